From an optimization exercise on the open Yosys and OpenROAD flow, aimed at small area, a short achievable clock period and few clock cycles per item; shortcuts taken in it are not production practice.
Function was checked by simulation only, so behaviour that the tests miss may differ from the original.
Order is by start time. A run may have started before the one above it ended, and the first run may already hold edits.
The series may have gaps, and a smaller design here may also do less where the tests do not look.

==> design.v <==
module sha256_core (
    input  wire         clk,
    input  wire         rst,
    input  wire         start,
    input  wire         init,
    input  wire [511:0] block,      
    output wire         ready,
    output reg          done,
    output wire [255:0] digest      
);
    localparam [255:0] IV = {
        32'h6a09e667, 32'hbb67ae85, 32'h3c6ef372, 32'ha54ff53a,
        32'h510e527f, 32'h9b05688c, 32'h1f83d9ab, 32'h5be0cd19
    };
    function automatic [31:0] rotr(input [31:0] x, input integer n);
        rotr = (x >> n) | (x << (32 - n));
    endfunction
    reg         busy;
    reg  [5:0]  t;
    reg  [31:0] H [0:7];
    reg  [31:0] a, b, c, d, e, f, g, h;
    reg  [31:0] w [0:15];
    assign ready = !busy;
    reg  [31:0] k_t;
    always @* begin
        case (t)
            6'd0:  k_t = 32'h428a2f98;  6'd1:  k_t = 32'h71374491;
            6'd2:  k_t = 32'hb5c0fbcf;  6'd3:  k_t = 32'he9b5dba5;
            6'd4:  k_t = 32'h3956c25b;  6'd5:  k_t = 32'h59f111f1;
            6'd6:  k_t = 32'h923f82a4;  6'd7:  k_t = 32'hab1c5ed5;
            6'd8:  k_t = 32'hd807aa98;  6'd9:  k_t = 32'h12835b01;
            6'd10: k_t = 32'h243185be;  6'd11: k_t = 32'h550c7dc3;
            6'd12: k_t = 32'h72be5d74;  6'd13: k_t = 32'h80deb1fe;
            6'd14: k_t = 32'h9bdc06a7;  6'd15: k_t = 32'hc19bf174;
            6'd16: k_t = 32'he49b69c1;  6'd17: k_t = 32'hefbe4786;
            6'd18: k_t = 32'h0fc19dc6;  6'd19: k_t = 32'h240ca1cc;
            6'd20: k_t = 32'h2de92c6f;  6'd21: k_t = 32'h4a7484aa;
            6'd22: k_t = 32'h5cb0a9dc;  6'd23: k_t = 32'h76f988da;
            6'd24: k_t = 32'h983e5152;  6'd25: k_t = 32'ha831c66d;
            6'd26: k_t = 32'hb00327c8;  6'd27: k_t = 32'hbf597fc7;
            6'd28: k_t = 32'hc6e00bf3;  6'd29: k_t = 32'hd5a79147;
            6'd30: k_t = 32'h06ca6351;  6'd31: k_t = 32'h14292967;
            6'd32: k_t = 32'h27b70a85;  6'd33: k_t = 32'h2e1b2138;
            6'd34: k_t = 32'h4d2c6dfc;  6'd35: k_t = 32'h53380d13;
            6'd36: k_t = 32'h650a7354;  6'd37: k_t = 32'h766a0abb;
            6'd38: k_t = 32'h81c2c92e;  6'd39: k_t = 32'h92722c85;
            6'd40: k_t = 32'ha2bfe8a1;  6'd41: k_t = 32'ha81a664b;
            6'd42: k_t = 32'hc24b8b70;  6'd43: k_t = 32'hc76c51a3;
            6'd44: k_t = 32'hd192e819;  6'd45: k_t = 32'hd6990624;
            6'd46: k_t = 32'hf40e3585;  6'd47: k_t = 32'h106aa070;
            6'd48: k_t = 32'h19a4c116;  6'd49: k_t = 32'h1e376c08;
            6'd50: k_t = 32'h2748774c;  6'd51: k_t = 32'h34b0bcb5;
            6'd52: k_t = 32'h391c0cb3;  6'd53: k_t = 32'h4ed8aa4a;
            6'd54: k_t = 32'h5b9cca4f;  6'd55: k_t = 32'h682e6ff3;
            6'd56: k_t = 32'h748f82ee;  6'd57: k_t = 32'h78a5636f;
            6'd58: k_t = 32'h84c87814;  6'd59: k_t = 32'h8cc70208;
            6'd60: k_t = 32'h90befffa;  6'd61: k_t = 32'ha4506ceb;
            6'd62: k_t = 32'hbef9a3f7;  default: k_t = 32'hc67178f2;
        endcase
    end
    assign digest = {H[0], H[1], H[2], H[3], H[4], H[5], H[6], H[7]};
    wire [31:0] s1  = rotr(e, 6) ^ rotr(e, 11) ^ rotr(e, 25);
    wire [31:0] ch  = (e & f) ^ (~e & g);
    wire [31:0] t1  = h + s1 + ch + k_t + w[0];
    wire [31:0] s0  = rotr(a, 2) ^ rotr(a, 13) ^ rotr(a, 22);
    wire [31:0] maj = (a & b) ^ (a & c) ^ (b & c);
    wire [31:0] t2  = s0 + maj;
    wire [31:0] ws0 = rotr(w[1], 7) ^ rotr(w[1], 18) ^ (w[1] >> 3);
    wire [31:0] ws1 = rotr(w[14], 17) ^ rotr(w[14], 19) ^ (w[14] >> 10);
    wire [31:0] wn  = ws1 + w[9] + ws0 + w[0];
    integer i;
    always @(posedge clk) begin
        if (rst) begin
            busy <= 1'b0;
            done <= 1'b0;
            t    <= 6'd0;
            for (i = 0; i < 8; i = i + 1) H[i] <= IV[255 - 32*i -: 32];
        end else begin
            done <= 1'b0;
            if (!busy) begin
                if (start) begin
                    for (i = 0; i < 16; i = i + 1) w[i] <= block[511 - 32*i -: 32];
                    if (init) begin
                        for (i = 0; i < 8; i = i + 1) H[i] <= IV[255 - 32*i -: 32];
                        {a, b, c, d, e, f, g, h} <= IV;
                    end else begin
                        {a, b, c, d, e, f, g, h} <= {H[0], H[1], H[2], H[3], H[4], H[5], H[6], H[7]};
                    end
                    t    <= 6'd0;
                    busy <= 1'b1;
                end
            end else begin
                h <= g;
                g <= f;
                f <= e;
                e <= d + t1;
                d <= c;
                c <= b;
                b <= a;
                a <= t1 + t2;
                for (i = 0; i < 15; i = i + 1) w[i] <= w[i + 1];
                w[15] <= wn;
                t <= t + 6'd1;
                if (t == 6'd63) begin
                    busy <= 1'b0;
                    done <= 1'b1;
                    H[0] <= H[0] + t1 + t2;
                    H[1] <= H[1] + a;
                    H[2] <= H[2] + b;
                    H[3] <= H[3] + c;
                    H[4] <= H[4] + d + t1;
                    H[5] <= H[5] + e;
                    H[6] <= H[6] + f;
                    H[7] <= H[7] + g;
                end
            end
        end
    end
endmodule
==> run.sh <==
#!/bin/bash
# synth_recipe.tcl (not shown) runs the flow's synth.tcl, then flattens the netlist and writes it again
# the make line also repeats each setting of config.mk as NAME=value (left out here)
make -C /OpenROAD-flow-scripts/flow DESIGN_CONFIG=/design/flow/config.mk WORK_HOME=/design/flow/orfs CLKGATE_MAP_FILE= SYNTH_SCRIPT=/design/flow/synth_recipe.tcl finish
==> config.mk <==
export PLATFORM = sky130hd
export DESIGN_NAME = sha256_core
export DESIGN_NICKNAME = sha256_core
export VERILOG_FILES = /design/flow/design.v
export SDC_FILE = /design/flow/constraint.sdc
export NUM_CORES = 4
export LEC_CHECK = 0
export CAP_MARGIN = 20
export CORE_MARGIN = 2
export CORE_UTILIZATION = 40
export SLEW_MARGIN = 20
==> constraint.sdc <==
create_clock -name core_clock -period 12.0 [get_ports {clk}]
set_input_delay 2.4000 -clock core_clock [delete_from_list [all_inputs] [get_ports {clk}]]
set_output_delay 2.4000 -clock core_clock [all_outputs]
set_load 0.01 [all_outputs]
==> notes.md, run 1 <==
Finish:
- At the end of the flow, the number of nets in the layout was 8,848.
- The number of fillers in the final layout is 16,700.
- The multi-input logic area is 0.0396 mm².
- Across the whole layout, storage elements account for 0.0290 mm².
- The area growth from synthesis to layout is 20.0%.
- The library cells used most frequently in the layout, excluding fill and tap cells, are clkdlybuf4s50_1, edfxtp_1, nand2_1.
- The fraction of final layout cells sized beyond drive strength 1 is 10.8%.
- The most common cell after layout, fill and taps aside is clkdlybuf4s50_1.

Route:
- In the routed design, unresolved DRC markers number 0.
- After detailed routing, the total wire length is 292,000 µm.
- The detailed-route wire length per cell is 28.8 µm.
- The number of search-and-repair iterations in the first detailed-routing pass is 5.
- The detailed router placed 57,900 vias in this run.
- In this run, the number of DRC markers left after iteration 0 of detailed routing was 5,918.
- The number of nets still failing antenna checks after routing is 0.
- In the routed layout, each cell is associated on average with a via count of 5.70.

Global routing:
- The global routing usage summed across all routing layers is 31.3%.
- Entering global routing, the biggest net connects 179 pins.
- The via count of the first global-routing pass is 56,500.
- The first global-routing pass estimated 411,000 µm of wire.
- The total overflow left after global routing is 0.
- The number of antenna violations at the first check in global routing was 44.

Critical path:
- The critical path required time is 12.66 ns.
- The cell that appears most often on the critical path is fa_1.
- Together, buffers and inverters on the worst path number 4.
- The standard cell with the maximum stage delay on the critical path is xor2_1.
- The data arrival at the endpoint of the critical path is 9.31 ns.
- STA classifies the critical path endpoint as a flop.
- The maximum fanout along the worst path is 6.
- The cell type group with the largest total delay on the critical path is compound AO/OA/AOI/OAI gates.
- The count of cells along the worst register-to-register path is 33.
- The setup path with the least slack is of type reg -> reg.
- The critical path runs through a total of 33 cells.
- STA classifies the critical path startpoint as a flop.
- For this run, the slowest stage of the critical path takes 0.62 ns.

Die:
- The die outline area is 0.183 mm².
- In this run the standard cell core region covers 0.178 mm².
- The floorplan step set the die height to 428 µm.
- For this design the top-level I/O count stands at 774.
- The initial utilization of the core area, before any placement, comes to 40.3%.
- The floorplan has 155 rows.
- The die is 428 µm wide.

Timing:
- The clock period could shrink to 8.65 ns.
- The worst pin sits at a relative slew slack of 20.7%.
- The worst clock skew on the final layout is 0.0410 ns.
- The final setup violation count is 0.
- Derived from the worst setup path, the maximum achievable clock frequency is 116 MHz.
- For the pin with the worst max-slew slack, the measured transition is 1.19 ns.
- Setup repair after global routing left no endpoint under its margin.
- The post-route worst hold slack is 0.504 ns.
- The final count of hold timing violations is 0.
- The worst path uses 72.1% of the clock period.
- The count of pins over their slew limit came to 0.

CTS:
- The cell at the root of the clock tree is clkbuf_16.
- Once the clock tree was built, the resizer swapped 0 gates to a different size.
- After clock tree synthesis, the clock-pin slew on the worst setup and hold paths is 0.06 ns.
- The clock sink total is 1,064.
- The number of buffers added to fix hold violations after cts is 0.
- Counting the buffers created by CTS gives 134.
- No sink is reached through more buffers than the 3 on the longest clock path.
- The number of setup buffers added after CTS is 0.
- The total number of H-tree levels is 4.
- The TritonCTS clock tree is done.
- The latest clock arrival within the worst-skew pair is 0.83 ns.

Yosys:
- The synthesis warning total is 3.
- The number of library cell types mapped by synthesis is 93.
- After synthesis, the share of flip-flops with an asynchronous set or reset is 0%.
- The number of nets in the synthesized netlist is 8,236.
- The sequential cell area fraction in the yosys report is 40.4%.
- The gate count after technology mapping is 7,074.
- The average cell area after synthesis is 10.2 µm².
- The mapped netlist covers 0.0718 mm².
- The number of enable-type register cells in the synthesized netlist is 768.
- The number of flip-flops and latches in the synthesized netlist is 1,064.
- The top flip-flop cell by instance count after synthesis is edfxtp_1.

Min path:
- The number of cells traversed by the worst hold path is 2.
- The min-delay analysis places its worst path in the category reg -> reg.

Place:
- The half-perimeter wire length of the detailed placement result is 225,000 µm.
- In this run the tool buffered the top-level ports with 773 buffer cells.
- The placer congestion estimate is 0.988.

Flow run:
- The max-capacitance violation count is 0.

Outcome:
- The flow ran to the end and the layout has no timing, DRC or antenna violations.
-- Yosys cell counts (24+ instances only) --
cell type	number	share of area, %
a211oi_1	44	0.46
a21o_1	186	1.9
a21oi_1	466	3.2
a22oi_1	78	0.82
a31oi_1	47	0.41
and2_1	24	0.21
and3_1	27	0.24
clkbuf_1	339	1.8
dfxtp_1	296	8.2
edfxtp_1	768	32
fa_1	227	6.3
ha_1	419	7.3
inv_1	511	2.7
maj3_1	31	0.43
mux2_2	533	8.4
nand2_1	543	2.8
nand2b_1	160	1.4
nand3_1	76	0.53
nand4_1	24	0.21
nor2_1	480	2.5
nor2b_1	44	0.38
nor3_1	78	0.54
o211ai_1	38	0.40
o21a_1	59	0.62
o21ai_0	474	3.3
o21bai_1	54	0.56
o22ai_1	113	0.98
or3_1	27	0.24
xnor2_1	423	5.2
xor2_1	168	2.0
-- area by class of cell --
| class | instances | area share [%] |
|---|---|---|
| Clock inverter | 70 | 0.925 |
| Sequential cell | 1064 | 33.6 |
| Clock buffer | 174 | 4.17 |
| Multi-Input combinational cell | 5139 | 46.0 |
| Tap cell | 2355 | 3.42 |
| Timing Repair Buffer | 833 | 9.59 |
| Antenna cell | 11 | 0.0319 |
| Inverter | 514 | 2.24 |
-- routing by layer --
metal	GRT usage (%)	vias up	wire [µm]	part of all wire, %
li1	-	26500	-	-
met1	39.5	28600	118000	40
met2	51.0	2341	137000	47
met3	7.23	501	22400	7.7
met4	13.7	38	14500	4.9
met5	0	-	251	0.086
-- metrics by stage --
step | instances | setup slack (ns) | setup TNS [ns] | area [µm²] | utilization, %
after floorplan | 7074 | -2.73 | -2093.60 | 71900 | -
after global placement | 9905 | 3.59 | 0 | 81800 | 45.8
after detailed placement | 9905 | 3.49 | 0 | 81800 | 45.8
after CTS | 10100 | 3.49 | 0 | 86200 | 48.3
after global routing | 10200 | 2.91 | 0 | 86200 | 48.3
final | 10200 | 3.35 | 0 | 86200 | 48.3
-- worst reg2reg max path, delay by kind of cell, from the launching register on --
kind            cells  cell delay [ns]
compound gates     13             3.07
fa+ha+maj           7             2.73
xor+xnor            4             1.28
flops               1             0.55
simple gates        5             0.55
buf+inv             4             0.30
-- sequential cells by signal (all words and copies together) (netlist names) --
register / flops
b: 32
g: 32
e: 32
done: 1
a: 32
f: 32
w: 512
H: 256
k_t: 32
h: 32
c: 32
busy: 1
t: 6
d: 32
-- logic make-up after synthesis --
logic type                 after synthesis  share of synthesized area [%]
buffers and inverters                  871                           4.55
AOI/OAI and AO/OA                     1788                           15.6
and+or+nand+nor                       1540                           9.69
xor gates and xnor gates               593                           7.26
adders and majority gates              677                           14.1
DFF                                   1064                           40.4
muxes                                  541                           8.47
-- final timing paths --
kind / startpoint / to / slack, ns
setup / recovery: e[12]$_DFFE_PP_ / H[4][31]$_SDFFE_PP0P_ / 3.35
hold / removal: H[6][31]$_SDFFE_PP0P_ / H[6][31]$_SDFFE_PP0P_ / 0.50
setup reg to reg: e[12]$_DFFE_PP_ / H[4][31]$_SDFFE_PP0P_ / 3.35
hold reg to reg: H[6][31]$_SDFFE_PP0P_ / H[6][31]$_SDFFE_PP0P_ / 0.50
Testbench counts, summed over its fixed seeds: cycles 133,120, blocks 2,048.
Power of run 1 is not shown: default switching activity piles up to over one toggle a cycle in this logic, so the estimate is an artifact.
==> run 2, diff against run 1 <==
==> design.v (replaced) <==
module sha256_core (
    input  wire         clk,
    input  wire         rst,
    input  wire         start,
    input  wire         init,
    input  wire [511:0] block,      
    output wire         ready,
    output reg          done,
    output wire [255:0] digest      
);
    localparam [255:0] IV = {
        32'h6a09e667, 32'hbb67ae85, 32'h3c6ef372, 32'ha54ff53a,
        32'h510e527f, 32'h9b05688c, 32'h1f83d9ab, 32'h5be0cd19
    };
    function automatic [31:0] rotr(input [31:0] x, input integer n);
        rotr = (x >> n) | (x << (32 - n));
    endfunction
    function automatic [31:0] maj3(input [31:0] x, input [31:0] y, input [31:0] z);
        maj3 = (x & y) | (x & z) | (y & z);
    endfunction
    reg         run;       
    reg         pend;      
    reg         init_r;    
    reg  [5:0]  t;         
    reg  [31:0] H [0:7];
    reg  [31:0] a, b, c, d, e, f, g, p;
    reg  [31:0] w [0:15];
    wire last = (t == 6'd63);
    assign ready  = !pend && (!run || t == 6'd62);
    assign digest = {H[0], H[1], H[2], H[3], H[4], H[5], H[6], H[7]};
    reg  [31:0] k_n;
    always @* begin
        case (t)
            6'd63: k_n = 32'h428a2f98;  6'd0:  k_n = 32'h71374491;
            6'd1:  k_n = 32'hb5c0fbcf;  6'd2:  k_n = 32'he9b5dba5;
            6'd3:  k_n = 32'h3956c25b;  6'd4:  k_n = 32'h59f111f1;
            6'd5:  k_n = 32'h923f82a4;  6'd6:  k_n = 32'hab1c5ed5;
            6'd7:  k_n = 32'hd807aa98;  6'd8:  k_n = 32'h12835b01;
            6'd9:  k_n = 32'h243185be;  6'd10: k_n = 32'h550c7dc3;
            6'd11: k_n = 32'h72be5d74;  6'd12: k_n = 32'h80deb1fe;
            6'd13: k_n = 32'h9bdc06a7;  6'd14: k_n = 32'hc19bf174;
            6'd15: k_n = 32'he49b69c1;  6'd16: k_n = 32'hefbe4786;
            6'd17: k_n = 32'h0fc19dc6;  6'd18: k_n = 32'h240ca1cc;
            6'd19: k_n = 32'h2de92c6f;  6'd20: k_n = 32'h4a7484aa;
            6'd21: k_n = 32'h5cb0a9dc;  6'd22: k_n = 32'h76f988da;
            6'd23: k_n = 32'h983e5152;  6'd24: k_n = 32'ha831c66d;
            6'd25: k_n = 32'hb00327c8;  6'd26: k_n = 32'hbf597fc7;
            6'd27: k_n = 32'hc6e00bf3;  6'd28: k_n = 32'hd5a79147;
            6'd29: k_n = 32'h06ca6351;  6'd30: k_n = 32'h14292967;
            6'd31: k_n = 32'h27b70a85;  6'd32: k_n = 32'h2e1b2138;
            6'd33: k_n = 32'h4d2c6dfc;  6'd34: k_n = 32'h53380d13;
            6'd35: k_n = 32'h650a7354;  6'd36: k_n = 32'h766a0abb;
            6'd37: k_n = 32'h81c2c92e;  6'd38: k_n = 32'h92722c85;
            6'd39: k_n = 32'ha2bfe8a1;  6'd40: k_n = 32'ha81a664b;
            6'd41: k_n = 32'hc24b8b70;  6'd42: k_n = 32'hc76c51a3;
            6'd43: k_n = 32'hd192e819;  6'd44: k_n = 32'hd6990624;
            6'd45: k_n = 32'hf40e3585;  6'd46: k_n = 32'h106aa070;
            6'd47: k_n = 32'h19a4c116;  6'd48: k_n = 32'h1e376c08;
            6'd49: k_n = 32'h2748774c;  6'd50: k_n = 32'h34b0bcb5;
            6'd51: k_n = 32'h391c0cb3;  6'd52: k_n = 32'h4ed8aa4a;
            6'd53: k_n = 32'h5b9cca4f;  6'd54: k_n = 32'h682e6ff3;
            6'd55: k_n = 32'h748f82ee;  6'd56: k_n = 32'h78a5636f;
            6'd57: k_n = 32'h84c87814;  6'd58: k_n = 32'h8cc70208;
            6'd59: k_n = 32'h90befffa;  6'd60: k_n = 32'ha4506ceb;
            6'd61: k_n = 32'hbef9a3f7;  default: k_n = 32'hc67178f2;
        endcase
    end
    wire [31:0] s1  = rotr(e, 6) ^ rotr(e, 11) ^ rotr(e, 25);
    wire [31:0] ch  = (e & f) | (~e & g);
    wire [31:0] s0  = rotr(a, 2) ^ rotr(a, 13) ^ rotr(a, 22);
    wire [31:0] mj  = maj3(a, b, c);
    wire [31:0] xa_s = p ^ ch ^ mj;
    wire [31:0] xa_c = maj3(p, ch, mj) << 1;
    wire [31:0] ya_s = xa_s ^ xa_c ^ s1;
    wire [31:0] ya_c = maj3(xa_s, xa_c, s1) << 1;
    wire [31:0] za_s = ya_s ^ ya_c ^ s0;
    wire [31:0] za_c = maj3(ya_s, ya_c, s0) << 1;
    wire [31:0] a_rnd = za_s + za_c;
    wire [31:0] xe_s = p ^ ch ^ d;
    wire [31:0] xe_c = maj3(p, ch, d) << 1;
    wire [31:0] ye_s = xe_s ^ xe_c ^ s1;
    wire [31:0] ye_c = maj3(xe_s, xe_c, s1) << 1;
    wire [31:0] e_rnd = ye_s + ye_c;
    wire [31:0] ws0 = rotr(w[1], 7) ^ rotr(w[1], 18) ^ (w[1] >> 3);
    wire [31:0] ws1 = rotr(w[14], 17) ^ rotr(w[14], 19) ^ (w[14] >> 10);
    wire [31:0] wn  = ws1 + w[9] + ws0 + w[0];
    wire [31:0] h_n = last ? (init_r ? IV[31:0] : H[7]) : g;
    wire [31:0] p_n = h_n + k_n + w[0] + ((t == 6'd62) ? H[0] : 32'd0);
    wire [31:0] d_fold = c + H[4] - H[0];
    wire [31:0] ha_op = (t == 6'd61) ? H[3] : (t == 6'd62) ? H[2] : H[1];
    wire [31:0] he_op = (t == 6'd61) ? H[7] : (t == 6'd62) ? H[6] : H[5];
    wire [31:0] ha = ha_op + a;
    wire [31:0] he = he_op + e;
    wire [31:0] iv0 = IV[255:224], iv1 = IV[223:192], iv2 = IV[191:160], iv3 = IV[159:128];
    wire [31:0] iv4 = IV[127:96],  iv5 = IV[95:64],   iv6 = IV[63:32];
    integer i;
    always @(posedge clk) begin
        for (i = 0; i < 15; i = i + 1) w[i] <= ready ? block[511 - 32*i -: 32] : w[i + 1];
        w[15] <= ready ? block[31:0] : wn;
        p <= p_n;
        if (run && !last) begin
            a <= a_rnd;
            b <= a;
            c <= b;
            d <= (t == 6'd62) ? d_fold : c;
            e <= e_rnd;
            f <= e;
            g <= f;
        end else begin
            a <= init_r ? iv0 : run ? a_rnd : H[0];
            b <= init_r ? iv1 : run ? ha    : H[1];
            c <= init_r ? iv2 : H[2];
            d <= init_r ? iv3 : H[3];
            e <= init_r ? iv4 : run ? e_rnd : H[4];
            f <= init_r ? iv5 : run ? he    : H[5];
            g <= init_r ? iv6 : H[6];
        end
        if (rst) begin
            run  <= 1'b0;
            pend <= 1'b0;
            done <= 1'b0;
            t    <= 6'd63;
            for (i = 0; i < 8; i = i + 1) H[i] <= IV[255 - 32*i -: 32];
        end else begin
            done <= run && last;
            if (ready && start) begin
                pend   <= 1'b1;
                init_r <= init;
            end
            if (last) begin
                if (pend) begin
                    run  <= 1'b1;
                    pend <= 1'b0;
                    t    <= 6'd0;
                end else begin
                    run  <= 1'b0;
                end
            end else if (run) begin
                t <= t + 6'd1;
            end
            if (run) begin
                if (t == 6'd0 && init_r) begin
                    for (i = 0; i < 8; i = i + 1) H[i] <= IV[255 - 32*i -: 32];
                end
                if (t == 6'd61) begin
                    H[3] <= ha;
                    H[7] <= he;
                end
                if (t == 6'd62) begin
                    H[2] <= ha;
                    H[6] <= he;
                end
                if (last) begin
                    H[0] <= a_rnd;
                    H[1] <= ha;
                    H[4] <= e_rnd;
                    H[5] <= he;
                end
            end
        end
    end
endmodule
==> notes.md, run 2 <==
Finish:
- The layout has 14,900 filler cells.
- The flip-flop count of the largest register after layout is 512.
- In the final design database the tool counted 9,063 nets.
- The most common cell after layout, fill and taps aside is nand2_1.
- Ranked by flip-flop count, first place goes to w.
- Leaving out fill and tap cells, the most frequent cells in the layout are nand2_1, dfxtp_1, clkdlybuf4s50_1.
- The storage element area is 0.0214 mm².
- Cells fill 49.0% of the core in the end.
- The area growth from synthesis to layout is 21.9%.
- The largest registers in the layout are w: 512 flops, H: 256 flops.
- The fraction of final layout cells sized beyond drive strength 1 is 4.66%.
- In the final layout, the multi-input gates occupy 0.0358 mm².

Critical path:
- The reg-to-reg critical path startpoint is t[0]$_SDFFE_PP1P_.
- The maximum fanout along the worst path is 34.
- The endpoint identified for the worst register-to-register timing path is H[6][30]$_SDFFE_PP0P_.
- The count of cells along the worst register-to-register path is 19.
- For flop-to-flop paths, the worst setup slack is 5.59 ns.
- The path type of the worst setup path is reg -> reg.
- The largest stage delay on the critical path is 0.70 ns.
- STA classifies the critical path endpoint as a flop.
- The standard cell with the maximum stage delay on the critical path is and2_4.
- At the worst endpoint, the required time is 12.68 ns.
- STA puts the critical path data arrival time at 7.09 ns.
- The startpoint type of the worst setup path is a flop.
- Walking the worst path, the cells encountered are inv_1 > ha_1 > and2_4 > buf_4 > mux2i_1 > o21ai_0 > ha_1 > inv_1 > fa_1 > nand2b_1 > a21oi_1 > o21bai_1 > a211oi_1 > o21ai_0 > a21oi_1 > a311oi_1 > xnor2_1 > a22oi_1 > nor2_1.

Yosys:
- Of the total synthesized cell area, the portion taken by full adders, half adders and majority gates is 15.7%.
- The Yosys step of the flow raised 3 warnings.
- After synthesis, the cell types taking the most area are dfxtp_1, nand2_1, fa_1.
- Counting instances in the post-synthesis netlist gives the leading cell types as nand2_1, dfxtp_1, inv_1.
- The top flip-flop cell by instance count after synthesis is dfxtp_1.
- By instance count, the leading cell after synthesis is nand2_1.
- Sequential cells were found to cover 35.1% of the synthesized design area.
- The fraction of the mapped netlist area in compound gates is 15.7%.
- In the synthesized netlist, the number of instances is 7,468.
- After Yosys synthesis, XOR and XNOR cells account for 6.43% of the synthesized area.
- The synthesized design devotes to its leading area cell type 35.0% of total area.
- Counting flops with a built-in enable in the synthesized netlist gives 1.
- The netlist uses 98 different library cells.
- The dominant cell type by area after synthesis is dfxtp_1.
- The average cell area after synthesis is 8.15 µm².
- The synthesized netlist devotes 18.6% of its cell area to simple gates.
- The cell area after synthesis is 0.0609 mm².
- After synthesis, the largest family of logic cells by area is simple AND/OR/NAND/NOR gates.
- The number of nets in the synthesized netlist is 8,539.
- The share of synthesized registers carrying an async set or reset is 0%.
- Counting flops and latches in the post-synthesis netlist gives 1,066.
- The mux contribution to synthesized area is 2.10%.

Timing:
- The final setup violation count is 0.
- The minimum clock period after layout is 6.41 ns.
- The aggregate negative setup slack is 0 ns.
- The worst clock skew on the final layout is 0.0617 ns.
- The final critical path takes up 53.4% of the cycle.
- Setup repair after global routing left no endpoint under its margin.
- The final count of hold timing violations was 0.
- The slew at the pin closest to its max-slew limit is 1.23 ns.
- The least setup slack across all paths after layout is 5.59 ns.
- The maximum clock frequency is 156 MHz.
- The relative slew slack is 17.2%.
- The count of pins over their slew limit is 0.

CTS:
- For the worst-skew pair, the clock arrives at the later sink with an insertion delay of 0.79 ns.
- Post-CTS timing repair inserted 0 buffers for setup.
- After clock tree synthesis, the clock-pin slew on the worst setup and hold paths is 0.06 ns.
- The number of buffers added to fix hold violations after cts is 0.
- In this run, post-CTS repair resized a total of 0 instances.
- The total number of H-tree levels is 3.
- The number of buffers between clock root and the deepest sink is 3.
- TritonCTS created 119 clock buffers.
- TritonCTS built the clock tree.
- The clock sink total is 1,066.
- The tree is rooted in a clkbuf_16.

Min path:
- The startpoint of the most critical hold path is w[3][11]$_DFF_P_.
- The number of cells traversed by the worst hold path is 2.
- The path with the worst hold slack has its endpoint at w[2][11]$_DFF_P_.
- The worst hold path belongs to the class reg -> reg.

Place:
- The wire-length estimate of the detail-placed layout is 235,000 µm.
- The count of input and output buffers is 773.
- The placer congestion estimate is 1.05.
- Timing analysis after detailed placement gives a worst setup slack of 5.72 ns.

Route:
- The number of nets still failing antenna checks after routing is 0.
- Dividing the detail-routed wire length by the instance count gives 29.5 µm.
- Dividing the detail-routed via count by the number of cells gives 5.64.
- After the first detailed-routing iteration, the DRC count stood at 6,676.
- The routed layout has 57,200 vias.
- For this run, the detailed router's first-pass iteration total came to 6.
- The remaining design rule violation count is 0.
- The final wirelength is 299,000 µm.

Die:
- 774 I/O pins were placed.
- The die boundary width is 394 µm.
- The height of the die is 394 µm.
- The die outline area is 0.155 mm².
- Row generation in the floorplan step produced 143 rows.
- The initial core utilization is 40.2%.
- The total area inside the core boundary comes to 0.152 mm².

Global routing:
- The first global-routing pass estimated 413,000 µm of wire.
- The total congestion overflow is 0.
- The pin count of the biggest net entering global routing is 215.
- The via count of the first global-routing pass is 54,700.
- Global routing consumed, over all layers together, 37.1% of the routing resources.
- The number of antenna violations at the first check in global routing was 37.

Flow run:
- The max-capacitance violation count is 0.

Outcome:
- The flow ran to the end and the layout has no timing, DRC or antenna violations.
## run 2: how the worst max path moves through the flow
| stage | to | from | depth (start not counted) |
|---|---|---|---|
| after floorplan | a[29]$_DFF_P_ | a[1]$_DFF_P_ | 20 |
| after global placement | k_n[16]$_DFF_P_ | rst | 10 |
| after detailed placement | k_n[16]$_DFF_P_ | rst | 10 |
| after CTS | ready | t[0]$_SDFFE_PP1P_ | 6 |
| after global routing | H[6][30]$_SDFFE_PP0P_ | t[0]$_SDFFE_PP1P_ | 19 |
| final | H[6][30]$_SDFFE_PP0P_ | t[0]$_SDFFE_PP1P_ | 19 |
## run 2: logic make-up (layout without fill, tap and decap cells)
kind of cell               Yosys count  after routing
and+or+nand+nor                   2753           2753
other                                0             17
xor gates and xnor gates           447            447
buffers and inverters             1009           1634
AOI/OAI and AO/OA                 1484           1484
muxes                              124            124
adders and majority gates          585            585
DFF                               1066           1066
## run 2: metrics by stage
stage	hold slack (ns)	area (µm²)	instances
after detailed placement	0.405	70100	9899
after CTS	0.406	74100	10100
after global placement	0.402	70100	9899
after global routing	0.432	74200	10100
after floorplan	0.399	60900	7468
final	0.401	74200	10100
## run 2: critical path, delay by kind of cell (launching register included)
kind | cells | cell delay, ns
DFF | 1 | 0.37
and+or+nand+nor | 3 | 1.00
muxes | 1 | 0.17
buffers and inverters | 3 | 0.85
AOI/OAI and AO/OA | 8 | 2.16
adders and majority gates | 3 | 1.30
xor gates and xnor gates | 1 | 0.44
## run 2: layout make-up
type / instances / area share (%)
Antenna cell: 17 / 0.0573
Clock buffer: 167 / 4.61
Clock inverter: 55 / 0.826
Inverter: 561 / 2.85
Multi-Input combinational cell: 5393 / 48.2
Sequential cell: 1066 / 28.8
Tap cell: 2030 / 3.42
Timing Repair Buffer: 851 / 11.3
## run 2: per-layer routing
metal | global-route usage, % | wire length (µm)
met1 | 45.2 | 114000
met2 | 60.4 | 138000
met3 | 7.40 | 25800
met4 | 22.2 | 21000
met5 | 0 | 220
Testbench counts for the RTL of run 2, summed over its fixed seeds: cycles 131,136, blocks 2,048.
Power of run 2 is left out for the same reason.
==> run 3, diff against run 2 <==
--- a/design.v
+++ b/design.v
@@ -12,6 +12,7 @@
         32'h6a09e667, 32'hbb67ae85, 32'h3c6ef372, 32'ha54ff53a,
         32'h510e527f, 32'h9b05688c, 32'h1f83d9ab, 32'h5be0cd19
     };
+    localparam [31:0] IV4_MINUS_IV0 = 32'h510e527f - 32'h6a09e667;
     function automatic [31:0] rotr(input [31:0] x, input integer n);
         rotr = (x >> n) | (x << (32 - n));
     endfunction
@@ -25,8 +26,32 @@
     reg  [31:0] H [0:7];
     reg  [31:0] a, b, c, d, e, f, g, p;
     reg  [31:0] w [0:15];
-    wire last = (t == 6'd63);
-    assign ready  = !pend && (!run || t == 6'd62);
+    reg         last, t61, t62, t0, ready_r;
+    reg  [5:0]  t_nx;
+    reg         run_nx, pend_nx;
+    always @* begin
+        pend_nx = pend;
+        if (ready_r && start) pend_nx = 1'b1;
+        run_nx  = run;
+        t_nx    = t;
+        if (last) begin
+            if (pend) begin
+                run_nx  = 1'b1;
+                pend_nx = 1'b0;
+                t_nx    = 6'd0;
+            end else begin
+                run_nx  = 1'b0;
+            end
+        end else if (run) begin
+            t_nx = t + 6'd1;
+        end
+        if (rst) begin
+            run_nx  = 1'b0;
+            pend_nx = 1'b0;
+            t_nx    = 6'd63;
+        end
+    end
+    assign ready  = ready_r;
     assign digest = {H[0], H[1], H[2], H[3], H[4], H[5], H[6], H[7]};
     reg  [31:0] k_n;
     always @* begin
@@ -75,22 +100,38 @@
     wire [31:0] ya_c = maj3(xa_s, xa_c, s1) << 1;
     wire [31:0] za_s = ya_s ^ ya_c ^ s0;
     wire [31:0] za_c = maj3(ya_s, ya_c, s0) << 1;
-    wire [31:0] a_rnd = za_s + za_c;
-    wire [31:0] xe_s = p ^ ch ^ d;
-    wire [31:0] xe_c = maj3(p, ch, d) << 1;
-    wire [31:0] ye_s = xe_s ^ xe_c ^ s1;
-    wire [31:0] ye_c = maj3(xe_s, xe_c, s1) << 1;
-    wire [31:0] e_rnd = ye_s + ye_c;
+    wire [31:0] a_rnd;
+    add_fast u_add_a (.a(za_s), .b(za_c), .y(a_rnd));
+    wire [31:0] xq   = last ? H[4] : 32'd0;
+    wire [31:0] xe_s = p ^ d ^ xq;
+    wire [31:0] xe_c = maj3(p, d, xq) << 1;
+    wire [31:0] ye_s = xe_s ^ xe_c ^ ch;
+    wire [31:0] ye_c = maj3(xe_s, xe_c, ch) << 1;
+    wire [31:0] ze_s = ye_s ^ ye_c ^ s1;
+    wire [31:0] ze_c = maj3(ye_s, ye_c, s1) << 1;
+    wire [31:0] e_rnd;
+    add_fast u_add_e (.a(ze_s), .b(ze_c), .y(e_rnd));
     wire [31:0] ws0 = rotr(w[1], 7) ^ rotr(w[1], 18) ^ (w[1] >> 3);
     wire [31:0] ws1 = rotr(w[14], 17) ^ rotr(w[14], 19) ^ (w[14] >> 10);
-    wire [31:0] wn  = ws1 + w[9] + ws0 + w[0];
-    wire [31:0] h_n = last ? (init_r ? IV[31:0] : H[7]) : g;
-    wire [31:0] p_n = h_n + k_n + w[0] + ((t == 6'd62) ? H[0] : 32'd0);
-    wire [31:0] d_fold = c + H[4] - H[0];
-    wire [31:0] ha_op = (t == 6'd61) ? H[3] : (t == 6'd62) ? H[2] : H[1];
-    wire [31:0] he_op = (t == 6'd61) ? H[7] : (t == 6'd62) ? H[6] : H[5];
-    wire [31:0] ha = ha_op + a;
-    wire [31:0] he = he_op + e;
+    wire [31:0] xw_s = ws1 ^ w[9] ^ ws0;
+    wire [31:0] xw_c = maj3(ws1, w[9], ws0) << 1;
+    wire [31:0] yw_s = xw_s ^ xw_c ^ w[0];
+    wire [31:0] yw_c = maj3(xw_s, xw_c, w[0]) << 1;
+    wire [31:0] wn;
+    add_small u_add_w (.a(yw_s), .b(yw_c), .ci(1'b0), .y(wn));
+    wire [31:0] h_n  = last ? (init_r ? IV[31:0] : H[7]) : g;
+    wire [31:0] h0q  = t62 ? H[0] : 32'd0;
+    wire [31:0] xp_s = h_n ^ k_n ^ w[0];
+    wire [31:0] xp_c = maj3(h_n, k_n, w[0]) << 1;
+    wire [31:0] yp_s = xp_s ^ xp_c ^ h0q;
+    wire [31:0] yp_c = maj3(xp_s, xp_c, h0q) << 1;
+    wire [31:0] p_n;
+    add_small u_add_p (.a(yp_s), .b(yp_c), .ci(1'b0), .y(p_n));
+    wire [31:0] ha_op = t61 ? H[3] : t62 ? H[2] : H[1];
+    wire [31:0] he_op = t61 ? H[7] : t62 ? H[6] : last ? H[5] : H[4];
+    wire [31:0] ha, he;
+    add_small u_add_ha (.a(ha_op), .b(a), .ci(1'b0), .y(ha));
+    add_small u_add_he (.a(he_op), .b(t0 ? ~H[0] : e), .ci(t0), .y(he));
     wire [31:0] iv0 = IV[255:224], iv1 = IV[223:192], iv2 = IV[191:160], iv3 = IV[159:128];
     wire [31:0] iv4 = IV[127:96],  iv5 = IV[95:64],   iv6 = IV[63:32];
     integer i;
@@ -102,7 +143,7 @@
             a <= a_rnd;
             b <= a;
             c <= b;
-            d <= (t == 6'd62) ? d_fold : c;
+            d <= c;
             e <= e_rnd;
             f <= e;
             g <= f;
@@ -115,38 +156,34 @@
             f <= init_r ? iv5 : run ? he    : H[5];
             g <= init_r ? iv6 : H[6];
         end
+        run     <= run_nx;
+        pend    <= pend_nx;
+        t       <= t_nx;
+        last    <= t_nx == 6'd63;
+        t61     <= t_nx == 6'd61;
+        t62     <= t_nx == 6'd62;
+        t0      <= t_nx == 6'd0;
+        ready_r <= !pend_nx && (!run_nx || t_nx == 6'd62);
+        if (ready_r && start) init_r <= init;
         if (rst) begin
-            run  <= 1'b0;
-            pend <= 1'b0;
             done <= 1'b0;
-            t    <= 6'd63;
             for (i = 0; i < 8; i = i + 1) H[i] <= IV[255 - 32*i -: 32];
         end else begin
             done <= run && last;
-            if (ready && start) begin
-                pend   <= 1'b1;
-                init_r <= init;
-            end
-            if (last) begin
-                if (pend) begin
-                    run  <= 1'b1;
-                    pend <= 1'b0;
-                    t    <= 6'd0;
-                end else begin
-                    run  <= 1'b0;
-                end
-            end else if (run) begin
-                t <= t + 6'd1;
-            end
             if (run) begin
-                if (t == 6'd0 && init_r) begin
-                    for (i = 0; i < 8; i = i + 1) H[i] <= IV[255 - 32*i -: 32];
+                if (t0) begin
+                    if (init_r) begin
+                        for (i = 0; i < 8; i = i + 1) H[i] <= IV[255 - 32*i -: 32];
+                        H[4] <= IV4_MINUS_IV0;
+                    end else begin
+                        H[4] <= he;
+                    end
                 end
-                if (t == 6'd61) begin
+                if (t61) begin
                     H[3] <= ha;
                     H[7] <= he;
                 end
-                if (t == 6'd62) begin
+                if (t62) begin
                     H[2] <= ha;
                     H[6] <= he;
                 end
@@ -160,3 +197,334 @@
         end
     end
 endmodule
+module add_fast (input [31:0] a, input [31:0] b, output [31:0] y);
+    wire [31:0] p0 = a ^ b;
+    wire [31:0] g0 = a & b;
+    wire g1_1 = g0[1] | (p0[1] & g0[0]);
+    wire p1_1 = p0[1] & p0[0];
+    wire g1_3 = g0[3] | (p0[3] & g0[2]);
+    wire p1_3 = p0[3] & p0[2];
+    wire g1_5 = g0[5] | (p0[5] & g0[4]);
+    wire p1_5 = p0[5] & p0[4];
+    wire g1_7 = g0[7] | (p0[7] & g0[6]);
+    wire p1_7 = p0[7] & p0[6];
+    wire g1_9 = g0[9] | (p0[9] & g0[8]);
+    wire p1_9 = p0[9] & p0[8];
+    wire g1_11 = g0[11] | (p0[11] & g0[10]);
+    wire p1_11 = p0[11] & p0[10];
+    wire g1_13 = g0[13] | (p0[13] & g0[12]);
+    wire p1_13 = p0[13] & p0[12];
+    wire g1_15 = g0[15] | (p0[15] & g0[14]);
+    wire p1_15 = p0[15] & p0[14];
+    wire g1_17 = g0[17] | (p0[17] & g0[16]);
+    wire p1_17 = p0[17] & p0[16];
+    wire g1_19 = g0[19] | (p0[19] & g0[18]);
+    wire p1_19 = p0[19] & p0[18];
+    wire g1_21 = g0[21] | (p0[21] & g0[20]);
+    wire p1_21 = p0[21] & p0[20];
+    wire g1_23 = g0[23] | (p0[23] & g0[22]);
+    wire p1_23 = p0[23] & p0[22];
+    wire g1_25 = g0[25] | (p0[25] & g0[24]);
+    wire p1_25 = p0[25] & p0[24];
+    wire g1_27 = g0[27] | (p0[27] & g0[26]);
+    wire p1_27 = p0[27] & p0[26];
+    wire g1_29 = g0[29] | (p0[29] & g0[28]);
+    wire p1_29 = p0[29] & p0[28];
+    wire g1_31 = g0[31] | (p0[31] & g0[30]);
+    wire p1_31 = p0[31] & p0[30];
+    wire g2_2 = g0[2] | (p0[2] & g1_1);
+    wire p2_2 = p0[2] & p1_1;
+    wire g2_3 = g1_3 | (p1_3 & g1_1);
+    wire p2_3 = p1_3 & p1_1;
+    wire g2_6 = g0[6] | (p0[6] & g1_5);
+    wire p2_6 = p0[6] & p1_5;
+    wire g2_7 = g1_7 | (p1_7 & g1_5);
+    wire p2_7 = p1_7 & p1_5;
+    wire g2_10 = g0[10] | (p0[10] & g1_9);
+    wire p2_10 = p0[10] & p1_9;
+    wire g2_11 = g1_11 | (p1_11 & g1_9);
+    wire p2_11 = p1_11 & p1_9;
+    wire g2_14 = g0[14] | (p0[14] & g1_13);
+    wire p2_14 = p0[14] & p1_13;
+    wire g2_15 = g1_15 | (p1_15 & g1_13);
+    wire p2_15 = p1_15 & p1_13;
+    wire g2_18 = g0[18] | (p0[18] & g1_17);
+    wire p2_18 = p0[18] & p1_17;
+    wire g2_19 = g1_19 | (p1_19 & g1_17);
+    wire p2_19 = p1_19 & p1_17;
+    wire g2_22 = g0[22] | (p0[22] & g1_21);
+    wire p2_22 = p0[22] & p1_21;
+    wire g2_23 = g1_23 | (p1_23 & g1_21);
+    wire p2_23 = p1_23 & p1_21;
+    wire g2_26 = g0[26] | (p0[26] & g1_25);
+    wire p2_26 = p0[26] & p1_25;
+    wire g2_27 = g1_27 | (p1_27 & g1_25);
+    wire p2_27 = p1_27 & p1_25;
+    wire g2_30 = g0[30] | (p0[30] & g1_29);
+    wire p2_30 = p0[30] & p1_29;
+    wire g2_31 = g1_31 | (p1_31 & g1_29);
+    wire p2_31 = p1_31 & p1_29;
+    wire g3_4 = g0[4] | (p0[4] & g2_3);
+    wire p3_4 = p0[4] & p2_3;
+    wire g3_5 = g1_5 | (p1_5 & g2_3);
+    wire p3_5 = p1_5 & p2_3;
+    wire g3_6 = g2_6 | (p2_6 & g2_3);
+    wire p3_6 = p2_6 & p2_3;
+    wire g3_7 = g2_7 | (p2_7 & g2_3);
+    wire p3_7 = p2_7 & p2_3;
+    wire g3_12 = g0[12] | (p0[12] & g2_11);
+    wire p3_12 = p0[12] & p2_11;
+    wire g3_13 = g1_13 | (p1_13 & g2_11);
+    wire p3_13 = p1_13 & p2_11;
+    wire g3_14 = g2_14 | (p2_14 & g2_11);
+    wire p3_14 = p2_14 & p2_11;
+    wire g3_15 = g2_15 | (p2_15 & g2_11);
+    wire p3_15 = p2_15 & p2_11;
+    wire g3_20 = g0[20] | (p0[20] & g2_19);
+    wire p3_20 = p0[20] & p2_19;
+    wire g3_21 = g1_21 | (p1_21 & g2_19);
+    wire p3_21 = p1_21 & p2_19;
+    wire g3_22 = g2_22 | (p2_22 & g2_19);
+    wire p3_22 = p2_22 & p2_19;
+    wire g3_23 = g2_23 | (p2_23 & g2_19);
+    wire p3_23 = p2_23 & p2_19;
+    wire g3_28 = g0[28] | (p0[28] & g2_27);
+    wire p3_28 = p0[28] & p2_27;
+    wire g3_29 = g1_29 | (p1_29 & g2_27);
+    wire p3_29 = p1_29 & p2_27;
+    wire g3_30 = g2_30 | (p2_30 & g2_27);
+    wire p3_30 = p2_30 & p2_27;
+    wire g3_31 = g2_31 | (p2_31 & g2_27);
+    wire p3_31 = p2_31 & p2_27;
+    wire g4_8 = g0[8] | (p0[8] & g3_7);
+    wire p4_8 = p0[8] & p3_7;
+    wire g4_9 = g1_9 | (p1_9 & g3_7);
+    wire p4_9 = p1_9 & p3_7;
+    wire g4_10 = g2_10 | (p2_10 & g3_7);
+    wire p4_10 = p2_10 & p3_7;
+    wire g4_11 = g2_11 | (p2_11 & g3_7);
+    wire p4_11 = p2_11 & p3_7;
+    wire g4_12 = g3_12 | (p3_12 & g3_7);
+    wire p4_12 = p3_12 & p3_7;
+    wire g4_13 = g3_13 | (p3_13 & g3_7);
+    wire p4_13 = p3_13 & p3_7;
+    wire g4_14 = g3_14 | (p3_14 & g3_7);
+    wire p4_14 = p3_14 & p3_7;
+    wire g4_15 = g3_15 | (p3_15 & g3_7);
+    wire p4_15 = p3_15 & p3_7;
+    wire g4_24 = g0[24] | (p0[24] & g3_23);
+    wire p4_24 = p0[24] & p3_23;
+    wire g4_25 = g1_25 | (p1_25 & g3_23);
+    wire p4_25 = p1_25 & p3_23;
+    wire g4_26 = g2_26 | (p2_26 & g3_23);
+    wire p4_26 = p2_26 & p3_23;
+    wire g4_27 = g2_27 | (p2_27 & g3_23);
+    wire p4_27 = p2_27 & p3_23;
+    wire g4_28 = g3_28 | (p3_28 & g3_23);
+    wire p4_28 = p3_28 & p3_23;
+    wire g4_29 = g3_29 | (p3_29 & g3_23);
+    wire p4_29 = p3_29 & p3_23;
+    wire g4_30 = g3_30 | (p3_30 & g3_23);
+    wire p4_30 = p3_30 & p3_23;
+    wire g4_31 = g3_31 | (p3_31 & g3_23);
+    wire p4_31 = p3_31 & p3_23;
+    wire g5_16 = g0[16] | (p0[16] & g4_15);
+    wire p5_16 = p0[16] & p4_15;
+    wire g5_17 = g1_17 | (p1_17 & g4_15);
+    wire p5_17 = p1_17 & p4_15;
+    wire g5_18 = g2_18 | (p2_18 & g4_15);
+    wire p5_18 = p2_18 & p4_15;
+    wire g5_19 = g2_19 | (p2_19 & g4_15);
+    wire p5_19 = p2_19 & p4_15;
+    wire g5_20 = g3_20 | (p3_20 & g4_15);
+    wire p5_20 = p3_20 & p4_15;
+    wire g5_21 = g3_21 | (p3_21 & g4_15);
+    wire p5_21 = p3_21 & p4_15;
+    wire g5_22 = g3_22 | (p3_22 & g4_15);
+    wire p5_22 = p3_22 & p4_15;
+    wire g5_23 = g3_23 | (p3_23 & g4_15);
+    wire p5_23 = p3_23 & p4_15;
+    wire g5_24 = g4_24 | (p4_24 & g4_15);
+    wire p5_24 = p4_24 & p4_15;
+    wire g5_25 = g4_25 | (p4_25 & g4_15);
+    wire p5_25 = p4_25 & p4_15;
+    wire g5_26 = g4_26 | (p4_26 & g4_15);
+    wire p5_26 = p4_26 & p4_15;
+    wire g5_27 = g4_27 | (p4_27 & g4_15);
+    wire p5_27 = p4_27 & p4_15;
+    wire g5_28 = g4_28 | (p4_28 & g4_15);
+    wire p5_28 = p4_28 & p4_15;
+    wire g5_29 = g4_29 | (p4_29 & g4_15);
+    wire p5_29 = p4_29 & p4_15;
+    wire g5_30 = g4_30 | (p4_30 & g4_15);
+    wire p5_30 = p4_30 & p4_15;
+    wire g5_31 = g4_31 | (p4_31 & g4_15);
+    wire p5_31 = p4_31 & p4_15;
+    assign y = p0 ^ {g5_30, g5_29, g5_28, g5_27, g5_26, g5_25, g5_24, g5_23, g5_22, g5_21, g5_20, g5_19, g5_18, g5_17, g5_16, g4_15, g4_14, g4_13, g4_12, g4_11, g4_10, g4_9, g4_8, g3_7, g3_6, g3_5, g3_4, g2_3, g2_2, g1_1, g0[0], 1'b0};
+endmodule
+module add_small (input [31:0] a, input [31:0] b, input ci, output [31:0] y);
+    wire [31:0] p0 = a ^ b;
+    wire [31:0] g0 = a & b;
+    wire gc0 = g0[0] | (p0[0] & ci);
+    wire g1_1 = g0[1] | (p0[1] & gc0);
+    wire p1_1 = p0[1] & p0[0];
+    wire g1_3 = g0[3] | (p0[3] & g0[2]);
+    wire p1_3 = p0[3] & p0[2];
+    wire g1_5 = g0[5] | (p0[5] & g0[4]);
+    wire p1_5 = p0[5] & p0[4];
+    wire g1_7 = g0[7] | (p0[7] & g0[6]);
+    wire p1_7 = p0[7] & p0[6];
+    wire g1_9 = g0[9] | (p0[9] & g0[8]);
+    wire p1_9 = p0[9] & p0[8];
+    wire g1_11 = g0[11] | (p0[11] & g0[10]);
+    wire p1_11 = p0[11] & p0[10];
+    wire g1_13 = g0[13] | (p0[13] & g0[12]);
+    wire p1_13 = p0[13] & p0[12];
+    wire g1_15 = g0[15] | (p0[15] & g0[14]);
+    wire p1_15 = p0[15] & p0[14];
+    wire g1_17 = g0[17] | (p0[17] & g0[16]);
+    wire p1_17 = p0[17] & p0[16];
+    wire g1_19 = g0[19] | (p0[19] & g0[18]);
+    wire p1_19 = p0[19] & p0[18];
+    wire g1_21 = g0[21] | (p0[21] & g0[20]);
+    wire p1_21 = p0[21] & p0[20];
+    wire g1_23 = g0[23] | (p0[23] & g0[22]);
+    wire p1_23 = p0[23] & p0[22];
+    wire g1_25 = g0[25] | (p0[25] & g0[24]);
+    wire p1_25 = p0[25] & p0[24];
+    wire g1_27 = g0[27] | (p0[27] & g0[26]);
+    wire p1_27 = p0[27] & p0[26];
+    wire g1_29 = g0[29] | (p0[29] & g0[28]);
+    wire p1_29 = p0[29] & p0[28];
+    wire g1_31 = g0[31] | (p0[31] & g0[30]);
+    wire p1_31 = p0[31] & p0[30];
+    wire g2_2 = g0[2] | (p0[2] & g1_1);
+    wire p2_2 = p0[2] & p1_1;
+    wire g2_3 = g1_3 | (p1_3 & g1_1);
+    wire p2_3 = p1_3 & p1_1;
+    wire g2_6 = g0[6] | (p0[6] & g1_5);
+    wire p2_6 = p0[6] & p1_5;
+    wire g2_7 = g1_7 | (p1_7 & g1_5);
+    wire p2_7 = p1_7 & p1_5;
+    wire g2_10 = g0[10] | (p0[10] & g1_9);
+    wire p2_10 = p0[10] & p1_9;
+    wire g2_11 = g1_11 | (p1_11 & g1_9);
+    wire p2_11 = p1_11 & p1_9;
+    wire g2_14 = g0[14] | (p0[14] & g1_13);
+    wire p2_14 = p0[14] & p1_13;
+    wire g2_15 = g1_15 | (p1_15 & g1_13);
+    wire p2_15 = p1_15 & p1_13;
+    wire g2_18 = g0[18] | (p0[18] & g1_17);
+    wire p2_18 = p0[18] & p1_17;
+    wire g2_19 = g1_19 | (p1_19 & g1_17);
+    wire p2_19 = p1_19 & p1_17;
+    wire g2_22 = g0[22] | (p0[22] & g1_21);
+    wire p2_22 = p0[22] & p1_21;
+    wire g2_23 = g1_23 | (p1_23 & g1_21);
+    wire p2_23 = p1_23 & p1_21;
+    wire g2_26 = g0[26] | (p0[26] & g1_25);
+    wire p2_26 = p0[26] & p1_25;
+    wire g2_27 = g1_27 | (p1_27 & g1_25);
+    wire p2_27 = p1_27 & p1_25;
+    wire g2_30 = g0[30] | (p0[30] & g1_29);
+    wire p2_30 = p0[30] & p1_29;
+    wire g2_31 = g1_31 | (p1_31 & g1_29);
+    wire p2_31 = p1_31 & p1_29;
+    wire g3_4 = g0[4] | (p0[4] & g2_3);
+    wire p3_4 = p0[4] & p2_3;
+    wire g3_5 = g1_5 | (p1_5 & g2_3);
+    wire p3_5 = p1_5 & p2_3;
+    wire g3_6 = g2_6 | (p2_6 & g2_3);
+    wire p3_6 = p2_6 & p2_3;
+    wire g3_7 = g2_7 | (p2_7 & g2_3);
+    wire p3_7 = p2_7 & p2_3;
+    wire g3_12 = g0[12] | (p0[12] & g2_11);
+    wire p3_12 = p0[12] & p2_11;
+    wire g3_13 = g1_13 | (p1_13 & g2_11);
+    wire p3_13 = p1_13 & p2_11;
+    wire g3_14 = g2_14 | (p2_14 & g2_11);
+    wire p3_14 = p2_14 & p2_11;
+    wire g3_15 = g2_15 | (p2_15 & g2_11);
+    wire p3_15 = p2_15 & p2_11;
+    wire g3_20 = g0[20] | (p0[20] & g2_19);
+    wire p3_20 = p0[20] & p2_19;
+    wire g3_21 = g1_21 | (p1_21 & g2_19);
+    wire p3_21 = p1_21 & p2_19;
+    wire g3_22 = g2_22 | (p2_22 & g2_19);
+    wire p3_22 = p2_22 & p2_19;
+    wire g3_23 = g2_23 | (p2_23 & g2_19);
+    wire p3_23 = p2_23 & p2_19;
+    wire g3_28 = g0[28] | (p0[28] & g2_27);
+    wire p3_28 = p0[28] & p2_27;
+    wire g3_29 = g1_29 | (p1_29 & g2_27);
+    wire p3_29 = p1_29 & p2_27;
+    wire g3_30 = g2_30 | (p2_30 & g2_27);
+    wire p3_30 = p2_30 & p2_27;
+    wire g3_31 = g2_31 | (p2_31 & g2_27);
+    wire p3_31 = p2_31 & p2_27;
+    wire g4_8 = g0[8] | (p0[8] & g3_7);
+    wire p4_8 = p0[8] & p3_7;
+    wire g4_9 = g1_9 | (p1_9 & g3_7);
+    wire p4_9 = p1_9 & p3_7;
+    wire g4_10 = g2_10 | (p2_10 & g3_7);
+    wire p4_10 = p2_10 & p3_7;
+    wire g4_11 = g2_11 | (p2_11 & g3_7);
+    wire p4_11 = p2_11 & p3_7;
+    wire g4_12 = g3_12 | (p3_12 & g3_7);
+    wire p4_12 = p3_12 & p3_7;
+    wire g4_13 = g3_13 | (p3_13 & g3_7);
+    wire p4_13 = p3_13 & p3_7;
+    wire g4_14 = g3_14 | (p3_14 & g3_7);
+    wire p4_14 = p3_14 & p3_7;
+    wire g4_15 = g3_15 | (p3_15 & g3_7);
+    wire p4_15 = p3_15 & p3_7;
+    wire g4_24 = g0[24] | (p0[24] & g3_23);
+    wire p4_24 = p0[24] & p3_23;
+    wire g4_25 = g1_25 | (p1_25 & g3_23);
+    wire p4_25 = p1_25 & p3_23;
+    wire g4_26 = g2_26 | (p2_26 & g3_23);
+    wire p4_26 = p2_26 & p3_23;
+    wire g4_27 = g2_27 | (p2_27 & g3_23);
+    wire p4_27 = p2_27 & p3_23;
+    wire g4_28 = g3_28 | (p3_28 & g3_23);
+    wire p4_28 = p3_28 & p3_23;
+    wire g4_29 = g3_29 | (p3_29 & g3_23);
+    wire p4_29 = p3_29 & p3_23;
+    wire g4_30 = g3_30 | (p3_30 & g3_23);
+    wire p4_30 = p3_30 & p3_23;
+    wire g4_31 = g3_31 | (p3_31 & g3_23);
+    wire p4_31 = p3_31 & p3_23;
+    wire g5_16 = g0[16] | (p0[16] & g4_15);
+    wire p5_16 = p0[16] & p4_15;
+    wire g5_17 = g1_17 | (p1_17 & g4_15);
+    wire p5_17 = p1_17 & p4_15;
+    wire g5_18 = g2_18 | (p2_18 & g4_15);
+    wire p5_18 = p2_18 & p4_15;
+    wire g5_19 = g2_19 | (p2_19 & g4_15);
+    wire p5_19 = p2_19 & p4_15;
+    wire g5_20 = g3_20 | (p3_20 & g4_15);
+    wire p5_20 = p3_20 & p4_15;
+    wire g5_21 = g3_21 | (p3_21 & g4_15);
+    wire p5_21 = p3_21 & p4_15;
+    wire g5_22 = g3_22 | (p3_22 & g4_15);
+    wire p5_22 = p3_22 & p4_15;
+    wire g5_23 = g3_23 | (p3_23 & g4_15);
+    wire p5_23 = p3_23 & p4_15;
+    wire g5_24 = g4_24 | (p4_24 & g4_15);
+    wire p5_24 = p4_24 & p4_15;
+    wire g5_25 = g4_25 | (p4_25 & g4_15);
+    wire p5_25 = p4_25 & p4_15;
+    wire g5_26 = g4_26 | (p4_26 & g4_15);
+    wire p5_26 = p4_26 & p4_15;
+    wire g5_27 = g4_27 | (p4_27 & g4_15);
+    wire p5_27 = p4_27 & p4_15;
+    wire g5_28 = g4_28 | (p4_28 & g4_15);
+    wire p5_28 = p4_28 & p4_15;
+    wire g5_29 = g4_29 | (p4_29 & g4_15);
+    wire p5_29 = p4_29 & p4_15;
+    wire g5_30 = g4_30 | (p4_30 & g4_15);
+    wire p5_30 = p4_30 & p4_15;
+    wire g5_31 = g4_31 | (p4_31 & g4_15);
+    wire p5_31 = p4_31 & p4_15;
+    assign y = p0 ^ {g5_30, g5_29, g5_28, g5_27, g5_26, g5_25, g5_24, g5_23, g5_22, g5_21, g5_20, g5_19, g5_18, g5_17, g5_16, g4_15, g4_14, g4_13, g4_12, g4_11, g4_10, g4_9, g4_8, g3_7, g3_6, g3_5, g3_4, g2_3, g2_2, g1_1, gc0, ci};
+endmodule
==> notes.md, run 3 <==
Finish:
- The number of standard cells in the layout, taps in and fillers out is 8,756.
- The largest registers in the layout are w: 512 flops, H: 256 flops.
- The area of all placed cells without fillers is 0.0722 mm².
- The library cell used most frequently in the layout, excluding fill and tap cells, is dfxtp_1.
- The fraction of the core area covered by cells at the end of the flow is 49.7%.
- The top cell types in the final layout, fill and taps aside, are dfxtp_1, clkdlybuf4s50_1, inv_1.
- In the final design database the tool counted 7,785 nets.
- The flip-flop count of the largest register after layout is 512.
- The number of fillers in the final layout is 13,800.
- The register bank with the most flops is w.
- From synthesis to final layout, the design area changed by 23.4%.
- The fraction of final layout cells sized beyond drive strength 1 is 12.4%.

Yosys:
- The sequential cell area fraction in the yosys report is 36.6%.
- The number of enable-type register cells in the synthesized netlist is 1.
- The number of nets in the synthesized netlist is 7,204.
- The share of synthesized registers carrying an async set or reset is 0%.
- The gate count after technology mapping is 6,152.
- The dominant cell type by area after synthesis is dfxtp_1.
- Sorting the synthesized cells by how often they occur yields dfxtp_1, inv_1, nand2_1.
- After synthesis, the netlist uses 87 different library cells.
- The synthesis warning total is 3.
- Each instance of the synthesized netlist takes up on average 9.52 µm².
- Sorting the synthesized cells by area gives the leading types as dfxtp_1, fa_1, mux2_2.
- Yosys instantiated no cell more often than dfxtp_1.
- After synthesis the netlist holds a flip-flop and latch count of 1,071.
- After synthesis the cells add up to 0.0585 mm².
- Summed over its instances, the top area cell type makes up 36.6% of the synthesized netlist area.
- The top flip-flop cell by instance count after synthesis is dfxtp_1.

Flow run:
- Max-cap violations in this run came to 0.

CTS:
- The number of buffers between clock root and the deepest sink is 3.
- The latest clock arrival within the worst-skew pair is 0.79 ns.
- The total CTS buffers is 118.
- The total number of H-tree levels is 3.
- The clock transition time at the flip-flop clock pins of the worst setup and hold paths is 0.06 ns.
- Counting every sink on the clock net gives 1,071.
- The tree is rooted in a clkbuf_16.
- The TritonCTS clock tree is done.
- Hold repair after CTS inserted 0 buffers.
- The number of setup buffers added after CTS is 0.
- The number of gates resized after CTS was 0.

Route:
- After detailed routing, the average wire length per cell comes to 29.1 µm.
- Detailed routing inserted a total of 49,100 vias.
- The remaining design rule violation count is 0.
- The violation count after the first detailed-route iteration is 4,973.
- Summed over all layers, the routed wires come to 255,000 µm.
- The pre-antenna-repair detailed-routing pass consisted of 6 iterations.
- The count of nets left with antenna violations once routing finished came out at 0.
- The number of vias per cell is 5.60.

Timing:
- The final count of hold timing violations is 0.
- The worst path in the final design needs a cycle of 5.89 ns, including I/O delays and setup.
- Timing would allow up to 170 MHz.
- The count of pins over their slew limit came to 0.
- Setup repair after global routing left no endpoint under its margin.
- At the pin with the least slew margin, the transition time is 1.14 ns.
- The worst clock skew on the final layout is 0.0779 ns.
- Measured against its own limit, the worst slew margin works out to 23.1%.
- For the final routed database, the setup TNS stands at 0 ns.
- The share of the cycle needed by the critical path after routing is 49.1%.
- The final setup violation count is 0.

Critical path:
- The critical path required time is 12.62 ns.
- STA classifies the critical path startpoint as a flop.
- The critical path is of the reg -> reg type.
- The maximum fanout along the worst path is 41.
- Data on the critical path arrives at its endpoint at 6.50 ns.
- The worst setup path is captured at a flop.

Global routing:
- The via count of the first global-routing pass is 47,800.
- The total congestion overflow is 0.
- The number of antenna violations at the first check in global routing was 42.
- The global routing usage summed across all routing layers is 33.2%.
- The first-pass GRT wire length is 358,000 µm.
- The pin count of the biggest net entering global routing is 147.

Place:
- Input and output buffers added on the ports amount to 773.
- Including well taps, the total number of placed cells is 8,530.
- The HPWL after detailed placement is 199,000 µm.
- The placer congestion estimate is 0.970.
- The placed standard-cell area is 0.0679 mm².

Die:
- The die boundary width is 387 µm.
- 774 I/O pins were placed.
- The die covers 0.149 mm².
- The core region is 0.145 mm².
- The initial utilization of the core area, before any placement, comes to 40.3%.
- The height of the die is 387 µm.
- The number of rows created at floorplan is 140.

Outcome:
- The run finished with no timing, DRC or antenna violations.

Min path:
- The type of the worst min-delay path is reg -> reg.
-- run 3: cell types whose count changed in the layout (fill, tap and decap cells not counted), moves of 38 or more --
cell | previous run | this run
a21o_1 | 109 | 59
and2_1 | 16 | 54
ha_1 | 244 | 205
mux2_2 | 30 | 516
nand2_1 | 1986 | 528
nor2_1 | 355 | 427
o21ai_0 | 381 | 339
-- run 3: logic make-up after synthesis --
group	Yosys count	share of synthesized area (%)
compound gates	1280	14.0
flops	1071	36.6
simple gates	1243	9.02
fa+ha+maj	566	16.2
xor+xnor	411	6.16
buf+inv	952	6.14
mux	629	11.9
-- run 3: layer usage --
layer | part of all wire [%] | GRT usage (%) | vias up
met5 | 0.14 | 0 | -
li1 | - | - | 22000
met4 | 4.5 | 12.6 | 52
met3 | 9.7 | 7.83 | 477
met2 | 45 | 53.0 | 2573
met1 | 40 | 43.4 | 24000
-- run 3: path summary, 6_finish.rpt --
check,startpoint,endpoint,slack (ns),cells after the start
worst max-delay path,last$_DFF_P_,H[4][22]$_SDFFE_PP0P_,6.11,19
worst min register to register,w[15][18]$_DFF_P_,w[14][18]$_DFF_P_,0.44,1
worst max register to register,last$_DFF_P_,H[4][22]$_SDFFE_PP0P_,6.11,19
worst min-delay path,w[15][18]$_DFF_P_,w[14][18]$_DFF_P_,0.44,1
-- run 3: layout make-up --
cell class | instances | area [µm²] | area share (%)
Clock inverter | 52 | 841 | 1.16
Antenna cell | 7 | 17.5 | 0.0243
Clock buffer | 167 | 3440 | 4.76
Multi-Input combinational cell | 4129 | 33600 | 46.5
Tap cell | 1917 | 2400 | 3.32
Inverter | 558 | 2100 | 2.91
Sequential cell | 1071 | 21500 | 29.7
Timing Repair Buffer | 855 | 8380 | 11.6
-- run 3: stage by stage --
step | hold slack (ns) | setup slack, ns
5_1_grt | 0.450 | 5.83
2_1_floorplan | 0.420 | 6.01
6_report | 0.445 | 6.11
4_1_cts | 0.446 | 6.15
3_5_place_dp | 0.440 | 5.61
3_3_place_gp | 0.433 | 5.59
-- run 3: critical path, cell delays in order (launching register included) --
cell and delay, ns:
dfxtp_4 0.56, buf_4 0.59, buf_4 0.55, mux2i_1 0.26, nor2_1 0.06, a21oi_1 0.13, nor2_1 0.05, a21oi_1 0.15
fa_1 0.18, inv_1 0.05, fa_1 0.49, a211oi_1 0.34, o211ai_1 0.25, a32o_1 0.36, a31oi_1 0.42, o21ai_1 0.23
a21oi_2 0.23, o21bai_1 0.10, xnor2_1 0.45, o32ai_1 0.17
Testbench counts for the RTL of run 3, summed over its fixed seeds: cycles 131,136, blocks 2,048.
Power of run 3 is left out for the same reason.
==> run 4, diff against run 3 <==
==> flow/run.sh (new file) <==
#!/bin/bash
# Layout: the standard flow (standard.sh, unchanged synthesis, floorplan, power grid
# and tap cells), with two changes to how the layout is optimised:
#   - the port buffers are the platform's smallest buffer (buf_1) instead of
#     clkdlybuf4s50_1;
#   - the timing repair aims at a larger setup slack than the clock period needs, and
#     only on the worst path (TNS_END_PERCENT 0).
# The clock period and the constraints are the standard flow's own (constraint.sdc is not touched).
set -euo pipefail
export SETUP_SLACK_MARGIN="${FLOW_SETUP_MARGIN:-7.5}"
export TNS_END_PERCENT=0
export BUFFER_PORTS_ARGS="-buffer_cell sky130_fd_sc_hd__buf_1"
bash standard.sh finish > standard_make.log 2>&1
==> standard.sh (new file) <==
#!/bin/bash
# synth_recipe.tcl (not shown) runs the flow's synth.tcl, then flattens the netlist and writes it again
# the make line also repeats each setting of config.mk as NAME=value (left out here)
make -C /OpenROAD-flow-scripts/flow DESIGN_CONFIG=/design/flow/config.mk WORK_HOME=/design/flow/orfs CLKGATE_MAP_FILE= SYNTH_SCRIPT=/design/flow/synth_recipe.tcl "${@:-finish}"
removed: run.sh
==> notes.md, run 4 <==
Route:
- The count of nets left with antenna violations once routing finished came out at 0.
- For this block, the routed nets add up to 252,000 µm of wire.
- The remaining design rule violation count is 0.
- The detailed-route wire length per cell is 28.7 µm.
- In the routed layout, each cell is associated on average with a via count of 5.61.
- The number of search-and-repair iterations in the first detailed-routing pass is 7.
- The first routing iteration left 5,231 violations.
- The routed layout has 49,200 vias.

Finish:
- The register bank with the most flops is w.
- Leaving out fill and tap cells, the most frequent cells in the layout are dfxtp_1, buf_1, inv_1.
- The flip-flop count of the largest register after layout is 512.
- The count of nets after finishing is 7,811.
- The fraction of final layout cells sized beyond drive strength 1 is 14.6%.
- In the final layout, the registers with the most flip-flops are w: 512 flops, H: 256 flops.
- The area growth from synthesis to layout is 16.5%.
- The most common cell after layout, fill and taps aside is dfxtp_1.

Timing:
- The post-route worst hold slack is 0.375 ns.
- The count of pins over their slew limit is 0.
- Headroom to the max-slew limit came out at 21.3%.
- Setup total negative slack on the finished layout was measured at 0 ns.
- The worst clock skew on the final layout is 0.102 ns.
- The share of the cycle needed by the critical path after routing is 39.8%.
- The minimum clock period after layout is 4.77 ns.
- Setup violations remaining at the end of the flow were counted as 0.
- Setup repair after global routing could not meet its margin everywhere.
- The slew at the pin closest to its max-slew limit is 1.17 ns.
- The final count of hold timing violations is 0.
- Timing would allow up to 210 MHz.

Yosys:
- For this run, the leading register cell type out of synthesis is dfxtp_1.
- Sorting the synthesized cells by how often they occur yields dfxtp_1, inv_1, nand2_1.
- When the netlist entered floorplanning its net count stood at 7,204.
- After synthesis, the cell types taking the most area are dfxtp_1, fa_1, mux2_2.
- The number of library cell types mapped by synthesis is 87.
- After synthesis, the largest area contributor takes up 36.6% of total cell area.
- The number of enable-type register cells in the synthesized netlist is 1.
- After synthesis, the mean cell area works out to 9.52 µm².
- The cell with the most instances after synthesis is dfxtp_1.
- In this run, synthesis produced a sequential element count of 1,071.
- For this run, asynchronously set or reset flops after synthesis account for 0%.
- Summing the sequential cell areas from Yosys gives 36.6% of the chip area.
- The dominant cell type by area after synthesis is dfxtp_1.
- The cell area after synthesis is 0.0585 mm².
- For this run, the number of Yosys warnings is 3.
- Synthesis produced 6,152 cells.

Die:
- The initial core utilization is 40.3%.
- The die outline area is 0.149 mm².
- The die boundary width is 387 µm.
- During I/O placement, the number of pins put on the boundary was 774.
- The area of the core is 0.145 mm².
- The height of the die is 387 µm.
- The number of rows created at floorplan is 140.

Critical path:
- The count of cells along the worst register-to-register path is 17.
- Of all nets on the critical path, the largest fanout is 58.
- The endpoint of the worst register-to-register path is a[31]$_DFF_P_.
- The standard cell with the maximum stage delay on the critical path is nand2_1.
- The data arrival at the endpoint of the critical path is 5.39 ns.
- The path type of the worst setup path is in -> reg.
- The cell type group with the largest total delay on the critical path is buffers and inverters.
- For the worst setup path, the data required time is 12.62 ns.
- The timing startpoint of the critical path is rst.
- The reg-to-reg critical path startpoint is e[1]$_DFF_P_.
- The setup slack of the worst register-to-register path is 7.27 ns.
- The startpoint type of the worst setup path is a primary input.
- Among the stages of the critical path, the cell type that occurs most often is buf_4.
- Walking the worst path, the cells encountered are clkbuf_4 > buf_12 > clkinv_2 > buf_4 > buf_4 > nand2_1 > buf_4 > nor2_1 > a21oi_1.
- The critical path capture point type is a flop.
- The number of buffers and inverters on the critical path is 6.
- On the worst path, the slowest cell contributes a delay of 0.80 ns.

Min path:
- The number of cells traversed by the worst hold path is 1.
- The terminating pin of the worst hold path is w[5][9]$_DFF_P_.
- In this run the most critical hold path is launched from w[6][9]$_DFF_P_.
- The tightest min-delay check is of the reg -> reg type.

CTS:
- The latest clock arrival within the worst-skew pair is 0.81 ns.
- Counting the buffers created by CTS gives 119.
- Counting along the longest clock path gives a buffer depth of 3.
- The TritonCTS clock tree is done.
- In this run the number of H-tree levels came out at 3.
- After clock tree synthesis, the flow added hold-fix buffers numbering 0.
- Clock-pin slew was measured on the worst setup and hold paths at 0.07 ns.
- The clock sink total is 1,071.
- The cell sitting at the root of the clock tree is a clkbuf_16.

Global routing:
- The first-pass GRT wire length is 353,000 µm.
- Global routing used 32.6% of the available tracks.
- Global routing finished with a remaining overflow of 0.
- The pin count of the biggest net entering global routing is 193.
- The via count of the first global-routing pass was 47,700.
- The number of antenna violations at the first check in global routing was 35.

Place:
- Routability-driven placement finished with a final weighted congestion of 0.990.
- In this run the tool buffered the top-level ports with 773 buffer cells.
- The half-perimeter wire length of the detailed placement result is 192,000 µm.

Outcome:
- The run finished with no timing, DRC or antenna violations.

Flow run:
- The max-capacitance violation count is 0.
## run 4: through the flow
stage	instance area, µm²	utilization, %	std cells	worst slack, ns
4_1_cts	67900	46.7	8764	7.25
5_1_grt	68200	46.9	8772	7.14
6_report	68200	46.9	8778	7.23
2_1_floorplan	58700	-	6152	7.10
3_3_place_gp	63100	43.4	8519	5.79
3_5_place_dp	63100	43.4	8519	5.87
## run 4: cells by family after synthesis
| group | Yosys count | share of synthesized area [%] |
|---|---|---|
| fa+ha+maj | 566 | 16.2 |
| buf+inv | 952 | 6.14 |
| flops | 1071 | 36.6 |
| xor+xnor | 411 | 6.16 |
| simple gates | 1243 | 9.02 |
| mux | 629 | 11.9 |
| compound gates | 1280 | 14.0 |
## run 4: cell type report
| type | count | area, µm² |
|---|---|---|
| fillers | 14000 | 77200 |
| multi-input cells | 4129 | 34100 |
| flip-flops and latches | 1071 | 21600 |
| repair buffers | 879 | 4010 |
| clock buffers | 173 | 3480 |
| well taps | 1917 | 2400 |
| inverters | 558 | 2110 |
| clock inverters | 41 | 543 |
| diodes | 9 | 22.5 |
| repair inverters | 1 | 5.00 |
## run 4: how the worst max path moves through the flow
stage | cells past startpoint | slack [ns] | to
2_1_floorplan | 23 | 7.10 | H[4][23]$_SDFFE_PP0P_
3_3_place_gp | 13 | 5.79 | k_n[17]$_DFF_P_
3_5_place_dp | 13 | 5.87 | k_n[1]$_DFF_P_
4_1_cts | 17 | 7.25 | a[31]$_DFF_P_
5_1_grt | 19 | 7.14 | H[4][31]$_SDFFE_PP0P_
6_report | 9 | 7.23 | H[0][19]$_SDFFE_PP1P_
## run 4: timing repair
item                                    in CTS  in global routing
resized for setup                          133                 56
setup buffers                               27                  5
gates cloned                                 4                  0
pin swaps                                   26                 23
endpoints found under the setup margin     317                271
hold endpoints to repair                     0                  0
## run 4: layer usage
| metal | global-route usage, % | up-vias | part of all wire (%) |
|---|---|---|---|
| met3 | 7.79 | 605 | 9.2 |
| met5 | 0 | - | 0.11 |
| li1 | - | 22000 | - |
| met1 | 41.5 | 24000 | 40 |
| met2 | 52.5 | 2565 | 45 |
| met4 | 14.3 | 44 | 5.2 |
Power of run 4 is left out for the same reason.
==> run 5, diff against run 4 <==
--- a/design.v
+++ b/design.v
@@ -26,7 +26,7 @@
     reg  [31:0] H [0:7];
     reg  [31:0] a, b, c, d, e, f, g, p;
     reg  [31:0] w [0:15];
-    reg         last, t61, t62, t0, ready_r;
+    reg         last, t60, t61, t62, t0, ready_r;
     reg  [5:0]  t_nx;
     reg         run_nx, pend_nx;
     always @* begin
@@ -45,17 +45,14 @@
         end else if (run) begin
             t_nx = t + 6'd1;
         end
-        if (rst) begin
-            run_nx  = 1'b0;
-            pend_nx = 1'b0;
-            t_nx    = 6'd63;
-        end
     end
     assign ready  = ready_r;
     assign digest = {H[0], H[1], H[2], H[3], H[4], H[5], H[6], H[7]};
+    localparam [31:0] K0 = 32'h428a2f98;
+    reg  [31:0] k_r;
     reg  [31:0] k_n;
     always @* begin
-        case (t)
+        case (t_nx)
             6'd63: k_n = 32'h428a2f98;  6'd0:  k_n = 32'h71374491;
             6'd1:  k_n = 32'hb5c0fbcf;  6'd2:  k_n = 32'he9b5dba5;
             6'd3:  k_n = 32'h3956c25b;  6'd4:  k_n = 32'h59f111f1;
@@ -102,15 +99,12 @@
     wire [31:0] za_c = maj3(ya_s, ya_c, s0) << 1;
     wire [31:0] a_rnd;
     add_fast u_add_a (.a(za_s), .b(za_c), .y(a_rnd));
-    wire [31:0] xq   = last ? H[4] : 32'd0;
-    wire [31:0] xe_s = p ^ d ^ xq;
-    wire [31:0] xe_c = maj3(p, d, xq) << 1;
-    wire [31:0] ye_s = xe_s ^ xe_c ^ ch;
-    wire [31:0] ye_c = maj3(xe_s, xe_c, ch) << 1;
-    wire [31:0] ze_s = ye_s ^ ye_c ^ s1;
-    wire [31:0] ze_c = maj3(ye_s, ye_c, s1) << 1;
+    wire [31:0] xe_s = p ^ d ^ ch;
+    wire [31:0] xe_c = maj3(p, d, ch) << 1;
+    wire [31:0] ye_s = xe_s ^ xe_c ^ s1;
+    wire [31:0] ye_c = maj3(xe_s, xe_c, s1) << 1;
     wire [31:0] e_rnd;
-    add_fast u_add_e (.a(ze_s), .b(ze_c), .y(e_rnd));
+    add_fast u_add_e (.a(ye_s), .b(ye_c), .y(e_rnd));
     wire [31:0] ws0 = rotr(w[1], 7) ^ rotr(w[1], 18) ^ (w[1] >> 3);
     wire [31:0] ws1 = rotr(w[14], 17) ^ rotr(w[14], 19) ^ (w[14] >> 10);
     wire [31:0] xw_s = ws1 ^ w[9] ^ ws0;
@@ -119,16 +113,13 @@
     wire [31:0] yw_c = maj3(xw_s, xw_c, w[0]) << 1;
     wire [31:0] wn;
     add_small u_add_w (.a(yw_s), .b(yw_c), .ci(1'b0), .y(wn));
-    wire [31:0] h_n  = last ? (init_r ? IV[31:0] : H[7]) : g;
-    wire [31:0] h0q  = t62 ? H[0] : 32'd0;
-    wire [31:0] xp_s = h_n ^ k_n ^ w[0];
-    wire [31:0] xp_c = maj3(h_n, k_n, w[0]) << 1;
-    wire [31:0] yp_s = xp_s ^ xp_c ^ h0q;
-    wire [31:0] yp_c = maj3(xp_s, xp_c, h0q) << 1;
+    wire [31:0] h_n  = last ? (init_r ? IV[31:0] : H[7]) : t62 ? H[0] : g;
+    wire [31:0] xp_s = h_n ^ k_r ^ w[0];
+    wire [31:0] xp_c = maj3(h_n, k_r, w[0]) << 1;
     wire [31:0] p_n;
-    add_small u_add_p (.a(yp_s), .b(yp_c), .ci(1'b0), .y(p_n));
-    wire [31:0] ha_op = t61 ? H[3] : t62 ? H[2] : H[1];
-    wire [31:0] he_op = t61 ? H[7] : t62 ? H[6] : last ? H[5] : H[4];
+    add_small u_add_p (.a(xp_s), .b(xp_c), .ci(1'b0), .y(p_n));
+    wire [31:0] ha_op = t60 ? H[4] : t61 ? H[3] : t62 ? H[2] : H[1];
+    wire [31:0] he_op = t60 ? H[0] : t61 ? H[7] : t62 ? H[6] : last ? H[5] : H[4];
     wire [31:0] ha, he;
     add_small u_add_ha (.a(ha_op), .b(a), .ci(1'b0), .y(ha));
     add_small u_add_he (.a(he_op), .b(t0 ? ~H[0] : e), .ci(t0), .y(he));
@@ -143,7 +134,7 @@
             a <= a_rnd;
             b <= a;
             c <= b;
-            d <= c;
+            d <= t62 ? H[4] : c;
             e <= e_rnd;
             f <= e;
             g <= f;
@@ -156,14 +147,16 @@
             f <= init_r ? iv5 : run ? he    : H[5];
             g <= init_r ? iv6 : H[6];
         end
-        run     <= run_nx;
-        pend    <= pend_nx;
-        t       <= t_nx;
-        last    <= t_nx == 6'd63;
-        t61     <= t_nx == 6'd61;
-        t62     <= t_nx == 6'd62;
-        t0      <= t_nx == 6'd0;
-        ready_r <= !pend_nx && (!run_nx || t_nx == 6'd62);
+        run     <= !rst && run_nx;
+        pend    <= !rst && pend_nx;
+        t       <= rst ? 6'd63 : t_nx;
+        k_r     <= rst ? K0 : k_n;
+        last    <= rst || t_nx == 6'd63;
+        t60     <= !rst && t_nx == 6'd60;
+        t61     <= !rst && t_nx == 6'd61;
+        t62     <= !rst && t_nx == 6'd62;
+        t0      <= !rst && t_nx == 6'd0;
+        ready_r <= rst || (!pend_nx && (!run_nx || t_nx == 6'd62));
         if (ready_r && start) init_r <= init;
         if (rst) begin
             done <= 1'b0;
@@ -179,6 +172,10 @@
                         H[4] <= he;
                     end
                 end
+                if (t60) begin
+                    H[4] <= ha;
+                    H[0] <= he;
+                end
                 if (t61) begin
                     H[3] <= ha;
                     H[7] <= he;
--- a/config.mk
+++ b/config.mk
@@ -8,4 +8,6 @@
 export CAP_MARGIN = 20
 export CORE_MARGIN = 2
 export CORE_UTILIZATION = 40
+export CTS_BUF_LIST = sky130_fd_sc_hd__clkbuf_4 sky130_fd_sc_hd__clkbuf_8
+export CTS_CLUSTER_SIZE = 20
 export SLEW_MARGIN = 20
==> notes.md, run 5 <==
Yosys:
- The simple logic cell fraction of the synthesized area is 9.34%.
- The xor and xnor area share after synthesis is 6.07%.
- Counting distinct cell types in the post-synthesis netlist gives 85.
- Counting instances in the post-synthesis netlist gives the leading cell types as dfxtp_1, nand2_1, mux2_2.
- The cell with the most instances after synthesis is dfxtp_1.
- The gate count after technology mapping is 6,097.
- The synthesized netlist devotes 15.1% of its cell area to compound gates.
- Counting flops and latches in the post-synthesis netlist gives 1,072.
- The Yosys step of the flow raised 3 warnings.
- The mux contribution to synthesized area is 13.1%.
- The area fraction of the dominant cell type after synthesis is 37.2%.
- The number of enable-type register cells in the synthesized netlist is 1.
- The share of synthesized registers carrying an async set or reset is 0%.
- The cell area after synthesis is 0.0576 mm².
- After synthesis, the largest family of logic cells by area is compound AO/OA/AOI/OAI gates.
- The post-synthesis share of cell area spent on full adders, half adders and majority gates is 14.3%.
- The biggest area contributor in the post-synthesis netlist is dfxtp_1.
- The number of nets in the synthesized netlist is 7,086.
- The average cell area after synthesis is 9.45 µm².
- The sequential cell area fraction in the yosys report is 37.3%.
- The top flip-flop cell by instance count after synthesis is dfxtp_1.
- After synthesis, the cell types taking the most area are dfxtp_1, mux2_2, fa_1.

Die:
- The floorplan has 139 rows.
- The number of top-level pins is 774.
- For this configuration, the core starts out at a cell density of 40.2%.
- The height of the die is 383 µm.
- The die boundary width is 383 µm.
- The floorplan step defined a die boundary enclosing 0.147 mm².
- The area of the core is 0.143 mm².

Timing:
- The worst pin sits at a relative slew slack of 19.4%.
- The least setup slack across all paths after layout is 6.97 ns.
- Setup repair after global routing could not meet its margin everywhere.
- The final count of hold timing violations came to 0.
- The count of pins over their slew limit is 0.
- The worst path in the final design needs a cycle of 5.03 ns, including I/O delays and setup.
- The aggregate negative setup slack is 0 ns.
- The worst clock skew on the final layout is 0.0792 ns.
- Setup violations remaining at the end of the flow were counted as 0.
- The final critical path takes up 41.9% of the cycle.
- For this run, the top clock speed supported by timing is 199 MHz.
- At the pin with the least slew margin, the transition time is 1.20 ns.

Route:
- The final wirelength is 292,000 µm.
- The violation count after the first detailed-route iteration is 6,705.
- The first TritonRoute pass finished after 6 iterations.
- After detailed routing, the average wire length per cell comes to 33.0 µm.
- The number of vias per cell is 5.92.
- The routed via count is 52,300.
- The detail route stage leaves a number of antenna-violating nets equal to 0.
- The remaining design rule violation count is 0.

Finish:
- In the final design database the tool counted 7,752 nets.
- The largest registers in the layout are w: 512 flops, H: 256 flops.
- The flip-flop count of the largest register after layout is 512.
- The filler cells instantiated in the layout total 13,900.
- Measured on the finished design, the core utilization comes to 47.1%.
- The library cells used most frequently in the layout, excluding fill and tap cells, are dfxtp_1, buf_1, nand2_1.
- The fraction of final layout cells sized beyond drive strength 1 is 16.6%.
- The register with the most flip-flops in the final layout is w.
- The most common cell after layout, fill and taps aside is dfxtp_1.
- The area growth from synthesis to layout is 17.1%.
- The number of standard cells in the layout, taps in and fillers out is 8,834.

CTS:
- Clock tree synthesis inserted a total of 188 buffers.
- The cell at the root of the clock tree is clkbuf_8.
- The number of buffers between clock root and the deepest sink is 3.
- The tree built by TritonCTS fans out to 1,072 sinks.
- TritonCTS built the clock tree.
- The latest clock arrival within the worst-skew pair is 0.97 ns.
- The total number of H-tree levels is 4.
- After clock tree synthesis, the clock-pin slew on the worst setup and hold paths is 0.07 ns.

Place:
- Input and output buffers added on the ports amount to 773.
- Routability-driven placement finished with a final weighted congestion of 1.05.
- The number of placed cells counting well taps is 8,452.
- The half-perimeter wire length of the detailed placement result is 221,000 µm.
- OpenSTA, run right after detailed placement, puts the worst setup slack at 6.40 ns.

Critical path:
- Along the worst path, the maximum fanout reaches 6.
- The data arrival at the endpoint of the critical path is 5.82 ns.
- The startpoint type of the worst setup path is a flop.
- The critical path required time is 12.79 ns.
- STA classifies the critical path endpoint as a flop.
- The critical path is of the reg -> reg type.

Global routing:
- The busiest layer in global routing is met2.
- The global routing usage summed across all routing layers is 38.1%.
- The via count of the first global-routing pass is 49,100.
- The first global-routing pass estimated 391,000 µm of wire.
- The met3 demand-to-capacity share in global routing is 11.8%.
- For this run, global-route usage on met2 was measured as 53.1%.
- The number of antenna violations at the first check in global routing came to 29.
- The routing usage on met1 is 51.5%.
- Entering global routing, the biggest net connects 172 pins.
- After global routing the overflow that remains totals 0.

Flow run:
- Max-cap violations in this run came to 0.

Outcome:
- The run finished with no timing, DRC or antenna violations.

Min path:
- The path class of the tightest hold or removal check is reg -> reg.
## run 5: final cells by class
type | instances | area [µm²] | share of cell area (%)
multi-input cells | 4292 | 33900 | 50.3
flip-flops and latches | 1072 | 21500 | 31.9
repair buffers | 895 | 4040 | 5.99
clock buffers | 291 | 3610 | 5.35
well taps | 1903 | 2380 | 3.53
inverters | 314 | 1190 | 1.76
clock inverters | 50 | 741 | 1.10
diodes | 17 | 42.5 | 0.0631
## run 5: routing by layer
| layer | wire (µm) | share of wire (%) |
|---|---|---|
| met4 | 19800 | 6.8 |
| met5 | 108 | 0.037 |
| met1 | 117000 | 40 |
| met3 | 35800 | 12 |
| met2 | 119000 | 41 |
## run 5: per-stage QoR
stage                     area (µm²)  hold WS (ns)
final                          67500         0.411
after global placement         62300         0.423
after detailed placement       62300         0.430
after global routing           67400         0.440
after CTS                      67200         0.422
after floorplan                57700         0.410
## run 5: critical path, stage by stage (launching register included)
cell and delay [ns]:
dfxtp_2 0.53, mux2_2 0.50, fa_1 0.48, fa_1 0.53, fa_1 0.43, ha_1 0.35, a21oi_1 0.14, o21ai_1 0.17
a311o_1 0.38, or2_4 0.29, a221o_1 0.35, a21oi_2 0.20, xnor2_2 0.16, a221oi_2 0.30, nor2_1 0.07
## run 5: what timing repair did
item,4_1_cts,5_1_grt
setup endpoints to repair,329,312
cloned,1,0
pin swaps,20,19
setup buffers,12,10
hold buffers,0,0
gates resized for setup,94,38
## run 5: cells by family (layout without fill, tap and decap cells)
logic type,after synthesis,count (layout)
buffers and inverters,733,1550
XOR/XNOR,399,399
flip-flops,1072,1072
AND/OR/NAND/NOR,1309,1309
adder cells (fa/ha/maj),503,503
other,0,17
multiplexers,691,691
AO/OA/AOI/OAI,1390,1390
## run 5: path summary, 6_finish.rpt
check / endpoint / start / slack, ns / depth (start not counted)
max: H[0][26]$_SDFFE_PP0P_ / e[15]$_DFF_P_ / 6.97 / 14
min: g[27]$_DFF_P_ / f[27]$_DFF_P_ / 0.41 / 2
max reg2reg: H[0][26]$_SDFFE_PP0P_ / e[15]$_DFF_P_ / 6.97 / 14
min reg2reg: g[27]$_DFF_P_ / f[27]$_DFF_P_ / 0.41 / 2
Testbench counts for the RTL of run 5, summed over its fixed seeds: cycles 131,136, blocks 2,048.
Power of run 5 is not shown: the default activity estimate is doubtful for this run.
==> run 6, diff against run 5 <==
--- a/flow/run.sh
+++ b/flow/run.sh
@@ -7,7 +7,7 @@
 #     only on the worst path (TNS_END_PERCENT 0).
 # The clock period and the constraints are the standard flow's own (constraint.sdc is not touched).
 set -euo pipefail
-export SETUP_SLACK_MARGIN="${FLOW_SETUP_MARGIN:-7.5}"
+export SETUP_SLACK_MARGIN="${FLOW_SETUP_MARGIN:-9}"
 export TNS_END_PERCENT=0
 export BUFFER_PORTS_ARGS="-buffer_cell sky130_fd_sc_hd__buf_1"
 bash standard.sh finish > standard_make.log 2>&1
==> notes.md, run 6 <==
CTS:
- The clock transition time at the flip-flop clock pins of the worst setup and hold paths is 0.07 ns.
- The number of buffers added to fix hold violations after cts is 0.
- The TritonCTS clock tree is done.
- Clock latency on the worst-skew pair, taken at its later pin, is 0.99 ns.
- The clock sink total is 1,072.
- The number of clock buffers added by TritonCTS is 189.
- The cell at the root of the clock tree is clkbuf_8.
- In this run the number of H-tree levels came out at 4.
- The number of buffers between clock root and the deepest sink is 3.

Yosys:
- The number of nets in the synthesized netlist is 7,086.
- The gate count after technology mapping is 6,097.
- The area fraction of the dominant cell type after synthesis is 37.2%.
- The share of synthesized registers carrying an async set or reset is 0%.
- By area the synthesized netlist is led by dfxtp_1, mux2_2, fa_1.
- The top flip-flop cell by instance count after synthesis is dfxtp_1.
- The cell with the most instances after synthesis is dfxtp_1.
- In this run the mean area of a mapped cell was 9.45 µm².
- The dominant cell type by area after synthesis is dfxtp_1.
- The cell area after synthesis is 0.0576 mm².
- In this run, distinct cell masters in the synthesized netlist total 85.
- During synthesis, Yosys emitted a total of 3 warnings.
- After synthesis, flip-flops and latches occupy 37.3% of the total area.
- Counting flops and latches in the post-synthesis netlist gives 1,072.
- The commonest cells after synthesis are dfxtp_1, nand2_1, mux2_2.
- Yosys mapped a number of flops with a built-in enable equal to 1.

Die:
- The die boundary width is 383 µm.
- The core region is 0.143 mm².
- Once the floorplan was initialized, standard cells occupied 40.2% of the core.
- The die outline area is 0.147 mm².
- The die is 383 µm tall.
- The number of top-level pins is 774.
- The number of rows created at floorplan is 139.

Critical path:
- The data arrival at the endpoint of the critical path is 5.87 ns.
- STA classifies the critical path startpoint as a flop.
- Data on the critical path is required at its endpoint by 12.85 ns.
- By startpoint and endpoint, the worst setup path is classified as reg -> reg.
- Along the worst path, the maximum fanout reaches 6.
- The critical path capture point type is a flop.

Timing:
- The count of pins over their slew limit was 0.
- The final setup violation count is 0.
- The share of the cycle needed by the critical path after routing is 41.8%.
- Static timing analysis puts the maximum clock frequency at 199 MHz.
- The clock arrives with 0.0889 ns of skew.
- The aggregate negative setup slack is 0 ns.
- The slew at the pin closest to its max-slew limit is 1.33 ns.
- The tightest hold path in the finished design has a slack of 0.392 ns.
- The worst pin sits at a relative slew slack of 11.5%.
- The final count of hold timing violations is 0.
- The minimum clock period after layout is 5.02 ns.
- Setup repair after global routing could not meet its margin everywhere.

Place:
- The half-perimeter wire length of the detailed placement result is 232,000 µm.
- The placer congestion estimate is 1.09.
- The placed standard-cell area is 0.0627 mm².
- The count of input and output buffers is 773.

Route:
- In this run the remaining antenna-violating nets after routing total 0.
- In the routed design, unresolved DRC markers number 0.
- The detailed-route wire length per cell is 34.8 µm.
- The number of search-and-repair iterations in the first detailed-routing pass is 9.
- The final wirelength is 309,000 µm.
- Using the TritonRoute via totals, the vias-per-cell ratio works out to 6.08.
- The routed via count is 53,900.
- The violation count after the first detailed-route iteration is 7,637.

Finish:
- The area growth from synthesis to layout is 18.5%.
- The most common cell after layout, fill and taps aside is dfxtp_1.
- The net count of the finished layout is 7,773.
- The area of all placed cells without fillers is 0.0683 mm².
- The multi-input logic area is 0.0344 mm².
- Registers take 0.0216 mm².
- The register bank with the most flops is w.
- Leaving out fill and tap cells, the most frequent cells in the layout are dfxtp_1, buf_1, nand2_1.
- The flip-flop count of the largest register after layout is 512.
- The largest registers in the layout are w: 512 flops, H: 256 flops.
- Cells with a size suffix above 1 make up 17.7% of the layout.
- The layout has 14,000 filler cells.

Min path:
- The type of the worst min-delay path is reg -> reg.

Global routing:
- The first-pass GRT wire length is 411,000 µm.
- The via count of the first global-routing pass came to 50,300.
- In the global route stage, overall resource usage came out at 40.3%.
- The pin count of the biggest net entering global routing is 180.
- The total congestion overflow is 0.
- The number of antenna violations at the first check in global routing is 47.

Outcome:
- The run finished with no timing, DRC or antenna violations.

Flow run:
- The max-capacitance violation count is 0.
==> run 6: repair_timing <==
item / CTS / global route
gates cloned: 5 / 2
setup buffers: 12 / 8
pin swaps: 18 / 32
setup endpoints to repair: 895 / 996
endpoints found under the hold margin: 0 / 0
gates resized for setup: 95 / 84
==> run 6: area by class of cell <==
cell class              count  area share, %
diodes                     29          0.106
well taps                1903           3.49
inverters                 314           1.74
multi-input cells        4293           50.4
flip-flops and latches   1072           31.6
clock inverters            54           1.07
clock buffers             289           5.29
repair buffers            914           6.32
==> run 6: routing by layer <==
| layer | global-route usage, % | vias up | part of all wire [%] |
|---|---|---|---|
| met3 | 14.0 | 1043 | 13 |
| met2 | 56.5 | 3983 | 41 |
| met1 | 52.2 | 26400 | 39 |
| met5 | 0 | - | 0.089 |
| met4 | 26.0 | 28 | 8.0 |
| li1 | - | 22500 | - |
==> run 6: kinds of logic after synthesis <==
kind of cell             share of synthesized area (%)
buffers and inverters                             4.80
adder cells (fa/ha/maj)                           14.3
AO/OA/AOI/OAI                                     15.1
AND/OR/NAND/NOR                                   9.34
multiplexers                                      13.1
flip-flops                                        37.3
XOR/XNOR                                          6.07
==> run 6: final timing paths <==
kind / from / endpoint / slack, ns / cells past startpoint
worst min register to register: f[24]$_DFF_P_ / g[24]$_DFF_P_ / 0.39 / 2
worst max register to register: a[27]$_DFF_P_ / H[0][31]$_SDFFE_PP0P_ / 6.98 / 15
worst min-delay path: f[24]$_DFF_P_ / g[24]$_DFF_P_ / 0.39 / 2
worst max-delay path: a[27]$_DFF_P_ / H[0][31]$_SDFFE_PP0P_ / 6.98 / 15
==> run 6: stage by stage <==
stage	utilization (%)	cells	setup slack [ns]
6_report	47.6	8868	6.98
5_1_grt	47.6	8844	7.02
4_1_cts	47.2	8829	7.07
3_5_place_dp	43.7	8469	6.37
3_3_place_gp	43.7	8467	6.10
2_1_floorplan	-	6097	7.60
==> run 6: worst max-delay path, cell delays in order, from the launching register on <==
cell and delay [ns]:
dfxtp_1 1.00, maj3_1 0.58, fa_1 0.51, fa_1 0.50, inv_1 0.05, fa_1 0.47
inv_1 0.04, ha_1 0.31, nand4_1 0.08, inv_1 0.08, a221o_1 0.34, a21oi_4 0.20
o21ai_4 0.10, a21oi_2 0.22, xnor2_2 0.12, a211o_1 0.26
Power of run 6 is not shown: the default activity estimate is doubtful for this run.
==> run 7, diff against run 6 <==
--- a/design.v
+++ b/design.v
@@ -50,6 +50,7 @@
     assign digest = {H[0], H[1], H[2], H[3], H[4], H[5], H[6], H[7]};
     localparam [31:0] K0 = 32'h428a2f98;
     reg  [31:0] k_r;
+    reg         rst_r;     
     reg  [31:0] k_n;
     always @* begin
         case (t_nx)
@@ -150,7 +151,8 @@
         run     <= !rst && run_nx;
         pend    <= !rst && pend_nx;
         t       <= rst ? 6'd63 : t_nx;
-        k_r     <= rst ? K0 : k_n;
+        k_r     <= k_n;    
+        rst_r   <= rst;
         last    <= rst || t_nx == 6'd63;
         t60     <= !rst && t_nx == 6'd60;
         t61     <= !rst && t_nx == 6'd61;
@@ -158,11 +160,10 @@
         t0      <= !rst && t_nx == 6'd0;
         ready_r <= rst || (!pend_nx && (!run_nx || t_nx == 6'd62));
         if (ready_r && start) init_r <= init;
-        if (rst) begin
-            done <= 1'b0;
+        done    <= !rst && run && last;
+        if (rst_r) begin
             for (i = 0; i < 8; i = i + 1) H[i] <= IV[255 - 32*i -: 32];
         end else begin
-            done <= run && last;
             if (run) begin
                 if (t0) begin
                     if (init_r) begin
--- a/flow/run.sh
+++ b/flow/run.sh
@@ -7,7 +7,7 @@
 #     only on the worst path (TNS_END_PERCENT 0).
 # The clock period and the constraints are the standard flow's own (constraint.sdc is not touched).
 set -euo pipefail
-export SETUP_SLACK_MARGIN="${FLOW_SETUP_MARGIN:-9}"
+export SETUP_SLACK_MARGIN="${FLOW_SETUP_MARGIN:-8}"
 export TNS_END_PERCENT=0
 export BUFFER_PORTS_ARGS="-buffer_cell sky130_fd_sc_hd__buf_1"
 bash standard.sh finish > standard_make.log 2>&1
--- a/config.mk
+++ b/config.mk
@@ -8,6 +8,4 @@
 export CAP_MARGIN = 20
 export CORE_MARGIN = 2
 export CORE_UTILIZATION = 40
-export CTS_BUF_LIST = sky130_fd_sc_hd__clkbuf_4 sky130_fd_sc_hd__clkbuf_8
-export CTS_CLUSTER_SIZE = 20
 export SLEW_MARGIN = 20
==> notes.md, run 7 <==
Route:
- The remaining design rule violation count is 0.
- The number of search-and-repair iterations in the first detailed-routing pass is 9.
- The routed via count is 52,100.
- The final wirelength is 281,000 µm.
- The detailed-route wire length per cell is 32.1 µm.
- The number of nets still failing antenna checks after routing is 0.
- Dividing the detail-routed via count by the number of cells gives 5.94.
- The violation count after the first detailed-route iteration is 7,475.

Finish:
- The multi-input logic area is 0.0347 mm².
- The most common cell after layout, fill and taps aside is dfxtp_1.
- At the end of the flow, the number of nets in the layout was 7,740.
- The library cells used most frequently in the layout, excluding fill and tap cells, are dfxtp_1, buf_1, nand2_1.
- The post-route netlist has 15.9% of its cells at a drive strength greater than 1.
- The number of fillers in the final layout is 13,900.
- The largest registers in the layout are w: 512 flops, H: 256 flops.
- The sequential cells in the finished layout cover a total of 0.0216 mm².
- The number of standard cells in the layout, taps in and fillers out is 8,766.
- The flip-flop count of the largest register after layout is 512.
- The area growth from synthesis to layout is 17.5%.
- The fraction of the core area covered by cells at the end of the flow is 47.4%.
- The register bank with the most flops is w.

Yosys:
- Sequential cells were found to cover 37.0% of the synthesized design area.
- Synthesis produced a netlist whose cell count is 6,165.
- Yosys printed 3 warnings.
- The most common cell in the synthesized netlist is dfxtp_1.
- The number of nets in the synthesized netlist is 7,154.
- The cell area after synthesis is 0.0581 mm².
- The dominant cell type by area after synthesis is dfxtp_1.
- Yosys mapped a number of flops with a built-in enable equal to 1.
- In this run the biggest area consumer among cell types represents 36.9% of the synthesized area.
- In the synthesized netlist, the cells that appear most often are dfxtp_1, nand2_1, mux2_2.
- In the synthesized netlist the dominant register cell turns out to be dfxtp_1.
- The average cell area after synthesis is 9.43 µm².
- The number of library cell types mapped by synthesis is 90.
- The number of flip-flops and latches in the synthesized netlist is 1,073.
- In the synthesized netlist the async set-or-reset flop fraction comes to 0%.
- By area the synthesized netlist is led by dfxtp_1, mux2_2, fa_1.

Global routing:
- The total overflow left after global routing is 0.
- The via count of the first global-routing pass came to 48,500.
- In the global route stage, overall resource usage came out at 36.5%.
- The first-pass GRT wire length is 382,000 µm.
- The pin count of the biggest net entering global routing is 201.
- The number of antenna violations at the first check in global routing is 22.

Die:
- The floorplan step defined a core boundary enclosing 0.144 mm².
- The die covers 0.148 mm².
- For this design the top-level I/O count stands at 774.
- In this run the core area contains 139 standard-cell rows.
- The initial core utilization is 40.4%.
- From bottom edge to top edge, the die measures 385 µm.
- The die is 385 µm wide.

Critical path:
- The number of buffers and inverters on the critical path is 4.
- On the worst path, the slowest cell contributes a delay of 0.63 ns.
- The cell type group with the largest total delay on the critical path is adder cells.
- The data arrival at the endpoint of the critical path is 5.24 ns.
- The startpoint type of the worst setup path is a flop.
- Walking the worst path, the cells encountered are buf_6 > buf_4 > xnor2_1 > xnor2_1 > fa_1 > inv_1 > fa_1 > inv_1 > ha_4 > and4_1 > o211a_1 > a221o_1 > a21o_1 > a21oi_2 > xor2_2 > nand2_1 > o21ai_0 > nand2_1.
- The maximum fanout along the worst path is 5.
- The critical path required time is 12.56 ns.
- The standard cell with the maximum stage delay on the critical path is xnor2_1.
- The critical path capture point type is a flop.
- The path type of the worst setup path is reg -> reg.

Timing:
- The worst pin sits at a relative slew slack of 13.7%.
- The count of pins over their slew limit is 0.
- Static timing analysis puts the maximum clock frequency at 214 MHz.
- The final count of hold timing violations is 0.
- For the final database, setup skew stands at 0.0852 ns.
- The final setup violation count is 0.
- At the pin with the least slew margin, the transition time is 1.28 ns.
- Setup repair after global routing could not meet its margin everywhere.
- The aggregate negative setup slack is 0 ns.
- The minimum clock period after layout is 4.68 ns.
- The share of the cycle needed by the critical path after routing is 39.0%.

Flow run:
- The max-capacitance violation count is 0.

Outcome:
- The flow ran to the end and the layout has no timing, DRC or antenna violations.

CTS:
- After clock tree synthesis, the clock-pin slew on the worst setup and hold paths is 0.07 ns.
- The number of clock buffers added by TritonCTS is 121.
- TritonCTS built the clock tree.
- For the worst-skew pair, the clock arrives at the later sink with an insertion delay of 0.80 ns.
- The clock passes through at most 3 buffers.
- The root buffer cell chosen for the clock tree is clkbuf_16.
- The clock sink total is 1,073.
- The H-tree generated during clock tree synthesis spans 3 levels.

Place:
- The number of placed cells counting well taps is 8,496.
- The placer congestion estimate is 1.05.
- Port buffering added 773 buffers.
- Detailed placement finished with a half-perimeter wire length of 215,000 µm.

Min path:
- The type of the worst min-delay path is reg -> reg.
[run 7: changes by cell type in the layout (fill, tap and decap cells not counted), moves of 24 or more]
cell / previous run / this run
a22o_1: 24 / 0
o21ai_0: 374 / 347
clkbuf_16: 2 / 123
clkbuf_8: 230 / 21
nor2_1: 422 / 449
clkbuf_4: 60 / 0
[run 7: layout make-up]
class	instances	area share (%)
Multi-Input combinational cell	4350	50.9
Clock inverter	65	1.36
Sequential cell	1073	31.7
Inverter	315	1.74
Antenna cell	6	0.0220
Tap cell	1903	3.49
Clock buffer	164	5.01
Timing Repair Buffer	890	5.87
[run 7: final timing paths]
path,slack (ns),cells after the start,to,startpoint
max reg2reg,7.32,18,a[15]$_DFF_P_,e[4]$_DFF_P_
min,0.42,1,w[3][30]$_DFF_P_,w[4][30]$_DFF_P_
max,7.32,18,a[15]$_DFF_P_,e[4]$_DFF_P_
min reg2reg,0.42,1,w[3][30]$_DFF_P_,w[4][30]$_DFF_P_
[run 7: per-stage QoR]
step           cell area (µm²)  hold WS [ns]  setup slack, ns
6_report                 68300         0.422             7.32
5_1_grt                  68300         0.434             7.24
4_1_cts                  68000         0.420             7.39
3_5_place_dp             62800         0.430             6.49
3_3_place_gp             62800         0.420             6.49
2_1_floorplan            58500         0.410             7.77
[run 7: kinds of logic after synthesis]
logic type	Yosys count	share of synthesized area [%]
simple gates	1380	10.0
compound gates	1378	14.8
flops	1073	37.0
buf+inv	742	4.91
mux	693	13.1
fa+ha+maj	503	14.2
xor+xnor	396	5.99
[run 7: what timing repair did]
| item | in CTS | in global routing |
|---|---|---|
| gates resized for setup | 175 | 35 |
| setup buffers | 21 | 13 |
| pin swaps | 37 | 22 |
| endpoints found under the setup margin | 490 | 495 |
| hold buffers | 0 | 0 |
| cloned | 0 | 1 |
[run 7: metal layers]
layer  global-route usage, %  up-vias  part of all wire, %
met5                       0        -                0.016
met4                    18.4        6                  6.1
met3                    10.3      623                   12
met2                    50.5     3499                   40
met1                    51.3    25500                   41
li1                        -    22500                    -
Testbench counts for the RTL of run 7, summed over its fixed seeds: cycles 131,136, blocks 2,048.
Power of run 7 is not shown: the default activity estimate is doubtful for this run.
==> run 8, diff against run 7 <==
--- a/design.v
+++ b/design.v
@@ -27,6 +27,10 @@
     reg  [31:0] a, b, c, d, e, f, g, p;
     reg  [31:0] w [0:15];
     reg         last, t60, t61, t62, t0, ready_r;
+    reg         w_ld, w_sh;    
+    reg         s_sh, s_shd, s_rnd, s_fin, s_hld, s_hl, s_iv;
+    wire        last_nx = (t_nx == 6'd63);
+    wire        init_nx = (ready_r && start) ? init : init_r;
     reg  [5:0]  t_nx;
     reg         run_nx, pend_nx;
     always @* begin
@@ -128,26 +132,17 @@
     wire [31:0] iv4 = IV[127:96],  iv5 = IV[95:64],   iv6 = IV[63:32];
     integer i;
     always @(posedge clk) begin
-        for (i = 0; i < 15; i = i + 1) w[i] <= ready ? block[511 - 32*i -: 32] : w[i + 1];
-        w[15] <= ready ? block[31:0] : wn;
+        for (i = 0; i < 15; i = i + 1)
+            w[i] <= ({32{w_ld}} & block[511 - 32*i -: 32]) | ({32{w_sh}} & w[i + 1]);
+        w[15] <= ({32{w_ld}} & block[31:0]) | ({32{w_sh}} & wn);
         p <= p_n;
-        if (run && !last) begin
-            a <= a_rnd;
-            b <= a;
-            c <= b;
-            d <= t62 ? H[4] : c;
-            e <= e_rnd;
-            f <= e;
-            g <= f;
-        end else begin
-            a <= init_r ? iv0 : run ? a_rnd : H[0];
-            b <= init_r ? iv1 : run ? ha    : H[1];
-            c <= init_r ? iv2 : H[2];
-            d <= init_r ? iv3 : H[3];
-            e <= init_r ? iv4 : run ? e_rnd : H[4];
-            f <= init_r ? iv5 : run ? he    : H[5];
-            g <= init_r ? iv6 : H[6];
-        end
+        a <= ({32{s_rnd}} & a_rnd) | ({32{s_hld}} & H[0]) | ({32{s_iv}} & iv0);
+        b <= ({32{s_sh}} & a) | ({32{s_fin}} & ha) | ({32{s_hld}} & H[1]) | ({32{s_iv}} & iv1);
+        c <= ({32{s_sh}} & b) | ({32{s_hl}} & H[2]) | ({32{s_iv}} & iv2);
+        d <= ({32{s_shd}} & c) | ({32{t62}} & H[4]) | ({32{s_hl}} & H[3]) | ({32{s_iv}} & iv3);
+        e <= ({32{s_rnd}} & e_rnd) | ({32{s_hld}} & H[4]) | ({32{s_iv}} & iv4);
+        f <= ({32{s_sh}} & e) | ({32{s_fin}} & he) | ({32{s_hld}} & H[5]) | ({32{s_iv}} & iv5);
+        g <= ({32{s_sh}} & f) | ({32{s_hl}} & H[6]) | ({32{s_iv}} & iv6);
         run     <= !rst && run_nx;
         pend    <= !rst && pend_nx;
         t       <= rst ? 6'd63 : t_nx;
@@ -159,7 +154,16 @@
         t62     <= !rst && t_nx == 6'd62;
         t0      <= !rst && t_nx == 6'd0;
         ready_r <= rst || (!pend_nx && (!run_nx || t_nx == 6'd62));
+        w_ld    <= rst || (!pend_nx && (!run_nx || t_nx == 6'd62));
+        w_sh    <= !rst && !(!pend_nx && (!run_nx || t_nx == 6'd62));
         if (ready_r && start) init_r <= init;
+        s_sh  <= !rst && run_nx && !last_nx;
+        s_shd <= !rst && run_nx && !last_nx && t_nx != 6'd62;
+        s_rnd <= !rst && run_nx && !(last_nx && init_nx);
+        s_fin <= !rst && run_nx && last_nx && !init_nx;
+        s_hld <= !rst && !run_nx && !init_nx;
+        s_hl  <= !rst && last_nx && !init_nx;
+        s_iv  <= !rst && last_nx && init_nx;
         done    <= !rst && run && last;
         if (rst_r) begin
             for (i = 0; i < 8; i = i + 1) H[i] <= IV[255 - 32*i -: 32];
==> notes.md, run 8 <==
Outcome:
- The run finished with no timing, DRC or antenna violations.

Route:
- The violation count after the first detailed-route iteration is 8,262.
- The number of vias per cell is 6.10.
- In the routed design, unresolved DRC markers number 0.
- Before antenna repair, the detailed router went through 9 iterations.
- The final route contains 51,500 vias.
- The routed design has 273,000 µm of wire.
- After detailed routing, the average wire length per cell comes to 32.4 µm.
- The count of nets left with antenna violations once routing finished came out at 0.

Yosys:
- The average instance in the mapped netlist occupies 9.49 µm².
- The commonest cells after synthesis are dfxtp_1, a22o_1, nand2_1.
- Yosys mapped a number of flops with a built-in enable equal to 0.
- In the synthesized netlist, the number of instances is 5,928.
- Counting flops with an async set or reset pin after synthesis yields a share of 0%.
- The synthesized netlist contains 83 unique library cells.
- The number of nets in the synthesized netlist is 6,918.
- By area the synthesized netlist is led by dfxtp_1, fa_1, a22o_1.
- The cell with the most instances after synthesis is dfxtp_1.
- The largest total area in the synthesized netlist belongs to dfxtp_1.
- Yosys printed 3 warnings.
- The synthesized netlist occupies a cell area of 0.0563 mm².
- The number of flip-flops and latches in the synthesized netlist is 1,081.
- Summing the sequential cell areas from Yosys gives 38.5% of the chip area.
- In the synthesized netlist the dominant register cell turns out to be dfxtp_1.
- Summed over its instances, the top area cell type makes up 38.5% of the synthesized netlist area.

Timing:
- The share of the cycle needed by the critical path after routing is 43.8%.
- The count of pins over their slew limit is 0.
- For the pin with the worst max-slew slack, the measured transition is 1.24 ns.
- Setup violations remaining at the end of the flow were counted as 0.
- The maximum clock frequency is 190 MHz.
- Setup repair after global routing could not meet its margin everywhere.
- The minimum clock period after layout is 5.26 ns.
- Clock skew on the completed layout was measured at 0.0811 ns.
- Measured against its own limit, the worst slew margin works out to 16.9%.
- The final count of hold timing violations is 0.
- The aggregate negative setup slack is 0 ns.

CTS:
- The TritonCTS clock tree is done.
- The number of buffers between clock root and the deepest sink is 3.
- Hold repair after CTS inserted 0 buffers.
- The clock sink total is 1,081.
- CTS built an H-tree with a depth of 3.
- The cell sitting at the root of the clock tree is a clkbuf_16.
- Buffers inserted during clock tree synthesis total 119.
- The latest clock arrival within the worst-skew pair is 0.81 ns.
- The clock transition time at the flip-flop clock pins of the worst setup and hold paths is 0.06 ns.

Global routing:
- The number of antenna violations at the first check in global routing is 25.
- The first global-routing pass estimated 371,000 µm of wire.
- Entering global routing, the biggest net connects 167 pins.
- The via count of the first global-routing pass is 47,500.
- The global routing usage summed across all routing layers is 36.4%.
- The total congestion overflow is 0.

Finish:
- In the layout the commonest cells are dfxtp_1, buf_1, a22o_1.
- The largest registers in the layout are w: 512 flops, H: 256 flops.
- The fraction of final layout cells sized beyond drive strength 1 is 7.18%.
- The area growth from synthesis to layout is 16.3%.
- The flip-flop count of the largest register after layout is 512.
- The most common cell after layout, fill and taps aside is dfxtp_1.
- At the end of the flow, the number of nets in the layout was 7,449.
- Ranked by flip-flop count, first place goes to w.

Place:
- Port buffering added 773 buffers.
- Summed over all nets, the half-perimeter wirelength after detailed placement is 204,000 µm.
- The placer congestion estimate is 1.04.

Critical path:
- The critical path capture point type is a flop.
- The data arrival at the endpoint of the critical path is 5.95 ns.
- The critical path required time is 12.69 ns.
- In this run the worst path has a maximum fanout of 56.
- STA classifies the critical path startpoint as a flop.
- The setup path with the least slack is of type reg -> reg.

Flow run:
- The max-capacitance violation count is 0.

Die:
- The initial core utilization is 40.3%.
- The die is 379 µm tall.
- The area of the core is 0.140 mm².
- Measured along the x axis, the die boundary spans 379 µm.
- The die covers 0.144 mm².
- In this run the core area contains 137 standard-cell rows.
- The number of top-level pins is 774.

Min path:
- The type of the worst min-delay path is reg -> reg.
-- run 8: cell count changes in the layout (fill, tap and decap cells not counted), moves of 67 or more --
| cell | change |
|---|---|
| nor2_1 | -80 |
| nand2_1 | -143 |
| mux2i_1 | -68 |
| a22o_1 | +542 |
| mux2_2 | -476 |
| o21ai_0 | -67 |
-- run 8: critical path, stage by stage, from the launching register on --
cell and delay (ns):
dfxtp_4 0.70, buf_8 0.41, buf_6 0.45, o21ai_0 0.27
ha_1 0.34, and3_1 0.23, and2_1 0.17, a22oi_1 0.42
a21oi_1 0.27, o21bai_1 0.24, nand3_1 0.19, a2111oi_0 0.50
or3_4 0.29, mux2_2 0.36, nor3_1 0.19
-- run 8: worst paths after layout --
check,startpoint,to,slack (ns),cells after the start
min,w[15][19]$_DFF_P_,w[14][19]$_DFF_P_,0.37,1
max,t60$_DFF_P_,H[4][31]$_SDFFE_PP0P_,6.74,14
min reg2reg,w[15][19]$_DFF_P_,w[14][19]$_DFF_P_,0.37,1
max reg2reg,t60$_DFF_P_,H[4][31]$_SDFFE_PP0P_,6.74,14
-- run 8: cell type report --
class / count / area [µm²]
flip-flops and latches: 1081 / 21700
clock inverters: 59 / 840
diodes: 3 / 7.51
fillers: 13500 / 74100
multi-input cells: 4018 / 31800
repair buffers: 883 / 3860
inverters: 356 / 1340
well taps: 1876 / 2350
clock buffers: 167 / 3460
-- run 8: logic make-up (layout without fill, tap and decap cells) --
group / count (synthesis) / after routing / share of synthesized area [%]
other: 0 / 3 / 0
AND/OR/NAND/NOR: 1107 / 1107 / 8.37
flip-flops: 1081 / 1081 / 38.5
AO/OA/AOI/OAI: 1877 / 1877 / 24.3
multiplexers: 136 / 136 / 2.54
XOR/XNOR: 394 / 394 / 6.13
buffers and inverters: 829 / 1465 / 5.53
adder cells (fa/ha/maj): 504 / 504 / 14.7
-- run 8: layer usage --
| layer | wire length, µm | up-vias | part of all wire, % | track usage [%] |
|---|---|---|---|---|
| met1 | 110000 | 25300 | 40 | 50.1 |
| met2 | 117000 | 3401 | 43 | 54.0 |
| li1 | - | 22200 | - | - |
| met5 | 207 | - | 0.076 | 0 |
| met3 | 34700 | 515 | 13 | 11.0 |
| met4 | 11000 | 24 | 4.0 | 12.2 |
-- run 8: repair_timing --
action | 4_1_cts | 5_1_grt
resized for setup | 54 | 32
pin swaps | 17 | 7
gates cloned | 1 | 1
setup buffers | 16 | 3
endpoints found under the setup margin | 543 | 620
-- run 8: through the flow --
| step | setup slack (ns) | std cells | utilization, % | cell area, µm² | hold slack [ns] |
|---|---|---|---|---|---|
| 2_1_floorplan | 7.13 | 5928 | - | 56300 | 0.416 |
| 3_3_place_gp | 6.10 | 8193 | 43.4 | 60600 | 0.417 |
| 3_5_place_dp | 6.03 | 8193 | 43.4 | 60600 | 0.422 |
| 4_1_cts | 6.79 | 8436 | 46.8 | 65200 | 0.372 |
| 5_1_grt | 6.70 | 8442 | 46.9 | 65400 | 0.382 |
| 6_report | 6.74 | 8443 | 46.9 | 65400 | 0.375 |
Testbench counts for the RTL of run 8, summed over its fixed seeds: cycles 131,136, blocks 2,048.
Power of run 8 is not shown: the default activity estimate is doubtful for this run.
==> run 9, diff against run 8 <==
--- a/design.v
+++ b/design.v
@@ -28,6 +28,8 @@
     reg  [31:0] w [0:15];
     reg         last, t60, t61, t62, t0, ready_r;
     reg         w_ld, w_sh;    
+    reg         s_pg;      
+    reg         h_fin;     
     reg         s_sh, s_shd, s_rnd, s_fin, s_hld, s_hl, s_iv;
     wire        last_nx = (t_nx == 6'd63);
     wire        init_nx = (ready_r && start) ? init : init_r;
@@ -118,13 +120,13 @@
     wire [31:0] yw_c = maj3(xw_s, xw_c, w[0]) << 1;
     wire [31:0] wn;
     add_small u_add_w (.a(yw_s), .b(yw_c), .ci(1'b0), .y(wn));
-    wire [31:0] h_n  = last ? (init_r ? IV[31:0] : H[7]) : t62 ? H[0] : g;
+    wire [31:0] h_n  = ({32{s_pg}} & g) | ({32{t62}} & H[0]) | ({32{s_hl}} & H[7]) | ({32{s_iv}} & IV[31:0]);
     wire [31:0] xp_s = h_n ^ k_r ^ w[0];
     wire [31:0] xp_c = maj3(h_n, k_r, w[0]) << 1;
     wire [31:0] p_n;
     add_small u_add_p (.a(xp_s), .b(xp_c), .ci(1'b0), .y(p_n));
-    wire [31:0] ha_op = t60 ? H[4] : t61 ? H[3] : t62 ? H[2] : H[1];
-    wire [31:0] he_op = t60 ? H[0] : t61 ? H[7] : t62 ? H[6] : last ? H[5] : H[4];
+    wire [31:0] ha_op = ({32{t60}} & H[4]) | ({32{t61}} & H[3]) | ({32{t62}} & H[2]) | ({32{last}} & H[1]);
+    wire [31:0] he_op = ({32{t0}} & H[4]) | ({32{t60}} & H[0]) | ({32{t61}} & H[7]) | ({32{t62}} & H[6]) | ({32{last}} & H[5]);
     wire [31:0] ha, he;
     add_small u_add_ha (.a(ha_op), .b(a), .ci(1'b0), .y(ha));
     add_small u_add_he (.a(he_op), .b(t0 ? ~H[0] : e), .ci(t0), .y(he));
@@ -136,11 +138,11 @@
             w[i] <= ({32{w_ld}} & block[511 - 32*i -: 32]) | ({32{w_sh}} & w[i + 1]);
         w[15] <= ({32{w_ld}} & block[31:0]) | ({32{w_sh}} & wn);
         p <= p_n;
-        a <= ({32{s_rnd}} & a_rnd) | ({32{s_hld}} & H[0]) | ({32{s_iv}} & iv0);
+        a <= s_rnd ? a_rnd : (({32{s_hld}} & H[0]) | ({32{s_iv}} & iv0));
         b <= ({32{s_sh}} & a) | ({32{s_fin}} & ha) | ({32{s_hld}} & H[1]) | ({32{s_iv}} & iv1);
         c <= ({32{s_sh}} & b) | ({32{s_hl}} & H[2]) | ({32{s_iv}} & iv2);
         d <= ({32{s_shd}} & c) | ({32{t62}} & H[4]) | ({32{s_hl}} & H[3]) | ({32{s_iv}} & iv3);
-        e <= ({32{s_rnd}} & e_rnd) | ({32{s_hld}} & H[4]) | ({32{s_iv}} & iv4);
+        e <= s_rnd ? e_rnd : (({32{s_hld}} & H[4]) | ({32{s_iv}} & iv4));
         f <= ({32{s_sh}} & e) | ({32{s_fin}} & he) | ({32{s_hld}} & H[5]) | ({32{s_iv}} & iv5);
         g <= ({32{s_sh}} & f) | ({32{s_hl}} & H[6]) | ({32{s_iv}} & iv6);
         run     <= !rst && run_nx;
@@ -158,6 +160,8 @@
         w_sh    <= !rst && !(!pend_nx && (!run_nx || t_nx == 6'd62));
         if (ready_r && start) init_r <= init;
         s_sh  <= !rst && run_nx && !last_nx;
+        s_pg  <= rst || (!last_nx && t_nx != 6'd62);
+        h_fin <= !rst && run_nx && last_nx;
         s_shd <= !rst && run_nx && !last_nx && t_nx != 6'd62;
         s_rnd <= !rst && run_nx && !(last_nx && init_nx);
         s_fin <= !rst && run_nx && last_nx && !init_nx;
@@ -190,13 +194,15 @@
                     H[6] <= he;
                 end
                 if (last) begin
-                    H[0] <= a_rnd;
                     H[1] <= ha;
-                    H[4] <= e_rnd;
                     H[5] <= he;
                 end
             end
         end
+        if (h_fin) begin
+            H[0] <= a_rnd;
+            H[4] <= e_rnd;
+        end
     end
 endmodule
 module add_fast (input [31:0] a, input [31:0] b, output [31:0] y);
==> notes.md, run 9 <==
Outcome:
- The run finished with no timing, DRC or antenna violations.

Timing:
- The relative slew slack is 16.4%.
- For the pin with the worst max-slew slack, the measured transition is 1.25 ns.
- The minimum clock period after layout is 4.65 ns.
- The share of the cycle needed by the critical path after routing is 38.7%.
- Timing would allow up to 215 MHz.
- The count of pins over their slew limit came to 0.
- Setup repair after global routing could not meet its margin everywhere.
- Across the routed clock network, the largest skew measured is 0.0723 ns.
- Setup violations remaining at the end of the flow were counted as 0.
- For the final routed database, the setup TNS stands at 0 ns.
- The final count of hold timing violations is 0.

Yosys:
- The combinational family with the most area after synthesis is compound AO/OA/AOI/OAI gates.
- The number of flip-flops and latches in the synthesized netlist is 1,083.
- The largest total area in the synthesized netlist belongs to dfxtp_1.
- The area fraction of the dominant cell type after synthesis is 36.3%.
- Counting flops with a built-in enable in the synthesized netlist gives 64.
- Yosys mapped the design onto 91 distinct sky130hd cell types.
- Of the total synthesized cell area, the portion taken by XOR and XNOR cells is 6.38%.
- The top flip-flop cell by instance count after synthesis is dfxtp_1.
- The gate count after technology mapping is 5,773.
- The fraction of the mapped netlist area in compound gates is 24.4%.
- During synthesis, Yosys emitted a total of 3 warnings.
- Sorting the synthesized cells by area gives the leading types as dfxtp_1, fa_1, a22o_1.
- The simple logic cell fraction of the synthesized area is 7.80%.
- Ranked by instance count, the synthesized netlist is headed by dfxtp_1, a22o_1, inv_1.
- By instance count, the leading cell after synthesis is dfxtp_1.
- Summing the sequential cell areas from Yosys gives 39.7% of the chip area.
- The synthesized netlist devotes 14.7% of its cell area to adder and majority cells.
- The number of nets handed over by synthesis was 6,763.
- The share of synthesized registers carrying an async set or reset is 0%.
- The average cell area after synthesis is 9.73 µm².
- The cell area after synthesis is 0.0562 mm².
- The mux contribution to synthesized area is 0.804%.

Critical path:
- The critical path capture point type is a flop.
- The worst register-to-register path has a setup slack of 7.35 ns.
- The critical path required time is 12.49 ns.
- The maximum fanout along the worst path is 6.
- The critical path in this run is classified as reg -> reg.
- The data arrival at the endpoint of the critical path is 5.14 ns.
- STA classifies the critical path startpoint as a flop.

Finish:
- The count of nets after finishing is 7,316.
- Fill cells in the final layout number 13,300.
- The flip-flop count of the largest register after layout is 512.
- The register bank with the most flops is w.
- The area growth from synthesis to layout is 17.6%.
- The library cells used most frequently in the layout, excluding fill and tap cells, are dfxtp_1, buf_1, a22o_1.
- The fraction of final layout cells sized beyond drive strength 1 is 9.13%.
- The library cell used most frequently in the layout, excluding fill and tap cells, is dfxtp_1.
- The largest registers in the layout are w: 512 flops, H: 256 flops.

CTS:
- For this design, the CTS-stage hold fixing added 0 buffers.
- The TritonCTS clock tree is done.
- The clock sink total is 1,083.
- The H-tree generated during clock tree synthesis spans 3 levels.
- Clock-pin slew was measured on the worst setup and hold paths at 0.06 ns.
- The total CTS buffers is 119.
- The number of buffers between clock root and the deepest sink is 3.
- The cell at the root of the clock tree is clkbuf_16.
- The latest clock arrival within the worst-skew pair is 0.81 ns.

Route:
- In this run the remaining antenna-violating nets after routing total 0.
- The violation count after the first detailed-route iteration is 7,503.
- The remaining design rule violation count is 0.
- The number of search-and-repair iterations in the first detailed-routing pass is 9.
- The final wirelength is 269,000 µm.
- The number of vias per cell is 6.09.
- The detailed-route wire length per cell is 32.4 µm.
- The routed layout has 50,700 vias.

Global routing:
- The global routing usage summed across all routing layers is 36.1%.
- The first-pass GRT wire length is 368,000 µm.
- The total overflow left after global routing is 0.
- The via count of the first global-routing pass was 47,600.
- Entering global routing, the biggest net connects 225 pins.
- The number of antenna violations at the first check in global routing came to 36.

Place:
- The count of input and output buffers is 773.
- The half-perimeter wire length of the detailed placement result is 200,000 µm.
- At the end of routability-driven placement, the weighted congestion stood at 1.05.

Die:
- The height of the die is 379 µm.
- The die covers 0.143 mm².
- The number of top-level pins is 774.
- The initial core utilization is 40.3%.
- The number of rows created at floorplan is 137.
- The die boundary width is 379 µm.
- The area of the core is 0.139 mm².

Min path:
- The type of the worst min-delay path is reg -> reg.

Flow run:
- The max-capacitance violation count is 0.
-- run 9: cell count changes after synthesis, sizes merged, moves of 49 or more --
cell and delta:
inv +111, a22oi +86, mux2i -93, nand2b +101
dfxtp -62, o21ai -49, nand2 -82, nor2 -118
edfxtp +64
-- run 9: logic make-up after synthesis --
family	Yosys count
buffers and inverters	923
AOI/OAI and AO/OA	1849
xor gates and xnor gates	408
and+or+nand+nor	965
muxes	41
DFF	1083
adders and majority gates	504
-- run 9: layer usage --
metal,up-vias,share of wire (%),global-route usage (%)
met5,-,0.077,0.0343
met1,24900,39,48.3
met3,630,12,9.97
li1,21700,-,-
met4,30,5.5,17.1
met2,3414,43,53.8
-- run 9: stage by stage --
step                area [µm²]  utilization, %  std cells  setup WS, ns  hold WS, ns
finish                   66100            47.4       8315          7.35        0.418
CTS                      65700            47.1       8293          7.40        0.410
global route             66100            47.4       8312          7.27        0.425
detailed placement       60500            43.4       8033          6.76        0.421
floorplan                56400               -       5773          7.69        0.416
global placement         60500            43.4       8033          6.80        0.418
-- run 9: what timing repair did --
item,in CTS,in global routing
cloned,2,0
pin swaps,42,29
resized for setup,163,47
setup buffers,34,11
endpoints found under the setup margin,349,368
-- run 9: worst max-delay path, stage by stage (launching register included) --
cell      delay, ns
dfxtp_1        0.66
xnor2_1        0.16
xnor2_1        0.68
fa_1           0.53
inv_1          0.08
fa_1           0.42
inv_1          0.07
ha_1           0.28
a21o_1         0.21
a221oi_2       0.31
o21ai_2        0.11
o21ai_2        0.18
nand2b_1       0.11
a21oi_2        0.18
xor2_2         0.28
a21oi_1        0.12
-- run 9: layout make-up --
class / instances / area (µm²) / area share [%]
Multi-Input combinational cell: 3767 / 31100 / 47.1
Sequential cell: 1083 / 22500 / 34.1
Timing Repair Buffer: 888 / 4030 / 6.11
Clock buffer: 160 / 3370 / 5.11
Tap cell: 1876 / 2350 / 3.55
Inverter: 467 / 1760 / 2.66
Clock inverter: 64 / 871 / 1.32
Antenna cell: 10 / 25.0 / 0.0379
-- run 9: final timing paths --
| kind | start | end | cells past startpoint |
|---|---|---|---|
| worst min register to register | w[15][7]$_DFF_P_ | w[14][7]$_DFF_P_ | 1 |
| worst max register to register | e[31]$_DFF_P_ | H[0][29]$_DFFE_PP_ | 15 |
| worst max-delay path | e[31]$_DFF_P_ | H[0][29]$_DFFE_PP_ | 15 |
| worst min-delay path | w[15][7]$_DFF_P_ | w[14][7]$_DFF_P_ | 1 |
Testbench counts for the RTL of run 9, summed over its fixed seeds: cycles 131,136, blocks 2,048.
Power of run 9 is not shown: the default activity estimate is doubtful for this run.
==> run 10, diff against run 9 <==
--- a/design.v
+++ b/design.v
@@ -28,11 +28,6 @@
     reg  [31:0] w [0:15];
     reg         last, t60, t61, t62, t0, ready_r;
     reg         w_ld, w_sh;    
-    reg         s_pg;      
-    reg         h_fin;     
-    reg         s_sh, s_shd, s_rnd, s_fin, s_hld, s_hl, s_iv;
-    wire        last_nx = (t_nx == 6'd63);
-    wire        init_nx = (ready_r && start) ? init : init_r;
     reg  [5:0]  t_nx;
     reg         run_nx, pend_nx;
     always @* begin
@@ -120,13 +115,13 @@
     wire [31:0] yw_c = maj3(xw_s, xw_c, w[0]) << 1;
     wire [31:0] wn;
     add_small u_add_w (.a(yw_s), .b(yw_c), .ci(1'b0), .y(wn));
-    wire [31:0] h_n  = ({32{s_pg}} & g) | ({32{t62}} & H[0]) | ({32{s_hl}} & H[7]) | ({32{s_iv}} & IV[31:0]);
+    wire [31:0] h_n  = last ? (init_r ? IV[31:0] : H[7]) : t62 ? H[0] : g;
     wire [31:0] xp_s = h_n ^ k_r ^ w[0];
     wire [31:0] xp_c = maj3(h_n, k_r, w[0]) << 1;
     wire [31:0] p_n;
     add_small u_add_p (.a(xp_s), .b(xp_c), .ci(1'b0), .y(p_n));
-    wire [31:0] ha_op = ({32{t60}} & H[4]) | ({32{t61}} & H[3]) | ({32{t62}} & H[2]) | ({32{last}} & H[1]);
-    wire [31:0] he_op = ({32{t0}} & H[4]) | ({32{t60}} & H[0]) | ({32{t61}} & H[7]) | ({32{t62}} & H[6]) | ({32{last}} & H[5]);
+    wire [31:0] ha_op = t60 ? H[4] : t61 ? H[3] : t62 ? H[2] : H[1];
+    wire [31:0] he_op = t60 ? H[0] : t61 ? H[7] : t62 ? H[6] : last ? H[5] : H[4];
     wire [31:0] ha, he;
     add_small u_add_ha (.a(ha_op), .b(a), .ci(1'b0), .y(ha));
     add_small u_add_he (.a(he_op), .b(t0 ? ~H[0] : e), .ci(t0), .y(he));
@@ -138,13 +133,23 @@
             w[i] <= ({32{w_ld}} & block[511 - 32*i -: 32]) | ({32{w_sh}} & w[i + 1]);
         w[15] <= ({32{w_ld}} & block[31:0]) | ({32{w_sh}} & wn);
         p <= p_n;
-        a <= s_rnd ? a_rnd : (({32{s_hld}} & H[0]) | ({32{s_iv}} & iv0));
-        b <= ({32{s_sh}} & a) | ({32{s_fin}} & ha) | ({32{s_hld}} & H[1]) | ({32{s_iv}} & iv1);
-        c <= ({32{s_sh}} & b) | ({32{s_hl}} & H[2]) | ({32{s_iv}} & iv2);
-        d <= ({32{s_shd}} & c) | ({32{t62}} & H[4]) | ({32{s_hl}} & H[3]) | ({32{s_iv}} & iv3);
-        e <= s_rnd ? e_rnd : (({32{s_hld}} & H[4]) | ({32{s_iv}} & iv4));
-        f <= ({32{s_sh}} & e) | ({32{s_fin}} & he) | ({32{s_hld}} & H[5]) | ({32{s_iv}} & iv5);
-        g <= ({32{s_sh}} & f) | ({32{s_hl}} & H[6]) | ({32{s_iv}} & iv6);
+        if (run && !last) begin
+            a <= a_rnd;
+            b <= a;
+            c <= b;
+            d <= t62 ? H[4] : c;
+            e <= e_rnd;
+            f <= e;
+            g <= f;
+        end else begin
+            a <= init_r ? iv0 : run ? a_rnd : H[0];
+            b <= init_r ? iv1 : run ? ha    : H[1];
+            c <= init_r ? iv2 : H[2];
+            d <= init_r ? iv3 : H[3];
+            e <= init_r ? iv4 : run ? e_rnd : H[4];
+            f <= init_r ? iv5 : run ? he    : H[5];
+            g <= init_r ? iv6 : H[6];
+        end
         run     <= !rst && run_nx;
         pend    <= !rst && pend_nx;
         t       <= rst ? 6'd63 : t_nx;
@@ -159,15 +164,6 @@
         w_ld    <= rst || (!pend_nx && (!run_nx || t_nx == 6'd62));
         w_sh    <= !rst && !(!pend_nx && (!run_nx || t_nx == 6'd62));
         if (ready_r && start) init_r <= init;
-        s_sh  <= !rst && run_nx && !last_nx;
-        s_pg  <= rst || (!last_nx && t_nx != 6'd62);
-        h_fin <= !rst && run_nx && last_nx;
-        s_shd <= !rst && run_nx && !last_nx && t_nx != 6'd62;
-        s_rnd <= !rst && run_nx && !(last_nx && init_nx);
-        s_fin <= !rst && run_nx && last_nx && !init_nx;
-        s_hld <= !rst && !run_nx && !init_nx;
-        s_hl  <= !rst && last_nx && !init_nx;
-        s_iv  <= !rst && last_nx && init_nx;
         done    <= !rst && run && last;
         if (rst_r) begin
             for (i = 0; i < 8; i = i + 1) H[i] <= IV[255 - 32*i -: 32];
@@ -194,15 +190,13 @@
                     H[6] <= he;
                 end
                 if (last) begin
+                    H[0] <= a_rnd;
                     H[1] <= ha;
+                    H[4] <= e_rnd;
                     H[5] <= he;
                 end
             end
         end
-        if (h_fin) begin
-            H[0] <= a_rnd;
-            H[4] <= e_rnd;
-        end
     end
 endmodule
 module add_fast (input [31:0] a, input [31:0] b, output [31:0] y);
==> notes.md, run 10 <==
Route:
- The routed via count is 53,400.
- The number of vias per cell is 6.10.
- The violation count after the first detailed-route iteration is 7,407.
- The final wirelength is 286,000 µm.
- The first TritonRoute pass finished after 6 iterations.
- The count of nets left with antenna violations once routing finished came out at 0.
- After detailed routing, the average wire length per cell comes to 32.7 µm.
- The remaining design rule violation count is 0.

CTS:
- Clock tree synthesis selected as its root buffer the cell clkbuf_16.
- For this design, the CTS-stage hold fixing added 0 buffers.
- The longest clock path from root to sink contains 3 buffers.
- The latest clock arrival within the worst-skew pair is 0.82 ns.
- For this design, the sink count on the clock tree is 1,074.
- The total number of H-tree levels is 3.
- TritonCTS built the clock tree.
- Clock tree synthesis inserted a total of 121 buffers.
- The clock transition time at the flip-flop clock pins of the worst setup and hold paths is 0.07 ns.

Yosys:
- Yosys printed 3 warnings.
- Counting flops with a built-in enable in the synthesized netlist gives 1.
- The sequential cell area fraction in the yosys report is 37.7%.
- The average cell area after synthesis is 9.18 µm².
- Counting instances in the post-synthesis netlist gives the leading cell types as dfxtp_1, nand2_1, a22o_1.
- The cell area after synthesis is 0.0570 mm².
- The area fraction of the dominant cell type after synthesis is 37.7%.
- Among all flip-flop cells after synthesis, the most frequent one is dfxtp_1.
- The largest total area in the synthesized netlist belongs to dfxtp_1.
- After synthesis, the cell types taking the most area are dfxtp_1, fa_1, a22o_1.
- After synthesis the netlist holds a flip-flop and latch count of 1,074.
- The share of synthesized registers carrying an async set or reset is 0%.
- When the netlist entered floorplanning its net count stood at 7,197.
- Synthesis produced 6,208 cells.
- By instance count, the leading cell after synthesis is dfxtp_1.
- After synthesis, the netlist uses 85 different library cells.

Timing:
- Setup repair after global routing could not meet its margin everywhere.
- Of the available clock period, the critical path in the final layout requires 42.7%.
- Static timing analysis puts the maximum clock frequency at 195 MHz.
- The clock period could shrink to 5.12 ns.
- The aggregate negative setup slack is 0 ns.
- The slew at the pin closest to its max-slew limit is 1.22 ns.
- The count of pins over their slew limit is 0.
- The relative slew slack is 18.3%.
- The final count of hold timing violations is 0.
- Setup violations remaining at the end of the flow were counted as 0.
- The worst clock skew on the final layout is 0.0967 ns.

Critical path:
- The startpoint type of the worst setup path is a flop.
- The standard cell with the maximum stage delay on the critical path is nor3_1.
- The timing startpoint of the critical path is last$_DFF_P_.
- The number of buffers and inverters on the critical path is 1.
- In this run the worst path has a maximum fanout of 25.
- The critical path required time is 12.73 ns.
- Walking the worst path, the cells encountered are buf_16 > mux2i_1 > nor2_1 > a21oi_1 > nor2_1 > a21oi_1 > o21ai_0 > ha_1 > o21ai_0 > nor2_1 > a31oi_2 > o21ai_0 > a2111oi_0 > nor3_1 > nor2_1 > o21ai_0 > o21a_1.
- The cell type group with the largest total delay on the critical path is compound AO/OA/AOI/OAI gates.
- The largest stage delay on the critical path is 0.73 ns.
- The critical path capture point type is a flop.
- The startpoint identified for the worst register-to-register timing path is last$_DFF_P_.
- The data arrival at the endpoint of the critical path is 5.85 ns.
- The path type of the worst setup path is reg -> reg.

Finish:
- The fraction of final layout cells sized beyond drive strength 1 is 8.45%.
- More flip-flops sit in one register than any other, and that register is w.
- The area growth from synthesis to layout is 17.0%.
- The multi-input logic area is 0.0332 mm².
- Leaving out fill and tap cells, the most frequent cell in the layout is dfxtp_1.
- The register with the most flip-flops in the layout has 512 of them.
- The count of nets after finishing is 7,735.
- The storage element area is 0.0216 mm².
- The area of all placed cells without fillers is 0.0667 mm².
- In the layout the commonest cells are dfxtp_1, buf_1, nand2_1.
- The number of standard cells in the layout, taps in and fillers out is 8,744.
- In the final layout, the registers with the most flip-flops are w: 512 flops, H: 256 flops.
- The number of fillers in the final layout is 13,800.

Die:
- The initial utilization of the core area, before any placement, comes to 40.3%.
- In this run the count of I/O pins placed on the die edge is 774.
- The area of the core is 0.142 mm².
- The number of rows created at floorplan is 138.
- The floorplan step defined a die boundary enclosing 0.146 mm².
- The height of the die is 382 µm.
- Measured along the x axis, the die boundary spans 382 µm.

Global routing:
- The via count of the first global-routing pass was 49,500.
- For this run, the total global-route usage over all layers was measured as 37.8%.
- The first global-routing pass estimated 390,000 µm of wire.
- The pin count of the biggest net entering global routing is 199.
- For this run the aggregate overflow at the end of global routing stands at 0.
- The number of antenna violations at the first check in global routing is 22.

Place:
- After detailed placement, the design holds a cell count of 8,480.
- The count of input and output buffers is 773.
- The congestion estimate from routability-driven global placement came to 1.09.
- After detailed placement, the total cell area comes to 0.0614 mm².
- Detailed placement ended at an HPWL of 217,000 µm.

Min path:
- The type of the worst min-delay path is reg -> reg.
- In this run the most critical hold path is launched from w[4][30]$_DFF_P_.

Flow run:
- The tool flagged a number of max-cap violations equal to 0.

Outcome:
- The run finished with no timing, DRC or antenna violations.
-- run 10: changes by cell type in the layout (fill, tap and decap cells not counted), moves of 35 or more --
| cell | before | now |
|---|---|---|
| inv_1 | 465 | 306 |
| mux2i_1 | 5 | 168 |
| nor2_1 | 252 | 472 |
| a22oi_1 | 196 | 97 |
| a22o_1 | 542 | 488 |
| o21ai_0 | 213 | 377 |
| a21oi_1 | 274 | 361 |
| dfxtp_1 | 936 | 1018 |
| edfxtp_1 | 64 | 1 |
| a222oi_1 | 86 | 0 |
| nand2_1 | 381 | 577 |
| nor3_1 | 37 | 102 |
| a211oi_1 | 69 | 34 |
| nand2b_1 | 120 | 25 |
-- run 10: final timing paths --
check,endpoint,slack (ns),cells past startpoint
max,f[18]$_DFF_P_,6.88,17
min,w[3][30]$_DFF_P_,0.43,1
max reg2reg,f[18]$_DFF_P_,6.88,17
min reg2reg,w[3][30]$_DFF_P_,0.43,1
-- run 10: logic make-up (layout without fill, tap and decap cells) --
family | count (synthesis) | in the layout | synth area share, %
xor+xnor | 409 | 409 | 6.28
flops | 1074 | 1074 | 37.7
buf+inv | 792 | 1427 | 5.26
compound gates | 1876 | 1876 | 22.6
other cells | 0 | 11 | 0
simple gates | 1346 | 1346 | 9.86
mux | 208 | 208 | 3.82
fa+ha+maj | 503 | 503 | 14.5
-- run 10: cell type report --
type / instances / share of cell area, %
multi-input cells: 4342 / 49.8
flip-flops and latches: 1074 / 32.4
repair buffers: 893 / 6.01
clock buffers: 161 / 5.12
well taps: 1890 / 3.54
inverters: 314 / 1.77
clock inverters: 59 / 1.31
diodes: 11 / 0.0413
-- run 10: layer usage --
layer  GRT usage (%)  vias up  share of wire, %
li1                -    22900                 -
met1            51.3    26100                40
met2            52.9     3617                41
met3            11.3      677                12
met4            21.6       16               6.8
met5               0        -             0.039
-- run 10: what timing repair did --
action	in CTS	in global routing
cloned	3	0
pin swaps	30	4
resized for setup	158	21
setup buffers	28	1
setup endpoints to repair	565	558
-- run 10: metrics by stage --
| stage | setup slack [ns] | hold WS (ns) | utilization (%) |
|---|---|---|---|
| 3_5_place_dp | 6.10 | 0.421 | 43.4 |
| 6_report | 6.88 | 0.433 | 47.1 |
| 2_1_floorplan | 7.55 | 0.416 | - |
| 5_1_grt | 7.01 | 0.444 | 47.1 |
| 3_3_place_gp | 6.20 | 0.418 | 43.4 |
| 4_1_cts | 7.25 | 0.434 | 47.0 |
Testbench counts for the RTL of run 10, summed over its fixed seeds: cycles 131,136, blocks 2,048.
Power of run 10 is not shown: the default activity estimate is doubtful for this run.
==> run 11, diff against run 10 <==
--- a/design.v
+++ b/design.v
@@ -28,6 +28,11 @@
     reg  [31:0] w [0:15];
     reg         last, t60, t61, t62, t0, ready_r;
     reg         w_ld, w_sh;    
+    reg         s_pg;      
+    reg         h_fin;     
+    reg         s_sh, s_shd, s_rnd, s_fin, s_hld, s_hl, s_iv;
+    wire        last_nx = (t_nx == 6'd63);
+    wire        init_nx = (ready_r && start) ? init : init_r;
     reg  [5:0]  t_nx;
     reg         run_nx, pend_nx;
     always @* begin
@@ -93,12 +98,13 @@
     wire [31:0] ch  = (e & f) | (~e & g);
     wire [31:0] s0  = rotr(a, 2) ^ rotr(a, 13) ^ rotr(a, 22);
     wire [31:0] mj  = maj3(a, b, c);
-    wire [31:0] xa_s = p ^ ch ^ mj;
-    wire [31:0] xa_c = maj3(p, ch, mj) << 1;
-    wire [31:0] ya_s = xa_s ^ xa_c ^ s1;
-    wire [31:0] ya_c = maj3(xa_s, xa_c, s1) << 1;
-    wire [31:0] za_s = ya_s ^ ya_c ^ s0;
-    wire [31:0] za_c = maj3(ya_s, ya_c, s0) << 1;
+    wire [31:0] u1   = ch ^ mj;
+    wire [31:0] u    = u1 ^ (s1 ^ s0);
+    wire [31:0] q_ci = ((u1 & s1) | (~u1 & ch)) << 1;    
+    wire [31:0] q_s  = u ^ q_ci;
+    wire [31:0] q_c  = ((u & q_ci) | (~u & s0)) << 1;    
+    wire [31:0] za_s = q_s ^ q_c ^ p;
+    wire [31:0] za_c = maj3(q_s, q_c, p) << 1;
     wire [31:0] a_rnd;
     add_fast u_add_a (.a(za_s), .b(za_c), .y(a_rnd));
     wire [31:0] xe_s = p ^ d ^ ch;
@@ -115,13 +121,13 @@
     wire [31:0] yw_c = maj3(xw_s, xw_c, w[0]) << 1;
     wire [31:0] wn;
     add_small u_add_w (.a(yw_s), .b(yw_c), .ci(1'b0), .y(wn));
-    wire [31:0] h_n  = last ? (init_r ? IV[31:0] : H[7]) : t62 ? H[0] : g;
+    wire [31:0] h_n  = ({32{s_pg}} & g) | ({32{t62}} & H[0]) | ({32{s_hl}} & H[7]) | ({32{s_iv}} & IV[31:0]);
     wire [31:0] xp_s = h_n ^ k_r ^ w[0];
     wire [31:0] xp_c = maj3(h_n, k_r, w[0]) << 1;
     wire [31:0] p_n;
     add_small u_add_p (.a(xp_s), .b(xp_c), .ci(1'b0), .y(p_n));
-    wire [31:0] ha_op = t60 ? H[4] : t61 ? H[3] : t62 ? H[2] : H[1];
-    wire [31:0] he_op = t60 ? H[0] : t61 ? H[7] : t62 ? H[6] : last ? H[5] : H[4];
+    wire [31:0] ha_op = ({32{t60}} & H[4]) | ({32{t61}} & H[3]) | ({32{t62}} & H[2]) | ({32{last}} & H[1]);
+    wire [31:0] he_op = ({32{t0}} & H[4]) | ({32{t60}} & H[0]) | ({32{t61}} & H[7]) | ({32{t62}} & H[6]) | ({32{last}} & H[5]);
     wire [31:0] ha, he;
     add_small u_add_ha (.a(ha_op), .b(a), .ci(1'b0), .y(ha));
     add_small u_add_he (.a(he_op), .b(t0 ? ~H[0] : e), .ci(t0), .y(he));
@@ -133,23 +139,13 @@
             w[i] <= ({32{w_ld}} & block[511 - 32*i -: 32]) | ({32{w_sh}} & w[i + 1]);
         w[15] <= ({32{w_ld}} & block[31:0]) | ({32{w_sh}} & wn);
         p <= p_n;
-        if (run && !last) begin
-            a <= a_rnd;
-            b <= a;
-            c <= b;
-            d <= t62 ? H[4] : c;
-            e <= e_rnd;
-            f <= e;
-            g <= f;
-        end else begin
-            a <= init_r ? iv0 : run ? a_rnd : H[0];
-            b <= init_r ? iv1 : run ? ha    : H[1];
-            c <= init_r ? iv2 : H[2];
-            d <= init_r ? iv3 : H[3];
-            e <= init_r ? iv4 : run ? e_rnd : H[4];
-            f <= init_r ? iv5 : run ? he    : H[5];
-            g <= init_r ? iv6 : H[6];
-        end
+        a <= s_rnd ? a_rnd : (({32{s_hld}} & H[0]) | ({32{s_iv}} & iv0));
+        b <= ({32{s_sh}} & a) | ({32{s_fin}} & ha) | ({32{s_hld}} & H[1]) | ({32{s_iv}} & iv1);
+        c <= ({32{s_sh}} & b) | ({32{s_hl}} & H[2]) | ({32{s_iv}} & iv2);
+        d <= ({32{s_shd}} & c) | ({32{t62}} & H[4]) | ({32{s_hl}} & H[3]) | ({32{s_iv}} & iv3);
+        e <= s_rnd ? e_rnd : (({32{s_hld}} & H[4]) | ({32{s_iv}} & iv4));
+        f <= ({32{s_sh}} & e) | ({32{s_fin}} & he) | ({32{s_hld}} & H[5]) | ({32{s_iv}} & iv5);
+        g <= ({32{s_sh}} & f) | ({32{s_hl}} & H[6]) | ({32{s_iv}} & iv6);
         run     <= !rst && run_nx;
         pend    <= !rst && pend_nx;
         t       <= rst ? 6'd63 : t_nx;
@@ -164,6 +160,15 @@
         w_ld    <= rst || (!pend_nx && (!run_nx || t_nx == 6'd62));
         w_sh    <= !rst && !(!pend_nx && (!run_nx || t_nx == 6'd62));
         if (ready_r && start) init_r <= init;
+        s_sh  <= !rst && run_nx && !last_nx;
+        s_pg  <= rst || (!last_nx && t_nx != 6'd62);
+        h_fin <= !rst && run_nx && last_nx;
+        s_shd <= !rst && run_nx && !last_nx && t_nx != 6'd62;
+        s_rnd <= !rst && run_nx && !(last_nx && init_nx);
+        s_fin <= !rst && run_nx && last_nx && !init_nx;
+        s_hld <= !rst && !run_nx && !init_nx;
+        s_hl  <= !rst && last_nx && !init_nx;
+        s_iv  <= !rst && last_nx && init_nx;
         done    <= !rst && run && last;
         if (rst_r) begin
             for (i = 0; i < 8; i = i + 1) H[i] <= IV[255 - 32*i -: 32];
@@ -190,13 +195,15 @@
                     H[6] <= he;
                 end
                 if (last) begin
-                    H[0] <= a_rnd;
                     H[1] <= ha;
-                    H[4] <= e_rnd;
                     H[5] <= he;
                 end
             end
         end
+        if (h_fin) begin
+            H[0] <= a_rnd;
+            H[4] <= e_rnd;
+        end
     end
 endmodule
 module add_fast (input [31:0] a, input [31:0] b, output [31:0] y);
==> notes.md, run 11 <==
Outcome:
- The flow ran to the end and the layout has no timing, DRC or antenna violations.

Critical path:
- The path type of the worst setup path is reg -> reg.
- The standard cell with the maximum stage delay on the critical path is dfxtp_4.
- Across all register-to-register paths, the minimum setup slack is 7.42 ns.
- In this run the critical register-to-register path is launched from t62$_DFF_P_.
- The critical path capture point type is a flop.
- In this run the worst path has a maximum fanout of 64.
- On the worst path, the slowest cell contributes a delay of 0.65 ns.
- The timing startpoint of the critical path is t62$_DFF_P_.
- The cell type group with the largest total delay on the critical path is compound AO/OA/AOI/OAI gates.
- At the worst endpoint, the arrival time is 5.23 ns.
- The count of cells along the worst register-to-register path is 15.
- The worst setup path is launched from a flop.
- The endpoint of the worst register-to-register path is H[4][26]$_DFFE_PP_.
- For the worst setup path, the data required time is 12.65 ns.
- The buffers plus inverters on the worst setup path is 3.
- Traced cell by cell, the critical path runs through buf_12 > buf_6 > a22oi_1 > nand2_1 > ha_1 > a21o_1 > a21oi_2 > nor2_1 > o2111a_1 > nor4_4 > buf_4 > o21bai_1 > xor2_1 > o22ai_1 > o21ai_1.

Finish:
- w holds more flip-flops than any other register.
- The largest registers in the layout are w: 512 flops, H: 256 flops.
- After filler insertion, the fill cell instance count of the layout stands at 13,300.
- The post-route netlist has 10.7% of its cells at a drive strength greater than 1.
- Leaving out fill and tap cells, the most frequent cell in the layout is dfxtp_1.
- The top cell types in the final layout, fill and taps aside, are dfxtp_1, buf_1, a22o_1.
- The flip-flop count of the largest register after layout is 512.
- The storage element area is 0.0225 mm².
- The final layout contains 7,289 nets.
- In the final layout, the multi-input gates occupy 0.0324 mm².
- Relative to the synthesized area, the layout overhead comes to 18.9%.
- Once layout is complete, the cells apart from fillers number 8,355.
- With fillers left out, the area of the finished cells amounts to 0.0669 mm².

Min path:
- The startpoint of the most critical hold path is w[4][4]$_DFF_P_.
- The worst hold path terminates at w[3][4]$_DFF_P_.
- The number of cells traversed by the worst hold path is 1.
- The min-delay analysis places its worst path in the category reg -> reg.

Yosys:
- Counting distinct cell types in the post-synthesis netlist gives 89.
- The number of nets in the synthesized netlist is 6,703.
- Synthesis inferred 1,083 register bits.
- During synthesis, Yosys emitted a total of 3 warnings.
- The top flip-flop cell by instance count after synthesis is dfxtp_1.
- The cell area after synthesis is 0.0563 mm².
- Of the post-synthesis cell area, the dominant cell type holds 36.2%.
- dfxtp_1 takes more of the synthesized area than any other cell.
- By area the synthesized netlist is led by dfxtp_1, a22o_1, fa_1.
- The cell count after synthesis came out at 5,775.
- Of the synthesized area, sequential elements account for 39.7%.
- dfxtp_1 is the most common cell in the netlist.
- After synthesis, the mean cell area works out to 9.75 µm².
- The share of synthesized registers carrying an async set or reset is 0%.
- After synthesis, the most frequently instantiated cells are dfxtp_1, a22o_1, xnor2_1.
- The synthesized design contains 64 enable-type register cells.

Timing:
- The count of pins over their slew limit is 0.
- In the post-route analysis, the smallest setup slack over all paths is 7.42 ns.
- For this run, the top clock speed supported by timing is 218 MHz.
- The final setup violation count is 0.
- The worst clock skew on the final layout is 0.0951 ns.
- The final count of hold timing violations came to 0.
- The slew at the pin closest to its max-slew limit is 1.26 ns.
- The aggregate negative setup slack is 0 ns.
- Setup repair after global routing could not meet its margin everywhere.
- The relative slew slack is 16.2%.
- The minimum clock period after layout is 4.58 ns.
- The share of the cycle needed by the critical path after routing is 38.1%.

Die:
- The floorplan step defined a die boundary enclosing 0.144 mm².
- The number of rows created at floorplan is 137.
- The height of the die is 379 µm.
- Measured along the x axis, the die boundary spans 379 µm.
- The initial utilization of the core area, before any placement, comes to 40.3%.
- During I/O placement, the number of pins put on the boundary was 774.
- The total area inside the core boundary comes to 0.140 mm².

Place:
- The placed standard-cell area is 0.0606 mm².
- The number of placed cells counting well taps is 8,048.
- The setup slack at placement is 6.49 ns.
- The placer congestion estimate is 1.00.
- Detailed placement ended at an HPWL of 197,000 µm.
- The count of input and output buffers is 773.

CTS:
- The total number of H-tree levels is 3.
- In this run the clock root is driven by a clkbuf_16.
- Clock latency on the worst-skew pair, taken at its later pin, is 0.83 ns.
- No sink is reached through more buffers than the 3 on the longest clock path.
- The total CTS buffers is 118.
- Clock-pin slew was measured on the worst setup and hold paths at 0.07 ns.
- For this design, the sink count on the clock tree is 1,083.
- The number of buffers added to fix hold violations after cts is 0.
- The TritonCTS clock tree is done.

Route:
- The routed via count is 51,100.
- After detailed routing, the average wire length per cell comes to 31.6 µm.
- In the routed design, unresolved DRC markers number 0.
- The final wirelength is 264,000 µm.
- After the first detailed-routing iteration, the DRC count stood at 7,182.
- The number of nets still failing antenna checks after routing is 0.
- The first detailed-routing pass ran for 7 iterations.
- Dividing the detail-routed via count by the number of cells gives 6.11.

Global routing:
- The number of antenna violations at the first check in global routing is 31.
- Global routing finished with a remaining overflow of 0.
- The via count of the first global-routing pass is 47,600.
- The pin count of the biggest net entering global routing is 181.
- The global routing usage summed across all routing layers is 35.2%.
- The first-pass GRT wire length is 361,000 µm.

Flow run:
- The max-capacitance violation count is 0.
run 11: cell count changes in the layout (fill, tap and decap cells not counted), moves of 54 or more:
cell	delta
dfxtp_1	-80
a21oi_1	-80
a22oi_1	+100
o21ai_0	-167
fa_1	-61
xnor2_1	+56
edfxtp_1	+63
nand2b_1	+95
nand2_1	-196
a222oi_1	+83
nor2_1	-211
mux2i_1	-162
nor3_1	-54
run 11: kinds of logic after synthesis:
| group | count (synthesis) | share of synthesized area (%) |
|---|---|---|
| AO/OA/AOI/OAI | 1826 | 24.1 |
| AND/OR/NAND/NOR | 1010 | 8.22 |
| XOR/XNOR | 532 | 8.37 |
| flip-flops | 1083 | 39.7 |
| buffers and inverters | 779 | 5.21 |
| multiplexers | 43 | 0.860 |
| adder cells (fa/ha/maj) | 502 | 13.6 |
run 11: per-layer routing:
layer  vias to the layer above  global-route usage, %  routed length, µm
met5                         -                      0                213
met4                        34                   17.5              15000
met2                      3295                   52.3             114000
met3                       630                   9.30              31100
met1                     25000                   47.1             104000
li1                      22100                      -                  -
run 11: area by class of cell:
cell class	count	area share (%)
inverters	325	1.83
well taps	1876	3.51
clock inverters	67	1.40
flip-flops and latches	1083	33.7
diodes	13	0.0486
clock buffers	158	4.93
multi-input cells	3913	48.4
repair buffers	920	6.24
run 11: worst max path at each step:
stage,to,slack (ns),cells after the start
global placement,H[4][26]$_DFFE_PP_,6.45,14
floorplan,H[0][31]$_DFFE_PP_,7.58,17
CTS,H[0][31]$_DFFE_PP_,7.52,16
global route,H[0][31]$_DFFE_PP_,7.37,15
detailed placement,H[4][26]$_DFFE_PP_,6.49,14
finish,H[4][26]$_DFFE_PP_,7.42,15
run 11: through the flow:
stage | utilization, % | hold WS (ns)
2_1_floorplan | - | 0.416
3_3_place_gp | 43.5 | 0.417
3_5_place_dp | 43.5 | 0.421
4_1_cts | 47.4 | 0.399
5_1_grt | 48.0 | 0.424
6_report | 48.0 | 0.399
run 11: what timing repair did:
| item | in CTS | in global routing |
|---|---|---|
| resized for setup | 239 | 88 |
| endpoints found under the setup margin | 407 | 381 |
| pin swaps | 49 | 63 |
| setup buffers | 39 | 30 |
Testbench counts for the RTL of run 11, summed over its fixed seeds: cycles 131,136, blocks 2,048.
Power of run 11 is not shown: the default activity estimate is doubtful for this run.
==> run 12, diff against run 11 <==
--- a/config.mk
+++ b/config.mk
@@ -7,5 +7,5 @@
 export LEC_CHECK = 0
 export CAP_MARGIN = 20
 export CORE_MARGIN = 2
-export CORE_UTILIZATION = 40
+export CORE_UTILIZATION = 50
 export SLEW_MARGIN = 20
==> notes.md, run 12 <==
Finish:
- Cells fill 58.7% of the core in the end.
- The library cells used most frequently in the layout, excluding fill and tap cells, are dfxtp_1, buf_1, a22o_1.
- The net count of the finished layout is 7,277.
- The register bank with the most flops is w.
- The number of fillers in the final layout is 10,100.
- The most common cell after layout, fill and taps aside is dfxtp_1.
- The flip-flop count of the largest register after layout is 512.
- The largest registers in the layout are w: 512 flops, H: 256 flops.
- The fraction of final layout cells sized beyond drive strength 1 is 9.78%.
- Once layout is done, the placed cells without fillers occupy 0.0658 mm².
- Relative to the synthesized area, the layout overhead comes to 16.9%.

Timing:
- The final setup violation count is 0.
- At the pin with the least slew margin, the transition time is 1.21 ns.
- Setup total negative slack on the finished layout was measured at 0 ns.
- The worst clock skew on the final layout is 0.0700 ns.
- Setup repair after global routing could not meet its margin everywhere.
- After layout, the minimum clock period comes to 4.65 ns.
- The relative slew slack is 18.9%.
- The final count of hold timing violations is 0.
- The count of pins over their slew limit was 0.
- Static timing analysis puts the maximum clock frequency at 215 MHz.
- The share of the cycle needed by the critical path after routing is 38.7%.

Route:
- The first detailed-routing pass took 10 iterations.
- The remaining design rule violation count is 0.
- The routed layout has 51,100 vias.
- Dividing the detail-routed wire length by the instance count gives 32.9 µm.
- The final wirelength is 262,000 µm.
- Using the TritonRoute via totals, the vias-per-cell ratio works out to 6.42.
- The number of nets still failing antenna checks after routing is 0.
- In this run, the number of DRC markers left after iteration 0 of detailed routing was 7,066.

Yosys:
- The sequential cell area fraction in the yosys report is 39.7%.
- The number of flip-flops and latches in the synthesized netlist is 1,083.
- Ranked by instance count, the synthesized netlist is headed by dfxtp_1, a22o_1, xnor2_1.
- The cell area after synthesis is 0.0563 mm².
- The gate count after technology mapping is 5,775.
- The cell with the most instances after synthesis is dfxtp_1.
- The share of synthesized registers carrying an async set or reset is 0%.
- For this run, the number of Yosys warnings is 3.
- The synthesized design devotes to its leading area cell type 36.2% of total area.
- In the post-synthesis netlist, the biggest area contributors are dfxtp_1, a22o_1, fa_1.
- In the synthesized netlist the dominant register cell turns out to be dfxtp_1.
- The biggest area contributor in the post-synthesis netlist is dfxtp_1.
- The number of nets in the synthesized netlist is 6,703.
- Counting distinct cell types in the post-synthesis netlist gives 89.
- In this run the mean area of a mapped cell was 9.75 µm².
- The synthesized design contains 64 enable-type register cells.

Global routing:
- The pin count of the biggest net entering global routing is 227.
- The first global-routing pass estimated 364,000 µm of wire.
- For this run, the total global-route usage over all layers was measured as 44.1%.
- The number of antenna violations at the first check in global routing is 24.
- Summed over all layers, the global routing overflow is 0.
- The via count of the first global-routing pass is 48,600.

Critical path:
- The worst setup path is launched from a flop.
- The cell type group with the largest total delay on the critical path is compound AO/OA/AOI/OAI gates.
- Together, buffers and inverters on the worst path number 1.
- The critical path required time is 12.51 ns.
- Of all nets on the critical path, the largest fanout is 5.
- The standard cell with the maximum stage delay on the critical path is fa_1.
- The largest stage delay on the critical path is 0.52 ns.
- The path type of the worst setup path is reg -> reg.
- The critical path capture point type is a flop.
- The critical path goes through buf_4 > mux2_4 > xnor2_2 > xnor2_2 > maj3_1 > fa_1 > ha_2 > a21o_1 > a21o_1 > a221o_1 > a22o_4 > a221oi_4 > a21oi_2 > xnor2_1 > a2bb2o_4.
- The data arrival at the endpoint of the critical path is 5.16 ns.

Outcome:
- The run finished with no timing, DRC or antenna violations.

CTS:
- The latest clock arrival within the worst-skew pair is 0.78 ns.
- The cell at the root of the clock tree is clkbuf_16.
- TritonCTS created 115 clock buffers.
- The number of hold buffers added after CTS was 0.
- The number of buffers between clock root and the deepest sink is 3.
- TritonCTS built the clock tree.
- The clock sink total is 1,083.
- Clock-pin slew was measured on the worst setup and hold paths at 0.07 ns.
- The total number of H-tree levels is 3.

Place:
- The half-perimeter wire length of the detailed placement result is 196,000 µm.
- During placement, the flow inserted port buffers numbering 773.
- The placed standard-cell area is 0.0602 mm².
- The congestion estimate from routability-driven global placement came to 1.02.

Flow run:
- The max-capacitance violation count is 0.

Min path:
- The type of the worst min-delay path is reg -> reg.

Die:
- The initial core utilization is 50.2%.
- The number of top-level pins is 774.
- The area of the core is 0.112 mm².
- The die outline area is 0.115 mm².
- The die boundary width is 340 µm.
- The number of rows created at floorplan is 123.
- The die is 340 µm tall.
run 12: cell counts after synthesis:
Identical to the previous run, type by type.
run 12: cell type report:
class                   count  area [µm²]  share of cell area (%)
inverters                 325        1220                    1.85
multi-input cells        3913       32100                    48.7
clock inverters            50         594                   0.903
clock buffers             167        3340                    5.07
repair buffers            911        4130                    6.27
flip-flops and latches   1083       22500                    34.3
diodes                     12        30.0                  0.0456
well taps                1500        1880                    2.85
run 12: cell families (layout without fill, tap and decap cells):
group / Yosys count / after routing / synth area share (%)
other cells: 0 / 12 / 0
simple gates: 1010 / 1010 / 8.22
fa+ha+maj: 502 / 502 / 13.6
mux: 43 / 43 / 0.860
buf+inv: 779 / 1453 / 5.21
flops: 1083 / 1083 / 39.7
xor+xnor: 532 / 532 / 8.37
compound gates: 1826 / 1826 / 24.1
run 12: worst reg2reg max path, delay by kind of cell (launching register included):
kind	cells	cell delay, ns
flops	1	0.44
mux	1	0.34
fa+ha+maj	3	1.24
xor+xnor	3	0.47
buf+inv	1	0.17
compound gates	7	1.71
run 12: final timing paths:
| kind | from | end | slack (ns) | cells past startpoint |
|---|---|---|---|---|
| worst max-delay path | e[20]$_DFF_P_ | H[0][31]$_DFFE_PP_ | 7.35 | 15 |
| worst min-delay path | w[11][23]$_DFF_P_ | w[10][23]$_DFF_P_ | 0.38 | 1 |
| worst max register to register | e[20]$_DFF_P_ | H[0][31]$_DFFE_PP_ | 7.35 | 15 |
| worst min register to register | w[11][23]$_DFF_P_ | w[10][23]$_DFF_P_ | 0.38 | 1 |
run 12: repair_timing:
| action | in CTS | in global routing |
|---|---|---|
| endpoints found under the setup margin | 346 | 310 |
| pin swaps | 65 | 8 |
| endpoints found under the hold margin | 0 | 0 |
| setup buffers | 52 | 4 |
| resized for setup | 272 | 7 |
run 12: layer usage:
layer	wire length (µm)	track usage (%)
met3	30500	11.9
met2	115000	67.8
met5	121	0
met1	94100	53.6
met4	22500	31.1
run 12: metrics by stage:
| stage | cells | hold WS (ns) | setup WS, ns |
|---|---|---|---|
| after floorplan | 5775 | 0.416 | 7.58 |
| after global placement | 7676 | 0.417 | 6.48 |
| after detailed placement | 7676 | 0.421 | 6.38 |
| after CTS | 7945 | 0.387 | 7.53 |
| after global routing | 7954 | 0.417 | 7.25 |
| final | 7961 | 0.385 | 7.35 |
Power of run 12 is not shown: the default activity estimate is doubtful for this run.

separate check: timing with driven ports:
The results above use ideal ports. As a check the final layouts listed here were re-extracted and re-timed, cells and wires unchanged. Step 1 sets driving cells, clkbuf_16 on the clock port and buf_2 on the other inputs (assumed; they add their load-dependent delay and slew). Step 2, shift: input delay + t, output delay - t, t = (earliest + latest rising clock arrival at the registers) / 2. This alone moves slack from input paths to output paths. a / b / c = ideal / step 1 / step 2; a / b = the first two.
| run | t (ns) | setup slack, ns | slew at the worst register clock pin (ns) | pins driven straight from the clock port |
|---|---|---|---|---|
| run 1 | 0.897 | 3.349 / 3.349 / 3.349 | 0.07 / 0.07 | 1 |
| run 2 | 0.853 | 5.590 / 5.590 / 5.577 | 0.07 / 0.07 | 1 |
| run 3 | 0.824 | 6.112 / 6.112 / 5.407 | 0.07 / 0.07 | 1 |
| run 4 | 0.832 | 7.230 / 7.266 / 6.445 | 0.07 / 0.07 | 1 |
| run 5 | 1.009 | 6.966 / 6.966 / 6.519 | 0.07 / 0.07 | 1 |
| run 6 | 1.014 | 6.983 / 6.983 / 6.845 | 0.08 / 0.08 | 1 |
| run 7 | 0.830 | 7.317 / 7.317 / 7.317 | 0.07 / 0.07 | 1 |
| run 8 | 0.837 | 6.742 / 6.742 / 6.742 | 0.07 / 0.07 | 1 |
| run 9 | 0.853 | 7.350 / 7.350 / 7.350 | 0.07 / 0.07 | 1 |
| run 10 | 0.859 | 6.877 / 6.877 / 6.877 | 0.07 / 0.07 | 1 |
| run 11 | 0.859 | 7.423 / 7.423 / 7.423 | 0.07 / 0.07 | 1 |
| run 12 | 0.828 | 7.352 / 7.352 / 7.352 | 0.07 / 0.07 | 1 |
After both steps every run listed still meets setup and hold. The setup slack of run 4, which loses most, moves by +0.036 ns with the drivers and by -0.785 ns with both steps.
